Context: an optimization exercise on an open-source flow, tuned for small area, a short achievable clock period and few clock cycles per item. The choices shown serve that exercise and are no tape-out recipe.
RTL that was checked went through simulation tests only; none was proved equivalent to the original.
The runs stand in the order in which they began. Some may have run side by side, so a run need not build on the results above it, and the first need not be the original design.
The series may have gaps, and a smaller design here may also do less where the tests do not look.
For runs 2 to 10, 16 to 18, 21 to 23, 28 and 29, only the layout was checked, not whether the RTL still works.

==> design.v <==
module mx_narrow (
    input  wire        clk,
    input  wire        rst,
    input  wire        in_valid,
    output wire        in_ready,
    input  wire [31:0] in_data,
    input  wire [3:0]  in_fmt,
    output wire        out_valid,
    input  wire        out_ready,
    output wire [7:0]  out_elem,
    output wire [7:0]  out_scale,
    output wire        out_last
);
    localparam S_FILL  = 1'b0;
    localparam S_DRAIN = 1'b1;
    reg        state;
    reg [4:0]  idx;           
    reg [31:0] buffer [0:31];
    reg [3:0]  fmt;           
    reg [7:0]  max_exp;       
    reg        has_nan;       
    wire in_fire  = in_valid  & in_ready;
    wire out_fire = out_valid & out_ready;
    assign in_ready  = (state == S_FILL);
    assign out_valid = (state == S_DRAIN);
    assign out_last  = (state == S_DRAIN) && (idx == 5'd31);
    wire [7:0] in_exp    = in_data[30:23];
    wire       in_is_nan = (in_exp == 8'hFF) && (in_data[22:0] != 23'd0);
    wire [7:0] in_exp_eff = in_is_nan ? 8'd0 :
                            (in_exp == 8'hFF) ? 8'd254 : in_exp;
    always @(posedge clk) begin
        if (rst) begin
            state   <= S_FILL;
            idx     <= 5'd0;
            max_exp <= 8'd0;
            has_nan <= 1'b0;
            fmt     <= 4'd4;
        end else begin
            case (state)
            S_FILL: begin
                if (in_fire) begin
                    buffer[idx] <= in_data;
                    if (idx == 5'd0) begin
                        fmt     <= in_fmt;
                        max_exp <= in_exp_eff;
                        has_nan <= in_is_nan;
                    end else begin
                        if (in_exp_eff > max_exp)
                            max_exp <= in_exp_eff;
                        if (in_is_nan)
                            has_nan <= 1'b1;
                    end
                    idx <= idx + 5'd1;
                    if (idx == 5'd31)
                        state <= S_DRAIN;
                end
            end
            S_DRAIN: begin
                if (out_fire) begin
                    idx <= idx + 5'd1;
                    if (idx == 5'd31)
                        state <= S_FILL;
                end
            end
            endcase
        end
    end
    reg        f_is_int;     
    reg        f_is_fp8;     
    reg [1:0]  f_mbits;      
    reg [4:0]  f_bias;       
    reg [3:0]  f_emax;       
    reg [6:0]  f_maxenc;     
    reg [2:0]  f_signpos;    
    always @(*) begin
        f_is_int = 1'b0;
        f_is_fp8 = 1'b0;
        case (fmt)
        4'd4: begin f_is_fp8 = 1'b1; f_mbits = 2'd3; f_bias = 5'd7;  f_emax = 4'd8;  f_maxenc = 7'h7E; f_signpos = 3'd7; end
        4'd5: begin f_is_fp8 = 1'b1; f_mbits = 2'd2; f_bias = 5'd15; f_emax = 4'd15; f_maxenc = 7'h7B; f_signpos = 3'd7; end
        4'd6: begin                  f_mbits = 2'd3; f_bias = 5'd1;  f_emax = 4'd2;  f_maxenc = 7'h1F; f_signpos = 3'd5; end
        4'd7: begin                  f_mbits = 2'd2; f_bias = 5'd3;  f_emax = 4'd4;  f_maxenc = 7'h1F; f_signpos = 3'd5; end
        4'd8: begin                  f_mbits = 2'd1; f_bias = 5'd1;  f_emax = 4'd2;  f_maxenc = 7'h07; f_signpos = 3'd3; end
        default: begin f_is_int = 1'b1; f_mbits = 2'd0; f_bias = 5'd0; f_emax = 4'd0; f_maxenc = 7'h7F; f_signpos = 3'd7; end
        endcase
    end
    wire       block_nan = has_nan & ~f_is_fp8;
    wire [7:0] scale_val = (max_exp > {4'd0, f_emax}) ? (max_exp - {4'd0, f_emax}) : 8'd0;
    assign out_scale = block_nan ? 8'hFF : scale_val;
    wire [31:0] v      = buffer[idx];
    wire        v_sign = v[31];
    wire [7:0]  v_exp  = v[30:23];
    wire [22:0] v_man  = v[22:0];
    wire        v_nan  = (v_exp == 8'hFF) && (v_man != 23'd0);
    wire        v_inf  = (v_exp == 8'hFF) && (v_man == 23'd0);
    wire        v_zero = (v_exp == 8'd0) && (v_man == 23'd0);
    reg  [4:0]  lead;        
    integer j;
    always @(*) begin
        lead = 5'd0;
        for (j = 0; j < 23; j = j + 1)
            if (v_man[j])
                lead = j[4:0];
    end
    wire [23:0] v_sig = (v_exp != 8'd0) ? {1'b1, v_man}
                                        : ({1'b0, v_man} << (5'd23 - lead));
    wire signed [10:0] v_exp_n = (v_exp != 8'd0) ? $signed({3'd0, v_exp})
                                                 : $signed({6'd0, lead}) - 11'sd22;
    wire signed [10:0] rel = v_exp_n - $signed({3'd0, scale_val});
    wire signed [10:0] k = rel + $signed({6'd0, f_bias}) - 11'sd1;
    reg  signed [10:0] shift_s;
    reg  [7:0]         exp_base;
    always @(*) begin
        if (f_is_int) begin
            shift_s  = 11'sd17 - rel;
            exp_base = 8'd0;
        end else if (k > 0) begin
            shift_s  = 11'sd23 - $signed({9'd0, f_mbits});
            exp_base = k[7:0];
        end else begin
            shift_s  = 11'sd23 - $signed({9'd0, f_mbits}) - k;
            exp_base = 8'd0;
        end
    end
    wire [4:0] shift = (shift_s > 11'sd30) ? 5'd30 : shift_s[4:0];
    wire [23:0] kept   = v_sig >> shift;
    wire [23:0] rmask  = (24'd1 << shift) - 24'd1;
    wire [23:0] rest   = v_sig & rmask;
    wire [23:0] half   = 24'd1 << (shift - 5'd1);
    wire        guard  = (rest & half) != 24'd0;
    wire        sticky = (rest & (half - 24'd1)) != 24'd0;
    wire        rnd_up = guard & (sticky | kept[0]);
    wire [8:0]  n      = kept[8:0] + {8'd0, rnd_up};
    wire [9:0]  fp_enc = ({2'd0, exp_base} << f_mbits) + {1'b0, n};
    wire [6:0]  fp_mag = v_zero ? 7'd0 :
                         (v_inf || fp_enc > {3'd0, f_maxenc}) ? f_maxenc : fp_enc[6:0];
    reg  [7:0]  fp_elem;
    always @(*) begin
        fp_elem = {1'b0, fp_mag};
        fp_elem[f_signpos] = v_sign;
    end
    wire [6:0]  int_mag  = v_zero ? 7'd0 : (v_inf || n > 9'd127) ? 7'd127 : n[6:0];
    wire [7:0]  int_elem = v_sign ? (8'd0 - {1'b0, int_mag}) : {1'b0, int_mag};
    assign out_elem = block_nan ? 8'h00 :
                      (v_nan)   ? 8'h7F :
                      f_is_int  ? int_elem : fp_elem;
endmodule
==> run.sh <==
#!/bin/bash
# synth_recipe.tcl (not shown) runs the flow's synth.tcl, then flattens the netlist and writes it again
# the make line also repeats each setting of config.mk as NAME=value (left out here)
make -C /OpenROAD-flow-scripts/flow DESIGN_CONFIG=/design/flow/config.mk WORK_HOME=/design/flow/orfs CLKGATE_MAP_FILE= SYNTH_SCRIPT=/design/flow/synth_recipe.tcl finish
==> config.mk <==
export PLATFORM = sky130hd
export DESIGN_NAME = mx_narrow
export DESIGN_NICKNAME = mx_narrow
export VERILOG_FILES = /design/flow/design.v
export SDC_FILE = /design/flow/constraint.sdc
export NUM_CORES = 4
export LEC_CHECK = 0
export CAP_MARGIN = 20
export CORE_MARGIN = 2
export CORE_UTILIZATION = 40
export PLACE_DENSITY = 0.6
export SLEW_MARGIN = 20
==> constraint.sdc <==
create_clock -name core_clock -period 18.0 [get_ports {clk}]
set_input_delay 3.6000 -clock core_clock [delete_from_list [all_inputs] [get_ports {clk}]]
set_output_delay 3.6000 -clock core_clock [all_outputs]
set_load 0.01 [all_outputs]
==> results of run 1 <==
state kept, by name, indices dropped and copies added (netlist names), named ones only:
name     count
state        1
max_exp      8
buffer    1024
idx          5
has_nan      1
fmt          4
synth_stat cells, types with 32 or more instances:
library cell	number
o21ai_0	79
nor2_1	257
mux2_2	32
a21oi_1	148
buf_2	75
and2_1	33
o211ai_1	41
ha_1	71
nand4_1	39
nor4_1	33
nand2b_1	35
a22oi_1	79
edfxtp_1	1024
clkbuf_1	62
mux4_2	174
mux2i_1	291
nor3_1	94
o22ai_1	34
nand2_1	217
nand3_1	113
inv_1	61
a211oi_1	43
placed cells by master, fill, tap and decap left out, drive strengths merged, types with 18 or more instances in the layout:
master         instances
nand4                 40
nand2                220
a211oi                49
o21ai                 99
or2                   21
edfxtp              1024
a31oi                 26
a22oi                 79
clkbuf               137
mux2i                291
ha                    71
mux4                 174
buf                  262
o211ai                42
xnor2                 30
nor2                 261
xor2                  19
inv                   67
or3                   18
and2                  34
o31ai                 18
dfxtp                 24
clkinv                53
a21oi                150
o22ai                 34
and3                  21
a21o                  31
nand3                113
nor2b                 25
mux2                  34
nor3                  94
clkdlybuf4s50         52
nor4                  40
nand2b                35
kinds of logic after synthesis:
group | count (synthesis) | share of synthesized area (%)
xor gates and xnor gates | 49 | 0.859
muxes | 499 | 14.0
DFF | 1048 | 60.4
other | 1 | 0.00726
adders and majority gates | 76 | 1.91
buffers and inverters | 263 | 2.57
AOI/OAI and AO/OA | 752 | 10.4
and+or+nand+nor | 1004 | 9.85
how the worst max path moves through the flow:
stage                       end  slack, ps  cells after the start
floorplan           out_elem[2]        640                     62
global placement    out_elem[2]        -80                     63
detailed placement  out_elem[2]       -120                     59
CTS                 out_elem[2]         10                     63
global route        out_elem[4]       -150                     62
finish              out_elem[4]        500                     61
worst min-delay path, delay by kind of cell (launching register included):
kind / cells / cell delay [ps]
flops: 1 / 330
mux: 1 / 120
simple gates: 1 / 50
through the flow:
step / setup WS (ps) / cells / util, % / hold WS [ps] / instance area [um^2]
after CTS: 10.5 / 5633 / 46.2 / 550 / 59100
after global routing: -150 / 5686 / 47.2 / 579 / 60400
after floorplan: 638 / 3692 / - / 485 / 51700
after detailed placement: -118 / 5421 / 43.2 / 533 / 55300
after global placement: -79.3 / 5421 / 43.2 / 522 / 55300
final: 501 / 5689 / 47.2 / 545 / 60400
per-layer routing:
metal  vias to the layer above  part of all wire [%]
met5                         -                 0.022
met4                         4                   3.4
met3                       313                   7.7
met2                      1666                    47
met1                     17900                    42
li1                      15300                     -
final cells by class:
cell class                      count  area, um^2
Multi-Input combinational cell   2381       20000
Fill cell                       11100       67500
Sequential cell                  1048       31200
Antenna cell                        3        7.51
Clock buffer                      129        2760
Tap cell                         1662        2080
Timing Repair Buffer              325        3170
Clock inverter                     74         837
Inverter                           67         255
what timing repair did:
action,4_1_cts,5_1_grt
cloned,0,8
pin swaps,5,37
setup endpoints to repair,7,7
setup buffers,9,45
gates resized for setup,34,128
==> impl_metrics.ini, run 1 <==
[die]
die_w_um = 363
die_area_um2 = 132000
num_io_pins = 59
fp.dieH_um = 363
core_region_area_um2 = 128000
fp-row-count = 131
initial_utilization_pct = 40.4

[sta]
relSlewSlack_pct = 28.3
period_share_pct = 97.2
tns_ps = 0
timing_hold_violations_final = 0
tightest_slew_ps = 1070
finalClockSkew_ps = 22.9
max_freq_mhz = 57.1
setup_viol = 0
drv_slew = 0
period_needed_ps = 17500

[synthesis]
synth_area_um2 = 51700
synth_seq_cells = 1048
ys_types = 122
synth_edf_count = 1024
avgSynthCellArea_um2 = 14.0
async_flop_share_pct = 0
syn_nets = 3808
synthFlopType = edfxtp_1
syn_inst = 3692
yosysWarnings = 1
yosysTopAreaCell = edfxtp_1
yosysSeqAreaShare_pct = 60.4
synth_top_area_share_pct = 59.5
synthTopCellsByArea = edfxtp_1, mux4_2, mux2i_1

[flow_run]
drv_cap = 0

[global_routing]
use_met1_pct = 32.9
grt_max_degree = 54
grtUsageTotal_pct = 23.5
use_met2_pct = 37.5
grtUsageMet3_pct = 3.47
grt.overflow.total = 0
grt_pass1_vias = 33300
grt_pass1_wl_um = 230000
busiest_layer = met2
antenna_found_initial = 4

[detailed_routing]
drtPass1Iterations = 8
vias_per_cell = 6.19
wirelength_um = 160000
antenna_left = 0
drc_errors = 0
drt-initial-drc-count = 3978
vias = 35200
avgRoutedWirePerCell_um = 28.2

[clock_network]
cts_tree = built
postCtsHoldBufs = 0
numCtsBuffers = 107
clk_latency_ps = 720
root_buffer = clkbuf_16
cts_sinks = 1048
h-tree-depth = 3
clk_pin_slew_worst_paths_ps = 60
clock_path_buffers = 3

[setup_path]
startpoint_type = flip-flop
r2r_slack_ps = 14650
reg2reg_from = state$_SDFF_PP0_
crit_path_frequent_cell = ha_1
cp_slowest_cell = or4_1
critPathArrivalTime_ps = 13900
required_ps = 14400
path_delay_family = compound AO/OA/AOI/OAI gates
crit_buf_inv = 12
crit_path_end_kind = output pin
worst-path-max-fanout = 31
slowest_delay_ps = 560
r2r_cells = 6
rr_endpoint = buffer[3][11]$_DFFE_PP_
criticalPathCategory = flip-flop to output pin

[min_path]
hold-path-cell-count = 2
hold_end = fmt[3]$_SDFFE_PP0P_
hp-class = flip-flop to flip-flop
min_from = fmt[3]$_SDFFE_PP0P_

[final_layout]
layout-drive-gt1-share_pct = 21.3
synthToLayoutAreaGrowth_pct = 16.8
nNetsFinal = 4046

[outcome]
run_status = no timing/DRC/antenna violations

[placed_design]
place_congestion = 0.997
port_buffers = 58
hpwl_um = 99600
Testbench counts, summed over its fixed seeds: cycles 20,480, items 320.
Power of run 1 is not shown: the default activity estimate is doubtful for this run.
==> inputs of run 2 (changes only) <==
==> design.v (replaced) <==
module mx_narrow (
    input  wire        clk,
    input  wire        rst,
    input  wire        in_valid,
    output wire        in_ready,
    input  wire [31:0] in_data,
    input  wire [3:0]  in_fmt,
    output wire        out_valid,
    input  wire        out_ready,
    output wire [7:0]  out_elem,
    output wire [7:0]  out_scale,
    output wire        out_last
);
    function f_is_fp;   input [3:0] f; f_is_fp = (f >= 4'd4) && (f <= 4'd8); endfunction
    function f_is_fp8;  input [3:0] f; f_is_fp8 = (f == 4'd4) || (f == 4'd5); endfunction
    function [3:0] f_emax;
        input [3:0] f;
        case (f)
        4'd4: f_emax = 4'd8;
        4'd5: f_emax = 4'd15;
        4'd6: f_emax = 4'd2;
        4'd7: f_emax = 4'd4;
        4'd8: f_emax = 4'd2;
        default: f_emax = 4'd0;
        endcase
    endfunction
    function signed [5:0] f_c1;
        input [3:0] f;
        case (f)
        4'd4: f_c1 = -6'sd6;
        4'd5: f_c1 = -6'sd14;
        4'd6: f_c1 = 6'sd0;
        4'd7: f_c1 = -6'sd2;
        4'd8: f_c1 = 6'sd0;
        default: f_c1 = 6'sd1;
        endcase
    endfunction
    function [2:0] f_c2;
        input [3:0] f;
        case (f)
        4'd4: f_c2 = 3'd4;
        4'd5: f_c2 = 3'd5;
        4'd6: f_c2 = 3'd4;
        4'd7: f_c2 = 3'd5;
        4'd8: f_c2 = 3'd6;
        default: f_c2 = 3'd0;
        endcase
    endfunction
    function [6:0] f_maxenc;
        input [3:0] f;
        case (f)
        4'd4: f_maxenc = 7'h7E;
        4'd5: f_maxenc = 7'h7B;
        4'd6: f_maxenc = 7'h1F;
        4'd7: f_maxenc = 7'h1F;
        4'd8: f_maxenc = 7'h07;
        default: f_maxenc = 7'h7F;
        endcase
    endfunction
    function [1:0] f_mbits;
        input [3:0] f;
        case (f)
        4'd4: f_mbits = 2'd3;
        4'd5: f_mbits = 2'd2;
        4'd6: f_mbits = 2'd3;
        4'd7: f_mbits = 2'd2;
        4'd8: f_mbits = 2'd1;
        default: f_mbits = 2'd0;
        endcase
    endfunction
    function [7:0] f_scale;
        input [7:0] m;
        input [3:0] f;
        f_scale = (m > {4'd0, f_emax(f)}) ? (m - {4'd0, f_emax(f)}) : 8'd0;
    endfunction
    reg [4:0] ph;        
    reg [4:0] wj;        
    reg [4:0] rj;        
    reg       dv;        
    reg       in_rdy;
    assign in_ready = in_rdy;
    wire in_fire    = in_valid & in_rdy;
    wire completing = in_fire & (wj == 5'd31);
    reg [7:0] mf;  reg nf;  reg [3:0] ff;       
    reg [7:0] cm;  reg cn;  reg [3:0] cf;       
    reg [7:0] ds;  reg dn;  reg [3:0] df;       
    wire [7:0] in_e   = in_data[30:23];
    wire       in_e1  = &in_e;
    wire       in_mnz = |in_data[22:0];
    wire       in_nan = in_e1 & in_mnz;
    wire [7:0] in_eff = in_e1 ? (in_mnz ? 8'd0 : 8'd254) : in_e;
    wire [7:0] new_m  = (wj == 5'd0) ? in_eff : ((in_eff > mf) ? in_eff : mf);
    wire       new_n  = (wj == 5'd0) ? in_nan : (nf | in_nan);
    reg [31:0] s1_d;
    reg        s1_v;
    reg        s1_int;
    wire        p_sg = s1_d[31];
    wire [7:0]  p_e  = s1_d[30:23];
    wire [22:0] p_m  = s1_d[22:0];
    reg  [23:5] p_s;      
    reg  [3:0]  p_f;
    reg  [4:0]  p_l;
    integer k;
    always @(*) begin
        p_s[23] = 1'b0;
        for (k = 22; k >= 5; k = k - 1)
            p_s[k] = p_s[k+1] | p_m[k];
        p_f = 4'd0;
        p_l = 5'd0;
        for (k = 5; k <= 22; k = k + 1)
            if (p_m[k] & ~p_s[k+1]) begin
                p_f = p_m[k-1 -: 4];
                p_l = k[4:0];
            end
    end
    wire p_st_sub = |(p_m[17:0] & p_s[22:5]);
    reg [7:0] p_ec;
    reg [7:0] p_lo;
    always @(*) begin
        if (p_e == 8'hFF) begin
            if (p_m != 23'd0) begin
                p_ec = 8'hFF; p_lo = 8'h00;
            end else begin
                p_ec = 8'hFE; p_lo = s1_int ? 8'hFF : 8'hF8;
            end
        end else if (p_e == 8'h00) begin
            if (s1_int) begin
                p_ec = p_m[22] ? 8'hFF : 8'h00;
                p_lo = {p_m[21:15], |p_m[14:0]};
            end else if (p_s[5]) begin
                p_ec = {3'd0, p_l};
                p_lo = {p_f, p_st_sub, 1'b1, 2'b00};
            end else begin
                p_ec = 8'h00; p_lo = 8'h00;
            end
        end else begin
            p_ec = p_e;
            p_lo = s1_int ? {p_m[22:16], |p_m[15:0]} : {p_m[22:19], |p_m[18:0], 3'b000};
        end
    end
    wire [16:0] pack = {p_sg, p_ec, p_lo};
    reg [17*32-1:0] ring;
    wire [16:0] ring_rd = ring[17*30-1 -: 17];    
    always @(posedge clk) begin
        ring <= {ring[17*31-1:0], s1_v ? pack : ring[17*32-1 -: 17]};
    end
    reg [16:0] a_d;
    reg        a_v, a_cplt, a_first, a_last;
    reg        b_v, b_first, b_last;
    reg        b_sg, b_rnd, b_zero, b_nan;
    reg [6:0]  b_kept;
    reg [4:0]  b_eb;
    reg        o_v, o_last;
    reg [7:0]  o_elem, o_scale;
    assign out_valid = o_v;
    assign out_elem  = o_elem;
    assign out_scale = o_scale;
    assign out_last  = o_last;
    wire stall = o_v & ~out_ready;
    wire a_go  = a_v & a_cplt & ~stall;
    wire rd    = (ph + 5'd2 == rj) & (dv | (rj < wj)) & (~a_v | a_go);
    wire [3:0] s_f  = a_first ? cf : df;
    wire [7:0] s_s  = a_first ? f_scale(cm, cf) : ds;
    wire       s_fp = f_is_fp(s_f);
    wire        a_sg = a_d[16];
    wire [7:0]  a_ec = a_d[15:8];
    wire [7:0]  a_lo = a_d[7:0];
    wire        a_flag = s_fp & a_lo[2];
    wire        a_zero = s_fp & (a_ec == 8'd0) & ~a_lo[2];
    wire        a_nan  = s_fp & (a_ec == 8'hFF);
    wire signed [10:0] a_exp = a_flag ? ($signed({3'd0, a_ec}) - 11'sd22) :
                               (~s_fp & (a_ec == 8'hFF)) ? 11'sd0 :
                               $signed({3'd0, a_ec});
    wire [7:0]  a_sig = s_fp ? (a_zero ? 8'd0 : {1'b1, a_lo[7:4], 3'b000})
                             : {a_ec != 8'd0, a_lo[7:1]};
    wire        a_st  = s_fp ? a_lo[3] : a_lo[0];
    wire signed [5:0]  a_c1 = f_c1(s_f);
    wire signed [10:0] a_u = $signed({3'd0, s_s}) - a_exp + {{5{a_c1[5]}}, a_c1};
    wire [10:0] a_upos = a_u[10] ? 11'd0 : a_u;
    wire [10:0] a_shw  = a_upos + {8'd0, f_c2(s_f)};
    wire [3:0]  a_sh   = (a_shw > 11'd9) ? 4'd9 : a_shw[3:0];
    wire [10:0] a_uneg = -a_u;
    wire [4:0]  a_eb   = (a_u[10] & s_fp & ~a_zero) ? a_uneg[4:0] : 5'd0;
    wire [16:0] a_wide   = {a_sig, 9'd0} >> a_sh;
    wire [7:0]  a_kept   = a_wide[16:9];
    wire        a_guard  = a_wide[8];
    wire        a_sticky = (|a_wide[7:0]) | a_st;
    wire        a_rnd    = a_guard & (a_sticky | a_kept[0]);
    wire        d_fp   = f_is_fp(df);
    wire [1:0]  d_mb   = f_mbits(df);
    wire [6:0]  d_max  = f_maxenc(df);
    wire        d_bnan = dn & ~f_is_fp8(df);
    wire [7:0]  b_n    = {1'b0, b_kept} + {7'd0, b_rnd};
    wire [9:0]  b_enc  = ({5'd0, b_eb} << d_mb) + {2'd0, b_n};
    wire [6:0]  b_fmag = (b_enc > {3'd0, d_max}) ? d_max : b_enc[6:0];
    reg  [7:0]  b_fel;
    always @(*) begin
        b_fel = {1'b0, b_fmag};
        case (df)
        4'd6, 4'd7: b_fel[5] = b_sg;
        4'd8:       b_fel[3] = b_sg;
        default:    b_fel[7] = b_sg;
        endcase
    end
    wire [6:0]  b_imag = b_n[7] ? 7'd127 : b_n[6:0];
    wire [7:0]  b_iel  = b_sg ? (8'd0 - {1'b0, b_imag}) : {1'b0, b_imag};
    wire [7:0]  b_el   = d_bnan ? 8'h00 :
                         (b_nan & f_is_fp8(df)) ? 8'h7F :
                         d_fp ? b_fel : b_iel;
    wire [4:0] wj_n = wj + {4'd0, in_fire};
    wire [4:0] rj_n = rj + {4'd0, rd};
    wire       dv_n = completing ? 1'b1 : (rd & (rj == 5'd31)) ? 1'b0 : dv;
    wire       rdy_n = (ph + 5'd2 == wj_n) & (~dv_n | (wj_n < rj_n));
    always @(posedge clk) begin
        s1_d   <= in_data;
        s1_int <= ~f_is_fp((wj == 5'd0) ? in_fmt : ff);
        if (in_fire) begin
            mf <= new_m;
            nf <= new_n;
            if (wj == 5'd0) ff <= in_fmt;
        end
        if (completing) begin
            cm <= new_m;
            cn <= new_n;
            cf <= ff;
        end
        if (rd) begin
            a_d     <= ring_rd;
            a_first <= (rj == 5'd0);
            a_last  <= (rj == 5'd31);
        end
        if (a_go & a_first) begin
            ds <= s_s;
            dn <= cn;
            df <= cf;
        end
        if (~stall) begin
            b_first <= a_first;
            b_last  <= a_last;
            b_sg    <= a_sg;
            b_rnd   <= a_rnd;
            b_zero  <= a_zero;
            b_nan   <= a_nan;
            b_kept  <= a_kept[6:0];
            b_eb    <= a_eb;
            o_last  <= b_last;
            o_elem  <= b_el;
            o_scale <= d_bnan ? 8'hFF : ds;
        end
        if (rst) begin
            ph     <= 5'd31;
            wj     <= 5'd0;
            rj     <= 5'd0;
            dv     <= 1'b0;
            in_rdy <= 1'b1;
            s1_v   <= 1'b0;
            a_v    <= 1'b0;
            a_cplt <= 1'b0;
            b_v    <= 1'b0;
            o_v    <= 1'b0;
        end else begin
            ph     <= ph + 5'd1;
            wj     <= wj_n;
            rj     <= rj_n;
            dv     <= dv_n;
            in_rdy <= rdy_n;
            s1_v   <= in_fire;
            if (rd) begin
                a_v    <= 1'b1;
                a_cplt <= dv | completing;
            end else begin
                if (a_go) a_v <= 1'b0;
                if (completing) a_cplt <= 1'b1;
            end
            if (~stall) begin
                b_v <= a_v & a_cplt;
                o_v <= b_v;
            end
        end
    end
endmodule
==> impl_metrics.ini, run 2 <==
[outcome]
run_status = no timing/DRC/antenna violations

[sta]
max_freq_mhz = 114
period_share_pct = 48.5
setup_viol = 0
drv_slew = 0
relSlewSlack_pct = 37.6
tightest_slew_ps = 932
period_needed_ps = 8730
timing_hold_violations_final = 0
setup_slack_ps = 9270
finalClockSkew_ps = 17.3
tns_ps = 0
rsz0062_at_grt = false

[final_layout]
nNetsFinal = 1870
largest_reg_flops = 544
diodes = 0
synthToLayoutAreaGrowth_pct = 16.5
largest_registers = ring (544), s1_d (32), a_d (17)
layout-drive-gt1-share_pct = 7.98
layout.cells.most_common = dfxtp_1
final_cell_mix = dfxtp_1, nor2_1, edfxtp_1
final_util_pct = 47.2
top_register = ring

[global_routing]
busiest_layer = met2
grt_pass1_wl_um = 60800
grt.overflow.total = 0
grt_pass1_vias = 11700
grtUsageMet3_pct = 3.24
use_met1_pct = 20.1
use_met2_pct = 20.9
antenna_found_initial = 0
grt_max_degree = 38
grtUsageTotal_pct = 14.1

[clock_network]
postCtsHoldBufs = 0
cts_sinks = 690
clk_pin_slew_worst_paths_ps = 60
ctsResizeCount = 0
clk_latency_ps = 570
root_buffer = clkbuf_16
postCtsSetupRepairBufs = 0
clock_path_buffers = 3
numCtsBuffers = 66
cts_tree = built
h-tree-depth = 3

[synthesis]
avgSynthCellArea_um2 = 12.5
synth_edf_count = 91
yosysTopAreaCell = dfxtp_1
synth_area_um2 = 20900
yosysSeqAreaShare_pct = 70.5
yosysWarnings = 1
async_flop_share_pct = 0
syn_inst = 1669
ys_types = 72
synth_seq_cells = 690
yosysMostFrequentCell = dfxtp_1
synth_common_cells = dfxtp_1, nor2_1, edfxtp_1, a21oi_1, inv_1
syn_nets = 1780
synthTopCellsByArea = dfxtp_1, edfxtp_1, ha_1
synthFlopType = dfxtp_1
synth_top_area_share_pct = 57.4

[setup_path]
criticalPathCategory = flip-flop to flip-flop
crit_path_end_kind = flip-flop
critPathArrivalTime_ps = 9050
required_ps = 18310
cp_slowest_cell = o41ai_2
slowest_delay_ps = 660
startpoint_type = flip-flop
worst-path-max-fanout = 13

[placed_design]
port_buffers = 58
pre_cts_slack_ps = 8990
hpwl_um = 25300
place_congestion = 0.879

[die]
initial_utilization_pct = 40.5
die_area_um2 = 54000
fp-row-count = 83
die_w_um = 232
fp.dieH_um = 232
core_region_area_um2 = 51500
num_io_pins = 59

[detailed_routing]
avgRoutedWirePerCell_um = 15.1
vias = 12000
wirelength_um = 37400
vias_per_cell = 4.85
drc_errors = 0
antenna_left = 0
drtPass1Iterations = 8
drt-initial-drc-count = 994

[min_path]
hp-class = flip-flop to flip-flop

[flow_run]
drv_cap = 0
run 2: changes by cell type in the layout (fill, tap and decap cells not counted), sizes merged, moves of 80 or more:
cell,change
edfxtp,-933
dfxtp,+575
mux2i,-272
buf,-258
mux4,-174
nor2,-145
nand2,-137
nand3,-80
run 2: path summary, 6_finish.rpt:
path                                   startpoint                end  slack (ps)  cells after the start
worst max-delay path              cf[1]$_DFFE_PP_    b_rnd$_DFFE_PN_        9270                     30
worst min-delay path            ring[348]$_DFF_P_  ring[365]$_DFF_P_         310                      0
worst max register to register    cf[1]$_DFFE_PP_    b_rnd$_DFFE_PN_        9270                     30
worst min register to register  ring[348]$_DFF_P_  ring[365]$_DFF_P_         310                      0
run 2: layout make-up:
cell class / count / area, um^2
fillers: 4657 / 27200
clock inverters: 21 / 159
inverters: 88 / 330
well taps: 680 / 851
clock buffers: 92 / 1960
repair buffers: 62 / 611
multi-input cells: 851 / 5690
flip-flops and latches: 690 / 14700
run 2: worst max-delay path: cells and delay by family (launching register included):
family,cells,cell delay [ps]
flops,1,490
compound gates,14,3490
buf+inv,3,210
fa+ha+maj,5,1680
simple gates,6,1910
xor+xnor,1,400
mux,1,300
run 2: cells by family (layout without fill, tap and decap cells):
family	after synthesis	in the layout	synth area share (%)
buf+inv	128	263	2.35
compound gates	298	298	9.28
flops	690	690	70.5
fa+ha+maj	71	71	4.65
simple gates	397	397	9.29
xor+xnor	47	47	1.97
mux	38	38	1.94
run 2: stage by stage:
step	area [um^2]	hold WS (ps)	std cells
2_1_floorplan	20900	310	1669
5_1_grt	24300	318	2484
4_1_cts	24300	313	2484
6_report	24300	311	2484
3_3_place_gp	22200	310	2371
3_5_place_dp	22200	312	2371
run 2: routing by layer:
layer / up-vias / share of wire [%]
li1: 5984 / -
met2: 319 / 43
met3: 72 / 5.4
met5: - / 0
met1: 5662 / 49
met4: 0 / 2.5
Power of run 2 is not shown: the default activity estimate is doubtful for this run.
==> inputs of run 3 (changes only) <==
==> design.v (replaced) <==
module mx_narrow (
    input  wire        clk,
    input  wire        rst,
    input  wire        in_valid,
    output wire        in_ready,
    input  wire [31:0] in_data,
    input  wire [3:0]  in_fmt,
    output wire        out_valid,
    input  wire        out_ready,
    output wire [7:0]  out_elem,
    output wire [7:0]  out_scale,
    output wire        out_last
);
    function f_is_fp;   input [3:0] f; f_is_fp = (f >= 4'd4) && (f <= 4'd8); endfunction
    function f_is_fp8;  input [3:0] f; f_is_fp8 = (f == 4'd4) || (f == 4'd5); endfunction
    function [3:0] f_bias;
        input [3:0] f;
        case (f)
        4'd4: f_bias = 4'd7;
        4'd5: f_bias = 4'd15;
        4'd6: f_bias = 4'd1;
        4'd7: f_bias = 4'd3;
        4'd8: f_bias = 4'd1;
        default: f_bias = 4'd0;
        endcase
    endfunction
    function [4:0] f_ca;
        input [3:0] f;
        case (f)
        4'd4: f_ca = 5'd15;
        4'd5: f_ca = 5'd30;
        4'd6: f_ca = 5'd3;
        4'd7: f_ca = 5'd7;
        4'd8: f_ca = 5'd3;
        default: f_ca = 5'd0;
        endcase
    endfunction
    function [2:0] f_c2;
        input [3:0] f;
        case (f)
        4'd4: f_c2 = 3'd4;
        4'd5: f_c2 = 3'd5;
        4'd6: f_c2 = 3'd4;
        4'd7: f_c2 = 3'd5;
        4'd8: f_c2 = 3'd6;
        default: f_c2 = 3'd0;
        endcase
    endfunction
    function [6:0] f_maxenc;
        input [3:0] f;
        case (f)
        4'd4: f_maxenc = 7'h7E;
        4'd5: f_maxenc = 7'h7B;
        4'd6: f_maxenc = 7'h1F;
        4'd7: f_maxenc = 7'h1F;
        4'd8: f_maxenc = 7'h07;
        default: f_maxenc = 7'h7F;
        endcase
    endfunction
    function [1:0] f_mbits;
        input [3:0] f;
        case (f)
        4'd4: f_mbits = 2'd3;
        4'd5: f_mbits = 2'd2;
        4'd6: f_mbits = 2'd3;
        4'd7: f_mbits = 2'd2;
        4'd8: f_mbits = 2'd1;
        default: f_mbits = 2'd0;
        endcase
    endfunction
    reg [4:0] ph;        
    reg [4:0] wj;        
    reg [4:0] rj;        
    reg       dv;        
    reg       in_rdy;
    assign in_ready = in_rdy;
    wire in_fire    = in_valid & in_rdy;
    wire completing = in_fire & (wj == 5'd31);
    reg [31:0] s1_d;
    reg        s1_v, s1_first, s1_last;
    reg [3:0]  s1_f;
    reg [3:0]  ff;         
    wire        s1_int = ~f_is_fp(s1_f);
    wire        p_sg = s1_d[31];
    wire [7:0]  p_e  = s1_d[30:23];
    wire [22:0] p_m  = s1_d[22:0];
    reg signed [9:0] f_sk;  reg f_n;             
    reg signed [9:0] c_sk;  reg c_n;  reg [3:0] c_f;    
    reg signed [9:0] d_sk;  reg d_n;  reg [3:0] d_f;    
    wire       s1_e1  = &p_e;
    wire       s1_mnz = |p_m;
    wire       s1_nan = s1_e1 & s1_mnz;
    wire [7:0] s1_eff = s1_e1 ? (s1_mnz ? 8'd0 : 8'd254) : p_e;
    wire signed [9:0] s1_ska = $signed({2'd0, s1_eff}) - $signed({5'd0, f_ca(s1_f)});
    wire signed [9:0] s1_skb = -$signed({6'd0, f_bias(s1_f)});
    wire signed [9:0] s1_sk  = (s1_ska > s1_skb) ? s1_ska : s1_skb;
    wire signed [9:0] new_sk = (s1_first | (s1_sk > f_sk)) ? s1_sk : f_sk;
    wire              new_n  = s1_nan | (f_n & ~s1_first);
    wire              done   = s1_v & s1_last;
    reg  [23:5] p_s;      
    reg  [3:0]  p_f;
    reg  [7:0]  p_l;
    integer k;
    always @(*) begin
        p_s[23] = 1'b0;
        for (k = 22; k >= 5; k = k - 1)
            p_s[k] = p_s[k+1] | p_m[k];
        p_f = 4'd0;
        p_l = 8'd0;
        for (k = 5; k <= 22; k = k + 1)
            if (p_m[k] & ~p_s[k+1]) begin
                p_f = p_f | p_m[k-1 -: 4];
                p_l = p_l | (k[7:0] - 8'd22);
            end
    end
    wire p_st_sub = |(p_m[17:0] & p_s[22:5]);
    reg [7:0] p_ec;
    reg [7:0] p_lo;
    always @(*) begin
        if (p_e == 8'hFF) begin
            if (s1_mnz) begin
                p_ec = 8'hFF; p_lo = 8'h00;
            end else begin
                p_ec = 8'hFE; p_lo = s1_int ? 8'hFF : 8'hF8;
            end
        end else if (p_e == 8'h00) begin
            if (s1_int) begin
                p_ec = p_m[22] ? 8'hFF : 8'h00;
                p_lo = {p_m[21:15], |p_m[14:0]};
            end else if (p_s[5]) begin
                p_ec = p_l;
                p_lo = {p_f, p_st_sub, 1'b1, 2'b00};
            end else begin
                p_ec = 8'h00; p_lo = 8'h00;
            end
        end else begin
            p_ec = p_e;
            p_lo = s1_int ? {p_m[22:16], |p_m[15:0]} : {p_m[22:19], |p_m[18:0], 3'b000};
        end
    end
    wire [16:0] pack = {p_sg, p_ec, p_lo};
    reg [17*32-1:0] ring;
    wire [16:0] ring_rd = ring[17*30-1 -: 17];    
    always @(posedge clk) begin
        ring <= {ring[17*31-1:0], s1_v ? pack : ring[17*32-1 -: 17]};
    end
    reg [16:0] a0_d, a1_d;
    reg        a0_v, a0_cplt, a0_first, a0_last;
    reg        a1_v, a1_cplt, a1_first, a1_last;
    reg        b_v, b_last;
    reg        b_sg, b_st, b_nan;
    reg [7:0]  b_sig;
    reg [3:0]  b_sh;
    reg [4:0]  b_ef;
    reg        o_v, o_last;
    reg [7:0]  o_elem, o_scale;
    assign out_valid = o_v;
    assign out_elem  = o_elem;
    assign out_scale = o_scale;
    assign out_last  = o_last;
    wire adv     = ~o_v | out_ready;
    wire a1_go   = a1_v & a1_cplt & adv;
    wire a1_free = ~a1_v | a1_go;
    wire a0_go   = a0_v & a1_free;
    wire a0_free = ~a0_v | a0_go;
    wire rd_base = (ph + 5'd2 == rj) & (dv | (rj < wj));
    wire rd      = rd_base & a0_free;
    wire [3:0]        x_f  = a1_first ? c_f  : d_f;
    wire signed [9:0] x_sk = a1_first ? c_sk : d_sk;
    wire              x_fp = f_is_fp(x_f);
    wire [2:0]        x_c2 = f_c2(x_f);
    wire        x_sg = a1_d[16];
    wire [7:0]  x_ec = a1_d[15:8];
    wire [7:0]  x_lo = a1_d[7:0];
    wire        x_flag = x_fp & x_lo[2];
    wire        x_zero = x_fp & (x_ec == 8'd0) & ~x_lo[2];
    wire        x_nan  = x_fp & (x_ec == 8'hFF) & ~x_lo[2];
    wire [9:0]  x_e    = {{2{x_flag & x_ec[7]}}, x_ec & {8{x_fp | (x_ec != 8'hFF)}}};
    wire [7:0]  x_sig  = x_fp ? (x_zero ? 8'd0 : {1'b1, x_lo[7:4], 3'b000})
                              : {x_ec != 8'd0, x_lo[7:1]};
    wire        x_st   = x_fp ? x_lo[3] : x_lo[0];
    wire signed [9:0] x_w  = $signed(x_e) - x_sk;
    wire              x_norm = x_fp & ~x_zero & ~x_w[9] & (x_w != 10'sd0);
    wire [3:0]        x_t  = {1'b0, x_c2} + 4'd1 - x_w[3:0];
    wire              x_big = x_w < ($signed({7'd0, x_c2}) - 10'sd8);
    wire [3:0]        x_sh = x_norm ? {1'b0, x_c2} : (x_big ? 4'd9 : x_t);
    wire [4:0]        x_ef = x_norm ? x_w[4:0] : 5'd0;
    wire        y_fp   = f_is_fp(d_f);
    wire [1:0]  y_mb   = f_mbits(d_f);
    wire [6:0]  y_max  = f_maxenc(d_f);
    wire        y_bnan = d_n & ~f_is_fp8(d_f);
    wire [16:0] y_wide   = {b_sig, 9'd0} >> b_sh;
    wire [6:0]  y_kept   = y_wide[15:9];
    wire        y_guard  = y_wide[8];
    wire        y_sticky = (|y_wide[7:0]) | b_st;
    wire        y_rnd    = y_guard & (y_sticky | y_kept[0]);
    reg  [6:0]  y_enc;           
    always @(*) begin
        case (y_mb)
        2'd3:    y_enc = {b_ef[3:0], y_kept[2:0]};
        2'd2:    y_enc = {b_ef, y_kept[1:0]};
        default: y_enc = {1'b0, b_ef, y_kept[0]};
        endcase
    end
    wire        y_fsat = (y_enc > y_max) | ((y_enc == y_max) & y_rnd) |
                         ((y_mb == 2'd3) & b_ef[4]);
    wire        y_isat = (y_kept == 7'd127) & y_rnd;
    wire [7:0]  y_base = y_fp ? {1'b0, y_enc} : (b_sg ? {1'b1, ~y_kept} : {1'b0, y_kept});
    wire        y_cin  = y_fp ? y_rnd : (b_sg ^ y_rnd);
    wire [7:0]  y_sum  = y_base + {7'd0, y_cin};
    reg  [7:0]  y_fel;
    always @(*) begin
        y_fel = {1'b0, y_fsat ? y_max : y_sum[6:0]};
        case (d_f)
        4'd6, 4'd7: y_fel[5] = b_sg;
        4'd8:       y_fel[3] = b_sg;
        default:    y_fel[7] = b_sg;
        endcase
    end
    wire [7:0]  y_iel = y_isat ? (b_sg ? 8'h81 : 8'h7F) : y_sum;
    wire [7:0]  y_el  = y_bnan ? 8'h00 :
                        (b_nan & f_is_fp8(d_f)) ? 8'h7F :
                        y_fp ? y_fel : y_iel;
    wire [9:0]  y_s   = d_sk + {6'd0, f_bias(d_f)};
    wire [4:0] wj_n = wj + {4'd0, in_fire};
    wire [4:0] rj_n = rj + {4'd0, rd};
    wire       dv_n = completing ? 1'b1 : (rd & (rj == 5'd31)) ? 1'b0 : dv;
    wire       rdy_n = (ph + 5'd2 == wj_n) & (~dv_n | (wj_n < rj_n));
    always @(posedge clk) begin
        s1_d     <= in_data;
        s1_first <= (wj == 5'd0);
        s1_last  <= (wj == 5'd31);
        s1_f     <= (wj == 5'd0) ? in_fmt : ff;
        if (in_fire & (wj == 5'd0)) ff <= in_fmt;
        if (s1_v) begin
            f_sk <= new_sk;
            f_n  <= new_n;
        end
        if (done) begin
            c_sk <= new_sk;
            c_n  <= new_n;
            c_f  <= s1_f;
        end
        if (rd) begin
            a0_d     <= ring_rd;
            a0_first <= (rj == 5'd0);
            a0_last  <= (rj == 5'd31);
        end
        if (a0_go) begin
            a1_d     <= a0_d;
            a1_first <= a0_first;
            a1_last  <= a0_last;
        end
        if (a1_go & a1_first) begin
            d_sk <= c_sk;
            d_n  <= c_n;
            d_f  <= c_f;
        end
        if (adv) begin
            b_last  <= a1_last;
            b_sg    <= x_sg;
            b_st    <= x_st;
            b_nan   <= x_nan;
            b_sig   <= x_sig;
            b_sh    <= x_sh;
            b_ef    <= x_ef;
            o_last  <= b_last;
            o_elem  <= y_el;
            o_scale <= y_bnan ? 8'hFF : y_s[7:0];
        end
        if (rst) begin
            ph     <= 5'd31;
            wj     <= 5'd0;
            rj     <= 5'd0;
            dv     <= 1'b0;
            in_rdy <= 1'b1;
            s1_v   <= 1'b0;
            a0_v   <= 1'b0;
            a1_v   <= 1'b0;
            b_v    <= 1'b0;
            o_v    <= 1'b0;
        end else begin
            ph     <= ph + 5'd1;
            wj     <= wj_n;
            rj     <= rj_n;
            dv     <= dv_n;
            in_rdy <= rdy_n;
            s1_v   <= in_fire;
            if (rd) begin
                a0_v    <= 1'b1;
                a0_cplt <= dv;
            end else begin
                if (a0_go) a0_v <= 1'b0;
                if (done) a0_cplt <= 1'b1;
            end
            if (a0_go) begin
                a1_v    <= 1'b1;
                a1_cplt <= a0_cplt | done;
            end else begin
                if (a1_go) a1_v <= 1'b0;
                if (done) a1_cplt <= 1'b1;
            end
            if (adv) begin
                b_v <= a1_v & a1_cplt;
                o_v <= b_v;
            end
        end
    end
endmodule
==> impl_metrics.ini, run 3 <==
[final_layout]
layout-drive-gt1-share_pct = 9.65
final_cell_mix = dfxtp_1, edfxtp_1, nor2_1
layout.cells.most_common = dfxtp_1
ff_latch_area_um2 = 15800
top_register = ring
largest_reg_flops = 544
synthToLayoutAreaGrowth_pct = 17.0
nNetsFinal = 1859
multi_input_area_um2 = 5680
fill_cells = 4775
largest_registers = ring (544), s1_d (32)

[min_path]
hold-path-cell-count = 0
min_from = ring[18]$_DFF_P_
hp-class = flip-flop to flip-flop
hold_end = ring[35]$_DFF_P_

[placed_design]
hpwl_um = 26300
place_congestion = 0.858
port_buffers = 58

[clock_network]
ctsResizeCount = 0
numCtsBuffers = 70
cts_sinks = 727
cts_tree = built
clock_path_buffers = 3
h-tree-depth = 3
postCtsHoldBufs = 0
root_buffer = clkbuf_16
clk_pin_slew_worst_paths_ps = 60
postCtsSetupRepairBufs = 0
clk_latency_ps = 600

[setup_path]
r2r_slack_ps = 10130
rr_endpoint = c_sk[6]$_DFFE_PP_
required_ps = 18330
crit_path_end_kind = flip-flop
startpoint_type = flip-flop
worst-path-max-fanout = 18
cp_slowest_cell = or4_1
criticalPathCategory = flip-flop to flip-flop
path_cells = or4_1 > nor2_1 > a41o_1 > and2_1 > ha_1 > nor2b_1 > o21ai_0 > a21boi_0 > nor3_1 > ha_1 > or3_1 > o311ai_0 > o22ai_1 > nor2_1 > mux2_2 > ha_1 > inv_1 > o21ai_0 > nand2b_1 > o21ai_0 > a21oi_2 > mux2_2
reg2reg_from = s1_d[22]$_DFF_P_
critPathArrivalTime_ps = 8200
r2r_cells = 22
slowest_delay_ps = 820

[sta]
relSlewSlack_pct = 34.2
tns_ps = 0
setup_viol = 0
tightest_slew_ps = 985
finalClockSkew_ps = 15.4
period_needed_ps = 7870
period_share_pct = 43.7
timing_hold_violations_final = 0
max_freq_mhz = 127
drv_slew = 0
rsz0062_at_grt = false

[global_routing]
grt_pass1_vias = 12000
grtUsageMet3_pct = 3.30
antenna_found_initial = 1
busiest_layer = met2
grtUsageTotal_pct = 14.1
use_met2_pct = 21.7
grt_pass1_wl_um = 63200
grt.overflow.total = 0
use_met1_pct = 19.0
grt_max_degree = 43

[synthesis]
synth_edf_count = 123
synthTopCellsByArea = dfxtp_1, edfxtp_1, ha_1
synthFlopType = dfxtp_1
synth_area_um2 = 21900
async_flop_share_pct = 0
yosysTopAreaCell = dfxtp_1
synth_common_cells = dfxtp_1, edfxtp_1, nor2_1, nand2_1, a21oi_1
ys_types = 81
avgSynthCellArea_um2 = 13.2
yosysSeqAreaShare_pct = 71.9
yosysMostFrequentCell = dfxtp_1
synth_top_area_share_pct = 55.1
syn_inst = 1666
yosysWarnings = 1
synth_seq_cells = 727
syn_nets = 1777

[die]
fp.dieH_um = 238
num_io_pins = 59
initial_utilization_pct = 40.6
fp-row-count = 85
core_region_area_um2 = 54000
die_w_um = 238
die_area_um2 = 56800

[flow_run]
drv_cap = 0

[detailed_routing]
wirelength_um = 39100
avgRoutedWirePerCell_um = 15.6
drtPass1Iterations = 5
drc_errors = 0
antenna_left = 0
vias_per_cell = 4.80
drt-initial-drc-count = 656
vias = 12000

[outcome]
run_status = no timing/DRC/antenna violations
-- run 3: layer usage --
layer | part of all wire, % | up-vias | routed length (um)
met1 | 48 | 5653 | 18700
met4 | 3.0 | 0 | 1180
li1 | - | 5988 | -
met2 | 44 | 271 | 17400
met3 | 4.7 | 96 | 1840
met5 | 0 | - | 0
-- run 3: how the worst max path moves through the flow --
stage	start	end	cells past startpoint
after floorplan	out_ready	in_rdy$_SDFF_PP1_	16
after global placement	s1_d[22]$_DFF_P_	c_sk[5]$_DFFE_PP_	25
after detailed placement	s1_d[22]$_DFF_P_	c_sk[6]$_DFFE_PP_	25
after CTS	s1_d[22]$_DFF_P_	c_sk[6]$_DFFE_PP_	25
after global routing	s1_d[22]$_DFF_P_	f_sk[6]$_DFFE_PP_	25
final	s1_d[22]$_DFF_P_	c_sk[6]$_DFFE_PP_	22
-- run 3: final cells by class --
class	instances	area share, %
sequential	727	61.5
multi-input combinational	818	22.1
clock buffer	95	7.79
tap	696	3.39
timing repair buffer	62	2.38
clock inverter	33	1.79
inverter	69	1.03
antenna	2	0.0195
-- run 3: logic make-up (layout without fill, tap and decap cells) --
kind of cell	after synthesis	in the layout	synth area share (%)
compound gates	270	270	8.09
xor+xnor	43	43	1.72
fa+ha+maj	71	71	4.18
buf+inv	121	259	2.23
flops	727	727	71.9
mux	52	52	2.54
other cells	0	2	0
simple gates	382	382	9.31
-- run 3: critical path, delay by kind of cell, from the launching register on --
family                     cells  cell delay [ps]
and+or+nand+nor                8             3240
AOI/OAI and AO/OA              8             2030
adders and majority gates      3              930
muxes                          2              850
DFF                            1              500
buffers and inverters          1               40
-- run 3: metrics by stage --
step | worst slack (ps) | area (um^2) | cells | hold WS [ps] | utilization [%]
6_report | 10130 | 25700 | 2502 | 315 | 47.5
5_1_grt | 9360 | 25700 | 2500 | 316 | 47.5
4_1_cts | 9800 | 25700 | 2500 | 313 | 47.5
3_5_place_dp | 9860 | 23200 | 2372 | 312 | 42.9
3_3_place_gp | 9940 | 23200 | 2372 | 310 | 42.9
2_1_floorplan | 10690 | 21900 | 1666 | 310 | -
Power of run 3 is not shown: the default activity estimate is doubtful for this run.
==> inputs of run 4 (changes only) <==
--- a/config.mk
+++ b/config.mk
@@ -5,8 +5,8 @@
 export SDC_FILE = /design/flow/constraint.sdc
 export NUM_CORES = 4
 export LEC_CHECK = 0
-export CAP_MARGIN = 20
+export CAP_MARGIN = 70
 export CORE_MARGIN = 2
 export CORE_UTILIZATION = 40
 export PLACE_DENSITY = 0.6
-export SLEW_MARGIN = 20
+export SLEW_MARGIN = 70
==> impl_metrics.ini, run 4 <==
[synthesis]
synth_seq_cells = 727
syn_inst = 1666
synth_common_cells = dfxtp_1, edfxtp_1, nor2_1, nand2_1, a21oi_1
synthFlopType = dfxtp_1
yosysTopAreaCell = dfxtp_1
yosysSeqAreaShare_pct = 71.9
synth_area_um2 = 21900
synthTopCellsByArea = dfxtp_1, edfxtp_1, ha_1
async_flop_share_pct = 0
synth_edf_count = 123
yosysMostFrequentCell = dfxtp_1
syn_nets = 1777
avgSynthCellArea_um2 = 13.2
ys_types = 81
synth_top_area_share_pct = 55.1
yosysWarnings = 1

[die]
core_region_area_um2 = 54000
die_w_um = 238
fp-row-count = 85
fp.dieH_um = 238
initial_utilization_pct = 40.6
num_io_pins = 59
die_area_um2 = 56800

[placed_design]
hpwl_um = 26900
port_buffers = 58
place_congestion = 0.858
place_inst = 2389

[sta]
period_share_pct = 40.2
finalClockSkew_ps = 26.4
tightest_slew_ps = 472
rsz0062_at_grt = false
setup_viol = 0
timing_hold_violations_final = 0
holdWs_ps = 315
tns_ps = 0
drv_slew = 0
period_needed_ps = 7230
relSlewSlack_pct = 68.4
max_freq_mhz = 138

[clock_network]
cts_tree = built
clock_path_buffers = 3
ctsResizeCount = 0
postCtsSetupRepairBufs = 0
root_buffer = clkbuf_16
cts_sinks = 727
h-tree-depth = 3
numCtsBuffers = 71
postCtsHoldBufs = 0
clk_pin_slew_worst_paths_ps = 60
clk_latency_ps = 610

[outcome]
run_status = no timing/DRC/antenna violations

[setup_path]
worst-path-max-fanout = 18
required_ps = 18340
cp_slowest_cell = or4_2
criticalPathCategory = flip-flop to flip-flop
startpoint_type = flip-flop
crit_path_end_kind = flip-flop
path_delay_family = compound AO/OA/AOI/OAI gates
critPathArrivalTime_ps = 7570
crit_buf_inv = 0
slowest_delay_ps = 870

[detailed_routing]
drtPass1Iterations = 5
drt-initial-drc-count = 762
wirelength_um = 40000
vias = 12200
wl_met2_um = 17900
avgRoutedWirePerCell_um = 15.9
wl_met1_um = 19200
antenna_left = 0
routed.top_layer = met4
vias_per_cell = 4.83
drc_errors = 0
wl_met3_um = 1790

[global_routing]
grt_pass1_wl_um = 64500
antenna_found_initial = 1
grtUsageTotal_pct = 14.4
grt_max_degree = 43
grt_pass1_vias = 12300
grt.overflow.total = 0

[final_layout]
nNetsFinal = 1877
final_util_pct = 48.1
diodes = 0
synthToLayoutAreaGrowth_pct = 18.4
largest_registers = ring (544), s1_d (32)
final_cell_mix = dfxtp_1, edfxtp_1, nor2_1
layout-drive-gt1-share_pct = 12.6
layout.cells.most_common = dfxtp_1
fill_cells = 4780
top_register = ring
final_cells = 2519
largest_reg_flops = 544

[flow_run]
drv_cap = 0

[min_path]
hp-class = flip-flop to flip-flop
-- run 4: cell counts after synthesis --
Identical to the previous run, type by type.
-- run 4: area by class of cell --
cell class / count / area, um^2 / share of cell area [%]
clock inverters: 37 / 465 / 1.79
repair buffers: 79 / 739 / 2.85
flip-flops and latches: 727 / 15800 / 60.8
clock buffers: 93 / 1950 / 7.50
inverters: 69 / 269 / 1.04
well taps: 696 / 871 / 3.35
multi-input cells: 818 / 5890 / 22.7
-- run 4: path summary, 6_finish.rpt --
kind / depth (start not counted) / from / end / slack, ps
worst max-delay path: 25 / s1_d[22]$_DFF_P_ / c_sk[6]$_DFFE_PP_ / 10770
worst max register to register: 25 / s1_d[22]$_DFF_P_ / c_sk[6]$_DFFE_PP_ / 10770
worst min-delay path: 0 / ring[413]$_DFF_P_ / ring[430]$_DFF_P_ / 310
worst min register to register: 0 / ring[413]$_DFF_P_ / ring[430]$_DFF_P_ / 310
-- run 4: cells by family (layout without fill, tap and decap cells) --
logic type               count (synthesis)  in the layout  synth area share [%]
adder cells (fa/ha/maj)                 71             71                  4.18
XOR/XNOR                                43             43                  1.72
multiplexers                            52             52                  2.54
flip-flops                             727            727                  71.9
buffers and inverters                  121            278                  2.23
AND/OR/NAND/NOR                        382            382                  9.31
AO/OA/AOI/OAI                          270            270                  8.09
-- run 4: layer usage --
metal  track usage (%)  vias to the layer above
li1                  -                     6014
met1              19.3                     5771
met2              22.6                      288
met3              3.32                       87
met4              5.57                        0
met5                 0                        -
-- run 4: through the flow --
stage                     setup WS [ps]  cell area [um^2]
after floorplan                   10690             21900
after global placement             9940             23200
after detailed placement          10480             23500
after CTS                         10460             25900
after global routing              10190             26000
final                             10770             26000
Power of run 4 is not shown: the default activity estimate is doubtful for this run.
==> inputs of run 5 (changes only) <==
--- a/design.v
+++ b/design.v
@@ -24,6 +24,17 @@
         default: f_bias = 4'd0;
         endcase
     endfunction
+    function [3:0] f_emax;
+        input [3:0] f;
+        case (f)
+        4'd4: f_emax = 4'd8;
+        4'd5: f_emax = 4'd15;
+        4'd6: f_emax = 4'd2;
+        4'd7: f_emax = 4'd4;
+        4'd8: f_emax = 4'd2;
+        default: f_emax = 4'd0;
+        endcase
+    endfunction
     function [4:0] f_ca;
         input [3:0] f;
         case (f)
@@ -78,23 +89,26 @@
     wire completing = in_fire & (wj == 5'd31);
     reg [31:0] s1_d;
     reg        s1_v, s1_first, s1_last;
+    reg        s1_e1;      
+    reg        s1_mnz;     
     reg [3:0]  s1_f;
     reg [3:0]  ff;         
     wire        s1_int = ~f_is_fp(s1_f);
     wire        p_sg = s1_d[31];
     wire [7:0]  p_e  = s1_d[30:23];
     wire [22:0] p_m  = s1_d[22:0];
-    reg signed [9:0] f_sk;  reg f_n;             
-    reg signed [9:0] c_sk;  reg c_n;  reg [3:0] c_f;    
-    reg signed [9:0] d_sk;  reg d_n;  reg [3:0] d_f;    
-    wire       s1_e1  = &p_e;
-    wire       s1_mnz = |p_m;
+    reg [7:0]        f_mc;
+    reg signed [8:0] f_sk;  reg f_n;                     
+    reg signed [8:0] c_sk;  reg c_n;  reg [3:0] c_f;     
+    reg signed [8:0] d_sk;  reg d_n;  reg [3:0] d_f;     
     wire       s1_nan = s1_e1 & s1_mnz;
     wire [7:0] s1_eff = s1_e1 ? (s1_mnz ? 8'd0 : 8'd254) : p_e;
-    wire signed [9:0] s1_ska = $signed({2'd0, s1_eff}) - $signed({5'd0, f_ca(s1_f)});
-    wire signed [9:0] s1_skb = -$signed({6'd0, f_bias(s1_f)});
-    wire signed [9:0] s1_sk  = (s1_ska > s1_skb) ? s1_ska : s1_skb;
-    wire signed [9:0] new_sk = (s1_first | (s1_sk > f_sk)) ? s1_sk : f_sk;
+    wire [7:0]        t_cm = s1_first ? {4'd0, f_emax(s1_f)} : f_mc;
+    wire signed [8:0] t_ck = s1_first ? -$signed({5'd0, f_bias(s1_f)}) : f_sk;
+    wire              t_gt = s1_eff > t_cm;
+    wire signed [8:0] t_ek = $signed({1'b0, s1_eff}) - $signed({4'd0, f_ca(s1_f)});
+    wire [7:0]        new_mc = t_gt ? s1_eff : t_cm;
+    wire signed [8:0] new_sk = t_gt ? t_ek : t_ck;
     wire              new_n  = s1_nan | (f_n & ~s1_first);
     wire              done   = s1_v & s1_last;
     reg  [23:5] p_s;      
@@ -164,9 +178,11 @@
     wire a0_go   = a0_v & a1_free;
     wire a0_free = ~a0_v | a0_go;
     wire rd_base = (ph + 5'd2 == rj) & (dv | (rj < wj));
-    wire rd      = rd_base & a0_free;
+    wire rd_r0   = rd_base & (~a0_v | ~a1_v | (a1_cplt & ~o_v));
+    wire rd_r1   = rd_base & a1_cplt;
+    wire rd      = rd_r0 | (rd_r1 & out_ready);
     wire [3:0]        x_f  = a1_first ? c_f  : d_f;
-    wire signed [9:0] x_sk = a1_first ? c_sk : d_sk;
+    wire signed [8:0] x_sk = a1_first ? c_sk : d_sk;
     wire              x_fp = f_is_fp(x_f);
     wire [2:0]        x_c2 = f_c2(x_f);
     wire        x_sg = a1_d[16];
@@ -179,7 +195,7 @@
     wire [7:0]  x_sig  = x_fp ? (x_zero ? 8'd0 : {1'b1, x_lo[7:4], 3'b000})
                               : {x_ec != 8'd0, x_lo[7:1]};
     wire        x_st   = x_fp ? x_lo[3] : x_lo[0];
-    wire signed [9:0] x_w  = $signed(x_e) - x_sk;
+    wire signed [9:0] x_w  = $signed(x_e) - {x_sk[8], x_sk};
     wire              x_norm = x_fp & ~x_zero & ~x_w[9] & (x_w != 10'sd0);
     wire [3:0]        x_t  = {1'b0, x_c2} + 4'd1 - x_w[3:0];
     wire              x_big = x_w < ($signed({7'd0, x_c2}) - 10'sd8);
@@ -221,18 +237,28 @@
     wire [7:0]  y_el  = y_bnan ? 8'h00 :
                         (b_nan & f_is_fp8(d_f)) ? 8'h7F :
                         y_fp ? y_fel : y_iel;
-    wire [9:0]  y_s   = d_sk + {6'd0, f_bias(d_f)};
-    wire [4:0] wj_n = wj + {4'd0, in_fire};
-    wire [4:0] rj_n = rj + {4'd0, rd};
+    wire [8:0]  y_s   = d_sk + {5'd0, f_bias(d_f)};
+    wire [4:0] wj_1 = wj + 5'd1;
+    wire [4:0] rj_1 = rj + 5'd1;
+    wire [4:0] wj_n = in_fire ? wj_1 : wj;
+    wire [4:0] rj_n = rd ? rj_1 : rj;
     wire       dv_n = completing ? 1'b1 : (rd & (rj == 5'd31)) ? 1'b0 : dv;
-    wire       rdy_n = (ph + 5'd2 == wj_n) & (~dv_n | (wj_n < rj_n));
+    wire [4:0] ph2  = ph + 5'd2;
+    wire       r00 = (ph2 == wj)   & (~dv | (wj < rj));
+    wire       r01 = (ph2 == wj)   & (~(dv & (rj != 5'd31)) | (wj < rj_1));
+    wire       r10 = (ph2 == wj_1) & ((wj == 5'd31) ? (wj_1 < rj) : (~dv | (wj_1 < rj)));
+    wire       r11 = (ph2 == wj_1) & ((wj == 5'd31) ? (wj_1 < rj_1) : (~(dv & (rj != 5'd31)) | (wj_1 < rj_1)));
+    wire       rdy_n = in_fire ? (rd ? r11 : r10) : (rd ? r01 : r00);
     always @(posedge clk) begin
         s1_d     <= in_data;
         s1_first <= (wj == 5'd0);
         s1_last  <= (wj == 5'd31);
         s1_f     <= (wj == 5'd0) ? in_fmt : ff;
+        s1_e1    <= &in_data[30:23];
+        s1_mnz   <= |in_data[22:0];
         if (in_fire & (wj == 5'd0)) ff <= in_fmt;
         if (s1_v) begin
+            f_mc <= new_mc;
             f_sk <= new_sk;
             f_n  <= new_n;
         end
--- a/config.mk
+++ b/config.mk
@@ -5,8 +5,8 @@
 export SDC_FILE = /design/flow/constraint.sdc
 export NUM_CORES = 4
 export LEC_CHECK = 0
-export CAP_MARGIN = 70
+export CAP_MARGIN = 20
 export CORE_MARGIN = 2
 export CORE_UTILIZATION = 40
 export PLACE_DENSITY = 0.6
-export SLEW_MARGIN = 70
+export SLEW_MARGIN = 20
==> impl_metrics.ini, run 5 <==
[final_layout]
diodes = 0
layout.cells.most_common = dfxtp_1
final_cell_mix = dfxtp_1, edfxtp_1, nor2_1
top_register = ring
largest_registers = ring (544), s1_d (32)
fill_cells = 4823
layout-drive-gt1-share_pct = 8.66
largest_reg_flops = 544
nNetsFinal = 1883
synthToLayoutAreaGrowth_pct = 17.1

[synthesis]
async_flop_share_pct = 0
synth_area_um2 = 22200
syn_nets = 1804
synthTopCellsByArea = dfxtp_1, edfxtp_1, ha_1
yosysTopAreaCell = dfxtp_1
synth_top_area_share_pct = 54.7
synth_edf_count = 128
avgSynthCellArea_um2 = 13.1
syn_inst = 1691
ys_types = 75
yosysSeqAreaShare_pct = 72.0
yosysMostFrequentCell = dfxtp_1
synthFlopType = dfxtp_1
synth_common_cells = dfxtp_1, edfxtp_1, nor2_1, o21ai_0, a21oi_1
yosysWarnings = 1
synth_seq_cells = 734

[detailed_routing]
drc_errors = 0
drt-initial-drc-count = 747
wirelength_um = 39800
vias = 12200
drtPass1Iterations = 5
avgRoutedWirePerCell_um = 15.5
vias_per_cell = 4.73
antenna_left = 0

[setup_path]
crit_buf_inv = 3
reg2reg_from = d_f[0]$_DFFE_PP_
required_ps = 18220
criticalPathCategory = input pin to flip-flop
startpoint_type = input pin
cp_slowest_cell = nand2b_2
crit_path_end_kind = flip-flop
slowest_delay_ps = 780
path_cells = clkdlybuf4s50_1 > nand2b_2 > a21boi_0 > nand2_1 > and3_1 > o21ai_0 > buf_4 > inv_1
path_delay_family = buffers and inverters
critPathArrivalTime_ps = 6400
worst-path-max-fanout = 42
startpoint = out_ready

[min_path]
min_from = ring[486]$_DFF_P_
hp-class = flip-flop to flip-flop

[die]
die_area_um2 = 57400
die_w_um = 240
core_region_area_um2 = 55000
fp-row-count = 86
initial_utilization_pct = 40.4
fp.dieH_um = 240
num_io_pins = 59

[clock_network]
numCtsBuffers = 70
cts_tree = built
postCtsSetupRepairBufs = 0
root_buffer = clkbuf_16
clk_pin_slew_worst_paths_ps = 70
clk_latency_ps = 600
clock_path_buffers = 3
h-tree-depth = 3
postCtsHoldBufs = 0
cts_sinks = 734
ctsResizeCount = 0

[sta]
timing_hold_violations_final = 0
period_share_pct = 34.3
max_freq_mhz = 162
setup_viol = 0
relSlewSlack_pct = 32.5
period_needed_ps = 6180
finalClockSkew_ps = 19.3
rsz0062_at_grt = false
drv_slew = 0
tns_ps = 0
tightest_slew_ps = 1010

[global_routing]
antenna_found_initial = 1
grt_pass1_wl_um = 64500
grtUsageTotal_pct = 14.2
grt.overflow.total = 0
grt_pass1_vias = 12200
grt_max_degree = 49

[placed_design]
hpwl_um = 26600
port_buffers = 58
place_congestion = 0.871

[flow_run]
drv_cap = 0

[outcome]
run_status = no timing/DRC/antenna violations
run 5: cell families after synthesis:
logic type | count (synthesis) | synth area share, %
AOI/OAI and AO/OA | 296 | 8.54
xor gates and xnor gates | 53 | 2.09
adders and majority gates | 73 | 4.25
buffers and inverters | 119 | 2.07
DFF | 734 | 72.0
muxes | 50 | 2.49
and+or+nand+nor | 366 | 8.58
run 5: worst paths after layout:
path | endpoint | slack [ps] | cells past startpoint
worst max-delay path | a0_d[0]$_DFFE_PN_ | 11820 | 8
worst min-delay path | ring[503]$_DFF_P_ | 310 | 0
worst max register to register | b_sh[0]$_DFFE_PN_ | 13120 | 16
worst min register to register | ring[503]$_DFF_P_ | 310 | 0
run 5: routing by layer:
metal	share of wire (%)	vias up	track usage [%]
li1	-	6076	-
met1	50	5784	19.8
met2	44	230	21.8
met3	4.0	80	3.05
met4	2.6	0	5.21
met5	0	-	0
run 5: worst register-to-register path, cell delays in order (launching register included):
cell and delay [ps]:
edfxtp_1 580, inv_2 130, nand3_2 180, inv_2 100, a21oi_1 340, o211ai_1 340
or3_1 550, and2_1 210, ha_1 340, nor2b_1 160, o31a_1 270, o31a_1 270
a21oi_1 190, nand4_1 120, o31a_1 300, or2_2 280, mux2_2 260
run 5: layout make-up:
type | instances | area, um^2 | area share, %
clock buffers | 101 | 2070 | 7.98
multi-input cells | 838 | 5790 | 22.3
repair buffers | 62 | 618 | 2.38
flip-flops and latches | 734 | 16000 | 61.5
inverters | 64 | 240 | 0.924
clock inverters | 26 | 355 | 1.37
well taps | 748 | 936 | 3.60
run 5: through the flow:
stage | std cells | area, um^2 | hold slack, ps | worst slack [ps] | util, %
4_1_cts | 2572 | 26000 | 306 | 11750 | 47.2
3_3_place_gp | 2445 | 23500 | 310 | 11260 | 42.8
5_1_grt | 2573 | 26000 | 311 | 11540 | 47.3
2_1_floorplan | 1691 | 22200 | 310 | 11540 | -
3_5_place_dp | 2445 | 23500 | 312 | 11140 | 42.8
6_report | 2573 | 26000 | 313 | 11820 | 47.3
Power of run 5 is not shown: the default activity estimate is doubtful for this run.
==> inputs of run 6 (changes only) <==
==> flow/run.sh (new file) <==
#!/bin/bash
# Standard ORFS layout, with timing repair asked to leave extra setup slack.
set -euo pipefail
bash standard.sh SETUP_SLACK_MARGIN=12.5 finish > standard_make.log 2>&1
==> standard.sh (new file) <==
#!/bin/bash
# synth_recipe.tcl (not shown) runs the flow's synth.tcl, then flattens the netlist and writes it again
# the make line also repeats each setting of config.mk as NAME=value (left out here)
make -C /OpenROAD-flow-scripts/flow DESIGN_CONFIG=/design/flow/config.mk WORK_HOME=/design/flow/orfs CLKGATE_MAP_FILE= SYNTH_SCRIPT=/design/flow/synth_recipe.tcl "${@:-finish}"
removed: run.sh
==> impl_metrics.ini, run 6 <==
[outcome]
run_status = no timing/DRC/antenna violations

[setup_path]
cp_slowest_cell = clkdlybuf4s50_1
critPathCapture = in_rdy$_SDFF_PP1_
r2r_slack_ps = 13210
criticalPathCategory = input pin to flip-flop
path_delay_family = compound AO/OA/AOI/OAI gates
cp_num_cells = 10
reg2reg_from = d_f[0]$_DFFE_PP_
crit_path_end_kind = flip-flop
rr_endpoint = b_sh[0]$_DFFE_PN_
critPathArrivalTime_ps = 5890
crit_path_frequent_cell = o21ai_0
required_ps = 18460
startpoint_type = input pin
startpoint = out_ready
worst-path-max-fanout = 11
crit_buf_inv = 2
r2r_cells = 17
slowest_delay_ps = 520
path_cells = clkdlybuf4s50_1 > nand2b_4 > a21boi_2 > nand2_1 > and3_1 > o21ai_0 > buf_4 > mux2i_1 > o21ai_0 > a211o_1

[final_layout]
top_register = ring
diodes = 0
largest_reg_flops = 544
layout-drive-gt1-share_pct = 9.23
fill_cells = 4865
layout.cells.most_common = dfxtp_1
synthToLayoutAreaGrowth_pct = 17.3
largest_registers = ring (544), s1_d (32)
nNetsFinal = 1890
final_cell_mix = dfxtp_1, edfxtp_1, nor2_1

[global_routing]
grtUsageTotal_pct = 14.2
grtUsageMet3_pct = 3.19
use_met1_pct = 19.7
grt_max_degree = 49
grt_pass1_wl_um = 64400
antenna_found_initial = 0
grt.overflow.total = 0
use_met2_pct = 21.7
busiest_layer = met2
grt_pass1_vias = 12100

[clock_network]
h-tree-depth = 3
clk_latency_ps = 580
cts_tree = built
root_buffer = clkbuf_16
cts_sinks = 734
numCtsBuffers = 70
postCtsHoldBufs = 0
ctsResizeCount = 0
clk_pin_slew_worst_paths_ps = 60
clock_path_buffers = 3

[synthesis]
synth_area_um2 = 22200
synth_seq_cells = 734
synthTopCellsByArea = dfxtp_1, edfxtp_1, ha_1
syn_nets = 1804
yosysWarnings = 1
async_flop_share_pct = 0
ys_types = 75
yosysSeqAreaShare_pct = 72.0
synth_edf_count = 128
synth_common_cells = dfxtp_1, edfxtp_1, nor2_1, o21ai_0, a21oi_1
yosysMostFrequentCell = dfxtp_1
synthFlopType = dfxtp_1
syn_inst = 1691
avgSynthCellArea_um2 = 13.1
yosysTopAreaCell = dfxtp_1
synth_top_area_share_pct = 54.7

[sta]
holdWs_ps = 311
setup_viol = 0
timing_hold_violations_final = 0
relSlewSlack_pct = 41.2
drv_slew = 0
max_freq_mhz = 184
rsz0062_at_grt = true
tightest_slew_ps = 880
tns_ps = 0
period_needed_ps = 5420
finalClockSkew_ps = 15.9
period_share_pct = 30.1

[die]
fp.dieH_um = 240
initial_utilization_pct = 40.4
die_w_um = 240
num_io_pins = 59
core_region_area_um2 = 55000
fp-row-count = 86
die_area_um2 = 57400

[detailed_routing]
drc_errors = 0
avgRoutedWirePerCell_um = 15.5
drtPass1Iterations = 7
drt-initial-drc-count = 807
vias = 12300
antenna_left = 0
vias_per_cell = 4.78
wirelength_um = 39900

[min_path]
hp-class = flip-flop to flip-flop

[placed_design]
place_congestion = 0.860
hpwl_um = 26500
port_buffers = 58

[flow_run]
drv_cap = 0
run 6: changes by cell type in the layout (fill, tap and decap cells not counted), sizes merged:
cell and delta:
buf +5, clkbuf -5, inv +2, clkinv +2, bufinv -3, nand2b +2
clkinvlp +3
run 6: layout make-up:
class	count	area (um^2)	share of cell area, %
clock buffers	96	2100	8.06
clock inverters	30	287	1.10
inverters	64	244	0.937
multi-input cells	840	5820	22.4
flip-flops and latches	734	16000	61.4
well taps	748	936	3.60
repair buffers	67	668	2.57
run 6: how the worst min path moves through the flow:
stage	slack, ps	endpoint	depth (start not counted)	start
after CTS	310	ring[33]$_DFF_P_	0	ring[16]$_DFF_P_
after floorplan	310	ring[100]$_DFF_P_	0	ring[83]$_DFF_P_
after global placement	310	ring[152]$_DFF_P_	0	ring[135]$_DFF_P_
after global routing	320	ring[395]$_DFF_P_	0	ring[378]$_DFF_P_
after detailed placement	310	ring[117]$_DFF_P_	0	ring[100]$_DFF_P_
final	310	ring[126]$_DFF_P_	0	ring[109]$_DFF_P_
run 6: kinds of logic (layout without fill, tap and decap cells):
group,after synthesis,after routing,synth area share [%]
AND/OR/NAND/NOR,366,368,8.58
flip-flops,734,734,72.0
adder cells (fa/ha/maj),73,73,4.25
AO/OA/AOI/OAI,296,296,8.54
multiplexers,50,50,2.49
buffers and inverters,119,257,2.07
XOR/XNOR,53,53,2.09
run 6: metrics by stage:
step	util [%]	instances	cell area, um^2	setup slack (ps)
6_report	47.3	2579	26000	12580
5_1_grt	47.3	2579	26000	12460
4_1_cts	47.2	2574	26000	12510
3_5_place_dp	42.9	2447	23600	11800
3_3_place_gp	42.9	2447	23600	11850
2_1_floorplan	-	1691	22200	12510
run 6: layer usage:
metal,part of all wire [%],wire [um]
met5,0,0
met1,48,19200
met4,2.7,1080
met3,5.0,1990
met2,44,17600
run 6: timing repair:
action,4_1_cts,5_1_grt
endpoints found under the setup margin,20,20
setup buffers,0,3
gates cloned,1,1
run 6: worst reg2reg max path, cell delays in order, from the launching register on:
cell      delay [ps]
edfxtp_1         590
inv_2            130
nand3_2          170
inv_2             90
a21oi_1          310
o211ai_1         290
or3_1            540
and2_1           200
ha_1             340
xor2_1           340
inv_1             90
ha_1             340
a21oi_1           80
nor2_1            90
nand4_1          100
o31a_1           300
or2_2            280
mux2_2           260
Power of run 6 is not shown: the default activity estimate is doubtful for this run.
==> inputs of run 7 (changes only) <==
==> flow/run.sh (replaced) <==
#!/bin/bash
# Standard ORFS layout, with timing repair asked to leave extra setup slack.
set -euo pipefail
bash standard.sh SETUP_SLACK_MARGIN=13.5 finish > standard_make.log 2>&1
==> impl_metrics.ini, run 7 <==
[outcome]
run_status = no timing/DRC/antenna violations

[final_layout]
layout-drive-gt1-share_pct = 11.7
layout.cells.most_common = dfxtp_1
synthToLayoutAreaGrowth_pct = 17.8
largest_registers = ring (544), s1_d (32)
diodes = 0
nNetsFinal = 1908
largest_reg_flops = 544
final_cell_mix = dfxtp_1, edfxtp_1, nor2_1
top_register = ring

[clock_network]
numCtsBuffers = 71
clk_pin_slew_worst_paths_ps = 60
clk_latency_ps = 600
root_buffer = clkbuf_16
clock_path_buffers = 3
cts_sinks = 734
cts_tree = built
h-tree-depth = 3

[detailed_routing]
wirelength_um = 40200
drtPass1Iterations = 5
vias = 12300
drc_errors = 0
vias_per_cell = 4.73
drt-initial-drc-count = 806
antenna_left = 0
avgRoutedWirePerCell_um = 15.5

[setup_path]
rr_endpoint = b_sh[0]$_DFFE_PN_
startpoint = o_scale[6]$_SDFFCE_PP1N_
cp_num_cells = 1
path_delay_family = flip-flops
crit_buf_inv = 1
cp_slowest_cell = edfxtp_1
critPathArrivalTime_ps = 1140
path_cells = buf_2
critPathCapture = out_scale[6]
slowest_delay_ps = 380
worst-path-max-fanout = 1
reg2reg_from = d_f[0]$_DFFE_PP_
required_ps = 14400
startpoint_type = flip-flop
crit_path_end_kind = output pin
r2r_cells = 17
criticalPathCategory = flip-flop to output pin
r2r_slack_ps = 13670

[sta]
finalClockSkew_ps = 21.5
relSlewSlack_pct = 26.8
setup_viol = 0
rsz0062_at_grt = true
drv_slew = 0
max_freq_mhz = 211
tns_ps = 0
timing_hold_violations_final = 0
period_needed_ps = 4740
tightest_slew_ps = 1080
period_share_pct = 26.3

[global_routing]
grt.overflow.total = 0
grtUsageMet3_pct = 3.26
antenna_found_initial = 0
grtUsageTotal_pct = 14.5
grt_pass1_vias = 12300
use_met1_pct = 20.1
grt_max_degree = 49
busiest_layer = met2
use_met2_pct = 21.9
grt_pass1_wl_um = 65600

[synthesis]
yosysSeqAreaShare_pct = 72.0
synth_top_area_share_pct = 54.7
yosysMostFrequentCell = dfxtp_1
synth_common_cells = dfxtp_1, edfxtp_1, nor2_1, o21ai_0, a21oi_1
async_flop_share_pct = 0
syn_nets = 1804
yosysTopAreaCell = dfxtp_1
synthFlopType = dfxtp_1
synth_area_um2 = 22200
avgSynthCellArea_um2 = 13.1
synthTopCellsByArea = dfxtp_1, edfxtp_1, ha_1
synth_seq_cells = 734
yosysWarnings = 1
ys_types = 75
syn_inst = 1691
synth_edf_count = 128

[die]
fp.dieH_um = 240
fp-row-count = 86
core_region_area_um2 = 55000
die_w_um = 240
initial_utilization_pct = 40.4
die_area_um2 = 57400
num_io_pins = 59

[flow_run]
drv_cap = 0

[placed_design]
port_buffers = 58
place_congestion = 0.845
hpwl_um = 26600

[min_path]
hp-class = flip-flop to flip-flop
run 7: cell counts after synthesis:
Identical to the previous run, type by type.
run 7: what timing repair did:
item	in CTS	in global routing
gates cloned	2	0
setup endpoints to repair	92	46
setup buffers	19	2
hold buffers	0	0
resized for setup	90	5
pin swaps	3	1
run 7: logic make-up after synthesis:
group | count (synthesis) | synth area share, %
AOI/OAI and AO/OA | 296 | 8.54
and+or+nand+nor | 366 | 8.58
muxes | 50 | 2.49
adders and majority gates | 73 | 4.25
xor gates and xnor gates | 53 | 2.09
buffers and inverters | 119 | 2.07
DFF | 734 | 72.0
run 7: metal layers:
layer / wire length [um] / up-vias
met1: 19600 / 5838
met4: 1180 / 0
met2: 17700 / 248
met3: 1720 / 84
met5: 0 / -
li1: - / 6124
run 7: area by class of cell:
class / count / area (um^2)
Multi-Input combinational cell: 840 / 5860
Timing Repair Buffer: 84 / 726
Clock buffer: 98 / 2060
Inverter: 64 / 248
Clock inverter: 30 / 328
Fill cell: 4861 / 28800
Sequential cell: 734 / 16000
Tap cell: 748 / 936
run 7: worst min path at each step:
stage,to,cells past startpoint,from
finish,ring[446]$_DFF_P_,0,ring[429]$_DFF_P_
global route,ring[346]$_DFF_P_,0,ring[329]$_DFF_P_
CTS,ring[446]$_DFF_P_,0,ring[429]$_DFF_P_
detailed placement,ring[129]$_DFF_P_,0,ring[112]$_DFF_P_
global placement,ring[240]$_DFF_P_,0,ring[223]$_DFF_P_
floorplan,ring[100]$_DFF_P_,0,ring[83]$_DFF_P_
run 7: metrics by stage:
| step | instance area, um^2 | utilization [%] | setup slack [ps] | hold slack, ps | instances |
|---|---|---|---|---|---|
| 6_report | 26100 | 47.5 | 13260 | 315 | 2598 |
| 5_1_grt | 26100 | 47.5 | 13200 | 317 | 2598 |
| 2_1_floorplan | 22200 | - | 12730 | 310 | 1691 |
| 3_3_place_gp | 23600 | 42.9 | 11970 | 310 | 2446 |
| 4_1_cts | 26100 | 47.4 | 13210 | 313 | 2595 |
| 3_5_place_dp | 23600 | 42.9 | 11880 | 312 | 2446 |
Power of run 7 is not shown: the default activity estimate is doubtful for this run.
==> inputs of run 8 (changes only) <==
--- a/config.mk
+++ b/config.mk
@@ -8,5 +8,6 @@
 export CAP_MARGIN = 20
 export CORE_MARGIN = 2
 export CORE_UTILIZATION = 40
+export CTS_BUF_LIST = sky130_fd_sc_hd__clkbuf_4
 export PLACE_DENSITY = 0.6
 export SLEW_MARGIN = 20
==> impl_metrics.ini, run 8 <==
[outcome]
run_status = no timing/DRC/antenna violations

[synthesis]
synthTopCellsByArea = dfxtp_1, edfxtp_1, ha_1
synthXorXnorAreaFrac_pct = 2.09
synthSimpleGateAreaFrac_pct = 8.58
avgSynthCellArea_um2 = 13.1
syn_inst = 1691
synth_comb_area_leader = simple AND/OR/NAND/NOR gates
synth_compound_area_share_pct = 8.54
synth_common_cells = dfxtp_1, edfxtp_1, nor2_1, o21ai_0, a21oi_1
ys_types = 75
synth_edf_count = 128
yosysWarnings = 1
yosysSeqAreaShare_pct = 72.0
synthFlopType = dfxtp_1
synth_area_um2 = 22200
synth_top_area_share_pct = 54.7
syn_nets = 1804
synthAdderAreaFrac_pct = 4.25
synth_seq_cells = 734
async_flop_share_pct = 0
yosysTopAreaCell = dfxtp_1
yosysMostFrequentCell = dfxtp_1
synthMuxAreaShare_pct = 2.49

[die]
fp.dieH_um = 240
num_io_pins = 59
fp-row-count = 86
initial_utilization_pct = 40.4
die_area_um2 = 57400
core_region_area_um2 = 55000
die_w_um = 240

[setup_path]
criticalPathCategory = flip-flop to output pin
startpoint_type = flip-flop
required_ps = 14400
crit_path_end_kind = output pin
crit_buf_inv = 1
path_cells = buf_2
cp_slowest_cell = edfxtp_1
reg2reg_from = d_f[0]$_DFFE_PP_
rr_endpoint = b_sh[0]$_DFFE_PN_
path_delay_family = flip-flops
worst-path-max-fanout = 1
critPathArrivalTime_ps = 1490
slowest_delay_ps = 390
r2r_cells = 17
r2r_slack_ps = 13690

[min_path]
min_from = ring[230]$_DFF_P_
hold_end = ring[247]$_DFF_P_
hp-class = flip-flop to flip-flop
hold-path-cell-count = 0

[final_layout]
synthToLayoutAreaGrowth_pct = 16.6
final_cell_mix = dfxtp_1, clkbuf_4, edfxtp_1
layout-drive-gt1-share_pct = 18.5
layout.cells.most_common = dfxtp_1
largest_registers = ring (544), s1_d (32)
nNetsFinal = 1997
largest_reg_flops = 544
top_register = ring

[flow_run]
drv_cap = 0

[placed_design]
port_buffers = 58
hpwl_um = 26600
place_congestion = 0.845

[detailed_routing]
wl_met3_um = 1970
wirelength_um = 41100
drc_errors = 0
wl_met2_um = 18200
routed.top_layer = met4
vias = 12900
vias_per_cell = 4.64
avgRoutedWirePerCell_um = 14.8
antenna_left = 0
wl_met1_um = 19800
drt-initial-drc-count = 728
drtPass1Iterations = 5

[sta]
drv_slew = 0
tightest_slew_ps = 1060
tns_ps = 0
finalClockSkew_ps = 88.4
period_needed_ps = 5090
relSlewSlack_pct = 28.1
setup_viol = 0
max_freq_mhz = 196
rsz0062_at_grt = true
timing_hold_violations_final = 0
period_share_pct = 28.3

[clock_network]
clock_path_buffers = 3
cts_sinks = 734
postCtsHoldBufs = 0
numCtsBuffers = 170
clk_latency_ps = 960
clk_pin_slew_worst_paths_ps = 70
root_buffer = clkbuf_4
h-tree-depth = 4
cts_tree = built

[global_routing]
grt.overflow.total = 0
grt_pass1_vias = 13200
antenna_found_initial = 2
grt_pass1_wl_um = 67300
grtUsageTotal_pct = 15.0
grt_max_degree = 49
run 8: routing by layer:
layer | up-vias | global-route usage (%)
met5 | - | 0
met4 | 0 | 7.27
met3 | 76 | 5.07
li1 | 6448 | -
met2 | 292 | 22.0
met1 | 6048 | 19.8
run 8: worst max path at each step:
stage,to,depth (start not counted),start
after global placement,a0_d[0]$_DFFE_PN_,7,out_ready
after detailed placement,a0_d[0]$_DFFE_PN_,7,out_ready
after CTS,out_scale[6],1,o_scale[6]$_SDFFCE_PP1N_
after global routing,out_scale[0],1,o_scale[0]$_SDFFCE_PP1N_
after floorplan,a0_d[0]$_DFFE_PN_,7,out_ready
final,out_scale[4],1,o_scale[4]$_SDFFCE_PP1N_
run 8: kinds of logic after synthesis:
family,Yosys count
DFF,734
and+or+nand+nor,366
AOI/OAI and AO/OA,296
buffers and inverters,119
adders and majority gates,73
xor gates and xnor gates,53
muxes,50
run 8: through the flow:
stage,hold WS (ps),instances,util [%],area (um^2),setup slack [ps]
2_1_floorplan,310,1691,-,22200,12730
3_3_place_gp,310,2446,42.9,23600,11970
3_5_place_dp,312,2446,42.9,23600,11880
4_1_cts,270,2770,47.0,25800,12740
5_1_grt,286,2775,47.1,25900,12710
6_report,293,2775,47.1,25900,12910
run 8: what timing repair did:
item,4_1_cts,5_1_grt
gates cloned,2,0
endpoints found under the setup margin,79,25
setup buffers,11,0
pin swaps,1,0
resized for setup,82,6
run 8: layout make-up:
class	count	area [um^2]
diodes	4	10.0
clock buffers	260	1950
flip-flops and latches	734	16000
inverters	64	248
clock inverters	51	262
repair buffers	74	633
well taps	748	936
fillers	4980	29100
multi-input cells	840	5870
Power of run 8 is not shown: the default activity estimate is doubtful for this run.
==> inputs of run 9 (changes only) <==
--- a/config.mk
+++ b/config.mk
@@ -5,9 +5,9 @@
 export SDC_FILE = /design/flow/constraint.sdc
 export NUM_CORES = 4
 export LEC_CHECK = 0
+export ABC_AREA = 1
 export CAP_MARGIN = 20
 export CORE_MARGIN = 2
 export CORE_UTILIZATION = 40
-export CTS_BUF_LIST = sky130_fd_sc_hd__clkbuf_4
 export PLACE_DENSITY = 0.6
 export SLEW_MARGIN = 20
==> impl_metrics.ini, run 9 <==
[clock_network]
clk_latency_ps = 610
clk_pin_slew_worst_paths_ps = 60
cts_sinks = 734
h-tree-depth = 3
numCtsBuffers = 72
cts_tree = built
clock_path_buffers = 3
root_buffer = clkbuf_16
postCtsHoldBufs = 0

[detailed_routing]
drt-initial-drc-count = 814
drc_errors = 0
drtPass1Iterations = 6
wirelength_um = 41200
avgRoutedWirePerCell_um = 14.4
vias_per_cell = 4.57
antenna_left = 0
vias = 13100

[sta]
rsz0062_at_grt = true
setup_viol = 0
drv_slew = 0
timing_hold_violations_final = 0
period_needed_ps = 4760
finalClockSkew_ps = 29.3
relSlewSlack_pct = 36.3
period_share_pct = 26.4
tightest_slew_ps = 946
tns_ps = 0
max_freq_mhz = 210

[final_layout]
layout-drive-gt1-share_pct = 10.8
largest_registers = ring (544), s1_d (32)
layout.cells.most_common = dfxtp_1
top_register = ring
synthToLayoutAreaGrowth_pct = 18.5
nNetsFinal = 2173
diodes = 0
largest_reg_flops = 544
final_cell_mix = dfxtp_1, nand2_1, inv_1
fill_cells = 4966

[setup_path]
r2r_slack_ps = 13910
crit_path_end_kind = output pin
path_delay_family = flip-flops
crit_buf_inv = 1
worst-path-max-fanout = 1
required_ps = 14400
reg2reg_from = a1_first$_DFFE_PP_
critPathArrivalTime_ps = 1160
startpoint = o_scale[7]$_SDFFCE_PP1N_
slowest_delay_ps = 410
cp_num_cells = 1
startpoint_type = flip-flop
rr_endpoint = b_sh[0]$_DFFE_PN_
critPathCapture = out_scale[7]
criticalPathCategory = flip-flop to output pin
path_cells = buf_2
r2r_cells = 23
cp_slowest_cell = edfxtp_1

[synthesis]
synth_area_um2 = 22200
synth_top_area_share_pct = 54.6
synth_seq_cells = 734
yosysWarnings = 1
async_flop_share_pct = 0
avgSynthCellArea_um2 = 11.5
yosysTopAreaCell = dfxtp_1
ys_types = 61
synth_common_cells = dfxtp_1, nand2_1, inv_1, nor2_1, edfxtp_1
syn_nets = 2039
yosysMostFrequentCell = dfxtp_1
synthFlopType = dfxtp_1
synthTopCellsByArea = dfxtp_1, edfxtp_1, nand2_1
syn_inst = 1926
synth_edf_count = 128
yosysSeqAreaShare_pct = 71.9

[flow_run]
drv_cap = 0

[die]
num_io_pins = 59
die_w_um = 240
initial_utilization_pct = 40.4
core_region_area_um2 = 55000
fp-row-count = 86
die_area_um2 = 57400
fp.dieH_um = 240

[placed_design]
port_buffers = 58
place_congestion = 0.856
hpwl_um = 28200

[global_routing]
grt.overflow.total = 0
antenna_found_initial = 0
grt_pass1_wl_um = 67900
grt_max_degree = 41
grtUsageTotal_pct = 14.9
grt_pass1_vias = 13200

[min_path]
hp-class = flip-flop to flip-flop

[outcome]
run_status = no timing/DRC/antenna violations
==> run 9: how the worst min path moves through the flow <==
stage                      start                end  slack [ps]  depth (start not counted)
2_1_floorplan   ring[83]$_DFF_P_  ring[100]$_DFF_P_         310                          0
3_3_place_gp   ring[378]$_DFF_P_  ring[395]$_DFF_P_         310                          0
3_5_place_dp    ring[95]$_DFF_P_  ring[112]$_DFF_P_         310                          0
4_1_cts        ring[488]$_DFF_P_  ring[505]$_DFF_P_         310                          0
5_1_grt        ring[488]$_DFF_P_  ring[505]$_DFF_P_         320                          0
6_report       ring[488]$_DFF_P_  ring[505]$_DFF_P_         310                          0
==> run 9: area by class of cell <==
type                       instances  area (um^2)  share of cell area, %
sequential                       734        16000                   60.7
timing repair inverter             2         15.0                 0.0571
clock inverter                    37          458                   1.74
multi-input combinational        981         5520                   21.0
inverter                         190          727                   2.76
clock buffer                      94         1980                   7.54
tap                              748          936                   3.56
timing repair buffer              79          698                   2.65
==> run 9: cells by family (layout without fill, tap and decap cells) <==
group / after synthesis / count (layout) / share of synthesized area, %
and+or+nand+nor: 642 / 643 / 12.8
DFF: 734 / 734 / 71.9
muxes: 4 / 4 / 0.180
xor gates and xnor gates: 33 / 33 / 1.30
AOI/OAI and AO/OA: 227 / 228 / 5.82
adders and majority gates: 73 / 73 / 4.25
buffers and inverters: 213 / 402 / 3.74
==> run 9: layer usage <==
| metal | vias up | global-route usage (%) | share of wire (%) |
|---|---|---|---|
| li1 | 6652 | - | - |
| met1 | 6108 | 20.5 | 49 |
| met2 | 264 | 23.5 | 44 |
| met3 | 83 | 2.93 | 4.0 |
| met4 | 0 | 5.25 | 2.7 |
| met5 | - | 0 | 0 |
==> run 9: repair_timing <==
action	CTS	global route
gates cloned	4	0
gates resized for setup	97	8
pin swaps	5	4
setup buffers	17	3
endpoints found under the setup margin	128	64
==> run 9: per-stage QoR <==
step | hold WS (ps) | setup slack (ps) | utilization, % | std cells | area, um^2
CTS | 307 | 13190 | 47.8 | 2862 | 26300
global placement | 310 | 11440 | 43.0 | 2710 | 23700
global route | 316 | 13190 | 47.9 | 2865 | 26300
finish | 309 | 13240 | 47.9 | 2865 | 26300
detailed placement | 312 | 11320 | 43.0 | 2710 | 23700
floorplan | 310 | 12680 | - | 1926 | 22300
Power of run 9 is not shown: the default activity estimate is doubtful for this run.
==> inputs of run 10 (changes only) <==
--- a/design.v
+++ b/design.v
@@ -97,18 +97,15 @@
     wire        p_sg = s1_d[31];
     wire [7:0]  p_e  = s1_d[30:23];
     wire [22:0] p_m  = s1_d[22:0];
-    reg [7:0]        f_mc;
-    reg signed [8:0] f_sk;  reg f_n;                     
+    reg [7:0]        f_mc;  reg f_n;                     
     reg signed [8:0] c_sk;  reg c_n;  reg [3:0] c_f;     
     reg signed [8:0] d_sk;  reg d_n;  reg [3:0] d_f;     
     wire       s1_nan = s1_e1 & s1_mnz;
     wire [7:0] s1_eff = s1_e1 ? (s1_mnz ? 8'd0 : 8'd254) : p_e;
     wire [7:0]        t_cm = s1_first ? {4'd0, f_emax(s1_f)} : f_mc;
-    wire signed [8:0] t_ck = s1_first ? -$signed({5'd0, f_bias(s1_f)}) : f_sk;
     wire              t_gt = s1_eff > t_cm;
-    wire signed [8:0] t_ek = $signed({1'b0, s1_eff}) - $signed({4'd0, f_ca(s1_f)});
     wire [7:0]        new_mc = t_gt ? s1_eff : t_cm;
-    wire signed [8:0] new_sk = t_gt ? t_ek : t_ck;
+    wire signed [8:0] new_sk = $signed({1'b0, new_mc}) - $signed({4'd0, f_ca(s1_f)});
     wire              new_n  = s1_nan | (f_n & ~s1_first);
     wire              done   = s1_v & s1_last;
     reg  [23:5] p_s;      
@@ -177,7 +174,7 @@
     wire a1_free = ~a1_v | a1_go;
     wire a0_go   = a0_v & a1_free;
     wire a0_free = ~a0_v | a0_go;
-    wire rd_base = (ph + 5'd2 == rj) & (dv | (rj < wj));
+    wire rd_base = (ph + 5'd2 == rj) & (dv | (rj != wj));
     wire rd_r0   = rd_base & (~a0_v | ~a1_v | (a1_cplt & ~o_v));
     wire rd_r1   = rd_base & a1_cplt;
     wire rd      = rd_r0 | (rd_r1 & out_ready);
@@ -244,10 +241,10 @@
     wire [4:0] rj_n = rd ? rj_1 : rj;
     wire       dv_n = completing ? 1'b1 : (rd & (rj == 5'd31)) ? 1'b0 : dv;
     wire [4:0] ph2  = ph + 5'd2;
-    wire       r00 = (ph2 == wj)   & (~dv | (wj < rj));
-    wire       r01 = (ph2 == wj)   & (~(dv & (rj != 5'd31)) | (wj < rj_1));
-    wire       r10 = (ph2 == wj_1) & ((wj == 5'd31) ? (wj_1 < rj) : (~dv | (wj_1 < rj)));
-    wire       r11 = (ph2 == wj_1) & ((wj == 5'd31) ? (wj_1 < rj_1) : (~(dv & (rj != 5'd31)) | (wj_1 < rj_1)));
+    wire       r00 = (ph2 == wj)   & (~dv | (wj != rj));
+    wire       r01 = (ph2 == wj)   & (~(dv & (rj != 5'd31)) | (wj != rj_1));
+    wire       r10 = (ph2 == wj_1) & ((wj == 5'd31) ? (wj_1 != rj) : (~dv | (wj_1 != rj)));
+    wire       r11 = (ph2 == wj_1) & ((wj == 5'd31) ? (wj != rj) : (~(dv & (rj != 5'd31)) | (wj != rj)));
     wire       rdy_n = in_fire ? (rd ? r11 : r10) : (rd ? r01 : r00);
     always @(posedge clk) begin
         s1_d     <= in_data;
@@ -259,7 +256,6 @@
         if (in_fire & (wj == 5'd0)) ff <= in_fmt;
         if (s1_v) begin
             f_mc <= new_mc;
-            f_sk <= new_sk;
             f_n  <= new_n;
         end
         if (done) begin
--- a/config.mk
+++ b/config.mk
@@ -5,9 +5,8 @@
 export SDC_FILE = /design/flow/constraint.sdc
 export NUM_CORES = 4
 export LEC_CHECK = 0
-export ABC_AREA = 1
 export CAP_MARGIN = 20
 export CORE_MARGIN = 2
-export CORE_UTILIZATION = 40
-export PLACE_DENSITY = 0.6
+export CORE_UTILIZATION = 65
+export PLACE_DENSITY = 0.75
 export SLEW_MARGIN = 20
==> impl_metrics.ini, run 10 <==
[outcome]
run_status = no timing/DRC/antenna violations

[setup_path]
required_ps = 14400
startpoint_type = flip-flop
crit_path_end_kind = output pin
crit_buf_inv = 1
r2r_slack_ps = 13730
critPathArrivalTime_ps = 1120
path_cells = buf_2
cp_slowest_cell = edfxtp_1
slowest_delay_ps = 380
path_delay_family = flip-flops
criticalPathCategory = flip-flop to output pin
worst-path-max-fanout = 1

[clock_network]
cts_sinks = 725
numCtsBuffers = 66
h-tree-depth = 3
clock_path_buffers = 3
postCtsHoldBufs = 0
cts_tree = built
clk_pin_slew_worst_paths_ps = 60
root_buffer = clkbuf_16
clk_latency_ps = 580

[synthesis]
synth_edf_count = 119
yosysWarnings = 1
syn_nets = 1749
synth_seq_cells = 725
syn_inst = 1657
ys_types = 79
yosysTopAreaCell = dfxtp_1
synthTopCellsByArea = dfxtp_1, edfxtp_1, ha_1
synthFlopType = dfxtp_1
async_flop_share_pct = 0
synth_top_area_share_pct = 55.9
yosysMostFrequentCell = dfxtp_1
avgSynthCellArea_um2 = 13.1
yosysSeqAreaShare_pct = 72.4
synth_common_cells = dfxtp_1, edfxtp_1, nor2_1, nand2_1, inv_1
synth_area_um2 = 21700

[sta]
setup_viol = 0
tightest_slew_ps = 996
relSlewSlack_pct = 33.0
period_needed_ps = 4720
timing_hold_violations_final = 0
rsz0062_at_grt = true
finalClockSkew_ps = 20.2
period_share_pct = 26.2
max_freq_mhz = 212
holdWs_ps = 313
tns_ps = 0
drv_slew = 0

[global_routing]
antenna_found_initial = 1
grt_pass1_wl_um = 67500
grt_max_degree = 42
grt.overflow.total = 0
grt_pass1_vias = 12500
grtUsageTotal_pct = 24.7

[placed_design]
hpwl_um = 25600
port_buffers = 58
placed_cell_area_um2 = 22700
place_congestion = 0.905

[die]
fp.dieH_um = 187
fp-row-count = 66
num_io_pins = 59
initial_utilization_pct = 66.3
die_area_um2 = 34800
core_region_area_um2 = 32700
die_w_um = 187

[min_path]
hp-class = flip-flop to flip-flop

[final_layout]
largest_registers = ring (544), s1_d (32)
final_cell_mix = dfxtp_1, edfxtp_1, nor2_1
largest_reg_flops = 544
nNetsFinal = 1846
diodes = 0
synthToLayoutAreaGrowth_pct = 15.5
layout.cells.most_common = dfxtp_1
finalInstanceArea_um2 = 25000
layout-drive-gt1-share_pct = 11.3
top_register = ring

[detailed_routing]
drc_errors = 0
avgRoutedWirePerCell_um = 19.0
vias = 12500
drt-initial-drc-count = 890
drtPass1Iterations = 6
vias_per_cell = 5.57
wirelength_um = 42700
antenna_left = 0

[flow_run]
drv_cap = 0
-- run 10: metrics by stage --
step                      utilization, %  instances  worst slack (ps)
after detailed placement            69.3       2106             11860
after floorplan                        -       1657             12890
final                               76.6       2244             13280
after global placement              69.3       2106             11930
after CTS                           76.1       2233             13240
after global routing                76.6       2244             13250
-- run 10: final timing paths --
path,start,endpoint,cells past startpoint
worst max-delay path,o_scale[7]$_SDFFCE_PP1N_,out_scale[7],1
worst min-delay path,ring[444]$_DFF_P_,ring[461]$_DFF_P_,0
worst max register to register,d_f[2]$_DFFE_PP_,b_sh[0]$_DFFE_PN_,15
worst min register to register,ring[444]$_DFF_P_,ring[461]$_DFF_P_,0
-- run 10: cells by family after synthesis --
family / share of synthesized area [%]
adder cells (fa/ha/maj): 3.14
AND/OR/NAND/NOR: 9.12
XOR/XNOR: 2.34
AO/OA/AOI/OAI: 8.57
flip-flops: 72.4
buffers and inverters: 2.23
multiplexers: 2.18
-- run 10: final cells by class --
type	instances	area, um^2
flip-flops and latches	725	15700
fillers	1981	7660
multi-input cells	814	5630
clock buffers	100	2000
repair buffers	79	684
well taps	442	553
inverters	68	264
clock inverters	16	185
-- run 10: what timing repair did --
action | 4_1_cts | 5_1_grt
gates resized for setup | 94 | 18
gates cloned | 3 | 1
endpoints found under the hold margin | 0 | 0
setup endpoints to repair | 95 | 53
setup buffers | 8 | 10
pin swaps | 1 | 4
-- run 10: routing by layer --
metal  routed length [um]  track usage [%]
met5                    0                0
met4                 1260             10.2
met3                 2290             4.25
met2                20700             41.0
met1                18500             32.2
Power of run 10 is not shown: the default activity estimate is doubtful for this run.
==> inputs of run 11 (changes only) <==
--- a/design.v
+++ b/design.v
@@ -11,71 +11,71 @@
     output wire [7:0]  out_scale,
     output wire        out_last
 );
-    function f_is_fp;   input [3:0] f; f_is_fp = (f >= 4'd4) && (f <= 4'd8); endfunction
-    function f_is_fp8;  input [3:0] f; f_is_fp8 = (f == 4'd4) || (f == 4'd5); endfunction
+    function f_is_fp;   input [2:0] f; f_is_fp = ~(f[2] & f[1]); endfunction
+    function f_is_fp8;  input [2:0] f; f_is_fp8 = (f[2:1] == 2'd0); endfunction
     function [3:0] f_bias;
-        input [3:0] f;
+        input [2:0] f;
         case (f)
-        4'd4: f_bias = 4'd7;
-        4'd5: f_bias = 4'd15;
-        4'd6: f_bias = 4'd1;
-        4'd7: f_bias = 4'd3;
-        4'd8: f_bias = 4'd1;
+        3'd0: f_bias = 4'd7;
+        3'd1: f_bias = 4'd15;
+        3'd2: f_bias = 4'd1;
+        3'd3: f_bias = 4'd3;
+        3'd4: f_bias = 4'd1;
         default: f_bias = 4'd0;
         endcase
     endfunction
     function [3:0] f_emax;
-        input [3:0] f;
+        input [2:0] f;
         case (f)
-        4'd4: f_emax = 4'd8;
-        4'd5: f_emax = 4'd15;
-        4'd6: f_emax = 4'd2;
-        4'd7: f_emax = 4'd4;
-        4'd8: f_emax = 4'd2;
+        3'd0: f_emax = 4'd8;
+        3'd1: f_emax = 4'd15;
+        3'd2: f_emax = 4'd2;
+        3'd3: f_emax = 4'd4;
+        3'd4: f_emax = 4'd2;
         default: f_emax = 4'd0;
         endcase
     endfunction
     function [4:0] f_ca;
-        input [3:0] f;
+        input [2:0] f;
         case (f)
-        4'd4: f_ca = 5'd15;
-        4'd5: f_ca = 5'd30;
-        4'd6: f_ca = 5'd3;
-        4'd7: f_ca = 5'd7;
-        4'd8: f_ca = 5'd3;
+        3'd0: f_ca = 5'd15;
+        3'd1: f_ca = 5'd30;
+        3'd2: f_ca = 5'd3;
+        3'd3: f_ca = 5'd7;
+        3'd4: f_ca = 5'd3;
         default: f_ca = 5'd0;
         endcase
     endfunction
     function [2:0] f_c2;
-        input [3:0] f;
+        input [2:0] f;
         case (f)
-        4'd4: f_c2 = 3'd4;
-        4'd5: f_c2 = 3'd5;
-        4'd6: f_c2 = 3'd4;
-        4'd7: f_c2 = 3'd5;
-        4'd8: f_c2 = 3'd6;
+        3'd0: f_c2 = 3'd4;
+        3'd1: f_c2 = 3'd5;
+        3'd2: f_c2 = 3'd4;
+        3'd3: f_c2 = 3'd5;
+        3'd4: f_c2 = 3'd6;
         default: f_c2 = 3'd0;
         endcase
     endfunction
     function [6:0] f_maxenc;
-        input [3:0] f;
+        input [2:0] f;
         case (f)
-        4'd4: f_maxenc = 7'h7E;
-        4'd5: f_maxenc = 7'h7B;
-        4'd6: f_maxenc = 7'h1F;
-        4'd7: f_maxenc = 7'h1F;
-        4'd8: f_maxenc = 7'h07;
+        3'd0: f_maxenc = 7'h7E;
+        3'd1: f_maxenc = 7'h7B;
+        3'd2: f_maxenc = 7'h1F;
+        3'd3: f_maxenc = 7'h1F;
+        3'd4: f_maxenc = 7'h07;
         default: f_maxenc = 7'h7F;
         endcase
     endfunction
     function [1:0] f_mbits;
-        input [3:0] f;
+        input [2:0] f;
         case (f)
-        4'd4: f_mbits = 2'd3;
-        4'd5: f_mbits = 2'd2;
-        4'd6: f_mbits = 2'd3;
-        4'd7: f_mbits = 2'd2;
-        4'd8: f_mbits = 2'd1;
+        3'd0: f_mbits = 2'd3;
+        3'd1: f_mbits = 2'd2;
+        3'd2: f_mbits = 2'd3;
+        3'd3: f_mbits = 2'd2;
+        3'd4: f_mbits = 2'd1;
         default: f_mbits = 2'd0;
         endcase
     endfunction
@@ -91,15 +91,16 @@
     reg        s1_v, s1_first, s1_last;
     reg        s1_e1;      
     reg        s1_mnz;     
-    reg [3:0]  s1_f;
-    reg [3:0]  ff;         
+    reg [2:0]  s1_f;
+    reg [2:0]  ff;         
+    wire [2:0] in_fc = (in_fmt >= 4'd4 && in_fmt <= 4'd8) ? in_fmt[2:0] - 3'd4 : 3'd6;
     wire        s1_int = ~f_is_fp(s1_f);
     wire        p_sg = s1_d[31];
     wire [7:0]  p_e  = s1_d[30:23];
     wire [22:0] p_m  = s1_d[22:0];
     reg [7:0]        f_mc;  reg f_n;                     
-    reg signed [8:0] c_sk;  reg c_n;  reg [3:0] c_f;     
-    reg signed [8:0] d_sk;  reg d_n;  reg [3:0] d_f;     
+    reg signed [8:0] c_sk;  reg c_n;  reg [2:0] c_f;     
+    reg signed [8:0] d_sk;  reg d_n;  reg [2:0] d_f;     
     wire       s1_nan = s1_e1 & s1_mnz;
     wire [7:0] s1_eff = s1_e1 ? (s1_mnz ? 8'd0 : 8'd254) : p_e;
     wire [7:0]        t_cm = s1_first ? {4'd0, f_emax(s1_f)} : f_mc;
@@ -178,7 +179,7 @@
     wire rd_r0   = rd_base & (~a0_v | ~a1_v | (a1_cplt & ~o_v));
     wire rd_r1   = rd_base & a1_cplt;
     wire rd      = rd_r0 | (rd_r1 & out_ready);
-    wire [3:0]        x_f  = a1_first ? c_f  : d_f;
+    wire [2:0]        x_f  = a1_first ? c_f  : d_f;
     wire signed [8:0] x_sk = a1_first ? c_sk : d_sk;
     wire              x_fp = f_is_fp(x_f);
     wire [2:0]        x_c2 = f_c2(x_f);
@@ -225,8 +226,8 @@
     always @(*) begin
         y_fel = {1'b0, y_fsat ? y_max : y_sum[6:0]};
         case (d_f)
-        4'd6, 4'd7: y_fel[5] = b_sg;
-        4'd8:       y_fel[3] = b_sg;
+        3'd2, 3'd3: y_fel[5] = b_sg;
+        3'd4:       y_fel[3] = b_sg;
         default:    y_fel[7] = b_sg;
         endcase
     end
@@ -250,10 +251,10 @@
         s1_d     <= in_data;
         s1_first <= (wj == 5'd0);
         s1_last  <= (wj == 5'd31);
-        s1_f     <= (wj == 5'd0) ? in_fmt : ff;
+        s1_f     <= (wj == 5'd0) ? in_fc : ff;
         s1_e1    <= &in_data[30:23];
         s1_mnz   <= |in_data[22:0];
-        if (in_fire & (wj == 5'd0)) ff <= in_fmt;
+        if (in_fire & (wj == 5'd0)) ff <= in_fc;
         if (s1_v) begin
             f_mc <= new_mc;
             f_n  <= new_n;
--- a/config.mk
+++ b/config.mk
@@ -8,5 +8,8 @@
 export CAP_MARGIN = 20
 export CORE_MARGIN = 2
 export CORE_UTILIZATION = 65
+export CTS_BUF_LIST = sky130_fd_sc_hd__clkbuf_8
+export CTS_CLUSTER_DIAMETER = 50
+export CTS_CLUSTER_SIZE = 20
 export PLACE_DENSITY = 0.75
 export SLEW_MARGIN = 20
==> impl_metrics.ini, run 11 <==
[setup_path]
crit_buf_inv = 1
criticalPathCategory = flip-flop to output pin
slowest_delay_ps = 440
worst-path-max-fanout = 1
crit_path_end_kind = output pin
cp_slowest_cell = edfxtp_1
path_cells = buf_6
critPathArrivalTime_ps = 1260
startpoint_type = flip-flop
path_delay_family = flip-flops
required_ps = 14400

[sta]
drv_slew = 0
tns_ps = 0
tightest_slew_ps = 959
rsz0062_at_grt = true
timing_hold_violations_final = 0
period_needed_ps = 4860
max_freq_mhz = 206
period_share_pct = 27.0
relSlewSlack_pct = 35.5
setup_viol = 0
finalClockSkew_ps = 33.8

[clock_network]
root_buffer = clkbuf_8
numCtsBuffers = 49
clock_path_buffers = 3
postCtsHoldBufs = 0
cts_tree = built
clk_pin_slew_worst_paths_ps = 110
clk_latency_ps = 670
cts_sinks = 721
h-tree-depth = 2

[die]
fp-row-count = 66
num_io_pins = 59
fp.dieH_um = 186
die_area_um2 = 34500
die_w_um = 186
initial_utilization_pct = 65.9
core_region_area_um2 = 32500

[detailed_routing]
antenna_left = 0
drtPass1Iterations = 7
wirelength_um = 38900
avgRoutedWirePerCell_um = 17.9
drc_errors = 0
vias_per_cell = 5.47
drt-initial-drc-count = 815
vias = 11900

[synthesis]
synth_common_cells = dfxtp_1, edfxtp_1, a21oi_1, nand2_1, nor2_1
synthTopCellsByArea = dfxtp_1, edfxtp_1, ha_1
synth_area_um2 = 21500
avgSynthCellArea_um2 = 13.1
syn_nets = 1726
synth_top_area_share_pct = 56.4
ys_types = 86
syn_inst = 1634
synth_seq_cells = 721
synthFlopType = dfxtp_1
async_flop_share_pct = 0
yosysTopAreaCell = dfxtp_1
yosysSeqAreaShare_pct = 72.7
yosysWarnings = 1
yosysMostFrequentCell = dfxtp_1
synth_edf_count = 116

[placed_design]
port_buffers = 58
place_congestion = 0.926
hpwl_um = 25800

[global_routing]
grt_pass1_vias = 11500
grt_max_degree = 40
grt.overflow.total = 0
grtUsageTotal_pct = 23.0
grt_pass1_wl_um = 60900
antenna_found_initial = 0

[final_layout]
top_register = ring
layout-drive-gt1-share_pct = 9.70
diodes = 0
largest_registers = ring (544), s1_d (32)
nNetsFinal = 1802
layout.cells.most_common = dfxtp_1
largest_reg_flops = 544
fill_cells = 2184
final_cell_mix = dfxtp_1, edfxtp_1, a21oi_1
synthToLayoutAreaGrowth_pct = 9.80

[min_path]
hp-class = flip-flop to flip-flop

[outcome]
run_status = no timing/DRC/antenna violations

[flow_run]
drv_cap = 0
## run 11: per-stage QoR
stage               hold WS (ps)  utilization, %  cell area (um^2)  cells  setup slack [ps]
CTS                          329            72.0             23400   2166             13120
finish                       322            72.4             23600   2174             13140
global route                 326            72.4             23600   2174             13100
floorplan                    310               -             21500   1634             12890
detailed placement           312            68.9             22400   2081             11850
global placement             310            68.9             22400   2081             11920
## run 11: layout make-up
class | count | area [um^2] | area share [%]
Tap cell | 442 | 553 | 2.35
Clock inverter | 23 | 234 | 0.993
Inverter | 61 | 234 | 0.993
Sequential cell | 721 | 15600 | 66.3
Clock buffer | 50 | 688 | 2.92
Multi-Input combinational cell | 799 | 5540 | 23.5
Timing Repair Buffer | 78 | 693 | 2.94
## run 11: worst reg2reg max path: cells and delay by family (launching register included)
| kind | cells | cell delay (ps) |
|---|---|---|
| muxes | 1 | 380 |
| and+or+nand+nor | 6 | 1180 |
| adders and majority gates | 3 | 980 |
| DFF | 1 | 430 |
| xor gates and xnor gates | 1 | 100 |
| AOI/OAI and AO/OA | 7 | 1000 |
## run 11: path summary, 6_finish.rpt
check                           slack, ps                      from                 to  cells after the start
worst max-delay path                13140  o_scale[2]$_SDFFCE_PP1N_       out_scale[2]                      1
worst min-delay path                  320         ring[371]$_DFF_P_  ring[388]$_DFF_P_                      0
worst max register to register      13680            s1_mnz$_DFF_P_  c_sk[6]$_DFFE_PP_                     18
worst min register to register        320         ring[371]$_DFF_P_  ring[388]$_DFF_P_                      0
## run 11: what timing repair did
action | in CTS | in global routing
gates cloned | 3 | 0
setup buffers | 9 | 8
setup endpoints to repair | 96 | 39
gates resized for setup | 101 | 20
pin swaps | 1 | 5
## run 11: cells by family after synthesis
logic type / synth area share (%)
muxes: 1.85
AOI/OAI and AO/OA: 8.58
and+or+nand+nor: 9.20
buffers and inverters: 2.14
DFF: 72.7
adders and majority gates: 3.17
xor gates and xnor gates: 2.37
## run 11: per-layer routing
layer  part of all wire [%]  GRT usage (%)
met1                     46           31.2
met2                     46           37.3
met3                    5.0           3.82
met4                    2.9           9.04
met5                      0              0
Testbench counts for the RTL of run 11, summed over its fixed seeds: cycles 10,520, items 320.
Power of run 11 is not shown: the default activity estimate is doubtful for this run.
==> inputs of run 12 (changes only) <==
--- a/config.mk
+++ b/config.mk
@@ -8,8 +8,8 @@
 export CAP_MARGIN = 20
 export CORE_MARGIN = 2
 export CORE_UTILIZATION = 65
-export CTS_BUF_LIST = sky130_fd_sc_hd__clkbuf_8
-export CTS_CLUSTER_DIAMETER = 50
-export CTS_CLUSTER_SIZE = 20
+export CTS_BUF_LIST = sky130_fd_sc_hd__clkbuf_8 sky130_fd_sc_hd__clkbuf_16
+export CTS_CLUSTER_DIAMETER = 60
+export CTS_CLUSTER_SIZE = 24
 export PLACE_DENSITY = 0.75
 export SLEW_MARGIN = 20
==> impl_metrics.ini, run 12 <==
[synthesis]
synth_top_area_share_pct = 56.4
synth_seq_cells = 721
synthTopCellsByArea = dfxtp_1, edfxtp_1, ha_1
synth_area_um2 = 21500
syn_nets = 1726
syn_inst = 1634
synth_common_cells = dfxtp_1, edfxtp_1, a21oi_1, nand2_1, nor2_1
yosysTopAreaCell = dfxtp_1
avgSynthCellArea_um2 = 13.1
async_flop_share_pct = 0
yosysMostFrequentCell = dfxtp_1
synth_edf_count = 116
yosysWarnings = 1
ys_types = 86
yosysSeqAreaShare_pct = 72.7
synthFlopType = dfxtp_1

[setup_path]
crit_path_end_kind = output pin
path_cells = buf_6
criticalPathCategory = flip-flop to output pin
cp_slowest_cell = edfxtp_1
crit_buf_inv = 1
path_delay_family = flip-flops
cp_num_cells = 1
critPathArrivalTime_ps = 1090
r2r_cells = 20
worst-path-max-fanout = 1
startpoint_type = flip-flop
required_ps = 14400
slowest_delay_ps = 410

[min_path]
hold-path-cell-count = 0
hp-class = flip-flop to flip-flop

[die]
core_region_area_um2 = 32500
die_w_um = 186
fp-row-count = 66
initial_utilization_pct = 65.9
fp.dieH_um = 186
num_io_pins = 59
die_area_um2 = 34500

[placed_design]
hpwl_um = 25800
port_buffers = 58
place_congestion = 0.926
placed_cell_area_um2 = 22400

[final_layout]
fill_cells = 2163
synthToLayoutAreaGrowth_pct = 11.1
nNetsFinal = 1794
top_register = ring
largest_reg_flops = 544
final_cell_mix = dfxtp_1, edfxtp_1, a21oi_1
layout.cells.most_common = dfxtp_1
largest_registers = ring (544), s1_d (32)
diodes = 0
layout-drive-gt1-share_pct = 9.07
finalInstanceArea_um2 = 23800
final_util_pct = 73.3

[clock_network]
root_buffer = clkbuf_16
h-tree-depth = 2
clock_path_buffers = 3
clk_latency_ps = 550
cts_tree = built
numCtsBuffers = 41
cts_sinks = 721
postCtsHoldBufs = 0
clk_pin_slew_worst_paths_ps = 90

[detailed_routing]
drtPass1Iterations = 5
antenna_left = 0
vias_per_cell = 5.55
drc_errors = 0
wirelength_um = 40400
vias = 12000
avgRoutedWirePerCell_um = 18.7
drt-initial-drc-count = 943

[flow_run]
drv_cap = 0

[sta]
drv_slew = 0
period_share_pct = 26.0
relSlewSlack_pct = 43.1
setup_viol = 0
tns_ps = 0
max_freq_mhz = 213
tightest_slew_ps = 854
timing_hold_violations_final = 0
finalClockSkew_ps = 33.1
period_needed_ps = 4690
rsz0062_at_grt = true

[global_routing]
grt_max_degree = 40
grt_pass1_vias = 11600
grt.overflow.total = 0
antenna_found_initial = 0
grtUsageTotal_pct = 23.5
grt_pass1_wl_um = 62600

[outcome]
run_status = no timing/DRC/antenna violations
## run 12: per-stage QoR
| step | setup WS (ps) | cells | hold WS, ps |
|---|---|---|---|
| finish | 13310 | 2162 | 324 |
| global route | 13280 | 2162 | 326 |
| CTS | 13310 | 2155 | 322 |
| detailed placement | 11850 | 2081 | 312 |
| global placement | 11920 | 2081 | 310 |
| floorplan | 12890 | 1634 | 310 |
## run 12: cells by family after synthesis
logic type                 after synthesis  synth area share [%]
DFF                                    721                  72.7
and+or+nand+nor                        374                  9.20
AOI/OAI and AO/OA                      276                  8.58
buffers and inverters                  117                  2.14
xor gates and xnor gates                58                  2.37
adders and majority gates               52                  3.17
muxes                                   36                  1.85
## run 12: final cells by class
cell class	count	area (um^2)	share of cell area (%)
Clock inverter	19	164	0.688
Inverter	61	234	0.981
Tap cell	442	553	2.32
Sequential cell	721	15600	65.5
Clock buffer	42	1050	4.41
Multi-Input combinational cell	799	5530	23.2
Timing Repair Buffer	78	697	2.92
## run 12: final timing paths
path | from | to | slack [ps]
worst min-delay path | ring[252]$_DFF_P_ | ring[269]$_DFF_P_ | 320
worst max register to register | s1_f[0]$_DFF_P_ | c_sk[6]$_DFFE_PP_ | 13670
worst min register to register | ring[252]$_DFF_P_ | ring[269]$_DFF_P_ | 320
worst max-delay path | o_scale[3]$_SDFFCE_PP1N_ | out_scale[3] | 13310
## run 12: what timing repair did
action / CTS / global route
gates resized for setup: 103 / 13
pin swaps: 1 / 1
setup buffers: 10 / 6
endpoints found under the setup margin: 98 / 53
gates cloned: 3 / 1
## run 12: layer usage
| layer | up-vias | share of wire, % | global-route usage (%) |
|---|---|---|---|
| met1 | 5755 | 45 | 32.0 |
| met3 | 73 | 4.8 | 3.46 |
| met5 | - | 0 | 0 |
| li1 | 5818 | - | - |
| met4 | 0 | 2.6 | 7.43 |
| met2 | 356 | 48 | 39.2 |
Power of run 12 is not shown: the default activity estimate is doubtful for this run.
==> inputs of run 13 (changes only) <==
==> flow/run.sh (replaced) <==
#!/bin/bash
# Standard ORFS layout, with timing repair asked to leave extra setup slack.
set -euo pipefail
bash standard.sh SETUP_SLACK_MARGIN=13.5 BUFFER_PORTS_ARGS=-buffer_cell\ sky130_fd_sc_hd__buf_1 finish > standard_make.log 2>&1
--- a/config.mk
+++ b/config.mk
@@ -8,8 +8,8 @@
 export CAP_MARGIN = 20
 export CORE_MARGIN = 2
 export CORE_UTILIZATION = 65
-export CTS_BUF_LIST = sky130_fd_sc_hd__clkbuf_8 sky130_fd_sc_hd__clkbuf_16
-export CTS_CLUSTER_DIAMETER = 60
-export CTS_CLUSTER_SIZE = 24
+export CTS_BUF_LIST = sky130_fd_sc_hd__clkbuf_16
+export CTS_CLUSTER_DIAMETER = 70
+export CTS_CLUSTER_SIZE = 30
 export PLACE_DENSITY = 0.75
 export SLEW_MARGIN = 20
==> impl_metrics.ini, run 13 <==
[setup_path]
path_delay_family = flip-flops
crit_buf_inv = 1
critPathArrivalTime_ps = 1070
criticalPathCategory = flip-flop to output pin
required_ps = 14400
cp_slowest_cell = edfxtp_1
worst-path-max-fanout = 1
path_cells = buf_2
slowest_delay_ps = 390
startpoint_type = flip-flop
crit_path_end_kind = output pin

[clock_network]
h-tree-depth = 2
postCtsHoldBufs = 0
root_buffer = clkbuf_16
clock_path_buffers = 3
clk_latency_ps = 560
cts_tree = built
numCtsBuffers = 35
clk_pin_slew_worst_paths_ps = 100
cts_sinks = 721

[flow_run]
drv_cap = 0

[final_layout]
layout.cells.most_common = dfxtp_1
fill_cells = 2192
synthToLayoutAreaGrowth_pct = 9.70
layout-drive-gt1-share_pct = 8.70
top_register = ring
final_cell_mix = dfxtp_1, edfxtp_1, nor2_1, a21oi_1, nand2_1
diodes = 0
largest_reg_flops = 544
nNetsFinal = 1788
largest_registers = ring (544), s1_d (32)

[detailed_routing]
avgRoutedWirePerCell_um = 18.4
drtPass1Iterations = 6
vias_per_cell = 5.53
drc_errors = 0
antenna_left = 0
vias = 11900
drt-initial-drc-count = 987
wirelength_um = 39600

[synthesis]
yosysMostFrequentCell = dfxtp_1
synth_common_cells = dfxtp_1, edfxtp_1, a21oi_1, nand2_1, nor2_1
synthFlopType = dfxtp_1
yosysSeqAreaShare_pct = 72.7
yosysWarnings = 1
synthTopCellsByArea = dfxtp_1, edfxtp_1, ha_1
synth_top_area_share_pct = 56.4
syn_nets = 1726
synth_edf_count = 116
ys_types = 86
syn_inst = 1634
synth_area_um2 = 21500
avgSynthCellArea_um2 = 13.1
async_flop_share_pct = 0
synth_seq_cells = 721
yosysTopAreaCell = dfxtp_1

[sta]
period_needed_ps = 4670
rsz0062_at_grt = true
setup_slack_ps = 13330
setup_viol = 0
drv_slew = 0
tightest_slew_ps = 1130
timing_hold_violations_final = 0
tns_ps = 0
period_share_pct = 26.0
finalClockSkew_ps = 30.1
max_freq_mhz = 214
relSlewSlack_pct = 23.7

[placed_design]
port_buffers = 58
place_congestion = 0.904
pre_cts_slack_ps = 12230
hpwl_um = 25800

[outcome]
run_status = no timing/DRC/antenna violations

[global_routing]
grtUsageTotal_pct = 23.2
antenna_found_initial = 3
grt_max_degree = 39
grt_pass1_wl_um = 62000
grt.overflow.total = 0
grt_pass1_vias = 11600

[min_path]
hp-class = flip-flop to flip-flop

[die]
die_area_um2 = 34500
fp-row-count = 66
num_io_pins = 59
die_w_um = 186
initial_utilization_pct = 65.9
fp.dieH_um = 186
core_region_area_um2 = 32500
[run 13: cell counts after synthesis]
Identical to the previous run, type by type.
[run 13: cells by family (layout without fill, tap and decap cells)]
kind of cell	after synthesis	count (layout)	synth area share (%)
buf+inv	117	191	2.14
simple gates	374	376	9.20
flops	721	721	72.7
mux	36	36	1.85
xor+xnor	58	58	2.37
fa+ha+maj	52	52	3.17
compound gates	276	278	8.58
[run 13: metal layers]
layer | up-vias | global-route usage, % | part of all wire [%]
met4 | 2 | 6.20 | 2.6
met1 | 5714 | 32.2 | 46
li1 | 5821 | - | -
met3 | 69 | 3.23 | 4.6
met2 | 300 | 38.7 | 47
met5 | - | 0 | 0.033
[run 13: final timing paths]
kind / to / start / cells after the start / slack (ps)
setup / recovery: out_scale[2] / o_scale[2]$_SDFFCE_PP1N_ / 1 / 13330
hold reg to reg: ring[184]$_DFF_P_ / ring[167]$_DFF_P_ / 0 / 320
hold / removal: ring[184]$_DFF_P_ / ring[167]$_DFF_P_ / 0 / 320
setup reg to reg: c_sk[7]$_DFFE_PP_ / s1_f[1]$_DFF_P_ / 22 / 13740
[run 13: area by class of cell]
cell class / instances / area (um^2) / share of cell area, %
Clock buffer: 36 / 901 / 3.83
Clock inverter: 17 / 225 / 0.957
Inverter: 61 / 234 / 0.994
Multi-Input combinational cell: 800 / 5550 / 23.6
Sequential cell: 721 / 15600 / 66.3
Tap cell: 442 / 553 / 2.35
Timing Repair Buffer: 77 / 460 / 1.96
[run 13: through the flow]
stage / util [%] / hold WS [ps] / std cells / cell area, um^2
CTS: 72.0 / 321 / 2149 / 23400
global placement: 67.8 / 311 / 2081 / 22100
finish: 72.3 / 319 / 2154 / 23500
detailed placement: 67.8 / 312 / 2081 / 22100
global route: 72.3 / 315 / 2154 / 23500
floorplan: - / 310 / 1634 / 21500
[run 13: timing repair]
action / 4_1_cts / 5_1_grt
gates resized for setup: 27 / 32
setup endpoints to repair: 95 / 47
pin swaps: 1 / 3
setup buffers: 11 / 5
endpoints found under the hold margin: 0 / 0
gates cloned: 4 / 0
Power of run 13 is not shown: the default activity estimate is doubtful for this run.
==> inputs of run 14 (changes only) <==
--- a/config.mk
+++ b/config.mk
@@ -7,9 +7,9 @@
 export LEC_CHECK = 0
 export CAP_MARGIN = 20
 export CORE_MARGIN = 2
-export CORE_UTILIZATION = 65
+export CORE_UTILIZATION = 75
 export CTS_BUF_LIST = sky130_fd_sc_hd__clkbuf_16
 export CTS_CLUSTER_DIAMETER = 70
 export CTS_CLUSTER_SIZE = 30
-export PLACE_DENSITY = 0.75
+export PLACE_DENSITY = 0.85
 export SLEW_MARGIN = 20
==> impl_metrics.ini, run 14 <==
[clock_network]
clock_path_buffers = 3
numCtsBuffers = 29
cts_sinks = 721
clk_pin_slew_worst_paths_ps = 110
cts_tree = built
root_buffer = clkbuf_16
h-tree-depth = 1
clk_latency_ps = 600

[sta]
timing_hold_violations_final = 0
tns_ps = 0
tightest_slew_ps = 1070
period_needed_ps = 4730
finalClockSkew_ps = 15.6
holdWs_ps = 325
relSlewSlack_pct = 28.9
drv_slew = 0
rsz0062_at_grt = true
period_share_pct = 26.3
max_freq_mhz = 211
setup_viol = 0

[setup_path]
criticalPathCategory = flip-flop to output pin
path_delay_family = flip-flops
path_cells = clkbuf_2
worst-path-max-fanout = 1
cp_num_cells = 1
r2r_cells = 14
startpoint_type = flip-flop
crit_path_end_kind = output pin
critPathArrivalTime_ps = 1130
reg2reg_from = d_f[2]$_DFFE_PP_
cp_slowest_cell = edfxtp_1
r2r_slack_ps = 13460
rr_endpoint = b_sh[0]$_DFFE_PN_
crit_buf_inv = 1
required_ps = 14400
slowest_delay_ps = 410

[final_layout]
layout.cells.most_common = dfxtp_1
top_register = ring
nNetsFinal = 1788
ff_latch_area_um2 = 15600
final_cells = 2086
synthToLayoutAreaGrowth_pct = 7.95
multi_input_area_um2 = 5550
final_cell_mix = dfxtp_1, edfxtp_1, a21oi_1
fill_cells = 1413
largest_reg_flops = 544
layout-drive-gt1-share_pct = 8.31
finalInstanceArea_um2 = 23200
diodes = 0
largest_registers = ring (544), s1_d (32)

[detailed_routing]
antenna_left = 0
drc_errors = 0
wirelength_um = 47300
vias_per_cell = 6.17
avgRoutedWirePerCell_um = 22.7
drt-initial-drc-count = 1826
drtPass1Iterations = 8
vias = 12900

[synthesis]
synthFlopType = dfxtp_1
syn_inst = 1634
async_flop_share_pct = 0
synth_common_cells = dfxtp_1, edfxtp_1, a21oi_1, nand2_1, nor2_1
synth_top_area_share_pct = 56.4
synth_area_um2 = 21500
yosysMostFrequentCell = dfxtp_1
syn_nets = 1726
yosysTopAreaCell = dfxtp_1
ys_types = 86
yosysSeqAreaShare_pct = 72.7
synth_seq_cells = 721
yosysWarnings = 1
synthTopCellsByArea = dfxtp_1, edfxtp_1, ha_1
avgSynthCellArea_um2 = 13.1
synth_edf_count = 116

[global_routing]
antenna_found_initial = 0
grt_pass1_vias = 12800
grt_max_degree = 40
grt_pass1_wl_um = 73400
grt.overflow.total = 0
grtUsageTotal_pct = 31.5

[die]
num_io_pins = 59
die_w_um = 173
initial_utilization_pct = 76.6
fp-row-count = 61
die_area_um2 = 30000
core_region_area_um2 = 28000
fp.dieH_um = 173

[placed_design]
placed_cell_area_um2 = 22000
port_buffers = 58
place_inst = 2017
place_congestion = 0.918
hpwl_um = 29800

[outcome]
run_status = no timing/DRC/antenna violations

[min_path]
hp-class = flip-flop to flip-flop
hold-path-cell-count = 0
hold_end = ring[299]$_DFF_P_
min_from = ring[282]$_DFF_P_

[flow_run]
drv_cap = 0
## run 14: cell types whose count changed in the layout (fill, tap and decap cells not counted), moves of 4 or more
cell / previous run / this run
buf_4: 15 / 24
buf_1: 38 / 42
clkbuf_16: 36 / 29
inv_16: 4 / 0
## run 14: final cells by class
class	count	share of cell area [%]
Sequential cell	721	67.4
Multi-Input combinational cell	799	24.0
Clock buffer	29	3.13
Tap cell	378	2.04
Timing Repair Buffer	84	2.03
Inverter	61	1.01
Clock inverter	14	0.432
## run 14: worst max-delay path by stage
stage                              from                 to
2_1_floorplan                 out_ready  in_rdy$_SDFF_PP1_
3_3_place_gp                  out_ready  in_rdy$_SDFF_PP1_
3_5_place_dp                  out_ready  in_rdy$_SDFF_PP1_
4_1_cts        o_scale[2]$_SDFFCE_PP1N_       out_scale[2]
5_1_grt        o_scale[2]$_SDFFCE_PP1N_       out_scale[2]
6_report       o_scale[2]$_SDFFCE_PP1N_       out_scale[2]
## run 14: what timing repair did
item / 4_1_cts / 5_1_grt
pin swaps: 0 / 2
setup buffers: 12 / 11
gates cloned: 3 / 0
endpoints found under the setup margin: 95 / 34
gates resized for setup: 32 / 21
hold buffers: 0 / 0
## run 14: worst reg2reg max path: cells and delay by family, from the launching register on
family | cells | cell delay (ps)
compound gates | 6 | 1880
xor+xnor | 1 | 220
fa+ha+maj | 1 | 300
buf+inv | 1 | 70
flops | 1 | 460
simple gates | 5 | 1360
## run 14: logic make-up (layout without fill, tap and decap cells)
kind of cell,after synthesis,after routing,synth area share (%)
AND/OR/NAND/NOR,374,376,9.20
XOR/XNOR,58,58,2.37
multiplexers,36,36,1.85
adder cells (fa/ha/maj),52,52,3.17
AO/OA/AOI/OAI,276,277,8.58
buffers and inverters,117,188,2.14
flip-flops,721,721,72.7
## run 14: per-layer routing
metal  GRT usage (%)  share of wire, %
met1            40.3                38
met2            55.2                50
met3            3.87               7.0
met4            12.4               5.0
met5               0                 0
## run 14: through the flow
stage	utilization (%)	worst slack, ps
floorplan	-	12890
global placement	78.4	12340
detailed placement	78.4	12190
CTS	82.2	13250
global route	82.7	13220
finish	82.7	13270
Power of run 14 is not shown: the default activity estimate is doubtful for this run.
==> inputs of run 15 (changes only) <==
==> flow/run.sh (replaced) <==
#!/bin/bash
# Standard ORFS layout, with timing repair asked to leave extra setup slack.
set -euo pipefail
bash standard.sh SETUP_SLACK_MARGIN=14 BUFFER_PORTS_ARGS=-buffer_cell\ sky130_fd_sc_hd__buf_1 finish > standard_make.log 2>&1
--- a/config.mk
+++ b/config.mk
@@ -7,9 +7,9 @@
 export LEC_CHECK = 0
 export CAP_MARGIN = 20
 export CORE_MARGIN = 2
-export CORE_UTILIZATION = 75
+export CORE_UTILIZATION = 65
 export CTS_BUF_LIST = sky130_fd_sc_hd__clkbuf_16
 export CTS_CLUSTER_DIAMETER = 70
 export CTS_CLUSTER_SIZE = 30
-export PLACE_DENSITY = 0.85
+export PLACE_DENSITY = 0.75
 export SLEW_MARGIN = 20
==> impl_metrics.ini, run 15 <==
[synthesis]
synth_area_um2 = 21500
yosysMostFrequentCell = dfxtp_1
synth_edf_count = 116
yosysSeqAreaShare_pct = 72.7
synthTopCellsByArea = dfxtp_1, edfxtp_1, ha_1
ys_types = 86
synth_common_cells = dfxtp_1, edfxtp_1, a21oi_1, nand2_1, nor2_1
synth_top_area_share_pct = 56.4
syn_nets = 1726
synthFlopType = dfxtp_1
async_flop_share_pct = 0
yosysTopAreaCell = dfxtp_1
avgSynthCellArea_um2 = 13.1
syn_inst = 1634
synth_seq_cells = 721
yosysWarnings = 1

[placed_design]
pre_cts_slack_ps = 12240
hpwl_um = 25500
place_congestion = 0.881
place_inst = 2082
placed_cell_area_um2 = 22100
port_buffers = 58

[setup_path]
critPathCapture = out_scale[5]
cp_slowest_cell = edfxtp_1
required_ps = 14400
worst-path-max-fanout = 1
startpoint_type = flip-flop
reg2reg_from = s1_f[1]$_DFF_P_
slowest_delay_ps = 400
path_delay_family = flip-flops
r2r_slack_ps = 14070
crit_buf_inv = 1
startpoint = o_scale[5]$_SDFFCE_PP1N_
cp_num_cells = 1
r2r_cells = 20
rr_endpoint = c_sk[6]$_DFFE_PP_
crit_path_end_kind = output pin
critPathArrivalTime_ps = 1170
criticalPathCategory = flip-flop to output pin
path_cells = buf_2

[die]
fp.dieH_um = 186
fp-row-count = 66
die_area_um2 = 34500
core_region_area_um2 = 32500
die_w_um = 186
num_io_pins = 59
initial_utilization_pct = 65.9

[final_layout]
layout-drive-gt1-share_pct = 11.2
largest_reg_flops = 544
layout.cells.most_common = dfxtp_1
top_register = ring
synthToLayoutAreaGrowth_pct = 11.3
diodes = 0
finalInstanceArea_um2 = 23900
fill_cells = 2170
final_cell_mix = dfxtp_1, edfxtp_1, nor2_1
nNetsFinal = 1810
largest_registers = ring (544), s1_d (32)
final_cells = 2172

[outcome]
run_status = no timing/DRC/antenna violations

[sta]
finalClockSkew_ps = 23.3
tns_ps = 0
rsz0062_at_grt = true
period_needed_ps = 4770
max_freq_mhz = 210
relSlewSlack_pct = 35.2
tightest_slew_ps = 963
drv_slew = 0
timing_hold_violations_final = 0
setup_slack_ps = 13230
period_share_pct = 26.5
setup_viol = 0

[clock_network]
clk_pin_slew_worst_paths_ps = 100
h-tree-depth = 1
numCtsBuffers = 30
root_buffer = clkbuf_16
cts_tree = built
clk_latency_ps = 610
cts_sinks = 721
clock_path_buffers = 3

[global_routing]
grtUsageTotal_pct = 23.4
antenna_found_initial = 3
grt_pass1_vias = 11700
grt.overflow.total = 0
grt_pass1_wl_um = 62500
grt_max_degree = 40

[detailed_routing]
drc_errors = 0
vias = 12100
avgRoutedWirePerCell_um = 18.6
drt-initial-drc-count = 692
vias_per_cell = 5.55
antenna_left = 0
wirelength_um = 40400
drtPass1Iterations = 5

[flow_run]
drv_cap = 0

[min_path]
hp-class = flip-flop to flip-flop
==> run 15: cell types whose count changed in the layout (fill, tap and decap cells not counted), moves of 4 or more <==
cell	change
a21oi_1	-5
buf_1	-6
buf_12	+4
a21oi_2	+4
nand2_1	-4
buf_6	+7
buf_4	+7
clkbuf_16	+7
==> run 15: cell type report <==
type | instances | area, um^2 | area share [%]
Tap cell | 442 | 553 | 2.32
Sequential cell | 721 | 15600 | 65.4
Clock buffer | 34 | 851 | 3.56
Inverter | 61 | 240 | 1.01
Multi-Input combinational cell | 799 | 5730 | 24.0
Timing Repair Buffer | 105 | 771 | 3.23
Clock inverter | 10 | 124 | 0.519
==> run 15: layer usage <==
| metal | wire [um] | global-route usage [%] | part of all wire, % |
|---|---|---|---|
| met5 | 13 | 0.296 | 0.032 |
| met4 | 1200 | 6.17 | 3.0 |
| met3 | 2150 | 3.80 | 5.3 |
| met2 | 18800 | 38.3 | 47 |
| met1 | 18200 | 32.5 | 45 |
==> run 15: cells by family after synthesis <==
family | count (synthesis) | synth area share, %
xor gates and xnor gates | 58 | 2.37
DFF | 721 | 72.7
and+or+nand+nor | 374 | 9.20
muxes | 36 | 1.85
buffers and inverters | 117 | 2.14
AOI/OAI and AO/OA | 276 | 8.58
adders and majority gates | 52 | 3.17
==> run 15: worst min path at each step <==
| stage | slack, ps | cells after the start | startpoint | to |
|---|---|---|---|---|
| 6_report | 320 | 0 | ring[117]$_DFF_P_ | ring[134]$_DFF_P_ |
| 3_5_place_dp | 310 | 0 | ring[133]$_DFF_P_ | ring[150]$_DFF_P_ |
| 5_1_grt | 320 | 0 | ring[117]$_DFF_P_ | ring[134]$_DFF_P_ |
| 2_1_floorplan | 310 | 0 | ring[83]$_DFF_P_ | ring[100]$_DFF_P_ |
| 4_1_cts | 330 | 0 | ring[117]$_DFF_P_ | ring[134]$_DFF_P_ |
| 3_3_place_gp | 310 | 0 | ring[119]$_DFF_P_ | ring[136]$_DFF_P_ |
==> run 15: metrics by stage <==
step / util, % / hold WS [ps]
2_1_floorplan: - / 310
4_1_cts: 72.3 / 326
5_1_grt: 73.4 / 323
3_5_place_dp: 68.0 / 312
6_report: 73.4 / 325
3_3_place_gp: 68.0 / 311
==> run 15: repair_timing <==
item / CTS / global route
gates cloned: 3 / 2
resized for setup: 50 / 52
setup buffers: 26 / 15
pin swaps: 3 / 15
hold buffers: 0 / 0
endpoints found under the setup margin: 102 / 97
hold endpoints to repair: 0 / 0
Power of run 15 is not shown: the default activity estimate is doubtful for this run.
==> inputs of run 16 (changes only) <==
--- a/design.v
+++ b/design.v
@@ -151,18 +151,18 @@
         end
     end
     wire [16:0] pack = {p_sg, p_ec, p_lo};
-    reg [17*32-1:0] ring;
-    wire [16:0] ring_rd = ring[17*30-1 -: 17];    
+    reg [17*31-1:0] ring;
+    wire [16:0] ring_rd  = ring[17*30-1 -: 17];    
+    wire [16:0] ring_top = ring[17*31-1 -: 17];
     always @(posedge clk) begin
-        ring <= {ring[17*31-1:0], s1_v ? pack : ring[17*32-1 -: 17]};
+        ring <= {ring[17*30-1:0], s1_v ? pack : s1_d[16:0]};
     end
     reg [16:0] a0_d, a1_d;
     reg        a0_v, a0_cplt, a0_first, a0_last;
     reg        a1_v, a1_cplt, a1_first, a1_last;
     reg        b_v, b_last;
-    reg        b_sg, b_st, b_nan;
-    reg [7:0]  b_sig;
-    reg [3:0]  b_sh;
+    reg        b_sg, b_rnd, b_nan;
+    reg [6:0]  b_kept;
     reg [4:0]  b_ef;
     reg        o_v, o_last;
     reg [7:0]  o_elem, o_scale;
@@ -199,15 +199,17 @@
     wire              x_big = x_w < ($signed({7'd0, x_c2}) - 10'sd8);
     wire [3:0]        x_sh = x_norm ? {1'b0, x_c2} : (x_big ? 4'd9 : x_t);
     wire [4:0]        x_ef = x_norm ? x_w[4:0] : 5'd0;
+    wire [16:0] x_wide   = {x_sig, 9'd0} >> x_sh;
+    wire [6:0]  x_kept   = x_wide[15:9];
+    wire        x_guard  = x_wide[8];
+    wire        x_sticky = (|x_wide[7:0]) | x_st;
+    wire        x_rnd    = x_guard & (x_sticky | x_kept[0]);
     wire        y_fp   = f_is_fp(d_f);
     wire [1:0]  y_mb   = f_mbits(d_f);
     wire [6:0]  y_max  = f_maxenc(d_f);
     wire        y_bnan = d_n & ~f_is_fp8(d_f);
-    wire [16:0] y_wide   = {b_sig, 9'd0} >> b_sh;
-    wire [6:0]  y_kept   = y_wide[15:9];
-    wire        y_guard  = y_wide[8];
-    wire        y_sticky = (|y_wide[7:0]) | b_st;
-    wire        y_rnd    = y_guard & (y_sticky | y_kept[0]);
+    wire [6:0]  y_kept   = b_kept;
+    wire        y_rnd    = b_rnd;
     reg  [6:0]  y_enc;           
     always @(*) begin
         case (y_mb)
@@ -248,7 +250,7 @@
     wire       r11 = (ph2 == wj_1) & ((wj == 5'd31) ? (wj != rj) : (~(dv & (rj != 5'd31)) | (wj != rj)));
     wire       rdy_n = in_fire ? (rd ? r11 : r10) : (rd ? r01 : r00);
     always @(posedge clk) begin
-        s1_d     <= in_data;
+        s1_d     <= {in_data[31:17], in_fire ? in_data[16:0] : ring_top};
         s1_first <= (wj == 5'd0);
         s1_last  <= (wj == 5'd31);
         s1_f     <= (wj == 5'd0) ? in_fc : ff;
@@ -282,10 +284,9 @@
         if (adv) begin
             b_last  <= a1_last;
             b_sg    <= x_sg;
-            b_st    <= x_st;
+            b_rnd   <= x_rnd;
             b_nan   <= x_nan;
-            b_sig   <= x_sig;
-            b_sh    <= x_sh;
+            b_kept  <= x_kept;
             b_ef    <= x_ef;
             o_last  <= b_last;
             o_elem  <= y_el;
==> flow/run.sh (replaced) <==
#!/bin/bash
# Standard ORFS layout, with timing repair asked to leave extra setup slack.
set -euo pipefail
bash standard.sh SETUP_SLACK_MARGIN=13.5 BUFFER_PORTS_ARGS=-buffer_cell\ sky130_fd_sc_hd__buf_1 finish > standard_make.log 2>&1
==> impl_metrics.ini, run 16 <==
[clock_network]
h-tree-depth = 1
clk_latency_ps = 600
clk_pin_slew_worst_paths_ps = 110
numCtsBuffers = 30
cts_sinks = 699
cts_tree = built
root_buffer = clkbuf_16
clock_path_buffers = 3

[final_layout]
top_register = ring
synthToLayoutAreaGrowth_pct = 11.3
largest_registers = ring (527), s1_d (32)
layout.cells.most_common = dfxtp_1
final_cell_mix = dfxtp_1, edfxtp_1, nor2_1
largest_reg_flops = 527
layout-drive-gt1-share_pct = 12.2
nNetsFinal = 1794
diodes = 0
final_cells = 2118
finalInstanceArea_um2 = 23400

[die]
die_w_um = 184
die_area_um2 = 33700
initial_utilization_pct = 66.3
fp.dieH_um = 184
fp-row-count = 65
num_io_pins = 59
core_region_area_um2 = 31600

[setup_path]
path_cells = clkbuf_2
r2r_cells = 18
slowest_delay_ps = 400
worst-path-max-fanout = 1
startpoint = o_scale[0]$_SDFFCE_PP1N_
cp_num_cells = 1
startpoint_type = flip-flop
crit_path_end_kind = output pin
crit_buf_inv = 1
critPathArrivalTime_ps = 1140
r2r_slack_ps = 13310
cp_slowest_cell = edfxtp_1
path_delay_family = flip-flops
criticalPathCategory = flip-flop to output pin
critPathCapture = out_scale[0]
rr_endpoint = b_rnd$_DFFE_PN_
reg2reg_from = a1_first$_DFFE_PP_
required_ps = 14400

[placed_design]
placed_cell_area_um2 = 21500
place_inst = 2019
hpwl_um = 26200
place_congestion = 0.938
port_buffers = 58

[synthesis]
async_flop_share_pct = 0
syn_nets = 1705
synthTopCellsByArea = dfxtp_1, edfxtp_1, ha_1
yosysSeqAreaShare_pct = 72.0
synthFlopType = dfxtp_1
synth_top_area_share_pct = 56.1
yosysTopAreaCell = dfxtp_1
synth_seq_cells = 699
synth_area_um2 = 21000
yosysMostFrequentCell = dfxtp_1
synth_common_cells = dfxtp_1, edfxtp_1, nor2_1, a21oi_1, nand2_1
synth_edf_count = 111
avgSynthCellArea_um2 = 13.0
ys_types = 71
syn_inst = 1612
yosysWarnings = 1

[sta]
period_needed_ps = 4740
timing_hold_violations_final = 0
max_freq_mhz = 211
drv_slew = 0
holdWs_ps = 311
period_share_pct = 26.3
finalClockSkew_ps = 25.4
tightest_slew_ps = 1030
tns_ps = 0
rsz0062_at_grt = true
setup_viol = 0
relSlewSlack_pct = 30.8

[detailed_routing]
vias = 11900
drc_errors = 0
antenna_left = 0
wirelength_um = 40600
avgRoutedWirePerCell_um = 19.2
drt-initial-drc-count = 920
vias_per_cell = 5.62
drtPass1Iterations = 5

[min_path]
min_from = ring[169]$_DFF_P_
hp-class = flip-flop to flip-flop

[global_routing]
grtUsageTotal_pct = 24.1
grt_pass1_vias = 11600
antenna_found_initial = 0
grt.overflow.total = 0
grt_pass1_wl_um = 63300
grt_max_degree = 38

[flow_run]
drv_cap = 0

[outcome]
run_status = no timing/DRC/antenna violations
## run 16: routing by layer
| metal | part of all wire, % | global-route usage (%) | up-vias | routed length [um] |
|---|---|---|---|---|
| met5 | 0 | 0 | - | 0 |
| met4 | 3.3 | 7.74 | 0 | 1330 |
| met3 | 4.9 | 2.71 | 80 | 2000 |
| met2 | 48 | 41.0 | 387 | 19500 |
| met1 | 44 | 32.7 | 5654 | 17700 |
| li1 | - | - | 5773 | - |
## run 16: final cells by class
type / instances / area (um^2)
Clock buffer: 31 / 776
Clock inverter: 16 / 189
Fill cell: 1994 / 8290
Inverter: 55 / 210
Multi-Input combinational cell: 804 / 5830
Sequential cell: 699 / 15100
Tap cell: 402 / 503
Timing Repair Buffer: 111 / 727
## run 16: logic make-up after synthesis
group / after synthesis / share of synthesized area (%)
DFF: 699 / 72.0
buffers and inverters: 112 / 2.12
AOI/OAI and AO/OA: 269 / 8.15
muxes: 68 / 3.61
and+or+nand+nor: 352 / 8.38
adders and majority gates: 53 / 3.30
xor gates and xnor gates: 59 / 2.46
## run 16: repair_timing
item                       CTS  global route
setup endpoints to repair  116            64
resized for setup           34            71
cloned                       3             0
hold buffers                 0             0
pin swaps                    8            26
setup buffers               26            23
## run 16: worst min path at each step
| stage | end | cells past startpoint |
|---|---|---|
| 2_1_floorplan | ring[100]$_DFF_P_ | 0 |
| 3_3_place_gp | ring[193]$_DFF_P_ | 0 |
| 3_5_place_dp | ring[50]$_DFF_P_ | 0 |
| 4_1_cts | ring[186]$_DFF_P_ | 0 |
| 5_1_grt | ring[83]$_DFF_P_ | 0 |
| 6_report | ring[186]$_DFF_P_ | 0 |
## run 16: metrics by stage
step | setup WS (ps) | utilization [%]
finish | 13260 | 73.8
global route | 13160 | 73.8
CTS | 13230 | 72.2
detailed placement | 11920 | 68.1
global placement | 12080 | 68.1
floorplan | 12930 | -
Power of run 16 is not shown: the default activity estimate is doubtful for this run.
==> inputs of run 17 (changes only) <==
--- a/design.v
+++ b/design.v
@@ -109,23 +109,21 @@
     wire signed [8:0] new_sk = $signed({1'b0, new_mc}) - $signed({4'd0, f_ca(s1_f)});
     wire              new_n  = s1_nan | (f_n & ~s1_first);
     wire              done   = s1_v & s1_last;
-    reg  [23:5] p_s;      
-    reg  [3:0]  p_f;
-    reg  [7:0]  p_l;
-    integer k;
-    always @(*) begin
-        p_s[23] = 1'b0;
-        for (k = 22; k >= 5; k = k - 1)
-            p_s[k] = p_s[k+1] | p_m[k];
-        p_f = 4'd0;
-        p_l = 8'd0;
-        for (k = 5; k <= 22; k = k + 1)
-            if (p_m[k] & ~p_s[k+1]) begin
-                p_f = p_f | p_m[k-1 -: 4];
-                p_l = p_l | (k[7:0] - 8'd22);
-            end
-    end
-    wire p_st_sub = |(p_m[17:0] & p_s[22:5]);
+    wire [4:0] p_g = {|p_m[22:19], |p_m[18:15], |p_m[14:11], |p_m[10:7], |p_m[6:5]};
+    wire       p_sub = |p_g;      
+    wire [4:0] p_gh = p_g & ~{1'b0, p_g[4], |p_g[4:3], |p_g[4:2], |p_g[4:1]};
+    wire [7:0] p_w  = ({8{p_gh[4]}} & p_m[22:15]) | ({8{p_gh[3]}} & p_m[18:11]) |
+                      ({8{p_gh[2]}} & p_m[14:7])  | ({8{p_gh[1]}} & p_m[10:3])  |
+                      ({8{p_gh[0]}} & {p_m[6:0], 1'b0});
+    wire       p_ws = (p_gh[4] & |p_m[14:0]) | (p_gh[3] & |p_m[10:0]) |
+                      (p_gh[2] & |p_m[6:0])  | (p_gh[1] & |p_m[2:0]);
+    wire [2:0] p_gi = {p_gh[0], p_gh[2] | p_gh[1], p_gh[3] | p_gh[1]};
+    wire [3:0] p_lh = p_w[7:4] & ~{1'b0, p_w[7], |p_w[7:6], |p_w[7:5]};
+    wire [3:0] p_f  = ({4{p_lh[3]}} & p_w[6:3]) | ({4{p_lh[2]}} & p_w[5:2]) |
+                      ({4{p_lh[1]}} & p_w[4:1]) | ({4{p_lh[0]}} & p_w[3:0]);
+    wire       p_st_sub = p_ws | (p_lh[3] & |p_w[2:0]) | (p_lh[2] & |p_w[1:0]) | (p_lh[1] & p_w[0]);
+    wire [1:0] p_li = {p_lh[1] | p_lh[0], p_lh[2] | p_lh[0]};
+    wire [7:0] p_l = 8'd0 - {3'd0, p_gi, p_li};
     reg [7:0] p_ec;
     reg [7:0] p_lo;
     always @(*) begin
@@ -139,7 +137,7 @@
             if (s1_int) begin
                 p_ec = p_m[22] ? 8'hFF : 8'h00;
                 p_lo = {p_m[21:15], |p_m[14:0]};
-            end else if (p_s[5]) begin
+            end else if (p_sub) begin
                 p_ec = p_l;
                 p_lo = {p_f, p_st_sub, 1'b1, 2'b00};
             end else begin
==> impl_metrics.ini, run 17 <==
[outcome]
run_status = no timing/DRC/antenna violations

[die]
num_io_pins = 59
fp.dieH_um = 182
core_region_area_um2 = 31500
initial_utilization_pct = 65.7
die_w_um = 182
fp-row-count = 65
die_area_um2 = 33300

[final_layout]
layout.cells.most_common = dfxtp_1
largest_registers = ring (527), s1_d (32)
nNetsFinal = 1786
layout-drive-gt1-share_pct = 11.0
synthToLayoutAreaGrowth_pct = 11.0
fill_cells = 2040
top_register = ring
final_cell_mix = dfxtp_1, nand2_1, edfxtp_1
largest_reg_flops = 527

[sta]
rsz0062_at_grt = true
period_share_pct = 26.4
finalClockSkew_ps = 32.7
max_freq_mhz = 210
relSlewSlack_pct = 44.1
drv_slew = 0
setup_viol = 0
period_needed_ps = 4750
timing_hold_violations_final = 0
tightest_slew_ps = 832
tns_ps = 0

[setup_path]
r2r_slack_ps = 13420
crit_path_end_kind = output pin
cp_slowest_cell = edfxtp_1
critPathArrivalTime_ps = 1150
slowest_delay_ps = 410
criticalPathCategory = flip-flop to output pin
rr_endpoint = b_rnd$_DFFE_PN_
worst-path-max-fanout = 1
reg2reg_from = a1_first$_DFFE_PP_
startpoint_type = flip-flop
crit_buf_inv = 1
r2r_cells = 19
path_cells = clkbuf_2
path_delay_family = flip-flops
required_ps = 14400

[synthesis]
synthTopCellsByArea = dfxtp_1, edfxtp_1, ha_1
synth_common_cells = dfxtp_1, nand2_1, edfxtp_1, nor2_1, a21oi_1
synth_edf_count = 111
syn_nets = 1686
yosysMostFrequentCell = dfxtp_1
synth_top_area_share_pct = 56.9
syn_inst = 1592
synth_seq_cells = 699
yosysWarnings = 1
avgSynthCellArea_um2 = 13.0
yosysTopAreaCell = dfxtp_1
yosysSeqAreaShare_pct = 73.0
synthFlopType = dfxtp_1
ys_types = 77
synth_area_um2 = 20700
async_flop_share_pct = 0

[global_routing]
grt_pass1_wl_um = 60700
grtUsageTotal_pct = 23.2
grt.overflow.total = 0
antenna_found_initial = 1
grt_pass1_vias = 11300
grt_max_degree = 37

[clock_network]
root_buffer = clkbuf_16
clk_latency_ps = 600
clk_pin_slew_worst_paths_ps = 110
cts_tree = built
h-tree-depth = 1
cts_sinks = 699
numCtsBuffers = 30
clock_path_buffers = 3

[detailed_routing]
vias_per_cell = 5.48
drtPass1Iterations = 6
vias = 11600
drt-initial-drc-count = 849
avgRoutedWirePerCell_um = 18.5
antenna_left = 0
wirelength_um = 39100
drc_errors = 0

[placed_design]
place_congestion = 0.868
hpwl_um = 25400
port_buffers = 58

[min_path]
hold_end = ring[368]$_DFF_P_
min_from = ring[351]$_DFF_P_
hp-class = flip-flop to flip-flop
hold-path-cell-count = 0

[flow_run]
drv_cap = 0
[run 17: per-layer routing]
layer  wire length [um]  vias to the layer above  global-route usage (%)  share of wire, %
met5                  0                        -                       0                 0
met4               1170                        0                    7.26               3.0
met3               1670                       87                    2.57               4.3
met2              18700                      326                    38.9                48
met1              17500                     5472                    32.2                45
li1                   -                     5684                       -                 -
[run 17: repair_timing]
action | in CTS | in global routing
cloned | 2 | 0
hold buffers | 0 | 0
pin swaps | 5 | 25
setup endpoints to repair | 90 | 63
setup buffers | 20 | 25
resized for setup | 18 | 58
[run 17: cells by family after synthesis]
group                    share of synthesized area, %
AO/OA/AOI/OAI                                    8.65
buffers and inverters                            1.78
multiplexers                                     1.67
adder cells (fa/ha/maj)                          3.41
AND/OR/NAND/NOR                                  8.85
flip-flops                                       73.0
XOR/XNOR                                         2.62
[run 17: area by class of cell]
type,count,area (um^2),share of cell area [%]
repair buffers,108,691,3.01
diodes,1,2.50,0.0109
multi-input cells,803,5520,24.0
flip-flops and latches,699,15100,65.8
inverters,50,191,0.834
well taps,402,503,2.19
clock buffers,32,801,3.49
clock inverters,15,149,0.648
[run 17: metrics by stage]
stage | util, % | cells | setup slack [ps] | area [um^2] | hold WS, ps
floorplan | - | 1592 | 12780 | 20800 | 310
global placement | 67.7 | 2014 | 12070 | 21300 | 310
detailed placement | 67.7 | 2014 | 11770 | 21300 | 312
CTS | 71.6 | 2083 | 13210 | 22500 | 313
global route | 73.0 | 2109 | 13190 | 23000 | 323
finish | 73.0 | 2110 | 13250 | 23000 | 316
[run 17: worst max path at each step]
| stage | endpoint | start | cells past startpoint |
|---|---|---|---|
| after floorplan | a0_cplt$_SDFFCE_PP1P_ | out_ready | 7 |
| after global placement | b_rnd$_DFFE_PN_ | d_f[2]$_DFFE_PP_ | 19 |
| after detailed placement | b_rnd$_DFFE_PN_ | d_f[2]$_DFFE_PP_ | 19 |
| after CTS | out_scale[2] | o_scale[2]$_SDFFCE_PP1N_ | 1 |
| after global routing | out_scale[2] | o_scale[2]$_SDFFCE_PP1N_ | 1 |
| final | out_scale[2] | o_scale[2]$_SDFFCE_PP1N_ | 1 |
Power of run 17 is not shown: the default activity estimate is doubtful for this run.
==> inputs of run 18 (changes only) <==
--- a/config.mk
+++ b/config.mk
@@ -8,8 +8,8 @@
 export CAP_MARGIN = 20
 export CORE_MARGIN = 2
 export CORE_UTILIZATION = 65
-export CTS_BUF_LIST = sky130_fd_sc_hd__clkbuf_16
-export CTS_CLUSTER_DIAMETER = 70
-export CTS_CLUSTER_SIZE = 30
+export CTS_BUF_LIST = sky130_fd_sc_hd__clkbuf_8 sky130_fd_sc_hd__clkbuf_16
+export CTS_CLUSTER_DIAMETER = 60
+export CTS_CLUSTER_SIZE = 24
 export PLACE_DENSITY = 0.75
 export SLEW_MARGIN = 20
==> impl_metrics.ini, run 18 <==
[sta]
timing_hold_violations_final = 0
period_needed_ps = 4680
rsz0062_at_grt = true
tightest_slew_ps = 877
period_share_pct = 26.0
max_freq_mhz = 214
relSlewSlack_pct = 41.0
finalClockSkew_ps = 24.5
setup_slack_ps = 13320
tns_ps = 0
setup_viol = 0
drv_slew = 0

[setup_path]
critPathArrivalTime_ps = 1080
slowest_delay_ps = 400
r2r_slack_ps = 13450
crit_buf_inv = 1
worst-path-max-fanout = 1
cp_slowest_cell = edfxtp_1
crit_path_end_kind = output pin
required_ps = 14400
r2r_cells = 19
path_cells = clkbuf_2
rr_endpoint = b_rnd$_DFFE_PN_
path_delay_family = flip-flops
reg2reg_from = a1_first$_DFFE_PP_
startpoint_type = flip-flop
criticalPathCategory = flip-flop to output pin

[global_routing]
antenna_found_initial = 1
grt_pass1_vias = 11400
grtUsageTotal_pct = 23.7
grt.overflow.total = 0
grt_pass1_wl_um = 61500
grt_max_degree = 37

[final_layout]
largest_reg_flops = 527
finalInstanceArea_um2 = 23200
final_cell_mix = dfxtp_1, nand2_1, edfxtp_1
fill_cells = 2022
diodes = 0
final_util_pct = 73.7
multi_input_area_um2 = 5610
layout-drive-gt1-share_pct = 12.2
synthToLayoutAreaGrowth_pct = 12.0
ff_latch_area_um2 = 15100
largest_registers = ring (527), s1_d (32)
layout.cells.most_common = dfxtp_1
top_register = ring
nNetsFinal = 1795

[min_path]
hold_end = ring[93]$_DFF_P_
hp-class = flip-flop to flip-flop
hold-path-cell-count = 0
min_from = ring[76]$_DFF_P_

[detailed_routing]
drtPass1Iterations = 5
avgRoutedWirePerCell_um = 18.6
drc_errors = 0
vias_per_cell = 5.47
antenna_left = 0
vias = 11600
wirelength_um = 39500
drt-initial-drc-count = 767

[synthesis]
avgSynthCellArea_um2 = 13.0
syn_inst = 1592
synth_seq_cells = 699
yosysMostFrequentCell = dfxtp_1
synthTopCellsByArea = dfxtp_1, edfxtp_1, ha_1
synth_common_cells = dfxtp_1, nand2_1, edfxtp_1, nor2_1, a21oi_1
synthFlopType = dfxtp_1
yosysTopAreaCell = dfxtp_1
yosysSeqAreaShare_pct = 73.0
yosysWarnings = 1
async_flop_share_pct = 0
synth_edf_count = 111
synth_area_um2 = 20700
ys_types = 77
syn_nets = 1686
synth_top_area_share_pct = 56.9

[placed_design]
hpwl_um = 25400
placed_cell_area_um2 = 21300
place_congestion = 0.868
pre_cts_slack_ps = 11770
port_buffers = 58

[die]
fp-row-count = 65
num_io_pins = 59
die_w_um = 182
fp.dieH_um = 182
core_region_area_um2 = 31500
initial_utilization_pct = 65.7
die_area_um2 = 33300

[clock_network]
postCtsHoldBufs = 0
numCtsBuffers = 38
h-tree-depth = 2
cts_sinks = 699
clock_path_buffers = 3
cts_tree = built
clk_pin_slew_worst_paths_ps = 90
clk_latency_ps = 550
root_buffer = clkbuf_16

[flow_run]
drv_cap = 0

[outcome]
run_status = no timing/DRC/antenna violations
==> run 18: cell counts after synthesis <==
Identical to the previous run, type by type.
==> run 18: how the worst max path moves through the flow <==
stage,startpoint,end,slack [ps],depth (start not counted)
after floorplan,out_ready,a0_cplt$_SDFFCE_PP1P_,12780,7
after global placement,d_f[2]$_DFFE_PP_,b_rnd$_DFFE_PN_,12070,19
after detailed placement,d_f[2]$_DFFE_PP_,b_rnd$_DFFE_PN_,11770,19
after CTS,c_f[2]$_DFFE_PP_,b_rnd$_DFFE_PN_,13300,20
after global routing,a1_first$_DFFE_PP_,b_rnd$_DFFE_PN_,13250,17
final,o_scale[2]$_SDFFCE_PP1N_,out_scale[2],13320,1
==> run 18: final cells by class <==
class,instances,area share (%)
multi-input combinational,805,24.2
clock inverter,18,0.513
sequential,699,65.2
inverter,50,0.837
clock buffer,40,4.27
tap,402,2.17
timing repair buffer,107,2.80
==> run 18: metal layers <==
| layer | part of all wire, % | vias up | track usage (%) |
|---|---|---|---|
| met2 | 49 | 300 | 40.4 |
| met3 | 4.5 | 84 | 3.19 |
| met1 | 44 | 5510 | 32.0 |
| li1 | - | 5702 | - |
| met5 | 0 | - | 0 |
| met4 | 2.5 | 0 | 7.06 |
==> run 18: cells by family after synthesis <==
kind of cell,synth area share [%]
buf+inv,1.78
fa+ha+maj,3.41
simple gates,8.85
xor+xnor,2.62
compound gates,8.65
flops,73.0
mux,1.67
==> run 18: stage by stage <==
stage	hold slack, ps	instances
5_1_grt	314	2121
6_report	319	2121
2_1_floorplan	310	1592
3_3_place_gp	310	2014
4_1_cts	320	2100
3_5_place_dp	312	2014
==> run 18: timing repair <==
item	in CTS	in global routing
setup buffers	25	20
resized for setup	20	73
gates cloned	3	1
pin swaps	5	25
endpoints found under the setup margin	97	46
Power of run 18 is not shown: the default activity estimate is doubtful for this run.
==> inputs of run 19 (changes only) <==
--- a/design.v
+++ b/design.v
@@ -216,12 +216,11 @@
         default: y_enc = {1'b0, b_ef, y_kept[0]};
         endcase
     end
-    wire        y_fsat = (y_enc > y_max) | ((y_enc == y_max) & y_rnd) |
-                         ((y_mb == 2'd3) & b_ef[4]);
     wire        y_isat = (y_kept == 7'd127) & y_rnd;
     wire [7:0]  y_base = y_fp ? {1'b0, y_enc} : (b_sg ? {1'b1, ~y_kept} : {1'b0, y_kept});
     wire        y_cin  = y_fp ? y_rnd : (b_sg ^ y_rnd);
     wire [7:0]  y_sum  = y_base + {7'd0, y_cin};
+    wire        y_fsat = y_sum > {1'b0, y_max};
     reg  [7:0]  y_fel;
     always @(*) begin
         y_fel = {1'b0, y_fsat ? y_max : y_sum[6:0]};
==> impl_metrics.ini, run 19 <==
[outcome]
run_status = no timing/DRC/antenna violations

[die]
num_io_pins = 59
initial_utilization_pct = 65.8
fp.dieH_um = 182
core_region_area_um2 = 31400
die_w_um = 182
fp-row-count = 65
die_area_um2 = 33200

[synthesis]
ys_types = 81
synth_seq_cells = 699
synth_area_um2 = 20700
synth_comb_area_leader = simple AND/OR/NAND/NOR gates
syn_nets = 1675
synthFlopType = dfxtp_1
synthAdderAreaFrac_pct = 3.42
synth_edf_count = 111
synth_top_area_share_pct = 57.0
synthSimpleGateAreaFrac_pct = 8.95
async_flop_share_pct = 0
avgSynthCellArea_um2 = 13.1
yosysMostFrequentCell = dfxtp_1
synthTopCellsByArea = dfxtp_1, edfxtp_1, ha_1
yosysSeqAreaShare_pct = 73.1
syn_inst = 1581
yosysTopAreaCell = dfxtp_1
synth_compound_area_share_pct = 7.93
synthMuxAreaShare_pct = 2.20
synthXorXnorAreaFrac_pct = 2.59
yosysWarnings = 1
synth_common_cells = dfxtp_1, nand2_1, edfxtp_1, nor2_1, a21oi_1

[final_layout]
final_cell_mix = dfxtp_1, nand2_1, edfxtp_1
top_register = ring
nNetsFinal = 1786
largest_reg_flops = 527
fill_cells = 1987
ff_latch_area_um2 = 15100
final_cells = 2115
synthToLayoutAreaGrowth_pct = 12.9
largest_registers = ring (527), s1_d (32)
layout-drive-gt1-share_pct = 12.2
multi_input_area_um2 = 5540
layout.cells.most_common = dfxtp_1

[setup_path]
cp_slowest_cell = mux4_2
worst-path-max-fanout = 5
r2r_cells = 18
startpoint_type = flip-flop
crit_path_end_kind = flip-flop
slowest_delay_ps = 480
crit_buf_inv = 3
r2r_slack_ps = 13310
criticalPathCategory = flip-flop to flip-flop
reg2reg_from = a1_first$_DFFE_PP_
path_cells = buf_6 > o21a_4 > nor3_4 > nand2b_4 > ha_4 > inv_2 > fa_2 > a211oi_4 > o21ai_2 > xnor2_2 > nand4_1 > o211ai_4 > mux2i_4 > mux2i_4 > inv_1 > mux4_2 > nor3b_2 > a211oi_1
critPathArrivalTime_ps = 4990
required_ps = 18300
cp_num_cells = 18
path_delay_family = multiplexers
rr_endpoint = b_rnd$_DFFE_PN_
crit_path_frequent_cell = mux2i_4

[sta]
setup_slack_ps = 13310
finalClockSkew_ps = 27.7
relSlewSlack_pct = 27.8
tightest_slew_ps = 1080
timing_hold_violations_final = 0
holdWs_ps = 307
max_freq_mhz = 213
setup_viol = 0
drv_slew = 0
period_share_pct = 26.0
period_needed_ps = 4690
rsz0062_at_grt = true
tns_ps = 0

[min_path]
min_from = ring[454]$_DFF_P_
hp-class = flip-flop to flip-flop
hold-path-cell-count = 0
hold_end = ring[471]$_DFF_P_

[clock_network]
numCtsBuffers = 39
root_buffer = clkbuf_16
h-tree-depth = 2
clock_path_buffers = 3
postCtsHoldBufs = 0
cts_tree = built
cts_sinks = 699
clk_latency_ps = 550
clk_pin_slew_worst_paths_ps = 90

[global_routing]
grt_pass1_vias = 11100
grt_pass1_wl_um = 59600
grt_max_degree = 39
antenna_found_initial = 2
grt.overflow.total = 0
grtUsageTotal_pct = 23.1

[placed_design]
hpwl_um = 25000
port_buffers = 58
place_congestion = 0.900
pre_cts_slack_ps = 11590
place_inst = 2004

[detailed_routing]
wirelength_um = 38600
drc_errors = 0
drtPass1Iterations = 5
avgRoutedWirePerCell_um = 18.3
antenna_left = 0
vias_per_cell = 5.43
vias = 11500
drt-initial-drc-count = 680

[flow_run]
drv_cap = 0
-- run 19: worst max-delay path by stage --
| stage | startpoint | slack (ps) | endpoint |
|---|---|---|---|
| final | a1_first$_DFFE_PP_ | 13310 | b_rnd$_DFFE_PN_ |
| after global routing | a1_first$_DFFE_PP_ | 13120 | b_rnd$_DFFE_PN_ |
| after CTS | o_scale[2]$_SDFFCE_PP1N_ | 13320 | out_scale[2] |
| after detailed placement | d_f[1]$_DFFE_PP_ | 11590 | b_rnd$_DFFE_PN_ |
| after global placement | d_f[1]$_DFFE_PP_ | 11730 | b_rnd$_DFFE_PN_ |
| after floorplan | out_ready | 12910 | a0_cplt$_SDFFCE_PP1P_ |
-- run 19: kinds of logic after synthesis --
kind of cell / count (synthesis)
buffers and inverters: 96
flip-flops: 699
AND/OR/NAND/NOR: 385
multiplexers: 42
XOR/XNOR: 61
adder cells (fa/ha/maj): 54
AO/OA/AOI/OAI: 244
-- run 19: layout make-up --
cell class	instances	area share, %
diodes	1	0.0107
inverters	54	0.918
repair buffers	111	3.19
multi-input cells	787	23.7
clock buffers	41	4.40
flip-flops and latches	699	64.8
clock inverters	20	0.751
well taps	402	2.16
-- run 19: what timing repair did --
action                     CTS  global route
setup endpoints to repair  106            39
gates cloned                 1             1
pin swaps                   19            17
setup buffers               27            20
resized for setup           45            47
-- run 19: per-stage QoR --
| step | area (um^2) | utilization [%] |
|---|---|---|
| floorplan | 20700 | - |
| global placement | 21300 | 67.9 |
| detailed placement | 21300 | 67.9 |
| CTS | 23000 | 73.2 |
| global route | 23300 | 74.3 |
| finish | 23300 | 74.3 |
-- run 19: layer usage --
layer	wire [um]	global-route usage (%)	vias to the layer above
li1	-	-	5646
met1	16700	30.3	5460
met2	18800	39.5	299
met3	1820	3.57	83
met4	1260	7.68	0
met5	0	0	-
Testbench counts for the RTL of run 19, summed over its fixed seeds: cycles 10,520, items 320.
Power of run 19 is not shown: the default activity estimate is doubtful for this run.
==> inputs of run 20 (changes only) <==
==> flow/run.sh (replaced) <==
#!/bin/bash
# Standard ORFS layout, with timing repair asked to leave extra setup slack.
set -euo pipefail
bash standard.sh SETUP_SLACK_MARGIN=13.4 BUFFER_PORTS_ARGS=-buffer_cell\ sky130_fd_sc_hd__buf_1 finish > standard_make.log 2>&1
--- a/config.mk
+++ b/config.mk
@@ -7,9 +7,9 @@
 export LEC_CHECK = 0
 export CAP_MARGIN = 20
 export CORE_MARGIN = 2
-export CORE_UTILIZATION = 65
+export CORE_UTILIZATION = 70
 export CTS_BUF_LIST = sky130_fd_sc_hd__clkbuf_8 sky130_fd_sc_hd__clkbuf_16
-export CTS_CLUSTER_DIAMETER = 60
+export CTS_CLUSTER_DIAMETER = 50
 export CTS_CLUSTER_SIZE = 24
-export PLACE_DENSITY = 0.75
+export PLACE_DENSITY = 0.8
 export SLEW_MARGIN = 20
==> impl_metrics.ini, run 20 <==
[outcome]
run_status = no timing/DRC/antenna violations

[final_layout]
nNetsFinal = 1799
finalInstanceArea_um2 = 23500
layout-drive-gt1-share_pct = 13.2
final_cell_mix = dfxtp_1, nand2_1, edfxtp_1
top_register = ring
layout.cells.most_common = dfxtp_1
synthToLayoutAreaGrowth_pct = 13.9
final_cells = 2116
largest_registers = ring (527), s1_d (32)
largest_reg_flops = 527

[sta]
drv_slew = 0
period_needed_ps = 4850
tightest_slew_ps = 1020
max_freq_mhz = 206
tns_ps = 0
setup_viol = 0
period_share_pct = 26.9
relSlewSlack_pct = 31.7
rsz0062_at_grt = true
finalClockSkew_ps = 33.7
timing_hold_violations_final = 0

[clock_network]
postCtsHoldBufs = 0
root_buffer = clkbuf_16
h-tree-depth = 2
clk_pin_slew_worst_paths_ps = 90
cts_sinks = 699
cts_tree = built
numCtsBuffers = 43
clock_path_buffers = 3
clk_latency_ps = 580

[synthesis]
synth_edf_count = 111
yosysMostFrequentCell = dfxtp_1
async_flop_share_pct = 0
yosysWarnings = 1
synth_top_area_share_pct = 57.0
syn_inst = 1581
synth_comb_area_leader = simple AND/OR/NAND/NOR gates
avgSynthCellArea_um2 = 13.1
synthMuxAreaShare_pct = 2.20
yosysTopAreaCell = dfxtp_1
synth_compound_area_share_pct = 7.93
yosysSeqAreaShare_pct = 73.1
synth_common_cells = dfxtp_1, nand2_1, edfxtp_1, nor2_1, a21oi_1
synthSimpleGateAreaFrac_pct = 8.95
synthXorXnorAreaFrac_pct = 2.59
synthFlopType = dfxtp_1
syn_nets = 1675
synthAdderAreaFrac_pct = 3.42
synth_seq_cells = 699
ys_types = 81
synth_area_um2 = 20700
synthTopCellsByArea = dfxtp_1, edfxtp_1, ha_1

[setup_path]
slowest_delay_ps = 460
critPathArrivalTime_ps = 5150
cp_slowest_cell = ha_1
required_ps = 18300
startpoint_type = flip-flop
crit_path_end_kind = flip-flop
path_cells = buf_6 > o21a_4 > nor3_4 > buf_4 > buf_4 > nor2b_1 > ha_1 > nand3_1 > a211oi_2 > o21ai_1 > a21oi_2 > o211ai_4 > buf_12 > mux2i_4 > buf_6 > mux2i_4 > a22oi_2 > a31oi_1 > nor4b_2 > a211oi_1
worst-path-max-fanout = 10
criticalPathCategory = flip-flop to flip-flop

[placed_design]
place_congestion = 0.887
place_inst = 1985
placed_cell_area_um2 = 21300
port_buffers = 58
hpwl_um = 27000

[global_routing]
grt.overflow.total = 0
grtUsageTotal_pct = 28.8
grtUsageMet3_pct = 4.59
use_met2_pct = 50.9
use_met1_pct = 35.5
grt_max_degree = 39
grt_pass1_vias = 12400
busiest_layer = met2
grt_pass1_wl_um = 68700
antenna_found_initial = 1

[die]
num_io_pins = 59
die_area_um2 = 30900
fp-row-count = 62
fp.dieH_um = 176
die_w_um = 176
initial_utilization_pct = 71.6
core_region_area_um2 = 28900

[detailed_routing]
drc_errors = 0
antenna_left = 0
vias = 12500
drt-initial-drc-count = 1178
avgRoutedWirePerCell_um = 21.7
vias_per_cell = 5.90
drtPass1Iterations = 6
wirelength_um = 45800

[min_path]
hp-class = flip-flop to flip-flop

[flow_run]
drv_cap = 0
==> run 20: cell counts after synthesis <==
No cell type changed its count.
==> run 20: final cells by class <==
cell class                      count  area (um^2)
Clock buffer                       45         1110
Timing Repair Buffer              120          777
Clock inverter                     26          269
Multi-Input combinational cell    787         5550
Fill cell                        1508         5340
Inverter                           54          214
Antenna cell                        1         2.50
Tap cell                          384          480
Sequential cell                   699        15100
==> run 20: final timing paths <==
| check | start | end | slack [ps] | cells after the start |
|---|---|---|---|---|
| setup reg to reg | a1_first$_DFFE_PP_ | b_rnd$_DFFE_PN_ | 13150 | 20 |
| hold / removal | ring[325]$_DFF_P_ | ring[342]$_DFF_P_ | 320 | 0 |
| hold reg to reg | ring[325]$_DFF_P_ | ring[342]$_DFF_P_ | 320 | 0 |
| setup / recovery | a1_first$_DFFE_PP_ | b_rnd$_DFFE_PN_ | 13150 | 20 |
==> run 20: per-layer routing <==
metal	routed length (um)	up-vias
li1	-	5680
met1	17700	6005
met2	23000	613
met3	2960	175
met4	2110	2
met5	13	-
==> run 20: stage by stage <==
step	hold WS (ps)	worst slack [ps]	utilization, %
floorplan	310	12910	-
global placement	310	11850	73.7
detailed placement	312	11640	73.7
CTS	317	13310	80.2
global route	327	12950	81.5
finish	322	13150	81.5
==> run 20: kinds of logic (layout without fill, tap and decap cells) <==
kind of cell,Yosys count,after routing
and+or+nand+nor,385,386
buffers and inverters,96,245
DFF,699,699
AOI/OAI and AO/OA,244,244
adders and majority gates,54,54
xor gates and xnor gates,61,61
other,0,1
muxes,42,42
==> run 20: what timing repair did <==
| item | CTS | global route |
|---|---|---|
| pin swaps | 17 | 16 |
| gates cloned | 1 | 0 |
| setup buffers | 34 | 24 |
| setup endpoints to repair | 86 | 54 |
| gates resized for setup | 45 | 46 |
==> run 20: worst max-delay path: cells and delay by family, from the launching register on <==
kind / cells / cell delay [ps]
AOI/OAI and AO/OA: 8 / 1850
buffers and inverters: 5 / 780
and+or+nand+nor: 4 / 680
adders and majority gates: 1 / 460
muxes: 2 / 410
DFF: 1 / 410
Power of run 20 is not shown: the default activity estimate is doubtful for this run.
==> inputs of run 21 (changes only) <==
--- a/design.v
+++ b/design.v
@@ -88,27 +88,28 @@
     wire in_fire    = in_valid & in_rdy;
     wire completing = in_fire & (wj == 5'd31);
     reg [31:0] s1_d;
-    reg        s1_v, s1_first, s1_last;
-    reg        s1_e1;      
-    reg        s1_mnz;     
-    reg [2:0]  s1_f;
+    reg        s1_v;
+    reg        s1_int;     
     reg [2:0]  ff;         
     wire [2:0] in_fc = (in_fmt >= 4'd4 && in_fmt <= 4'd8) ? in_fmt[2:0] - 3'd4 : 3'd6;
-    wire        s1_int = ~f_is_fp(s1_f);
     wire        p_sg = s1_d[31];
     wire [7:0]  p_e  = s1_d[30:23];
     wire [22:0] p_m  = s1_d[22:0];
-    reg [7:0]        f_mc;  reg f_n;                     
-    reg signed [8:0] c_sk;  reg c_n;  reg [2:0] c_f;     
-    reg signed [8:0] d_sk;  reg d_n;  reg [2:0] d_f;     
-    wire       s1_nan = s1_e1 & s1_mnz;
-    wire [7:0] s1_eff = s1_e1 ? (s1_mnz ? 8'd0 : 8'd254) : p_e;
-    wire [7:0]        t_cm = s1_first ? {4'd0, f_emax(s1_f)} : f_mc;
-    wire              t_gt = s1_eff > t_cm;
-    wire [7:0]        new_mc = t_gt ? s1_eff : t_cm;
-    wire signed [8:0] new_sk = $signed({1'b0, new_mc}) - $signed({4'd0, f_ca(s1_f)});
-    wire              new_n  = s1_nan | (f_n & ~s1_first);
-    wire              done   = s1_v & s1_last;
+    wire        s1_mnz = |p_m;
+    reg [7:0] f_mc;  reg f_n;                     
+    reg [7:0] c_mc;  reg c_n;  reg [2:0] c_f;     
+    reg       c_busy;    
+    reg       f_done;    
+    wire [7:0] in_e   = in_data[30:23];
+    wire       in_e1  = &in_e;
+    wire       in_mnz = |in_data[22:0];
+    wire       in_nan = in_e1 & in_mnz;
+    wire [7:0] in_eff = in_e1 ? (in_mnz ? 8'd0 : 8'd254) : in_e;
+    wire [7:0] t_em   = {4'd0, f_emax(ff)};
+    wire [7:0] t_cm   = ((wj == 5'd1) & (t_em > f_mc)) ? t_em : f_mc;
+    wire       t_gt   = in_e1 ? (~in_mnz & (t_cm != 8'd255) & (t_cm != 8'd254)) : (in_e > t_cm);
+    wire [7:0] new_mc = ((wj == 5'd0) | t_gt) ? in_eff : t_cm;
+    wire       new_n  = in_nan | (f_n & (wj != 5'd0));
     wire [4:0] p_g = {|p_m[22:19], |p_m[18:15], |p_m[14:11], |p_m[10:7], |p_m[6:5]};
     wire       p_sub = |p_g;      
     wire [4:0] p_gh = p_g & ~{1'b0, p_g[4], |p_g[4:3], |p_g[4:2], |p_g[4:1]};
@@ -155,10 +156,13 @@
     always @(posedge clk) begin
         ring <= {ring[17*30-1:0], s1_v ? pack : s1_d[16:0]};
     end
-    reg [16:0] a0_d, a1_d;
+    reg        a0_sg, a0_h, a0_nan;
+    reg [9:0]  a0_e;
+    reg [7:0]  a0_lo;
     reg        a0_v, a0_cplt, a0_first, a0_last;
-    reg        a1_v, a1_cplt, a1_first, a1_last;
-    reg        b_v, b_last;
+    reg        b_v, b_last, b_first;
+    reg [2:0]  b_f;      
+    reg        b_bnan;   
     reg        b_sg, b_rnd, b_nan;
     reg [6:0]  b_kept;
     reg [4:0]  b_ef;
@@ -169,29 +173,36 @@
     assign out_scale = o_scale;
     assign out_last  = o_last;
     wire adv     = ~o_v | out_ready;
-    wire a1_go   = a1_v & a1_cplt & adv;
-    wire a1_free = ~a1_v | a1_go;
-    wire a0_go   = a0_v & a1_free;
-    wire a0_free = ~a0_v | a0_go;
+    wire a0_go   = a0_v & a0_cplt & adv;
+    wire c_free  = ~c_busy | (a0_go & a0_last);
+    wire c_load_new = completing & c_free;
+    wire c_load_f   = f_done & c_free;
     wire rd_base = (ph + 5'd2 == rj) & (dv | (rj != wj));
-    wire rd_r0   = rd_base & (~a0_v | ~a1_v | (a1_cplt & ~o_v));
-    wire rd_r1   = rd_base & a1_cplt;
+    wire rd_r0   = rd_base & (~a0_v | (a0_cplt & ~o_v));
+    wire rd_r1   = rd_base & a0_cplt;
     wire rd      = rd_r0 | (rd_r1 & out_ready);
-    wire [2:0]        x_f  = a1_first ? c_f  : d_f;
-    wire signed [8:0] x_sk = a1_first ? c_sk : d_sk;
-    wire              x_fp = f_is_fp(x_f);
-    wire [2:0]        x_c2 = f_c2(x_f);
-    wire        x_sg = a1_d[16];
-    wire [7:0]  x_ec = a1_d[15:8];
-    wire [7:0]  x_lo = a1_d[7:0];
-    wire        x_flag = x_fp & x_lo[2];
-    wire        x_zero = x_fp & (x_ec == 8'd0) & ~x_lo[2];
-    wire        x_nan  = x_fp & (x_ec == 8'hFF) & ~x_lo[2];
-    wire [9:0]  x_e    = {{2{x_flag & x_ec[7]}}, x_ec & {8{x_fp | (x_ec != 8'hFF)}}};
-    wire [7:0]  x_sig  = x_fp ? (x_zero ? 8'd0 : {1'b1, x_lo[7:4], 3'b000})
-                              : {x_ec != 8'd0, x_lo[7:1]};
+    wire [2:0]  r_f  = dv ? c_f : ff;
+    wire        r_fp = f_is_fp(r_f);
+    wire [7:0]  r_ec = ring_rd[15:8];
+    wire [7:0]  r_lo = ring_rd[7:0];
+    wire        r_flag = r_fp & r_lo[2];
+    wire        r_zero = r_fp & (r_ec == 8'd0) & ~r_lo[2];
+    wire        r_nan  = r_fp & (r_ec == 8'hFF) & ~r_lo[2];
+    wire [9:0]  r_e    = {{2{r_flag & r_ec[7]}}, r_ec & {8{r_fp | (r_ec != 8'hFF)}}};
+    wire [9:0]  r_ea   = r_e + {5'd0, f_ca(r_f)};
+    wire        r_h    = r_fp ? ~r_zero : (r_ec != 8'd0);
+    wire [2:0]  x_f  = c_f;
+    wire [7:0]  x_mc = c_mc;
+    wire        x_fp = f_is_fp(x_f);
+    wire [2:0]  x_c2 = f_c2(x_f);
+    wire        x_sg   = a0_sg;
+    wire [7:0]  x_lo   = a0_lo;
+    wire        x_zero = x_fp & ~a0_h;
+    wire        x_nan  = a0_nan;
+    wire [7:0]  x_sig  = x_fp ? (a0_h ? {1'b1, x_lo[7:4], 3'b000} : 8'd0)
+                              : {a0_h, x_lo[7:1]};
     wire        x_st   = x_fp ? x_lo[3] : x_lo[0];
-    wire signed [9:0] x_w  = $signed(x_e) - {x_sk[8], x_sk};
+    wire signed [9:0] x_w  = $signed(a0_e) - $signed({2'd0, x_mc});
     wire              x_norm = x_fp & ~x_zero & ~x_w[9] & (x_w != 10'sd0);
     wire [3:0]        x_t  = {1'b0, x_c2} + 4'd1 - x_w[3:0];
     wire              x_big = x_w < ($signed({7'd0, x_c2}) - 10'sd8);
@@ -202,10 +213,10 @@
     wire        x_guard  = x_wide[8];
     wire        x_sticky = (|x_wide[7:0]) | x_st;
     wire        x_rnd    = x_guard & (x_sticky | x_kept[0]);
-    wire        y_fp   = f_is_fp(d_f);
-    wire [1:0]  y_mb   = f_mbits(d_f);
-    wire [6:0]  y_max  = f_maxenc(d_f);
-    wire        y_bnan = d_n & ~f_is_fp8(d_f);
+    wire        y_fp   = f_is_fp(b_f);
+    wire [1:0]  y_mb   = f_mbits(b_f);
+    wire [6:0]  y_max  = f_maxenc(b_f);
+    wire        y_bnan = b_bnan;
     wire [6:0]  y_kept   = b_kept;
     wire        y_rnd    = b_rnd;
     reg  [6:0]  y_enc;           
@@ -224,7 +235,7 @@
     reg  [7:0]  y_fel;
     always @(*) begin
         y_fel = {1'b0, y_fsat ? y_max : y_sum[6:0]};
-        case (d_f)
+        case (b_f)
         3'd2, 3'd3: y_fel[5] = b_sg;
         3'd4:       y_fel[3] = b_sg;
         default:    y_fel[7] = b_sg;
@@ -232,9 +243,9 @@
     end
     wire [7:0]  y_iel = y_isat ? (b_sg ? 8'h81 : 8'h7F) : y_sum;
     wire [7:0]  y_el  = y_bnan ? 8'h00 :
-                        (b_nan & f_is_fp8(d_f)) ? 8'h7F :
+                        (b_nan & f_is_fp8(b_f)) ? 8'h7F :
                         y_fp ? y_fel : y_iel;
-    wire [8:0]  y_s   = d_sk + {5'd0, f_bias(d_f)};
+    wire [7:0]  y_s   = (c_n & ~f_is_fp8(c_f)) ? 8'hFF : (c_mc - {4'd0, f_emax(c_f)});
     wire [4:0] wj_1 = wj + 5'd1;
     wire [4:0] rj_1 = rj + 5'd1;
     wire [4:0] wj_n = in_fire ? wj_1 : wj;
@@ -248,38 +259,35 @@
     wire       rdy_n = in_fire ? (rd ? r11 : r10) : (rd ? r01 : r00);
     always @(posedge clk) begin
         s1_d     <= {in_data[31:17], in_fire ? in_data[16:0] : ring_top};
-        s1_first <= (wj == 5'd0);
-        s1_last  <= (wj == 5'd31);
-        s1_f     <= (wj == 5'd0) ? in_fc : ff;
-        s1_e1    <= &in_data[30:23];
-        s1_mnz   <= |in_data[22:0];
+        s1_int   <= ~f_is_fp((wj == 5'd0) ? in_fc : ff);
         if (in_fire & (wj == 5'd0)) ff <= in_fc;
-        if (s1_v) begin
+        if (in_fire) begin
             f_mc <= new_mc;
             f_n  <= new_n;
         end
-        if (done) begin
-            c_sk <= new_sk;
+        if (c_load_new) begin
+            c_mc <= new_mc;
             c_n  <= new_n;
-            c_f  <= s1_f;
+            c_f  <= ff;
+        end else if (c_load_f) begin
+            c_mc <= f_mc;
+            c_n  <= f_n;
+            c_f  <= ff;
         end
         if (rd) begin
-            a0_d     <= ring_rd;
+            a0_sg    <= ring_rd[16];
+            a0_e     <= r_ea;
+            a0_lo    <= r_lo;
+            a0_h     <= r_h;
+            a0_nan   <= r_nan;
             a0_first <= (rj == 5'd0);
             a0_last  <= (rj == 5'd31);
         end
-        if (a0_go) begin
-            a1_d     <= a0_d;
-            a1_first <= a0_first;
-            a1_last  <= a0_last;
-        end
-        if (a1_go & a1_first) begin
-            d_sk <= c_sk;
-            d_n  <= c_n;
-            d_f  <= c_f;
-        end
         if (adv) begin
-            b_last  <= a1_last;
+            b_last  <= a0_last;
+            b_first <= a0_first;
+            b_f     <= c_f;
+            b_bnan  <= c_n & ~f_is_fp8(c_f);
             b_sg    <= x_sg;
             b_rnd   <= x_rnd;
             b_nan   <= x_nan;
@@ -287,7 +295,7 @@
             b_ef    <= x_ef;
             o_last  <= b_last;
             o_elem  <= y_el;
-            o_scale <= y_bnan ? 8'hFF : y_s[7:0];
+            if (b_first) o_scale <= y_s;
         end
         if (rst) begin
             ph     <= 5'd31;
@@ -295,9 +303,10 @@
             rj     <= 5'd0;
             dv     <= 1'b0;
             in_rdy <= 1'b1;
+            c_busy <= 1'b0;
+            f_done <= 1'b0;
             s1_v   <= 1'b0;
             a0_v   <= 1'b0;
-            a1_v   <= 1'b0;
             b_v    <= 1'b0;
             o_v    <= 1'b0;
         end else begin
@@ -306,23 +315,18 @@
             rj     <= rj_n;
             dv     <= dv_n;
             in_rdy <= rdy_n;
+            c_busy <= c_load_new | c_load_f | (c_busy & ~(a0_go & a0_last));
+            f_done <= (completing & ~c_free) | (f_done & ~c_free);
             s1_v   <= in_fire;
             if (rd) begin
                 a0_v    <= 1'b1;
-                a0_cplt <= dv;
+                a0_cplt <= dv | completing;
             end else begin
                 if (a0_go) a0_v <= 1'b0;
-                if (done) a0_cplt <= 1'b1;
-            end
-            if (a0_go) begin
-                a1_v    <= 1'b1;
-                a1_cplt <= a0_cplt | done;
-            end else begin
-                if (a1_go) a1_v <= 1'b0;
-                if (done) a1_cplt <= 1'b1;
+                if (completing) a0_cplt <= 1'b1;
             end
             if (adv) begin
-                b_v <= a1_v & a1_cplt;
+                b_v <= a0_v & a0_cplt;
                 o_v <= b_v;
             end
         end
==> flow/run.sh (replaced) <==
#!/bin/bash
# Standard ORFS layout, with timing repair asked to leave extra setup slack.
set -euo pipefail
bash standard.sh SETUP_SLACK_MARGIN=13.5 BUFFER_PORTS_ARGS=-buffer_cell\ sky130_fd_sc_hd__buf_1 finish > standard_make.log 2>&1
--- a/config.mk
+++ b/config.mk
@@ -7,9 +7,9 @@
 export LEC_CHECK = 0
 export CAP_MARGIN = 20
 export CORE_MARGIN = 2
-export CORE_UTILIZATION = 70
+export CORE_UTILIZATION = 65
 export CTS_BUF_LIST = sky130_fd_sc_hd__clkbuf_8 sky130_fd_sc_hd__clkbuf_16
-export CTS_CLUSTER_DIAMETER = 50
+export CTS_CLUSTER_DIAMETER = 60
 export CTS_CLUSTER_SIZE = 24
-export PLACE_DENSITY = 0.8
+export PLACE_DENSITY = 0.75
 export SLEW_MARGIN = 20
==> impl_metrics.ini, run 21 <==
[final_layout]
top_register = ring
nNetsFinal = 1799
ff_latch_area_um2 = 14300
largest_reg_flops = 527
final_util_pct = 74.4
final_cell_mix = dfxtp_1, nand2_1, nor2_1
layout.cells.most_common = dfxtp_1
multi_input_area_um2 = 5750
layout-drive-gt1-share_pct = 11.8
largest_registers = ring (527), s1_d (32), a0_e (10)
fill_cells = 1970
synthToLayoutAreaGrowth_pct = 13.2

[synthesis]
synth_top_area_share_pct = 58.4
yosysSeqAreaShare_pct = 71.3
synth_area_um2 = 20000
synthTopCellsByArea = dfxtp_1, edfxtp_1, ha_1
ys_types = 75
yosysWarnings = 1
yosysMostFrequentCell = dfxtp_1
yosysTopAreaCell = dfxtp_1
async_flop_share_pct = 0
synthFlopType = dfxtp_1
synth_edf_count = 86
synth_common_cells = dfxtp_1, nand2_1, nor2_1, a21oi_1, edfxtp_1
syn_inst = 1609
avgSynthCellArea_um2 = 12.4
syn_nets = 1707
synth_seq_cells = 669

[detailed_routing]
drc_errors = 0
drtPass1Iterations = 6
avgRoutedWirePerCell_um = 20.2
antenna_left = 0
drt-initial-drc-count = 934
vias_per_cell = 5.61
wirelength_um = 42600
vias = 11800

[clock_network]
numCtsBuffers = 37
clk_pin_slew_worst_paths_ps = 90
h-tree-depth = 2
root_buffer = clkbuf_16
cts_sinks = 669
postCtsHoldBufs = 0
clk_latency_ps = 560
cts_tree = built
clock_path_buffers = 3

[sta]
tightest_slew_ps = 1100
drv_slew = 0
setup_viol = 0
holdWs_ps = 323
period_share_pct = 29.4
period_needed_ps = 5300
relSlewSlack_pct = 26.6
max_freq_mhz = 189
finalClockSkew_ps = 35.7
rsz0062_at_grt = true
timing_hold_violations_final = 0
tns_ps = 0

[min_path]
hold-path-cell-count = 0
min_from = ring[408]$_DFF_P_
hp-class = flip-flop to flip-flop
hold_end = ring[425]$_DFF_P_

[placed_design]
place_congestion = 0.907
port_buffers = 58
hpwl_um = 27100

[flow_run]
drv_cap = 0

[setup_path]
crit_path_end_kind = flip-flop
startpoint_type = input pin
critPathArrivalTime_ps = 5610
r2r_cells = 20
crit_path_frequent_cell = o21ai_1
rr_endpoint = c_mc[0]$_DFFE_PP_
slowest_delay_ps = 260
criticalPathCategory = input pin to flip-flop
cp_slowest_cell = mux2_2
reg2reg_from = ff[1]$_DFFE_PP_
path_cells = buf_8 > ha_4 > nor2b_4 > o21a_1 > o21ai_1 > nand2b_1 > a21oi_1 > o21ai_1 > o311ai_2 > nand3_2 > and3_4 > a41o_1 > mux2_2
required_ps = 18310
r2r_slack_ps = 12920
worst-path-max-fanout = 3

[die]
fp-row-count = 64
fp.dieH_um = 179
num_io_pins = 59
die_area_um2 = 32200
die_w_um = 179
initial_utilization_pct = 65.7
core_region_area_um2 = 30400

[global_routing]
grt_max_degree = 37
antenna_found_initial = 1
grt_pass1_vias = 11900
grtUsageTotal_pct = 26.9
grt_pass1_wl_um = 65600
grt.overflow.total = 0

[outcome]
run_status = no timing/DRC/antenna violations
[run 21: cells by family (layout without fill, tap and decap cells)]
group                      Yosys count  count (layout)  share of synthesized area (%)
xor gates and xnor gates            68              68                           2.98
and+or+nand+nor                    404             406                           9.50
DFF                                669             669                           71.3
muxes                               29              29                           1.53
AOI/OAI and AO/OA                  270             270                           8.77
buffers and inverters              111             216                           2.13
adders and majority gates           58              58                           3.82
other                                0               1                              0
[run 21: routing by layer]
| layer | GRT usage (%) | part of all wire [%] |
|---|---|---|
| met2 | 47.4 | 50 |
| met3 | 3.97 | 5.6 |
| met4 | 10.0 | 3.6 |
| met1 | 33.6 | 41 |
| met5 | 0 | 0 |
[run 21: final cells by class]
type | instances | area share, %
Sequential cell | 669 | 63.0
Multi-Input combinational cell | 831 | 25.4
Clock buffer | 38 | 4.15
Timing Repair Buffer | 99 | 3.27
Tap cell | 396 | 2.19
Inverter | 63 | 1.08
Clock inverter | 16 | 0.896
Antenna cell | 1 | 0.0111
[run 21: worst max path at each step]
stage                           start                end  slack, ps
final                     in_data[24]  c_mc[0]$_DFFE_PP_      12700
after global routing      in_data[24]  c_mc[0]$_DFFE_PP_      12600
after CTS                 in_data[24]  c_mc[0]$_DFFE_PP_      12790
after detailed placement  in_data[24]  c_mc[0]$_DFFE_PP_      11690
after global placement    in_data[24]  c_mc[0]$_DFFE_PP_      11720
after floorplan           in_data[24]  c_mc[0]$_DFFE_PP_      12380
[run 21: timing repair]
action                                  4_1_cts  5_1_grt
setup buffers                                24       12
endpoints found under the setup margin       84       71
gates cloned                                  4        0
pin swaps                                    17       14
gates resized for setup                      67       58
hold endpoints to repair                      0        0
[run 21: through the flow]
stage | cell area [um^2] | setup slack [ps] | cells
after floorplan | 20100 | 12380 | 1609
after global placement | 20700 | 11720 | 2018
after detailed placement | 20700 | 11690 | 2018
after CTS | 22300 | 12790 | 2100
after global routing | 22600 | 12600 | 2112
final | 22600 | 12700 | 2113
[run 21: worst max-delay path, delay by kind of cell]
family	cells	cell delay, ps
mux	1	260
fa+ha+maj	1	210
simple gates	4	600
compound gates	6	850
buf+inv	1	100
Power of run 21 is not shown: the default activity estimate is doubtful for this run.
==> inputs of run 22 (changes only) <==
--- a/design.v
+++ b/design.v
@@ -98,8 +98,7 @@
     wire        s1_mnz = |p_m;
     reg [7:0] f_mc;  reg f_n;                     
     reg [7:0] c_mc;  reg c_n;  reg [2:0] c_f;     
-    reg       c_busy;    
-    reg       f_done;    
+    reg [7:0] d_mc;  reg d_n;  reg [2:0] d_f;     
     wire [7:0] in_e   = in_data[30:23];
     wire       in_e1  = &in_e;
     wire       in_mnz = |in_data[22:0];
@@ -160,9 +159,7 @@
     reg [9:0]  a0_e;
     reg [7:0]  a0_lo;
     reg        a0_v, a0_cplt, a0_first, a0_last;
-    reg        b_v, b_last, b_first;
-    reg [2:0]  b_f;      
-    reg        b_bnan;   
+    reg        b_v, b_last;
     reg        b_sg, b_rnd, b_nan;
     reg [6:0]  b_kept;
     reg [4:0]  b_ef;
@@ -174,9 +171,6 @@
     assign out_last  = o_last;
     wire adv     = ~o_v | out_ready;
     wire a0_go   = a0_v & a0_cplt & adv;
-    wire c_free  = ~c_busy | (a0_go & a0_last);
-    wire c_load_new = completing & c_free;
-    wire c_load_f   = f_done & c_free;
     wire rd_base = (ph + 5'd2 == rj) & (dv | (rj != wj));
     wire rd_r0   = rd_base & (~a0_v | (a0_cplt & ~o_v));
     wire rd_r1   = rd_base & a0_cplt;
@@ -191,8 +185,8 @@
     wire [9:0]  r_e    = {{2{r_flag & r_ec[7]}}, r_ec & {8{r_fp | (r_ec != 8'hFF)}}};
     wire [9:0]  r_ea   = r_e + {5'd0, f_ca(r_f)};
     wire        r_h    = r_fp ? ~r_zero : (r_ec != 8'd0);
-    wire [2:0]  x_f  = c_f;
-    wire [7:0]  x_mc = c_mc;
+    wire [2:0]  x_f  = a0_first ? c_f  : d_f;
+    wire [7:0]  x_mc = a0_first ? c_mc : d_mc;
     wire        x_fp = f_is_fp(x_f);
     wire [2:0]  x_c2 = f_c2(x_f);
     wire        x_sg   = a0_sg;
@@ -213,10 +207,10 @@
     wire        x_guard  = x_wide[8];
     wire        x_sticky = (|x_wide[7:0]) | x_st;
     wire        x_rnd    = x_guard & (x_sticky | x_kept[0]);
-    wire        y_fp   = f_is_fp(b_f);
-    wire [1:0]  y_mb   = f_mbits(b_f);
-    wire [6:0]  y_max  = f_maxenc(b_f);
-    wire        y_bnan = b_bnan;
+    wire        y_fp   = f_is_fp(d_f);
+    wire [1:0]  y_mb   = f_mbits(d_f);
+    wire [6:0]  y_max  = f_maxenc(d_f);
+    wire        y_bnan = d_n & ~f_is_fp8(d_f);
     wire [6:0]  y_kept   = b_kept;
     wire        y_rnd    = b_rnd;
     reg  [6:0]  y_enc;           
@@ -235,7 +229,7 @@
     reg  [7:0]  y_fel;
     always @(*) begin
         y_fel = {1'b0, y_fsat ? y_max : y_sum[6:0]};
-        case (b_f)
+        case (d_f)
         3'd2, 3'd3: y_fel[5] = b_sg;
         3'd4:       y_fel[3] = b_sg;
         default:    y_fel[7] = b_sg;
@@ -243,9 +237,9 @@
     end
     wire [7:0]  y_iel = y_isat ? (b_sg ? 8'h81 : 8'h7F) : y_sum;
     wire [7:0]  y_el  = y_bnan ? 8'h00 :
-                        (b_nan & f_is_fp8(b_f)) ? 8'h7F :
+                        (b_nan & f_is_fp8(d_f)) ? 8'h7F :
                         y_fp ? y_fel : y_iel;
-    wire [7:0]  y_s   = (c_n & ~f_is_fp8(c_f)) ? 8'hFF : (c_mc - {4'd0, f_emax(c_f)});
+    wire [7:0]  y_s   = d_mc - {4'd0, f_emax(d_f)};
     wire [4:0] wj_1 = wj + 5'd1;
     wire [4:0] rj_1 = rj + 5'd1;
     wire [4:0] wj_n = in_fire ? wj_1 : wj;
@@ -265,14 +259,10 @@
             f_mc <= new_mc;
             f_n  <= new_n;
         end
-        if (c_load_new) begin
+        if (completing) begin
             c_mc <= new_mc;
             c_n  <= new_n;
             c_f  <= ff;
-        end else if (c_load_f) begin
-            c_mc <= f_mc;
-            c_n  <= f_n;
-            c_f  <= ff;
         end
         if (rd) begin
             a0_sg    <= ring_rd[16];
@@ -283,11 +273,13 @@
             a0_first <= (rj == 5'd0);
             a0_last  <= (rj == 5'd31);
         end
+        if (a0_go & a0_first) begin
+            d_mc <= c_mc;
+            d_n  <= c_n;
+            d_f  <= c_f;
+        end
         if (adv) begin
             b_last  <= a0_last;
-            b_first <= a0_first;
-            b_f     <= c_f;
-            b_bnan  <= c_n & ~f_is_fp8(c_f);
             b_sg    <= x_sg;
             b_rnd   <= x_rnd;
             b_nan   <= x_nan;
@@ -295,7 +287,7 @@
             b_ef    <= x_ef;
             o_last  <= b_last;
             o_elem  <= y_el;
-            if (b_first) o_scale <= y_s;
+            o_scale <= y_bnan ? 8'hFF : y_s;
         end
         if (rst) begin
             ph     <= 5'd31;
@@ -303,8 +295,6 @@
             rj     <= 5'd0;
             dv     <= 1'b0;
             in_rdy <= 1'b1;
-            c_busy <= 1'b0;
-            f_done <= 1'b0;
             s1_v   <= 1'b0;
             a0_v   <= 1'b0;
             b_v    <= 1'b0;
@@ -315,8 +305,6 @@
             rj     <= rj_n;
             dv     <= dv_n;
             in_rdy <= rdy_n;
-            c_busy <= c_load_new | c_load_f | (c_busy & ~(a0_go & a0_last));
-            f_done <= (completing & ~c_free) | (f_done & ~c_free);
             s1_v   <= in_fire;
             if (rd) begin
                 a0_v    <= 1'b1;
==> impl_metrics.ini, run 22 <==
[outcome]
run_status = no timing/DRC/antenna violations

[placed_design]
port_buffers = 58
hpwl_um = 24700
pre_cts_slack_ps = 11530
place_congestion = 0.968

[synthesis]
synth_area_um2 = 20200
avgSynthCellArea_um2 = 12.6
synth_top_area_share_pct = 57.6
synthTopCellsByArea = dfxtp_1, edfxtp_1, ha_1
yosysSeqAreaShare_pct = 71.4
ys_types = 83
synth_seq_cells = 674
syn_nets = 1703
synth_common_cells = dfxtp_1, nand2_1, edfxtp_1, nor2_1, a21oi_1
yosysMostFrequentCell = dfxtp_1
async_flop_share_pct = 0
yosysWarnings = 1
yosysTopAreaCell = dfxtp_1
synth_edf_count = 93
synthFlopType = dfxtp_1
syn_inst = 1604

[sta]
timing_hold_violations_final = 0
period_share_pct = 26.7
tns_ps = 0
setup_viol = 0
relSlewSlack_pct = 32.9
tightest_slew_ps = 1010
rsz0062_at_grt = true
drv_slew = 0
finalClockSkew_ps = 27.3
holdWs_ps = 310
setup_slack_ps = 13190
max_freq_mhz = 208
period_needed_ps = 4810

[final_layout]
top_register = ring
final_cell_mix = dfxtp_1, nand2_1, edfxtp_1
nNetsFinal = 1821
largest_reg_flops = 527
layout.cells.most_common = dfxtp_1
layout-drive-gt1-share_pct = 14.9
final_util_pct = 75.6
synthToLayoutAreaGrowth_pct = 14.5
largest_registers = ring (527), s1_d (32), a0_e (10)
diodes = 0

[setup_path]
critPathCapture = c_mc[3]$_DFFE_PP_
r2r_cells = 18
reg2reg_from = ff[1]$_DFFE_PP_
startpoint_type = input pin
critPathArrivalTime_ps = 5080
r2r_slack_ps = 13410
worst-path-max-fanout = 6
crit_path_end_kind = flip-flop
rr_endpoint = f_mc[0]$_DFFE_PP_
required_ps = 18270
startpoint = in_data[7]
criticalPathCategory = input pin to flip-flop

[flow_run]
drv_cap = 0

[clock_network]
postCtsHoldBufs = 0
h-tree-depth = 2
clk_latency_ps = 560
root_buffer = clkbuf_16
numCtsBuffers = 39
clock_path_buffers = 3
cts_sinks = 674
cts_tree = built
clk_pin_slew_worst_paths_ps = 90

[global_routing]
grtUsageTotal_pct = 23.5
grt_pass1_wl_um = 61000
antenna_found_initial = 1
grt_max_degree = 34
grt_pass1_vias = 11400
grt.overflow.total = 0

[detailed_routing]
drtPass1Iterations = 5
wirelength_um = 40000
vias = 12000
drc_errors = 0
drt-initial-drc-count = 913
avgRoutedWirePerCell_um = 18.7
antenna_left = 0
vias_per_cell = 5.63

[die]
die_area_um2 = 32500
fp-row-count = 64
die_w_um = 180
core_region_area_um2 = 30600
fp.dieH_um = 180
num_io_pins = 59
initial_utilization_pct = 66.0

[min_path]
hp-class = flip-flop to flip-flop
hold-path-cell-count = 0
## run 22: cell count changes after synthesis, sizes merged, moves of 4 or more
cell / delta
mux2i: +10
nor2: -19
nand2: +20
a221o: +6
inv: -11
a21oi: -5
edfxtp: +7
nor3: -7
o21ai: +4
a31oi: -4
nand3: +13
mux2: -5
## run 22: repair_timing
action,in CTS,in global routing
setup buffers,32,27
pin swaps,20,22
cloned,2,4
setup endpoints to repair,135,108
resized for setup,45,93
## run 22: layout make-up
cell class              count  area (um^2)
flip-flops and latches    674        14400
clock buffers              40         1000
inverters                  53          215
well taps                 396          495
multi-input cells         833         5910
clock inverters            19          226
repair buffers            121          862
fillers                  1904         7450
## run 22: critical path, stage by stage
cell	delay, ps
buf_1	150
nor4_1	270
nand2_1	110
buf_6	150
nor3_4	230
o41ai_4	130
nand3_2	150
buf_6	150
buf_6	100
o21ai_2	60
## run 22: worst min-delay path by stage
stage / end / start / slack, ps
after global routing: ring[116]$_DFF_P_ / ring[99]$_DFF_P_ / 320
after global placement: ring[373]$_DFF_P_ / ring[356]$_DFF_P_ / 310
after CTS: ring[475]$_DFF_P_ / ring[458]$_DFF_P_ / 320
after detailed placement: ring[110]$_DFF_P_ / ring[93]$_DFF_P_ / 310
final: ring[475]$_DFF_P_ / ring[458]$_DFF_P_ / 310
after floorplan: ring[100]$_DFF_P_ / ring[83]$_DFF_P_ / 310
## run 22: logic make-up after synthesis
kind of cell / after synthesis / synth area share, %
flip-flops: 674 / 71.4
AO/OA/AOI/OAI: 265 / 8.72
buffers and inverters: 102 / 2.07
XOR/XNOR: 65 / 2.82
AND/OR/NAND/NOR: 405 / 9.46
multiplexers: 34 / 1.73
adder cells (fa/ha/maj): 59 / 3.80
## run 22: metal layers
metal	wire, um	GRT usage, %	share of wire (%)
met1	17400	32.6	43
met2	19100	38.0	48
met3	2370	3.90	5.9
met4	1220	7.29	3.0
met5	0	0	0
## run 22: per-stage QoR
| stage | std cells | area (um^2) |
|---|---|---|
| floorplan | 1604 | 20300 |
| global placement | 2012 | 20800 |
| detailed placement | 2012 | 20800 |
| CTS | 2105 | 22500 |
| global route | 2136 | 23100 |
| finish | 2136 | 23100 |
Power of run 22 is not shown: the default activity estimate is doubtful for this run.
==> inputs of run 23 (changes only) <==
--- a/design.v
+++ b/design.v
@@ -98,7 +98,8 @@
     wire        s1_mnz = |p_m;
     reg [7:0] f_mc;  reg f_n;                     
     reg [7:0] c_mc;  reg c_n;  reg [2:0] c_f;     
-    reg [7:0] d_mc;  reg d_n;  reg [2:0] d_f;     
+    reg       c_busy;    
+    reg       f_done;    
     wire [7:0] in_e   = in_data[30:23];
     wire       in_e1  = &in_e;
     wire       in_mnz = |in_data[22:0];
@@ -106,8 +107,18 @@
     wire [7:0] in_eff = in_e1 ? (in_mnz ? 8'd0 : 8'd254) : in_e;
     wire [7:0] t_em   = {4'd0, f_emax(ff)};
     wire [7:0] t_cm   = ((wj == 5'd1) & (t_em > f_mc)) ? t_em : f_mc;
-    wire       t_gt   = in_e1 ? (~in_mnz & (t_cm != 8'd255) & (t_cm != 8'd254)) : (in_e > t_cm);
-    wire [7:0] new_mc = ((wj == 5'd0) | t_gt) ? in_eff : t_cm;
+    wire [7:0] k_g = in_e & ~t_cm;
+    wire [7:0] k_e = ~(in_e ^ t_cm);
+    wire       k_g10 = k_g[7] | (k_e[7] & k_g[6]);   wire k_e10 = k_e[7] & k_e[6];
+    wire       k_g32 = k_g[5] | (k_e[5] & k_g[4]);   wire k_e32 = k_e[5] & k_e[4];
+    wire       k_g54 = k_g[3] | (k_e[3] & k_g[2]);   wire k_e54 = k_e[3] & k_e[2];
+    wire       k_g76 = k_g[1] | (k_e[1] & k_g[0]);
+    wire       k_ga  = k_g10 | (k_e10 & k_g32);      wire k_ea = k_e10 & k_e32;
+    wire       k_gb  = k_g54 | (k_e54 & k_g76);
+    wire       k_gt  = k_ga | (k_ea & k_gb);
+    wire       t_gt   = in_e1 ? (~in_mnz & (t_cm != 8'd255) & (t_cm != 8'd254)) : k_gt;
+    wire       t_sel  = (wj == 5'd0) | t_gt;
+    wire [7:0] new_mc = t_sel ? in_eff : t_cm;
     wire       new_n  = in_nan | (f_n & (wj != 5'd0));
     wire [4:0] p_g = {|p_m[22:19], |p_m[18:15], |p_m[14:11], |p_m[10:7], |p_m[6:5]};
     wire       p_sub = |p_g;      
@@ -159,7 +170,9 @@
     reg [9:0]  a0_e;
     reg [7:0]  a0_lo;
     reg        a0_v, a0_cplt, a0_first, a0_last;
-    reg        b_v, b_last;
+    reg        b_v, b_last, b_first;
+    reg [2:0]  b_f;      
+    reg        b_bnan;   
     reg        b_sg, b_rnd, b_nan;
     reg [6:0]  b_kept;
     reg [4:0]  b_ef;
@@ -171,6 +184,9 @@
     assign out_last  = o_last;
     wire adv     = ~o_v | out_ready;
     wire a0_go   = a0_v & a0_cplt & adv;
+    wire c_free  = ~c_busy | (a0_go & a0_last);
+    wire c_load_new = completing & c_free;
+    wire c_load_f   = f_done & c_free;
     wire rd_base = (ph + 5'd2 == rj) & (dv | (rj != wj));
     wire rd_r0   = rd_base & (~a0_v | (a0_cplt & ~o_v));
     wire rd_r1   = rd_base & a0_cplt;
@@ -185,8 +201,8 @@
     wire [9:0]  r_e    = {{2{r_flag & r_ec[7]}}, r_ec & {8{r_fp | (r_ec != 8'hFF)}}};
     wire [9:0]  r_ea   = r_e + {5'd0, f_ca(r_f)};
     wire        r_h    = r_fp ? ~r_zero : (r_ec != 8'd0);
-    wire [2:0]  x_f  = a0_first ? c_f  : d_f;
-    wire [7:0]  x_mc = a0_first ? c_mc : d_mc;
+    wire [2:0]  x_f  = c_f;
+    wire [7:0]  x_mc = c_mc;
     wire        x_fp = f_is_fp(x_f);
     wire [2:0]  x_c2 = f_c2(x_f);
     wire        x_sg   = a0_sg;
@@ -207,10 +223,10 @@
     wire        x_guard  = x_wide[8];
     wire        x_sticky = (|x_wide[7:0]) | x_st;
     wire        x_rnd    = x_guard & (x_sticky | x_kept[0]);
-    wire        y_fp   = f_is_fp(d_f);
-    wire [1:0]  y_mb   = f_mbits(d_f);
-    wire [6:0]  y_max  = f_maxenc(d_f);
-    wire        y_bnan = d_n & ~f_is_fp8(d_f);
+    wire        y_fp   = f_is_fp(b_f);
+    wire [1:0]  y_mb   = f_mbits(b_f);
+    wire [6:0]  y_max  = f_maxenc(b_f);
+    wire        y_bnan = b_bnan;
     wire [6:0]  y_kept   = b_kept;
     wire        y_rnd    = b_rnd;
     reg  [6:0]  y_enc;           
@@ -229,7 +245,7 @@
     reg  [7:0]  y_fel;
     always @(*) begin
         y_fel = {1'b0, y_fsat ? y_max : y_sum[6:0]};
-        case (d_f)
+        case (b_f)
         3'd2, 3'd3: y_fel[5] = b_sg;
         3'd4:       y_fel[3] = b_sg;
         default:    y_fel[7] = b_sg;
@@ -237,9 +253,9 @@
     end
     wire [7:0]  y_iel = y_isat ? (b_sg ? 8'h81 : 8'h7F) : y_sum;
     wire [7:0]  y_el  = y_bnan ? 8'h00 :
-                        (b_nan & f_is_fp8(d_f)) ? 8'h7F :
+                        (b_nan & f_is_fp8(b_f)) ? 8'h7F :
                         y_fp ? y_fel : y_iel;
-    wire [7:0]  y_s   = d_mc - {4'd0, f_emax(d_f)};
+    wire [7:0]  y_s   = (c_n & ~f_is_fp8(c_f)) ? 8'hFF : (c_mc - {4'd0, f_emax(c_f)});
     wire [4:0] wj_1 = wj + 5'd1;
     wire [4:0] rj_1 = rj + 5'd1;
     wire [4:0] wj_n = in_fire ? wj_1 : wj;
@@ -259,9 +275,9 @@
             f_mc <= new_mc;
             f_n  <= new_n;
         end
-        if (completing) begin
-            c_mc <= new_mc;
-            c_n  <= new_n;
+        if (c_load_new | c_load_f) begin
+            c_mc <= (c_load_new & t_sel) ? in_eff : (c_load_new ? t_cm : f_mc);
+            c_n  <= c_load_new ? new_n : f_n;
             c_f  <= ff;
         end
         if (rd) begin
@@ -273,13 +289,11 @@
             a0_first <= (rj == 5'd0);
             a0_last  <= (rj == 5'd31);
         end
-        if (a0_go & a0_first) begin
-            d_mc <= c_mc;
-            d_n  <= c_n;
-            d_f  <= c_f;
-        end
         if (adv) begin
             b_last  <= a0_last;
+            b_first <= a0_first;
+            b_f     <= c_f;
+            b_bnan  <= c_n & ~f_is_fp8(c_f);
             b_sg    <= x_sg;
             b_rnd   <= x_rnd;
             b_nan   <= x_nan;
@@ -287,7 +301,7 @@
             b_ef    <= x_ef;
             o_last  <= b_last;
             o_elem  <= y_el;
-            o_scale <= y_bnan ? 8'hFF : y_s;
+            if (b_first) o_scale <= y_s;
         end
         if (rst) begin
             ph     <= 5'd31;
@@ -295,6 +309,8 @@
             rj     <= 5'd0;
             dv     <= 1'b0;
             in_rdy <= 1'b1;
+            c_busy <= 1'b0;
+            f_done <= 1'b0;
             s1_v   <= 1'b0;
             a0_v   <= 1'b0;
             b_v    <= 1'b0;
@@ -305,6 +321,8 @@
             rj     <= rj_n;
             dv     <= dv_n;
             in_rdy <= rdy_n;
+            c_busy <= c_load_new | c_load_f | (c_busy & ~(a0_go & a0_last));
+            f_done <= (completing & ~c_free) | (f_done & ~c_free);
             s1_v   <= in_fire;
             if (rd) begin
                 a0_v    <= 1'b1;
==> impl_metrics.ini, run 23 <==
[placed_design]
place_inst = 1990
port_buffers = 58
place_congestion = 0.884
hpwl_um = 25600

[synthesis]
async_flop_share_pct = 0
synth_area_um2 = 20000
syn_nets = 1675
synth_edf_count = 86
synth_top_area_share_pct = 58.5
ys_types = 77
synth_seq_cells = 669
synth_common_cells = dfxtp_1, nand2_1, edfxtp_1, nor2_1, a21oi_1
yosysTopAreaCell = dfxtp_1
syn_inst = 1578
synthFlopType = dfxtp_1
yosysSeqAreaShare_pct = 71.4
synthTopCellsByArea = dfxtp_1, edfxtp_1, ha_1
yosysMostFrequentCell = dfxtp_1
yosysWarnings = 1
avgSynthCellArea_um2 = 12.6

[detailed_routing]
avgRoutedWirePerCell_um = 19.5
antenna_left = 0
drc_errors = 0
vias_per_cell = 5.53
drt-initial-drc-count = 956
vias = 11600
wirelength_um = 41000
drtPass1Iterations = 6

[clock_network]
numCtsBuffers = 42
cts_sinks = 669
clock_path_buffers = 3
root_buffer = clkbuf_16
cts_tree = built
clk_latency_ps = 580
postCtsHoldBufs = 0
clk_pin_slew_worst_paths_ps = 90
h-tree-depth = 2

[sta]
finalClockSkew_ps = 37.7
holdWs_ps = 309
timing_hold_violations_final = 0
period_share_pct = 27.6
setup_viol = 0
max_freq_mhz = 201
tns_ps = 0
relSlewSlack_pct = 28.7
drv_slew = 0
tightest_slew_ps = 1070
period_needed_ps = 4970
rsz0062_at_grt = true

[die]
die_w_um = 179
num_io_pins = 59
die_area_um2 = 32100
fp.dieH_um = 179
fp-row-count = 64
core_region_area_um2 = 30400
initial_utilization_pct = 65.6

[min_path]
hold_end = ring[352]$_DFF_P_
min_from = ring[335]$_DFF_P_
hp-class = flip-flop to flip-flop
hold-path-cell-count = 0

[setup_path]
required_ps = 18310
criticalPathCategory = input pin to flip-flop
r2r_cells = 17
reg2reg_from = ff[1]$_DFFE_PP_
rr_endpoint = c_mc[1]$_DFFE_PP_
worst-path-max-fanout = 5
r2r_slack_ps = 13410
startpoint_type = input pin
crit_path_end_kind = flip-flop
critPathArrivalTime_ps = 5270

[final_layout]
top_register = ring
largest_reg_flops = 527
final_cell_mix = dfxtp_1, nand2_1, edfxtp_1
nNetsFinal = 1782
layout.cells.most_common = dfxtp_1
layout-drive-gt1-share_pct = 13.1
synthToLayoutAreaGrowth_pct = 14.6
largest_registers = ring (527), s1_d (32), a0_e (10)
final_cells = 2104

[global_routing]
use_met2_pct = 45.7
grt_max_degree = 28
use_met1_pct = 33.8
grt_pass1_wl_um = 63500
grt.overflow.total = 0
grtUsageTotal_pct = 26.1
antenna_found_initial = 3
busiest_layer = met2
grt_pass1_vias = 11400
grtUsageMet3_pct = 4.28

[outcome]
run_status = no timing/DRC/antenna violations

[flow_run]
drv_cap = 0
==> run 23: cell count changes after synthesis, sizes merged, moves of 7 or more <==
cell	delta
o211ai	+7
nand2	-7
nand3	-18
nor2	-10
edfxtp	-7
mux2	+8
o21ai	-7
inv	+9
==> run 23: final cells by class <==
cell class,instances,area [um^2]
flip-flops and latches,669,14300
inverters,62,245
fillers,1933,7560
clock inverters,21,295
repair buffers,104,751
diodes,2,5.00
clock buffers,44,1090
well taps,396,495
multi-input cells,805,5720
repair inverters,1,8.76
==> run 23: cells by family (layout without fill, tap and decap cells) <==
kind of cell / after synthesis / count (layout) / synth area share (%)
adder cells (fa/ha/maj): 57 / 57 / 3.76
buffers and inverters: 106 / 232 / 2.04
XOR/XNOR: 69 / 69 / 3.07
multiplexers: 38 / 38 / 2.19
AO/OA/AOI/OAI: 255 / 255 / 8.33
other: 0 / 2 / 0
flip-flops: 669 / 669 / 71.4
AND/OR/NAND/NOR: 384 / 386 / 9.16
==> run 23: timing repair <==
item / in CTS / in global routing
endpoints found under the setup margin: 116 / 89
cloned: 3 / 0
pin swaps: 19 / 15
resized for setup: 74 / 42
setup buffers: 27 / 16
==> run 23: metrics by stage <==
stage | setup slack [ps] | instance area (um^2) | utilization [%]
after global placement | 11880 | 20700 | 67.9
after detailed placement | 11820 | 20700 | 67.9
after CTS | 13070 | 22600 | 74.3
after floorplan | 12530 | 20200 | -
final | 13030 | 22900 | 75.2
after global routing | 12960 | 22900 | 75.2
==> run 23: how the worst max path moves through the flow <==
stage / from / to / slack [ps] / cells after the start
after global routing: in_data[28] / c_mc[3]$_DFFE_PP_ / 12960 / 9
after floorplan: out_ready / rj[3]$_SDFFE_PP0P_ / 12530 / 9
after global placement: in_data[3] / c_mc[1]$_DFFE_PP_ / 11880 / 8
after detailed placement: in_data[3] / c_mc[3]$_DFFE_PP_ / 11820 / 8
final: in_data[24] / c_mc[1]$_DFFE_PP_ / 13030 / 9
after CTS: in_data[24] / c_mc[1]$_DFFE_PP_ / 13070 / 9
==> run 23: layer usage <==
layer / share of wire (%) / up-vias
li1: - / 5617
met1: 43 / 5635
met2: 50 / 318
met3: 5.1 / 65
met4: 2.0 / 0
met5: 0 / -
==> run 23: worst max-delay path, cell delays in order <==
cell and delay [ps]:
buf_8 100, ha_4 200, a31o_4 240, a21oi_2 130, o211ai_1 110, o211ai_1 200
nand3_4 170, mux2i_2 210, mux2_4 310
Power of run 23 is not shown: the default activity estimate is doubtful for this run.
==> inputs of run 24 (changes only) <==
==> design.v: back to that of run 19 <==
==> flow/run.sh (replaced) <==
#!/bin/bash
# Standard ORFS layout, with timing repair asked to leave extra setup slack.
set -euo pipefail
bash standard.sh SETUP_SLACK_MARGIN=13.0 BUFFER_PORTS_ARGS=-buffer_cell\ sky130_fd_sc_hd__buf_1 finish > standard_make.log 2>&1
==> impl_metrics.ini, run 24 <==
[outcome]
run_status = no timing/DRC/antenna violations

[detailed_routing]
drtPass1Iterations = 6
wirelength_um = 38300
drc_errors = 0
vias_per_cell = 5.48
drt-initial-drc-count = 856
vias = 11500
avgRoutedWirePerCell_um = 18.3
antenna_left = 0

[clock_network]
numCtsBuffers = 42
h-tree-depth = 2
clk_pin_slew_worst_paths_ps = 90
root_buffer = clkbuf_16
cts_sinks = 699
postCtsHoldBufs = 0
cts_tree = built
clk_latency_ps = 550
clock_path_buffers = 3

[synthesis]
synth_top_area_share_pct = 57.0
synthMuxAreaShare_pct = 2.20
synthAdderAreaFrac_pct = 3.42
synthSimpleGateAreaFrac_pct = 8.95
synth_comb_area_leader = simple AND/OR/NAND/NOR gates
synth_area_um2 = 20700
syn_nets = 1675
syn_inst = 1581
synthXorXnorAreaFrac_pct = 2.59
synthTopCellsByArea = dfxtp_1, edfxtp_1, ha_1
yosysWarnings = 1
yosysMostFrequentCell = dfxtp_1
synthFlopType = dfxtp_1
synth_compound_area_share_pct = 7.93
yosysSeqAreaShare_pct = 73.1
async_flop_share_pct = 0
synth_seq_cells = 699
avgSynthCellArea_um2 = 13.1
ys_types = 81
synth_edf_count = 111
synth_common_cells = dfxtp_1, nand2_1, edfxtp_1, nor2_1, a21oi_1
yosysTopAreaCell = dfxtp_1

[final_layout]
layout-drive-gt1-share_pct = 8.35
largest_registers = ring (527), s1_d (32)
fill_cells = 2044
ff_latch_area_um2 = 15100
multi_input_area_um2 = 5360
diodes = 0
final_util_pct = 72.9
top_register = ring
synthToLayoutAreaGrowth_pct = 10.8
finalInstanceArea_um2 = 22900
final_cell_mix = dfxtp_1, nand2_1, edfxtp_1
nNetsFinal = 1763
layout.cells.most_common = dfxtp_1
largest_reg_flops = 527

[global_routing]
busiest_layer = met2
grt.overflow.total = 0
grt_max_degree = 39
grt_pass1_wl_um = 61000
antenna_found_initial = 3
use_met2_pct = 39.8
grtUsageTotal_pct = 23.3
use_met1_pct = 31.1
grtUsageMet3_pct = 4.01
grt_pass1_vias = 11500

[placed_design]
placed_cell_area_um2 = 21300
place_congestion = 0.889
pre_cts_slack_ps = 11470
port_buffers = 58
hpwl_um = 25200

[sta]
finalClockSkew_ps = 29.5
drv_slew = 0
timing_hold_violations_final = 0
relSlewSlack_pct = 27.9
setup_slack_ps = 13090
rsz0062_at_grt = true
tns_ps = 0
period_share_pct = 27.3
period_needed_ps = 4910
tightest_slew_ps = 1070
setup_viol = 0
max_freq_mhz = 204

[die]
die_area_um2 = 33200
core_region_area_um2 = 31400
fp.dieH_um = 182
fp-row-count = 65
num_io_pins = 59
die_w_um = 182
initial_utilization_pct = 65.8

[setup_path]
startpoint_type = flip-flop
criticalPathCategory = flip-flop to flip-flop
crit_path_end_kind = flip-flop
required_ps = 18270
worst-path-max-fanout = 5
critPathArrivalTime_ps = 5190
r2r_slack_ps = 13090

[flow_run]
drv_cap = 0

[min_path]
hp-class = flip-flop to flip-flop
-- run 24: critical path, stage by stage (launching register included) --
cell	delay, ps
edfxtp_1	420
buf_4	160
o21a_2	240
nor3_4	150
nand2b_1	130
ha_1	150
inv_1	60
fa_2	460
xnor2_4	230
inv_1	100
ha_4	290
nand3b_1	120
a2111oi_4	470
a41oi_2	240
mux2i_4	320
mux2i_4	310
inv_1	60
mux4_2	490
nor3b_2	180
a211oi_1	60
-- run 24: through the flow --
| step | hold WS, ps | cells |
|---|---|---|
| 6_report | 310 | 2091 |
| 5_1_grt | 299 | 2091 |
| 4_1_cts | 310 | 2080 |
| 3_5_place_dp | 312 | 2003 |
| 3_3_place_gp | 310 | 2003 |
| 2_1_floorplan | 310 | 1581 |
-- run 24: final timing paths --
kind,from,endpoint,cells past startpoint
hold / removal,ring[480]$_DFF_P_,ring[497]$_DFF_P_,0
hold reg to reg,ring[480]$_DFF_P_,ring[497]$_DFF_P_,0
setup / recovery,a1_first$_DFFE_PP_,b_rnd$_DFFE_PN_,19
setup reg to reg,a1_first$_DFFE_PP_,b_rnd$_DFFE_PN_,19
-- run 24: logic make-up after synthesis --
| logic type | Yosys count |
|---|---|
| DFF | 699 |
| and+or+nand+nor | 385 |
| buffers and inverters | 96 |
| AOI/OAI and AO/OA | 244 |
| muxes | 42 |
| xor gates and xnor gates | 61 |
| adders and majority gates | 54 |
-- run 24: layout make-up --
type                    count  share of cell area, %
flip-flops and latches    699                   66.0
multi-input cells         787                   23.4
clock buffers              42                   4.59
well taps                 402                   2.20
repair buffers             85                   1.86
clock inverters            22                   1.04
inverters                  54                  0.885
-- run 24: layer usage --
metal,up-vias,wire length (um)
li1,5613,-
met1,5477,16800
met2,294,18600
met3,73,2000
met4,2,872
met5,-,11
-- run 24: what timing repair did --
action	4_1_cts	5_1_grt
setup endpoints to repair	11	12
pin swaps	2	6
cloned	1	0
setup buffers	12	11
gates resized for setup	9	20
Testbench counts for the RTL of run 24, summed over its fixed seeds: cycles 10,520, items 320.
Power of run 24 is not shown: the default activity estimate is doubtful for this run.
==> inputs of run 25 (changes only) <==
==> flow/run.sh (replaced) <==
#!/bin/bash
# Standard ORFS layout, with timing repair asked to leave extra setup slack.
set -euo pipefail
bash standard.sh SETUP_SLACK_MARGIN=13.7 BUFFER_PORTS_ARGS=-buffer_cell\ sky130_fd_sc_hd__buf_1 finish > standard_make.log 2>&1
==> impl_metrics.ini, run 25 <==
[setup_path]
startpoint_type = flip-flop
cp_slowest_cell = edfxtp_1
path_delay_family = flip-flops
startpoint = o_scale[2]$_SDFFCE_PP1N_
required_ps = 14400
worst-path-max-fanout = 1
r2r_cells = 18
r2r_slack_ps = 13340
slowest_delay_ps = 380
critPathArrivalTime_ps = 1060
crit_buf_inv = 1
path_cells = clkbuf_2
criticalPathCategory = flip-flop to output pin
crit_path_end_kind = output pin
reg2reg_from = a1_first$_DFFE_PP_
rr_endpoint = b_rnd$_DFFE_PN_

[final_layout]
synthToLayoutAreaGrowth_pct = 14.9
largest_registers = ring (527), s1_d (32)
ff_latch_area_um2 = 15100
layout-drive-gt1-share_pct = 15.1
largest_reg_flops = 527
top_register = ring
multi_input_area_um2 = 5690
final_cell_mix = dfxtp_1, nand2_1, edfxtp_1
layout.cells.most_common = dfxtp_1
fill_cells = 1936
nNetsFinal = 1812

[die]
num_io_pins = 59
fp-row-count = 65
fp.dieH_um = 182
initial_utilization_pct = 65.8
core_region_area_um2 = 31400
die_area_um2 = 33200
die_w_um = 182

[global_routing]
grt_max_degree = 39
antenna_found_initial = 2
grt.overflow.total = 0
grtUsageTotal_pct = 23.9
grt_pass1_wl_um = 61800
grt_pass1_vias = 11500

[synthesis]
synth_common_cells = dfxtp_1, nand2_1, edfxtp_1, nor2_1, a21oi_1
synth_top_area_share_pct = 57.0
synthFlopType = dfxtp_1
synth_seq_cells = 699
synth_edf_count = 111
ys_types = 81
yosysTopAreaCell = dfxtp_1
yosysMostFrequentCell = dfxtp_1
async_flop_share_pct = 0
synth_area_um2 = 20700
yosysSeqAreaShare_pct = 73.1
synthTopCellsByArea = dfxtp_1, edfxtp_1, ha_1
avgSynthCellArea_um2 = 13.1
syn_inst = 1581
syn_nets = 1675
yosysWarnings = 1

[clock_network]
postCtsHoldBufs = 0
numCtsBuffers = 39
cts_tree = built
clk_pin_slew_worst_paths_ps = 90
h-tree-depth = 2
root_buffer = clkbuf_16
cts_sinks = 699
clock_path_buffers = 3
clk_latency_ps = 540

[min_path]
hold_end = ring[263]$_DFF_P_
hp-class = flip-flop to flip-flop
min_from = ring[246]$_DFF_P_
hold-path-cell-count = 0

[detailed_routing]
drc_errors = 0
drt-initial-drc-count = 792
drtPass1Iterations = 5
vias = 11800
wirelength_um = 40300
antenna_left = 0
vias_per_cell = 5.50
avgRoutedWirePerCell_um = 18.8

[placed_design]
port_buffers = 58
place_congestion = 0.890
hpwl_um = 25300

[sta]
drv_slew = 0
timing_hold_violations_final = 0
relSlewSlack_pct = 43.2
tightest_slew_ps = 845
rsz0062_at_grt = true
max_freq_mhz = 215
period_needed_ps = 4660
setup_viol = 0
tns_ps = 0
period_share_pct = 25.9
finalClockSkew_ps = 19.6

[outcome]
run_status = no timing/DRC/antenna violations

[flow_run]
drv_cap = 0
-- run 25: how the worst max path moves through the flow --
stage                                  endpoint  slack, ps  cells past startpoint
after floorplan           a0_cplt$_SDFFCE_PP1P_      12910                      7
final                              out_scale[2]      13340                      1
after detailed placement        b_rnd$_DFFE_PN_      11960                     18
after CTS                          out_scale[2]      13320                      1
after global routing            b_rnd$_DFFE_PN_      13130                     18
after global placement          b_rnd$_DFFE_PN_      12070                     18
-- run 25: cell type report --
class | count | area share, %
clock inverter | 20 | 0.743
multi-input combinational | 787 | 24.0
timing repair buffer | 137 | 4.22
tap | 402 | 2.12
sequential | 699 | 63.7
antenna | 1 | 0.0105
inverter | 54 | 0.954
clock buffer | 41 | 4.28
-- run 25: kinds of logic after synthesis --
kind of cell	count (synthesis)	synth area share, %
DFF	699	73.1
and+or+nand+nor	385	8.95
AOI/OAI and AO/OA	244	7.93
buffers and inverters	96	1.80
xor gates and xnor gates	61	2.59
adders and majority gates	54	3.42
muxes	42	2.20
-- run 25: repair_timing --
item	4_1_cts	5_1_grt
resized for setup	78	58
setup buffers	47	24
pin swaps	30	25
endpoints found under the setup margin	104	63
cloned	4	0
-- run 25: layer usage --
metal / wire [um] / track usage, % / vias to the layer above
li1: - / - / 5695
met4: 980 / 6.68 / 2
met2: 20000 / 40.9 / 305
met3: 1860 / 3.61 / 78
met5: 13 / 0 / -
met1: 17400 / 31.9 / 5706
-- run 25: per-stage QoR --
step	cells	util [%]	setup WS (ps)	cell area, um^2	hold WS [ps]
CTS	2116	74.3	13320	23300	316
global route	2140	75.6	13130	23700	321
global placement	2004	68.1	12070	21400	310
detailed placement	2004	68.1	11960	21400	312
floorplan	1581	-	12910	20800	310
finish	2141	75.6	13340	23700	318
Power of run 25 is not shown: the default activity estimate is doubtful for this run.
==> inputs of run 26 (changes only) <==
==> flow/run.sh (replaced) <==
#!/bin/bash
# Standard ORFS layout, with timing repair asked to leave extra setup slack.
set -euo pipefail
bash standard.sh SETUP_SLACK_MARGIN=13.5 BUFFER_PORTS_ARGS=-buffer_cell\ sky130_fd_sc_hd__buf_1 finish > standard_make.log 2>&1
--- a/config.mk
+++ b/config.mk
@@ -10,6 +10,6 @@
 export CORE_UTILIZATION = 65
 export CTS_BUF_LIST = sky130_fd_sc_hd__clkbuf_8 sky130_fd_sc_hd__clkbuf_16
 export CTS_CLUSTER_DIAMETER = 60
-export CTS_CLUSTER_SIZE = 24
+export CTS_CLUSTER_SIZE = 30
 export PLACE_DENSITY = 0.75
 export SLEW_MARGIN = 20
==> impl_metrics.ini, run 26 <==
[global_routing]
grt_max_degree = 39
grt_pass1_vias = 11200
antenna_found_initial = 0
grtUsageTotal_pct = 22.8
grt_pass1_wl_um = 59000
grt.overflow.total = 0

[detailed_routing]
antenna_left = 0
drtPass1Iterations = 7
routed.top_layer = met4
vias_per_cell = 5.45
wl_met2_um = 18300
avgRoutedWirePerCell_um = 18.1
wirelength_um = 38200
drc_errors = 0
vias = 11500
wl_met1_um = 17000
drt-initial-drc-count = 757
wl_met3_um = 1830

[sta]
relSlewSlack_pct = 30.5
period_share_pct = 25.9
timing_hold_violations_final = 0
tightest_slew_ps = 1030
setup_viol = 0
period_needed_ps = 4660
finalClockSkew_ps = 45.9
max_freq_mhz = 215
rsz0062_at_grt = true
tns_ps = 0
drv_slew = 0

[synthesis]
ys_types = 81
syn_inst = 1581
synth_edf_count = 111
synthFlopType = dfxtp_1
synth_area_um2 = 20700
synthTopCellsByArea = dfxtp_1, edfxtp_1, ha_1
synth_common_cells = dfxtp_1, nand2_1, edfxtp_1, nor2_1, a21oi_1
yosysMostFrequentCell = dfxtp_1
yosysWarnings = 1
async_flop_share_pct = 0
yosysTopAreaCell = dfxtp_1
syn_nets = 1675
avgSynthCellArea_um2 = 13.1
synth_top_area_share_pct = 57.0
yosysSeqAreaShare_pct = 73.1
synth_seq_cells = 699

[setup_path]
critPathArrivalTime_ps = 4950
criticalPathCategory = flip-flop to flip-flop
required_ps = 18290
r2r_cells = 20
critPathCapture = b_rnd$_DFFE_PN_
startpoint_type = flip-flop
startpoint = a1_first$_DFFE_PP_
worst-path-max-fanout = 8
r2r_slack_ps = 13340
reg2reg_from = a1_first$_DFFE_PP_
crit_path_end_kind = flip-flop
rr_endpoint = b_rnd$_DFFE_PN_

[die]
die_w_um = 182
die_area_um2 = 33200
core_region_area_um2 = 31400
fp.dieH_um = 182
initial_utilization_pct = 65.8
fp-row-count = 65
num_io_pins = 59

[final_layout]
diodes = 0
largest_reg_flops = 527
largest_registers = ring (527), s1_d (32)
final_cell_mix = dfxtp_1, nand2_1, edfxtp_1
top_register = ring
synthToLayoutAreaGrowth_pct = 12.5
layout.cells.most_common = dfxtp_1
nNetsFinal = 1783
layout-drive-gt1-share_pct = 12.4

[min_path]
hp-class = flip-flop to flip-flop

[placed_design]
place_congestion = 0.900
hpwl_um = 25000
port_buffers = 58

[clock_network]
clk_pin_slew_worst_paths_ps = 100
numCtsBuffers = 35
postCtsHoldBufs = 0
h-tree-depth = 2
cts_tree = built
clk_latency_ps = 560
clock_path_buffers = 3
root_buffer = clkbuf_16
cts_sinks = 699

[flow_run]
drv_cap = 0

[outcome]
run_status = no timing/DRC/antenna violations
==> run 26: cell counts after synthesis <==
No cell type changed its count.
==> run 26: how the worst min path moves through the flow <==
stage	from	end	slack [ps]	cells past startpoint
3_3_place_gp	ring[231]$_DFF_P_	ring[248]$_DFF_P_	310	0
5_1_grt	ring[388]$_DFF_P_	ring[405]$_DFF_P_	330	0
3_5_place_dp	ring[216]$_DFF_P_	ring[233]$_DFF_P_	310	0
2_1_floorplan	ring[83]$_DFF_P_	ring[100]$_DFF_P_	310	0
4_1_cts	ring[259]$_DFF_P_	ring[276]$_DFF_P_	320	0
6_report	ring[423]$_DFF_P_	ring[440]$_DFF_P_	320	0
==> run 26: layer usage <==
layer	vias to the layer above	global-route usage [%]
met1	5434	30.4
met5	-	0
met4	0	7.42
li1	5642	-
met3	85	3.71
met2	339	38.5
==> run 26: critical path: stages, from the launching register on <==
cell,delay [ps]
edfxtp_1,410
buf_6,140
o21a_4,200
nor3_4,170
nand2b_4,160
ha_4,120
inv_2,30
fa_2,400
xnor2_4,210
inv_2,60
ha_4,280
nand3b_1,120
a2111oi_4,460
a41oi_2,220
mux2i_4,310
buf_12,190
mux2i_4,90
o31ai_1,400
o221ai_2,170
nor3b_2,200
a211oi_1,70
==> run 26: what timing repair did <==
action	4_1_cts	5_1_grt
cloned	2	1
setup buffers	35	11
resized for setup	44	53
pin swaps	23	16
setup endpoints to repair	104	48
==> run 26: metrics by stage <==
stage | instance area [um^2] | hold slack [ps] | std cells | util, % | worst slack, ps
finish | 23200 | 321 | 2110 | 74.0 | 13340
global route | 23200 | 330 | 2110 | 74.0 | 13170
CTS | 23000 | 321 | 2097 | 73.2 | 13340
detailed placement | 21300 | 312 | 2004 | 67.9 | 11590
global placement | 21300 | 309 | 2004 | 67.9 | 11730
floorplan | 20700 | 310 | 1581 | - | 12910
==> run 26: cell type report <==
cell class	count	area, um^2
Multi-Input combinational cell	787	5530
Sequential cell	699	15100
Timing Repair Buffer	111	761
Clock inverter	19	193
Tap cell	402	503
Inverter	54	216
Timing Repair inverter	1	5.00
Fill cell	2016	8150
Clock buffer	37	926
==> run 26: kinds of logic after synthesis <==
family	after synthesis	share of synthesized area (%)
xor gates and xnor gates	61	2.59
AOI/OAI and AO/OA	244	7.93
buffers and inverters	96	1.80
and+or+nand+nor	385	8.95
adders and majority gates	54	3.42
DFF	699	73.1
muxes	42	2.20
Power of run 26 is not shown: the default activity estimate is doubtful for this run.
==> inputs of run 27 (changes only) <==
==> config.mk (replaced) <==
export PLATFORM = sky130hd
export DESIGN_NAME = mx_narrow
export DESIGN_NICKNAME = mx_narrow
export VERILOG_FILES = /design/flow/design.v
export SDC_FILE = /design/flow/constraint.sdc
export NUM_CORES = 4
export LEC_CHECK = 0
export CAP_MARGIN = 0
export CORE_MARGIN = 2
export CORE_UTILIZATION = 65
export CTS_BUF_LIST = sky130_fd_sc_hd__clkbuf_8 sky130_fd_sc_hd__clkbuf_16
export CTS_CLUSTER_DIAMETER = 60
export CTS_CLUSTER_SIZE = 24
export PLACE_DENSITY = 0.75
export SLEW_MARGIN = 0
==> impl_metrics.ini, run 27 <==
[clock_network]
cts_tree = built
h-tree-depth = 2
root_buffer = clkbuf_16
numCtsBuffers = 39
clk_latency_ps = 550
cts_sinks = 699
clock_path_buffers = 3
clk_pin_slew_worst_paths_ps = 90

[synthesis]
yosysMostFrequentCell = dfxtp_1
yosysWarnings = 1
syn_inst = 1581
synthFlopType = dfxtp_1
yosysSeqAreaShare_pct = 73.1
synth_seq_cells = 699
syn_nets = 1675
synth_top_area_share_pct = 57.0
yosysTopAreaCell = dfxtp_1
async_flop_share_pct = 0
ys_types = 81
avgSynthCellArea_um2 = 13.1
synth_area_um2 = 20700
synthTopCellsByArea = dfxtp_1, edfxtp_1, ha_1
synth_common_cells = dfxtp_1, nand2_1, edfxtp_1, nor2_1, a21oi_1
synth_edf_count = 111

[detailed_routing]
avgRoutedWirePerCell_um = 18.3
drtPass1Iterations = 5
drc_errors = 0
drt-initial-drc-count = 680
wirelength_um = 38600
vias_per_cell = 5.43
vias = 11500
antenna_left = 0

[flow_run]
drv_cap = 0

[die]
die_w_um = 182
fp.dieH_um = 182
core_region_area_um2 = 31400
die_area_um2 = 33200
initial_utilization_pct = 65.8
num_io_pins = 59
fp-row-count = 65

[sta]
relSlewSlack_pct = 27.8
max_freq_mhz = 213
timing_hold_violations_final = 0
period_share_pct = 26.0
tightest_slew_ps = 1080
finalClockSkew_ps = 27.7
rsz0062_at_grt = true
tns_ps = 0
drv_slew = 0
setup_viol = 0
period_needed_ps = 4690

[setup_path]
crit_path_frequent_cell = mux2i_4
cp_slowest_cell = mux4_2
criticalPathCategory = flip-flop to flip-flop
startpoint_type = flip-flop
path_cells = buf_6 > o21a_4 > nor3_4 > nand2b_4 > ha_4 > inv_2 > fa_2 > a211oi_4 > o21ai_2 > xnor2_2 > nand4_1 > o211ai_4 > mux2i_4 > mux2i_4 > inv_1 > mux4_2 > nor3b_2 > a211oi_1
crit_path_end_kind = flip-flop
worst-path-max-fanout = 5
required_ps = 18300
critPathArrivalTime_ps = 4990
slowest_delay_ps = 480

[global_routing]
grt.overflow.total = 0
grt_max_degree = 39
grt_pass1_wl_um = 59600
grtUsageTotal_pct = 23.1
grt_pass1_vias = 11100
antenna_found_initial = 2

[placed_design]
hpwl_um = 25000
place_congestion = 0.900
port_buffers = 58

[min_path]
hp-class = flip-flop to flip-flop

[final_layout]
final_cell_mix = dfxtp_1, nand2_1, edfxtp_1
nNetsFinal = 1786
top_register = ring
largest_reg_flops = 527
largest_registers = ring (527), s1_d (32)
layout.cells.most_common = dfxtp_1
synthToLayoutAreaGrowth_pct = 12.9
layout-drive-gt1-share_pct = 12.2

[outcome]
run_status = no timing/DRC/antenna violations
==> run 27: cell types whose count changed in the layout (fill, tap and decap cells not counted), sizes merged <==
cell | before | now
clkbuf | 53 | 58
buf | 95 | 94
clkinvlp | 5 | 4
diode | 0 | 1
inv | 65 | 66
==> run 27: repair_timing <==
action	4_1_cts	5_1_grt
resized for setup	45	47
pin swaps	19	17
cloned	1	1
hold buffers	0	0
setup endpoints to repair	106	39
setup buffers	27	20
==> run 27: worst paths after layout <==
path	from	endpoint	slack [ps]	cells after the start
worst max-delay path	a1_first$_DFFE_PP_	b_rnd$_DFFE_PN_	13310	18
worst min-delay path	ring[454]$_DFF_P_	ring[471]$_DFF_P_	310	0
worst min register to register	ring[454]$_DFF_P_	ring[471]$_DFF_P_	310	0
worst max register to register	a1_first$_DFFE_PP_	b_rnd$_DFFE_PN_	13310	18
==> run 27: layout make-up <==
cell class,instances,area (um^2)
antenna,1,2.50
inverter,54,214
clock inverter,20,175
sequential,699,15100
tap,402,503
clock buffer,41,1030
fill,1987,8080
multi-input combinational,787,5540
timing repair buffer,111,743
==> run 27: through the flow <==
| step | hold slack, ps | cells | cell area [um^2] | utilization (%) | setup WS [ps] |
|---|---|---|---|---|---|
| 2_1_floorplan | 310 | 1581 | 20700 | - | 12910 |
| 3_3_place_gp | 309 | 2004 | 21300 | 67.9 | 11730 |
| 3_5_place_dp | 312 | 2004 | 21300 | 67.9 | 11590 |
| 4_1_cts | 306 | 2093 | 23000 | 73.2 | 13320 |
| 5_1_grt | 320 | 2114 | 23300 | 74.3 | 13120 |
| 6_report | 307 | 2115 | 23300 | 74.3 | 13310 |
==> run 27: cell families after synthesis <==
kind of cell,count (synthesis),synth area share (%)
xor gates and xnor gates,61,2.59
DFF,699,73.1
and+or+nand+nor,385,8.95
buffers and inverters,96,1.80
muxes,42,2.20
AOI/OAI and AO/OA,244,7.93
adders and majority gates,54,3.42
==> run 27: worst max-delay path, delay by kind of cell, from the launching register on <==
| family | cells | cell delay [ps] |
|---|---|---|
| adder cells (fa/ha/maj) | 2 | 520 |
| buffers and inverters | 3 | 240 |
| flip-flops | 1 | 440 |
| AO/OA/AOI/OAI | 5 | 1130 |
| AND/OR/NAND/NOR | 4 | 660 |
| XOR/XNOR | 1 | 250 |
| multiplexers | 3 | 1200 |
==> run 27: layer usage <==
metal	wire [um]	vias up	part of all wire, %	track usage [%]
li1	-	5646	-	-
met1	16700	5460	43	30.3
met2	18800	299	49	39.5
met3	1820	83	4.7	3.57
met4	1260	0	3.3	7.68
met5	0	-	0	0
Power of run 27 is not shown: the default activity estimate is doubtful for this run.
==> inputs of run 28 (changes only) <==
--- a/design.v
+++ b/design.v
@@ -88,27 +88,37 @@
     wire in_fire    = in_valid & in_rdy;
     wire completing = in_fire & (wj == 5'd31);
     reg [31:0] s1_d;
-    reg        s1_v, s1_first, s1_last;
-    reg        s1_e1;      
-    reg        s1_mnz;     
-    reg [2:0]  s1_f;
+    reg        s1_v;
+    reg        s1_int;     
     reg [2:0]  ff;         
     wire [2:0] in_fc = (in_fmt >= 4'd4 && in_fmt <= 4'd8) ? in_fmt[2:0] - 3'd4 : 3'd6;
-    wire        s1_int = ~f_is_fp(s1_f);
     wire        p_sg = s1_d[31];
     wire [7:0]  p_e  = s1_d[30:23];
     wire [22:0] p_m  = s1_d[22:0];
-    reg [7:0]        f_mc;  reg f_n;                     
-    reg signed [8:0] c_sk;  reg c_n;  reg [2:0] c_f;     
-    reg signed [8:0] d_sk;  reg d_n;  reg [2:0] d_f;     
-    wire       s1_nan = s1_e1 & s1_mnz;
-    wire [7:0] s1_eff = s1_e1 ? (s1_mnz ? 8'd0 : 8'd254) : p_e;
-    wire [7:0]        t_cm = s1_first ? {4'd0, f_emax(s1_f)} : f_mc;
-    wire              t_gt = s1_eff > t_cm;
-    wire [7:0]        new_mc = t_gt ? s1_eff : t_cm;
-    wire signed [8:0] new_sk = $signed({1'b0, new_mc}) - $signed({4'd0, f_ca(s1_f)});
-    wire              new_n  = s1_nan | (f_n & ~s1_first);
-    wire              done   = s1_v & s1_last;
+    wire        s1_mnz = |p_m;
+    reg [7:0] f_mc;  reg f_n;  reg f_inf;         
+    reg [7:0] c_mc;  reg c_n;  reg [2:0] c_f;     
+    reg [7:0] d_mc;  reg d_n;  reg [2:0] d_f;     
+    wire [7:0] in_e   = in_data[30:23];
+    wire       in_e1  = &in_e;
+    wire       in_mnz = |in_data[22:0];
+    wire       in_nan = in_e1 & in_mnz;
+    wire       in_inf = in_e1 & ~in_mnz;
+    wire [7:0] t_em   = {4'd0, f_emax(ff)};
+    wire [7:0] t_cm   = ((wj == 5'd1) & (t_em > f_mc)) ? t_em : f_mc;
+    wire [7:0] k_g = in_e & ~t_cm;
+    wire [7:0] k_e = ~(in_e ^ t_cm);
+    wire       k_g10 = k_g[7] | (k_e[7] & k_g[6]);   wire k_e10 = k_e[7] & k_e[6];
+    wire       k_g32 = k_g[5] | (k_e[5] & k_g[4]);   wire k_e32 = k_e[5] & k_e[4];
+    wire       k_g54 = k_g[3] | (k_e[3] & k_g[2]);   wire k_e54 = k_e[3] & k_e[2];
+    wire       k_g76 = k_g[1] | (k_e[1] & k_g[0]);
+    wire       k_ga  = k_g10 | (k_e10 & k_g32);      wire k_ea = k_e10 & k_e32;
+    wire       k_gb  = k_g54 | (k_e54 & k_g76);
+    wire       k_gt  = k_ga | (k_ea & k_gb);
+    wire       t_sel  = (wj == 5'd0) | (~in_e1 & k_gt);
+    wire [7:0] new_mc = t_sel ? (in_e & {8{~in_e1}}) : t_cm;
+    wire       new_n  = in_nan | (f_n & (wj != 5'd0));
+    wire       new_inf = in_inf | (f_inf & (wj != 5'd0));
     wire [4:0] p_g = {|p_m[22:19], |p_m[18:15], |p_m[14:11], |p_m[10:7], |p_m[6:5]};
     wire       p_sub = |p_g;      
     wire [4:0] p_gh = p_g & ~{1'b0, p_g[4], |p_g[4:3], |p_g[4:2], |p_g[4:1]};
@@ -155,9 +165,10 @@
     always @(posedge clk) begin
         ring <= {ring[17*30-1:0], s1_v ? pack : s1_d[16:0]};
     end
-    reg [16:0] a0_d, a1_d;
+    reg        a0_sg, a0_h, a0_nan;
+    reg [9:0]  a0_e;
+    reg [7:0]  a0_lo;
     reg        a0_v, a0_cplt, a0_first, a0_last;
-    reg        a1_v, a1_cplt, a1_first, a1_last;
     reg        b_v, b_last;
     reg        b_sg, b_rnd, b_nan;
     reg [6:0]  b_kept;
@@ -169,29 +180,33 @@
     assign out_scale = o_scale;
     assign out_last  = o_last;
     wire adv     = ~o_v | out_ready;
-    wire a1_go   = a1_v & a1_cplt & adv;
-    wire a1_free = ~a1_v | a1_go;
-    wire a0_go   = a0_v & a1_free;
-    wire a0_free = ~a0_v | a0_go;
+    wire a0_go   = a0_v & a0_cplt & adv;
     wire rd_base = (ph + 5'd2 == rj) & (dv | (rj != wj));
-    wire rd_r0   = rd_base & (~a0_v | ~a1_v | (a1_cplt & ~o_v));
-    wire rd_r1   = rd_base & a1_cplt;
+    wire rd_r0   = rd_base & (~a0_v | (a0_cplt & ~o_v));
+    wire rd_r1   = rd_base & a0_cplt;
     wire rd      = rd_r0 | (rd_r1 & out_ready);
-    wire [2:0]        x_f  = a1_first ? c_f  : d_f;
-    wire signed [8:0] x_sk = a1_first ? c_sk : d_sk;
-    wire              x_fp = f_is_fp(x_f);
-    wire [2:0]        x_c2 = f_c2(x_f);
-    wire        x_sg = a1_d[16];
-    wire [7:0]  x_ec = a1_d[15:8];
-    wire [7:0]  x_lo = a1_d[7:0];
-    wire        x_flag = x_fp & x_lo[2];
-    wire        x_zero = x_fp & (x_ec == 8'd0) & ~x_lo[2];
-    wire        x_nan  = x_fp & (x_ec == 8'hFF) & ~x_lo[2];
-    wire [9:0]  x_e    = {{2{x_flag & x_ec[7]}}, x_ec & {8{x_fp | (x_ec != 8'hFF)}}};
-    wire [7:0]  x_sig  = x_fp ? (x_zero ? 8'd0 : {1'b1, x_lo[7:4], 3'b000})
-                              : {x_ec != 8'd0, x_lo[7:1]};
+    wire [2:0]  r_f  = dv ? c_f : ff;
+    wire        r_fp = f_is_fp(r_f);
+    wire [7:0]  r_ec = ring_rd[15:8];
+    wire [7:0]  r_lo = ring_rd[7:0];
+    wire        r_flag = r_fp & r_lo[2];
+    wire        r_zero = r_fp & (r_ec == 8'd0) & ~r_lo[2];
+    wire        r_nan  = r_fp & (r_ec == 8'hFF) & ~r_lo[2];
+    wire [9:0]  r_e    = {{2{r_flag & r_ec[7]}}, r_ec & {8{r_fp | (r_ec != 8'hFF)}}};
+    wire [9:0]  r_ea   = r_e + {5'd0, f_ca(r_f)};
+    wire        r_h    = r_fp ? ~r_zero : (r_ec != 8'd0);
+    wire [2:0]  x_f  = a0_first ? c_f  : d_f;
+    wire [7:0]  x_mc = a0_first ? c_mc : d_mc;
+    wire        x_fp = f_is_fp(x_f);
+    wire [2:0]  x_c2 = f_c2(x_f);
+    wire        x_sg   = a0_sg;
+    wire [7:0]  x_lo   = a0_lo;
+    wire        x_zero = x_fp & ~a0_h;
+    wire        x_nan  = a0_nan;
+    wire [7:0]  x_sig  = x_fp ? (a0_h ? {1'b1, x_lo[7:4], 3'b000} : 8'd0)
+                              : {a0_h, x_lo[7:1]};
     wire        x_st   = x_fp ? x_lo[3] : x_lo[0];
-    wire signed [9:0] x_w  = $signed(x_e) - {x_sk[8], x_sk};
+    wire signed [9:0] x_w  = $signed(a0_e) - $signed({2'd0, x_mc});
     wire              x_norm = x_fp & ~x_zero & ~x_w[9] & (x_w != 10'sd0);
     wire [3:0]        x_t  = {1'b0, x_c2} + 4'd1 - x_w[3:0];
     wire              x_big = x_w < ($signed({7'd0, x_c2}) - 10'sd8);
@@ -234,7 +249,7 @@
     wire [7:0]  y_el  = y_bnan ? 8'h00 :
                         (b_nan & f_is_fp8(d_f)) ? 8'h7F :
                         y_fp ? y_fel : y_iel;
-    wire [8:0]  y_s   = d_sk + {5'd0, f_bias(d_f)};
+    wire [7:0]  y_s   = d_mc - {4'd0, f_emax(d_f)};
     wire [4:0] wj_1 = wj + 5'd1;
     wire [4:0] rj_1 = rj + 5'd1;
     wire [4:0] wj_n = in_fire ? wj_1 : wj;
@@ -248,38 +263,34 @@
     wire       rdy_n = in_fire ? (rd ? r11 : r10) : (rd ? r01 : r00);
     always @(posedge clk) begin
         s1_d     <= {in_data[31:17], in_fire ? in_data[16:0] : ring_top};
-        s1_first <= (wj == 5'd0);
-        s1_last  <= (wj == 5'd31);
-        s1_f     <= (wj == 5'd0) ? in_fc : ff;
-        s1_e1    <= &in_data[30:23];
-        s1_mnz   <= |in_data[22:0];
+        s1_int   <= ~f_is_fp((wj == 5'd0) ? in_fc : ff);
         if (in_fire & (wj == 5'd0)) ff <= in_fc;
-        if (s1_v) begin
+        if (in_fire) begin
             f_mc <= new_mc;
             f_n  <= new_n;
+            f_inf <= new_inf;
         end
-        if (done) begin
-            c_sk <= new_sk;
+        if (completing) begin
+            c_mc <= new_inf ? 8'd254 : new_mc;
             c_n  <= new_n;
-            c_f  <= s1_f;
+            c_f  <= ff;
         end
         if (rd) begin
-            a0_d     <= ring_rd;
+            a0_sg    <= ring_rd[16];
+            a0_e     <= r_ea;
+            a0_lo    <= r_lo;
+            a0_h     <= r_h;
+            a0_nan   <= r_nan;
             a0_first <= (rj == 5'd0);
             a0_last  <= (rj == 5'd31);
         end
-        if (a0_go) begin
-            a1_d     <= a0_d;
-            a1_first <= a0_first;
-            a1_last  <= a0_last;
-        end
-        if (a1_go & a1_first) begin
-            d_sk <= c_sk;
+        if (a0_go & a0_first) begin
+            d_mc <= c_mc;
             d_n  <= c_n;
             d_f  <= c_f;
         end
         if (adv) begin
-            b_last  <= a1_last;
+            b_last  <= a0_last;
             b_sg    <= x_sg;
             b_rnd   <= x_rnd;
             b_nan   <= x_nan;
@@ -287,7 +298,7 @@
             b_ef    <= x_ef;
             o_last  <= b_last;
             o_elem  <= y_el;
-            o_scale <= y_bnan ? 8'hFF : y_s[7:0];
+            o_scale <= y_bnan ? 8'hFF : y_s;
         end
         if (rst) begin
             ph     <= 5'd31;
@@ -297,7 +308,6 @@
             in_rdy <= 1'b1;
             s1_v   <= 1'b0;
             a0_v   <= 1'b0;
-            a1_v   <= 1'b0;
             b_v    <= 1'b0;
             o_v    <= 1'b0;
         end else begin
@@ -309,20 +319,13 @@
             s1_v   <= in_fire;
             if (rd) begin
                 a0_v    <= 1'b1;
-                a0_cplt <= dv;
+                a0_cplt <= dv | completing;
             end else begin
                 if (a0_go) a0_v <= 1'b0;
-                if (done) a0_cplt <= 1'b1;
-            end
-            if (a0_go) begin
-                a1_v    <= 1'b1;
-                a1_cplt <= a0_cplt | done;
-            end else begin
-                if (a1_go) a1_v <= 1'b0;
-                if (done) a1_cplt <= 1'b1;
+                if (completing) a0_cplt <= 1'b1;
             end
             if (adv) begin
-                b_v <= a1_v & a1_cplt;
+                b_v <= a0_v & a0_cplt;
                 o_v <= b_v;
             end
         end
--- a/config.mk
+++ b/config.mk
@@ -5,11 +5,11 @@
 export SDC_FILE = /design/flow/constraint.sdc
 export NUM_CORES = 4
 export LEC_CHECK = 0
-export CAP_MARGIN = 0
+export CAP_MARGIN = 20
 export CORE_MARGIN = 2
 export CORE_UTILIZATION = 65
 export CTS_BUF_LIST = sky130_fd_sc_hd__clkbuf_8 sky130_fd_sc_hd__clkbuf_16
 export CTS_CLUSTER_DIAMETER = 60
 export CTS_CLUSTER_SIZE = 24
 export PLACE_DENSITY = 0.75
-export SLEW_MARGIN = 0
+export SLEW_MARGIN = 20
==> impl_metrics.ini, run 28 <==
[setup_path]
required_ps = 18430
worst-path-max-fanout = 4
rr_endpoint = c_mc[6]$_SDFFCE_PP1P_
reg2reg_from = ff[1]$_DFFE_PP_
cp_slowest_cell = mux2i_2
startpoint_type = input pin
cp_num_cells = 10
path_cells = buf_4 > ha_2 > a21o_1 > a21o_1 > a21oi_2 > o21ai_2 > a21boi_4 > buf_6 > mux2i_2 > nand2b_1
crit_path_end_kind = flip-flop
r2r_slack_ps = 13500
r2r_cells = 17
criticalPathCategory = input pin to flip-flop
crit_path_frequent_cell = a21o_1
path_delay_family = compound AO/OA/AOI/OAI gates
slowest_delay_ps = 260
crit_buf_inv = 2
critPathArrivalTime_ps = 5320

[die]
fp-row-count = 64
initial_utilization_pct = 65.8
num_io_pins = 59
die_w_um = 180
core_region_area_um2 = 30500
die_area_um2 = 32300
fp.dieH_um = 180

[synthesis]
avgSynthCellArea_um2 = 12.9
yosysMostFrequentCell = dfxtp_1
synthMuxAreaShare_pct = 2.37
synth_top_area_share_pct = 57.9
synth_comb_area_leader = simple AND/OR/NAND/NOR gates
synthSimpleGateAreaFrac_pct = 9.00
synth_seq_cells = 675
synthAdderAreaFrac_pct = 3.76
yosysTopAreaCell = dfxtp_1
ys_types = 84
syn_nets = 1654
synth_compound_area_share_pct = 8.10
synthTopCellsByArea = dfxtp_1, edfxtp_1, ha_1
synth_area_um2 = 20100
yosysWarnings = 1
synthXorXnorAreaFrac_pct = 3.00
syn_inst = 1556
synth_common_cells = dfxtp_1, nand2_1, edfxtp_1, nor2_1, a21oi_1
synth_edf_count = 94
async_flop_share_pct = 0
yosysSeqAreaShare_pct = 71.9
synthFlopType = dfxtp_1

[final_layout]
final_cell_mix = dfxtp_1, nand2_1, edfxtp_1
largest_registers = ring (527), s1_d (32), a0_e (10)
diodes = 0
final_util_pct = 74.9
layout-drive-gt1-share_pct = 14.6
final_cells = 2089
layout.cells.most_common = dfxtp_1
synthToLayoutAreaGrowth_pct = 13.8
fill_cells = 1886
nNetsFinal = 1774
top_register = ring
largest_reg_flops = 527

[clock_network]
cts_sinks = 675
h-tree-depth = 2
clock_path_buffers = 3
cts_tree = built
numCtsBuffers = 40
clk_pin_slew_worst_paths_ps = 90
clk_latency_ps = 570
root_buffer = clkbuf_16
postCtsHoldBufs = 0

[placed_design]
place_inst = 1970
place_congestion = 0.916
port_buffers = 58
hpwl_um = 24000

[sta]
setup_viol = 0
timing_hold_violations_final = 0
tns_ps = 0
relSlewSlack_pct = 32.3
holdWs_ps = 320
rsz0062_at_grt = true
period_needed_ps = 4880
period_share_pct = 27.1
finalClockSkew_ps = 46.3
drv_slew = 0
tightest_slew_ps = 1020
max_freq_mhz = 205

[global_routing]
grt_max_degree = 35
grt_pass1_vias = 11100
grt.overflow.total = 0
grt_pass1_wl_um = 59100
antenna_found_initial = 3
grtUsageTotal_pct = 23.0

[detailed_routing]
avgRoutedWirePerCell_um = 18.4
drc_errors = 0
antenna_left = 0
drtPass1Iterations = 5
vias_per_cell = 5.50
drt-initial-drc-count = 899
vias = 11500
wirelength_um = 38400

[min_path]
min_from = ring[272]$_DFF_P_
hold-path-cell-count = 0
hp-class = flip-flop to flip-flop
hold_end = ring[289]$_DFF_P_

[outcome]
run_status = no timing/DRC/antenna violations

[flow_run]
drv_cap = 0
run 28: changes by cell type in the layout (fill, tap and decap cells not counted), sizes merged, moves of 6 or more:
cell    delta
a211oi     -6
a21oi     -13
dfxtp      -7
edfxtp    -17
nand3      -9
nor2b      -6
nor3       +7
o21ai     +14
or2        +6
run 28: cell type report:
class,count,area (um^2),area share (%)
Clock buffer,40,1000,4.38
Clock inverter,19,219,0.958
Inverter,50,204,0.892
Timing Repair inverter,1,8.76,0.0383
Timing Repair Buffer,115,768,3.36
Multi-Input combinational cell,793,5710,25.0
Sequential cell,675,14500,63.2
Tap cell,396,495,2.17
run 28: worst max-delay path by stage:
stage / start / slack (ps) / to
finish: in_data[27] / 13120 / c_mc[6]$_SDFFCE_PP1P_
global route: in_data[25] / 13100 / c_mc[6]$_SDFFCE_PP1P_
CTS: in_data[24] / 13220 / c_mc[1]$_SDFFCE_PP1P_
detailed placement: in_valid / 11620 / a0_cplt$_SDFFCE_PP1P_
global placement: in_valid / 11670 / a0_cplt$_SDFFCE_PP1P_
floorplan: out_ready / 12410 / rj[3]$_SDFFE_PP0N_
run 28: what timing repair did:
item,in CTS,in global routing
gates resized for setup,38,72
setup buffers,22,32
pin swaps,11,28
endpoints found under the setup margin,131,77
cloned,2,4
run 28: cells by family after synthesis:
family | count (synthesis)
buf+inv | 92
xor+xnor | 67
mux | 46
fa+ha+maj | 58
simple gates | 377
flops | 675
compound gates | 241
run 28: per-layer routing:
layer / global-route usage (%) / up-vias / part of all wire (%)
met5: 0 / - / 0
met2: 37.6 / 390 / 48
met3: 4.42 / 55 / 6.5
li1: - / 5578 / -
met1: 31.9 / 5457 / 44
met4: 5.53 / 0 / 1.8
run 28: per-stage QoR:
| stage | worst slack (ps) | cell area (um^2) |
|---|---|---|
| final | 13120 | 22900 |
| after global routing | 13100 | 22900 |
| after CTS | 13220 | 22300 |
| after detailed placement | 11620 | 20800 |
| after global placement | 11670 | 20800 |
| after floorplan | 12410 | 20200 |
Power of run 28 is not shown: the default activity estimate is doubtful for this run.
==> inputs of run 29 (changes only) <==
--- a/design.v
+++ b/design.v
@@ -106,15 +106,7 @@
     wire       in_inf = in_e1 & ~in_mnz;
     wire [7:0] t_em   = {4'd0, f_emax(ff)};
     wire [7:0] t_cm   = ((wj == 5'd1) & (t_em > f_mc)) ? t_em : f_mc;
-    wire [7:0] k_g = in_e & ~t_cm;
-    wire [7:0] k_e = ~(in_e ^ t_cm);
-    wire       k_g10 = k_g[7] | (k_e[7] & k_g[6]);   wire k_e10 = k_e[7] & k_e[6];
-    wire       k_g32 = k_g[5] | (k_e[5] & k_g[4]);   wire k_e32 = k_e[5] & k_e[4];
-    wire       k_g54 = k_g[3] | (k_e[3] & k_g[2]);   wire k_e54 = k_e[3] & k_e[2];
-    wire       k_g76 = k_g[1] | (k_e[1] & k_g[0]);
-    wire       k_ga  = k_g10 | (k_e10 & k_g32);      wire k_ea = k_e10 & k_e32;
-    wire       k_gb  = k_g54 | (k_e54 & k_g76);
-    wire       k_gt  = k_ga | (k_ea & k_gb);
+    wire       k_gt  = in_e > t_cm;
     wire       t_sel  = (wj == 5'd0) | (~in_e1 & k_gt);
     wire [7:0] new_mc = t_sel ? (in_e & {8{~in_e1}}) : t_cm;
     wire       new_n  = in_nan | (f_n & (wj != 5'd0));
==> impl_metrics.ini, run 29 <==
[clock_network]
clock_path_buffers = 3
root_buffer = clkbuf_16
h-tree-depth = 2
cts_sinks = 675
cts_tree = built
clk_pin_slew_worst_paths_ps = 80
numCtsBuffers = 40
clk_latency_ps = 560

[final_layout]
largest_registers = ring (527), s1_d (32), a0_e (10)
multi_input_area_um2 = 5700
layout.cells.most_common = dfxtp_1
nNetsFinal = 1790
diodes = 0
top_register = ring
finalInstanceArea_um2 = 22900
final_cell_mix = dfxtp_1, nand2_1, edfxtp_1
synthToLayoutAreaGrowth_pct = 13.9
fill_cells = 1952
layout-drive-gt1-share_pct = 13.8
ff_latch_area_um2 = 14500
largest_reg_flops = 527

[global_routing]
grtUsageTotal_pct = 23.7
grt_pass1_wl_um = 60700
grt_max_degree = 35
grt_pass1_vias = 11300
grt.overflow.total = 0
antenna_found_initial = 4

[synthesis]
syn_inst = 1572
synth_common_cells = dfxtp_1, nand2_1, edfxtp_1, nor2_1, a21oi_1
synthFlopType = dfxtp_1
synth_seq_cells = 675
yosysWarnings = 1
synthTopCellsByArea = dfxtp_1, edfxtp_1, ha_1
yosysTopAreaCell = dfxtp_1
ys_types = 79
synthMuxAreaShare_pct = 2.24
synth_top_area_share_pct = 57.8
yosysMostFrequentCell = dfxtp_1
avgSynthCellArea_um2 = 12.8
synthXorXnorAreaFrac_pct = 2.83
synth_compound_area_share_pct = 7.82
async_flop_share_pct = 0
synthAdderAreaFrac_pct = 3.82
synthSimpleGateAreaFrac_pct = 9.61
synth_edf_count = 94
synth_area_um2 = 20100
yosysSeqAreaShare_pct = 71.8
synth_comb_area_leader = simple AND/OR/NAND/NOR gates
syn_nets = 1671

[die]
initial_utilization_pct = 65.9
fp.dieH_um = 180
core_region_area_um2 = 30500
num_io_pins = 59
fp-row-count = 64
die_area_um2 = 32400
die_w_um = 180

[setup_path]
worst-path-max-fanout = 6
slowest_delay_ps = 260
critPathArrivalTime_ps = 5380
criticalPathCategory = input pin to flip-flop
startpoint_type = input pin
cp_slowest_cell = ha_4
crit_buf_inv = 2
path_delay_family = compound AO/OA/AOI/OAI gates
crit_path_end_kind = flip-flop
required_ps = 18310
path_cells = buf_8 > ha_4 > nor2b_4 > o21a_1 > o21ai_1 > nand2b_1 > a21oi_2 > o21ai_2 > a32oi_4 > buf_12 > mux2i_4 > or2_4

[detailed_routing]
drt-initial-drc-count = 806
drc_errors = 0
vias_per_cell = 5.51
drtPass1Iterations = 5
avgRoutedWirePerCell_um = 18.6
wirelength_um = 39100
vias = 11600
antenna_left = 0

[sta]
rsz0062_at_grt = true
period_share_pct = 28.2
setup_viol = 0
tightest_slew_ps = 1000
setup_slack_ps = 12930
relSlewSlack_pct = 32.7
finalClockSkew_ps = 26.8
period_needed_ps = 5070
holdWs_ps = 325
max_freq_mhz = 197
drv_slew = 0
tns_ps = 0
timing_hold_violations_final = 0

[placed_design]
placed_cell_area_um2 = 20800
pre_cts_slack_ps = 11610
place_congestion = 0.880
hpwl_um = 24600
port_buffers = 58

[outcome]
run_status = no timing/DRC/antenna violations

[min_path]
hp-class = flip-flop to flip-flop

[flow_run]
drv_cap = 0
-- run 29: cell count changes in the layout (fill, tap and decap cells not counted), sizes merged, moves of 6 or more --
cell / previous run / this run
a21oi: 65 / 77
o21ai: 55 / 43
nand2: 139 / 148
nand3: 20 / 27
nor2b: 17 / 24
inv: 61 / 55
-- run 29: path summary, 6_finish.rpt --
kind | from | endpoint | slack, ps | cells after the start
max | in_data[24] | c_mc[1]$_SDFFCE_PP1P_ | 12930 | 12
min | ring[179]$_DFF_P_ | ring[196]$_DFF_P_ | 330 | 0
max reg2reg | ff[1]$_DFFE_PP_ | c_mc[5]$_SDFFCE_PP1P_ | 13170 | 19
min reg2reg | ring[179]$_DFF_P_ | ring[196]$_DFF_P_ | 330 | 0
-- run 29: timing repair --
action                                  4_1_cts  5_1_grt
setup buffers                                29       25
endpoints found under the setup margin      136       89
hold buffers                                  0        0
gates resized for setup                      46       45
pin swaps                                    17       16
cloned                                        4        2
-- run 29: cell families after synthesis --
logic type / Yosys count
XOR/XNOR: 65
flip-flops: 675
AO/OA/AOI/OAI: 236
buffers and inverters: 90
AND/OR/NAND/NOR: 405
adder cells (fa/ha/maj): 59
multiplexers: 42
-- run 29: cell type report --
class	count	area share (%)
clock buffers	40	4.37
clock inverters	19	1.07
inverters	45	0.808
multi-input cells	810	24.9
flip-flops and latches	675	63.1
well taps	396	2.16
repair buffers	118	3.58
repair inverters	1	0.0382
-- run 29: worst register-to-register path: stages, from the launching register on --
cell	delay, ps
edfxtp_1	550
xor2_1	220
mux2_2	300
ha_1	290
nor2b_1	140
o21a_1	170
o21a_1	160
o21ai_1	420
mux2i_1	590
ha_4	300
nor2b_4	120
o21a_1	160
o21ai_1	120
nand2b_1	80
a21oi_2	140
o21ai_2	100
a32oi_4	240
buf_4	200
o21ai_2	70
or2_4	220
-- run 29: through the flow --
stage                     util, %  cells
after global placement       68.2   1985
after global routing         75.1   2104
after floorplan                 -   1572
final                        75.1   2104
after CTS                    73.9   2077
after detailed placement     68.2   1985
-- run 29: per-layer routing --
| layer | GRT usage (%) | part of all wire [%] |
|---|---|---|
| met5 | 0 | 0.043 |
| met4 | 7.48 | 2.9 |
| met3 | 3.97 | 5.2 |
| met2 | 38.4 | 48 |
| met1 | 33.1 | 44 |
Power of run 29 is not shown: the default activity estimate is doubtful for this run.
==> inputs of run 30 (changes only) <==
==> design.v: back to that of run 19 <==
--- a/config.mk
+++ b/config.mk
@@ -9,7 +9,7 @@
 export CORE_MARGIN = 2
 export CORE_UTILIZATION = 65
 export CTS_BUF_LIST = sky130_fd_sc_hd__clkbuf_8 sky130_fd_sc_hd__clkbuf_16
-export CTS_CLUSTER_DIAMETER = 60
-export CTS_CLUSTER_SIZE = 24
+export CTS_CLUSTER_DIAMETER = 40
+export CTS_CLUSTER_SIZE = 16
 export PLACE_DENSITY = 0.75
 export SLEW_MARGIN = 20
==> impl_metrics.ini, run 30 <==
[synthesis]
yosysSeqAreaShare_pct = 73.1
synth_area_um2 = 20700
syn_nets = 1675
yosysTopAreaCell = dfxtp_1
synthFlopType = dfxtp_1
yosysMostFrequentCell = dfxtp_1
avgSynthCellArea_um2 = 13.1
synth_edf_count = 111
ys_types = 81
async_flop_share_pct = 0
synth_common_cells = dfxtp_1, nand2_1, edfxtp_1, nor2_1, a21oi_1
synthTopCellsByArea = dfxtp_1, edfxtp_1, ha_1
synth_top_area_share_pct = 57.0
yosysWarnings = 1
synth_seq_cells = 699
syn_inst = 1581

[clock_network]
cts_tree = built
cts_sinks = 699
clock_path_buffers = 3
postCtsHoldBufs = 0
clk_latency_ps = 560
h-tree-depth = 3
numCtsBuffers = 67
clk_pin_slew_worst_paths_ps = 70
root_buffer = clkbuf_16

[global_routing]
grtUsageTotal_pct = 24.4
grt_max_degree = 39
grt.overflow.total = 0
antenna_found_initial = 0
grt_pass1_wl_um = 62900
grt_pass1_vias = 11900

[detailed_routing]
drt-initial-drc-count = 847
vias = 11900
avgRoutedWirePerCell_um = 18.9
drtPass1Iterations = 7
antenna_left = 0
wirelength_um = 40900
vias_per_cell = 5.52
drc_errors = 0

[sta]
rsz0062_at_grt = true
tightest_slew_ps = 1070
timing_hold_violations_final = 0
drv_slew = 0
relSlewSlack_pct = 28.8
period_share_pct = 26.0
period_needed_ps = 4680
setup_viol = 0
holdWs_ps = 320
max_freq_mhz = 213
finalClockSkew_ps = 22.1
tns_ps = 0

[die]
num_io_pins = 59
fp-row-count = 65
die_area_um2 = 33200
fp.dieH_um = 182
core_region_area_um2 = 31400
initial_utilization_pct = 65.8
die_w_um = 182

[placed_design]
port_buffers = 58
hpwl_um = 25000
place_congestion = 0.900

[setup_path]
r2r_cells = 19
crit_buf_inv = 3
worst-path-max-fanout = 8
r2r_slack_ps = 13320
criticalPathCategory = flip-flop to flip-flop
path_delay_family = compound AO/OA/AOI/OAI gates
critPathArrivalTime_ps = 5070
slowest_delay_ps = 430
reg2reg_from = a1_first$_DFFE_PP_
startpoint_type = flip-flop
rr_endpoint = b_rnd$_DFFE_PN_
path_cells = buf_6 > o21a_4 > nor3_4 > nand2b_4 > ha_4 > inv_2 > fa_2 > a211oi_4 > o21ai_2 > xnor2_2 > nand4_1 > o211ai_4 > mux2i_4 > buf_12 > mux2i_2 > a211o_1 > a21boi_2 > mux2i_1 > a211oi_1
required_ps = 18380
crit_path_end_kind = flip-flop
cp_slowest_cell = edfxtp_1

[min_path]
hold_end = ring[18]$_DFF_P_
min_from = ring[1]$_DFF_P_
hp-class = flip-flop to flip-flop
hold-path-cell-count = 0

[final_layout]
diodes = 0
largest_registers = ring (527), s1_d (32)
layout.cells.most_common = dfxtp_1
fill_cells = 1857
final_cell_mix = dfxtp_1, nand2_1, edfxtp_1
layout-drive-gt1-share_pct = 14.3
multi_input_area_um2 = 5530
synthToLayoutAreaGrowth_pct = 17.0
nNetsFinal = 1813
top_register = ring
largest_reg_flops = 527
ff_latch_area_um2 = 15100

[outcome]
run_status = no timing/DRC/antenna violations

[flow_run]
drv_cap = 0
run 30: cell types whose count changed after synthesis, moves of 6 or more:
cell	change
edfxtp_1	+17
nand2_1	-11
a21o_1	+9
inv_1	+8
or2_2	-8
dfxtp_1	+7
nor2_1	-6
run 30: what timing repair did:
action | in CTS | in global routing
pin swaps | 17 | 19
gates cloned | 1 | 1
gates resized for setup | 47 | 46
setup buffers | 30 | 16
endpoints found under the setup margin | 106 | 45
run 30: per-layer routing:
metal	routed length (um)	vias up	global-route usage [%]	part of all wire, %
li1	-	5746	-	-
met1	17400	5728	31.5	42
met2	20300	374	41.6	50
met3	2110	82	4.63	5.2
met4	1140	0	8.71	2.8
met5	0	-	0	0
run 30: cells by family after synthesis:
| kind of cell | count (synthesis) | synth area share (%) |
|---|---|---|
| compound gates | 244 | 7.93 |
| xor+xnor | 61 | 2.59 |
| fa+ha+maj | 54 | 3.42 |
| buf+inv | 96 | 1.80 |
| flops | 699 | 73.1 |
| mux | 42 | 2.20 |
| simple gates | 385 | 8.95 |
run 30: area by class of cell:
cell class / instances / area share [%]
sequential: 699 / 62.5
multi-input combinational: 787 / 22.9
clock buffer: 70 / 7.20
timing repair buffer: 110 / 3.06
tap: 402 / 2.08
clock inverter: 39 / 1.35
inverter: 54 / 0.880
run 30: worst reg2reg max path: stages, from the launching register on:
cell	delay, ps
edfxtp_1	430
buf_6	150
o21a_4	200
nor3_4	120
nand2b_4	160
ha_4	130
inv_2	30
fa_2	380
a211oi_4	390
o21ai_2	110
xnor2_2	250
nand4_1	190
o211ai_4	370
mux2i_4	400
buf_12	200
mux2i_2	290
a211o_1	200
a21boi_2	210
mux2i_1	100
a211oi_1	220
run 30: worst max path at each step:
stage                     cells past startpoint                     to  slack, ps                from
after floorplan                               7  a0_cplt$_SDFFCE_PP1P_      12910           out_ready
after global placement                       18        b_rnd$_DFFE_PN_      11730    d_f[1]$_DFFE_PP_
after detailed placement                     18        b_rnd$_DFFE_PN_      11590    d_f[1]$_DFFE_PP_
after CTS                                    19        b_rnd$_DFFE_PN_      13310  a1_first$_DFFE_PP_
after global routing                         18        b_rnd$_DFFE_PN_      13100  a1_first$_DFFE_PP_
final                                        19        b_rnd$_DFFE_PN_      13320  a1_first$_DFFE_PP_
run 30: per-stage QoR:
step	instances	utilization [%]	setup WS (ps)	area (um^2)
6_report	2161	77.0	13320	24200
5_1_grt	2161	77.0	13100	24200
4_1_cts	2144	76.0	13310	23900
3_5_place_dp	2004	67.9	11590	21300
3_3_place_gp	2004	67.9	11730	21300
2_1_floorplan	1581	-	12910	20700
Testbench counts for the RTL of run 30, summed over its fixed seeds: cycles 10,520, items 320.
Power of run 30 is not shown: the default activity estimate is doubtful for this run.
==> inputs of run 31 (changes only) <==
--- a/config.mk
+++ b/config.mk
@@ -9,7 +9,7 @@
 export CORE_MARGIN = 2
 export CORE_UTILIZATION = 65
 export CTS_BUF_LIST = sky130_fd_sc_hd__clkbuf_8 sky130_fd_sc_hd__clkbuf_16
-export CTS_CLUSTER_DIAMETER = 40
-export CTS_CLUSTER_SIZE = 16
-export PLACE_DENSITY = 0.75
+export CTS_CLUSTER_DIAMETER = 60
+export CTS_CLUSTER_SIZE = 24
+export PLACE_DENSITY = 0.85
 export SLEW_MARGIN = 20
==> impl_metrics.ini, run 31 <==
[synthesis]
synth_compound_area_share_pct = 7.93
synth_comb_area_leader = simple AND/OR/NAND/NOR gates
synthXorXnorAreaFrac_pct = 2.59
yosysWarnings = 1
yosysTopAreaCell = dfxtp_1
syn_nets = 1675
synth_edf_count = 111
synthMuxAreaShare_pct = 2.20
avgSynthCellArea_um2 = 13.1
synth_common_cells = dfxtp_1, nand2_1, edfxtp_1, nor2_1, a21oi_1
synthAdderAreaFrac_pct = 3.42
synth_seq_cells = 699
ys_types = 81
yosysMostFrequentCell = dfxtp_1
synthSimpleGateAreaFrac_pct = 8.95
synth_top_area_share_pct = 57.0
synth_area_um2 = 20700
syn_inst = 1581
synthTopCellsByArea = dfxtp_1, edfxtp_1, ha_1
synthFlopType = dfxtp_1
yosysSeqAreaShare_pct = 73.1
async_flop_share_pct = 0

[placed_design]
placed_cell_area_um2 = 21300
hpwl_um = 25500
port_buffers = 58
place_congestion = 0.900

[sta]
period_needed_ps = 4670
tightest_slew_ps = 902
max_freq_mhz = 214
setup_viol = 0
rsz0062_at_grt = true
finalClockSkew_ps = 26.6
timing_hold_violations_final = 0
relSlewSlack_pct = 39.0
tns_ps = 0
drv_slew = 0
period_share_pct = 25.9

[setup_path]
slowest_delay_ps = 390
rr_endpoint = b_rnd$_DFFE_PN_
crit_path_end_kind = output pin
cp_num_cells = 1
r2r_cells = 18
crit_buf_inv = 1
startpoint_type = flip-flop
criticalPathCategory = flip-flop to output pin
r2r_slack_ps = 13390
startpoint = o_scale[3]$_SDFFCE_PP1N_
required_ps = 14400
path_delay_family = flip-flops
critPathCapture = out_scale[3]
path_cells = clkbuf_2
critPathArrivalTime_ps = 1070
worst-path-max-fanout = 1
reg2reg_from = a1_first$_DFFE_PP_
cp_slowest_cell = edfxtp_1

[detailed_routing]
drc_errors = 0
avgRoutedWirePerCell_um = 18.7
wirelength_um = 39800
drt-initial-drc-count = 1019
vias_per_cell = 5.54
drtPass1Iterations = 5
antenna_left = 0
vias = 11800

[final_layout]
layout.cells.most_common = dfxtp_1
largest_registers = ring (527), s1_d (32)
layout-drive-gt1-share_pct = 13.2
top_register = ring
largest_reg_flops = 527
finalInstanceArea_um2 = 23500
nNetsFinal = 1800
synthToLayoutAreaGrowth_pct = 13.7
final_cell_mix = dfxtp_1, nand2_1, edfxtp_1

[die]
die_area_um2 = 33200
die_w_um = 182
initial_utilization_pct = 65.8
num_io_pins = 59
fp.dieH_um = 182
fp-row-count = 65
core_region_area_um2 = 31400

[global_routing]
antenna_found_initial = 2
grt_max_degree = 39
grt.overflow.total = 0
grtUsageTotal_pct = 23.6
grt_pass1_wl_um = 62200
grt_pass1_vias = 11800

[flow_run]
drv_cap = 0

[clock_network]
numCtsBuffers = 39
cts_tree = built
h-tree-depth = 2
root_buffer = clkbuf_16
clock_path_buffers = 3
postCtsHoldBufs = 0
cts_sinks = 699
clk_pin_slew_worst_paths_ps = 90
clk_latency_ps = 560

[min_path]
hp-class = flip-flop to flip-flop

[outcome]
run_status = no timing/DRC/antenna violations
==> run 31: cell count changes in the layout (fill, tap and decap cells not counted), moves of 3 or more <==
| cell | change |
|---|---|
| clkbuf_16 | -29 |
| buf_4 | +9 |
| inv_6 | -7 |
| buf_6 | +5 |
| inv_1 | -5 |
| clkinv_2 | -3 |
==> run 31: routing by layer <==
layer | up-vias | wire length (um) | track usage, %
li1 | 5704 | - | -
met1 | 5616 | 16900 | 30.7
met2 | 387 | 19600 | 41.1
met5 | - | 0 | 0
met3 | 100 | 2040 | 3.43
met4 | 0 | 1250 | 7.35
==> run 31: kinds of logic after synthesis <==
logic type / Yosys count
xor gates and xnor gates: 61
muxes: 42
adders and majority gates: 54
and+or+nand+nor: 385
AOI/OAI and AO/OA: 244
buffers and inverters: 96
DFF: 699
==> run 31: layout make-up <==
type / count / area (um^2)
Sequential cell: 699 / 15100
Multi-Input combinational cell: 787 / 5550
Tap cell: 402 / 503
Clock inverter: 21 / 196
Antenna cell: 1 / 2.50
Fill cell: 1909 / 7900
Timing Repair Buffer: 125 / 886
Clock buffer: 41 / 1030
Inverter: 54 / 214
==> run 31: how the worst min path moves through the flow <==
stage | from | to | slack (ps) | depth (start not counted)
2_1_floorplan | ring[83]$_DFF_P_ | ring[100]$_DFF_P_ | 310 | 0
3_3_place_gp | ring[177]$_DFF_P_ | ring[194]$_DFF_P_ | 310 | 0
3_5_place_dp | ring[185]$_DFF_P_ | ring[202]$_DFF_P_ | 310 | 0
4_1_cts | ring[116]$_DFF_P_ | ring[133]$_DFF_P_ | 320 | 0
5_1_grt | ring[395]$_DFF_P_ | ring[412]$_DFF_P_ | 330 | 0
6_report | ring[116]$_DFF_P_ | ring[133]$_DFF_P_ | 310 | 0
==> run 31: repair_timing <==
action                     in CTS  in global routing
cloned                          2                  0
gates resized for setup        51                 57
setup endpoints to repair     100                 41
setup buffers                  42                 19
pin swaps                      18                 19
==> run 31: stage by stage <==
stage	setup slack [ps]	hold slack [ps]	util [%]	instances
2_1_floorplan	12910	310	-	1581
3_3_place_gp	11870	310	67.9	2004
3_5_place_dp	11660	312	67.9	2004
4_1_cts	13310	319	73.7	2110
5_1_grt	13180	325	74.8	2130
6_report	13330	314	74.8	2130
Power of run 31 is not shown: the default activity estimate is doubtful for this run.

[re-timing with driven ports]
The flow's constraints put no driver on any port. The routed layouts listed below were extracted and timed again, unchanged, in two steps.
Step 1 assumes that a clkbuf_16 drives the clock port and a buf_2 every other input.
Step 2 also shifts input and output timing later by t, the mid clock arrival at the registers, as if the neighbouring blocks saw the same clock.
Slacks: ideal / step 1 / step 2; pairs: ideal / step 1.
run	t (ns)	setup WS [ns]	clock arrival spread, ns	worst data-port slew with drivers (ns)
run 1	0.793	0.501 / 0.421 / 1.214	0.035 / 0.034	0.10
run 2	0.621	9.266 / 9.266 / 9.266	0.019 / 0.020	0.05
run 3	0.645	10.134 / 10.134 / 10.063	0.017 / 0.017	0.04
run 4	0.651	10.772 / 10.772 / 10.772	0.030 / 0.029	0.04
run 5	0.643	11.818 / 11.850 / 11.207	0.021 / 0.022	0.05
run 6	0.626	12.576 / 12.608 / 11.982	0.019 / 0.018	0.05
run 7	0.639	13.264 / 13.211 / 12.856	0.024 / 0.024	0.05
run 8	0.964	12.908 / 12.857 / 12.595	0.089 / 0.088	0.05
run 9	0.648	13.243 / 13.189 / 13.009	0.036 / 0.036	0.05
run 10	0.623	13.279 / 13.225 / 12.921	0.023 / 0.023	0.05
run 11	0.701	13.144 / 13.095 / 12.789	0.038 / 0.038	0.05
run 12	0.585	13.313 / 13.263 / 12.841	0.033 / 0.033	0.04
run 13	0.589	13.326 / 13.276 / 12.902	0.034 / 0.035	0.05
run 14	0.637	13.266 / 13.217 / 12.862	0.017 / 0.017	0.04
run 15	0.645	13.231 / 13.180 / 12.913	0.028 / 0.029	0.07
run 16	0.639	13.259 / 13.210 / 12.954	0.029 / 0.029	0.07
run 17	0.635	13.245 / 13.194 / 12.988	0.039 / 0.040	0.04
run 18	0.587	13.323 / 13.273 / 13.018	0.031 / 0.031	0.05
run 19	0.595	13.315 / 13.291 / 12.922	0.036 / 0.036	0.06
run 20	0.615	13.149 / 13.149 / 12.910	0.034 / 0.034	0.06
run 21	0.594	12.701 / 12.702 / 12.108	0.040 / 0.040	0.09
run 22	0.593	13.188 / 13.196 / 12.602	0.028 / 0.027	0.08
run 23	0.611	13.034 / 13.046 / 12.435	0.042 / 0.043	0.07
run 24	0.586	13.088 / 13.088 / 12.641	0.039 / 0.040	0.06
run 25	0.591	13.339 / 13.287 / 12.803	0.028 / 0.028	0.05
run 26	0.585	13.341 / 13.315 / 12.869	0.055 / 0.055	0.07
run 27	0.595	13.315 / 13.291 / 12.922	0.036 / 0.036	0.06
run 28	0.599	13.116 / 13.148 / 12.549	0.050 / 0.051	0.07
run 29	0.601	12.930 / 12.937 / 12.337	0.027 / 0.027	0.07
run 30	0.604	13.315 / 13.293 / 12.917	0.026 / 0.026	0.06
run 31	0.596	13.330 / 13.279 / 12.796	0.026 / 0.026	0.08
After both steps every run listed still meets setup and hold. The setup slack of run 5, which loses most, moves by +0.032 ns with the drivers and by -0.611 ns with both steps.
